From an optimization exercise on the open Yosys and OpenROAD flow, aimed at small area, a short achievable clock period and few clock cycles per item; shortcuts taken in it are not production practice. RTL that was checked went through simulation tests only; none was proved equivalent to the original. The runs stand in the order in which they began. Some may have run side by side, so a run need not build on the results above it, and the first need not be the original design. Not every run is shown, and edits may drop behaviour that the tests do not exercise. The RTL of runs 1, 2 and 4 to 6 was laid out without a check of its function.

--- flow/run.sh ---
#!/bin/bash
# synth_recipe.tcl (not shown) runs the flow's synth.tcl, then flattens the netlist and writes it again
# the make line also repeats each setting of config.mk as NAME=value (left out here)
make -C /OpenROAD-flow-scripts/flow DESIGN_CONFIG=/design/flow/config.mk WORK_HOME=/design/flow/orfs CLKGATE_MAP_FILE= SYNTH_SCRIPT=/design/flow/synth_recipe.tcl finish
--- flow/constraint.sdc ---
create_clock -name core_clock -period 18.0 [get_ports {clk}]
set_input_delay 3.6000 -clock core_clock [delete_from_list [all_inputs] [get_ports {clk}]]
set_output_delay 3.6000 -clock core_clock [all_outputs]
set_load 0.01 [all_outputs]
--- flow/design.v ---
module zrf_hdr_dec (
    input  wire         clk,
    input  wire         rst,           
    input  wire         in_valid,
    output wire         in_ready,
    input  wire [146:0] in_bits,       
    input  wire         exp_side,
    input  wire [3:0]   exp_layer,
    input  wire [2:0]   exp_spot,
    input  wire [23:0]  exp_rb,
    input  wire [5:0]   exp_frame,
    input  wire         chk_frame,     
    output reg          out_valid,
    input  wire         out_ready,
    output reg  [63:0]  out_info,      
    output reg  [1:0]   out_nerr,      
    output reg          out_fail,      
    output reg          out_match      
);
    function automatic [7:0] gf_mul(input [7:0] a, input [7:0] b);
        integer i;
        reg [7:0] p, x;
        begin
            p = 8'd0;
            x = a;
            for (i = 0; i < 8; i = i + 1) begin
                if (b[i]) p = p ^ x;
                x = {x[6:0], 1'b0} ^ (x[7] ? 8'h1d : 8'h00);
            end
            gf_mul = p;
        end
    endfunction
    function automatic [7:0] gf_pow_alpha(input integer e);
        integer i;
        reg [7:0] x;
        begin
            x = 8'd1;
            for (i = 0; i < e; i = i + 1)
                x = {x[6:0], 1'b0} ^ (x[7] ? 8'h1d : 8'h00);
            gf_pow_alpha = x;
        end
    endfunction
    function automatic [7:0] gf_inv(input [7:0] a);
        integer i;
        reg [7:0] sq, r;
        begin
            r  = 8'd1;
            sq = a;
            for (i = 1; i < 8; i = i + 1) begin
                sq = gf_mul(sq, sq);            
                r  = gf_mul(r, sq);
            end
            gf_inv = r;
        end
    endfunction
    function automatic is_sub(input [2:0] w);
        is_sub = (w == 3'b101) || (w == 3'b100) || (w == 3'b001) || (w == 3'b010);
    endfunction
    function automatic [1:0] demod_pair(input [2:0] prev, input [2:0] cur,
                                        input [2:0] next, input prev_valid);
        begin
            if (prev_valid && is_sub(prev) && cur == 3'b000) begin
                case (prev)
                    3'b101:  demod_pair = 2'b00;
                    3'b100:  demod_pair = 2'b01;
                    3'b001:  demod_pair = 2'b00;
                    default: demod_pair = 2'b01;
                endcase
            end else if (is_sub(cur) && next == 3'b000) begin
                case (cur)
                    3'b101:  demod_pair = 2'b00;
                    3'b100:  demod_pair = 2'b00;
                    3'b001:  demod_pair = 2'b10;
                    default: demod_pair = 2'b10;
                endcase
            end else begin
                case (cur)
                    3'b101:  demod_pair = 2'b00;
                    3'b100:  demod_pair = 2'b01;
                    3'b001:  demod_pair = 2'b10;
                    3'b010:  demod_pair = 2'b11;
                    default: demod_pair = 2'b00;    
                endcase
            end
        end
    endfunction
    localparam [2:0] S_IDLE = 3'd0,
                     S_SYN  = 3'd1,    
                     S_KEY  = 3'd2,    
                     S_COR  = 3'd3,    
                     S_OUT  = 3'd4;    
    reg [2:0] state;
    assign in_ready = (state == S_IDLE);
    reg [146:0] bits_q;
    reg         e_side_q;
    reg [3:0]   e_layer_q;
    reg [2:0]   e_spot_q;
    reg [23:0]  e_rb_q;
    reg [5:0]   e_frame_q;
    reg         chk_frame_q;
    reg [7:0] rx [0:11];              
    reg [7:0] s0_q, s1_q, s2_q, s3_q;  
    reg [7:0] l1_q, l2_q;              
    reg       zero_q;                  
    reg       single_q;                
    reg       bad_q;                   
    reg [2:0]  grp [0:48];
    reg [95:0] pairs;
    reg [7:0]  rx_d [0:11];
    reg [7:0]  s_d  [0:3];
    integer g, p, k;
    always @* begin
        for (g = 0; g < 49; g = g + 1)
            grp[g] = bits_q[146 - 3*g -: 3];
        for (g = 0; g < 48; g = g + 1)
            pairs[95 - 2*g -: 2] = demod_pair((g == 0) ? 3'b000 : grp[(g == 0) ? 0 : g - 1],
                                              grp[g], grp[g + 1], g != 0);
        for (p = 0; p < 12; p = p + 1)
            rx_d[p] = pairs[95 - 8*p -: 8];
        for (k = 0; k < 4; k = k + 1) begin
            s_d[k] = 8'd0;
            for (p = 0; p < 12; p = p + 1)
                s_d[k] = s_d[k] ^ gf_mul(rx_d[p], gf_pow_alpha((k * (11 - p)) % 255));
        end
    end
    reg [7:0] det_d, n1_d, n2_d, inv_det_d, inv_s0_d;
    reg [7:0] l1_d, l2_d;
    reg       zero_d, single_d, bad_d;
    always @* begin
        det_d = gf_mul(s0_q, s2_q) ^ gf_mul(s1_q, s1_q);
        n1_d  = gf_mul(s0_q, s3_q) ^ gf_mul(s1_q, s2_q);
        n2_d  = gf_mul(s1_q, s3_q) ^ gf_mul(s2_q, s2_q);
        inv_det_d = gf_inv(det_d);
        inv_s0_d  = gf_inv(s0_q);
        zero_d   = (s0_q == 8'd0) && (s1_q == 8'd0) && (s2_q == 8'd0) && (s3_q == 8'd0);
        single_d = 1'b0;
        bad_d    = 1'b0;
        if (det_d != 8'd0) begin
            l1_d = gf_mul(n1_d, inv_det_d);
            l2_d = gf_mul(n2_d, inv_det_d);
        end else begin
            l1_d = gf_mul(s1_q, inv_s0_d);
            l2_d = 8'd0;
            single_d = 1'b1;
            if (!zero_d && (s0_q == 8'd0 || s1_q == 8'd0 || n1_d != 8'd0))
                bad_d = 1'b1;
        end
    end
    reg [11:0] root;
    reg [3:0]  nroot;
    reg [7:0]  inv_l1_d, xi, xi2, om1, yv;
    reg [7:0]  cor [0:7];
    reg [63:0] info_d;
    reg [1:0]  nerr_d;
    reg        fail_d, match_d;
    always @* begin
        nroot = 4'd0;
        for (p = 0; p < 12; p = p + 1) begin
            xi  = gf_pow_alpha((255 - (11 - p)) % 255);
            xi2 = gf_mul(xi, xi);
            root[p] = ((8'd1 ^ gf_mul(l1_q, xi) ^ gf_mul(l2_q, xi2)) == 8'd0);
            nroot = nroot + {3'd0, root[p]};
        end
        inv_l1_d = gf_inv(l1_q);
        om1 = s1_q ^ gf_mul(s0_q, l1_q);
        for (p = 0; p < 8; p = p + 1) begin
            yv = gf_mul(gf_mul(s0_q, gf_pow_alpha(11 - p)) ^ om1, inv_l1_d);
            cor[p] = root[p] ? (rx[p] ^ yv) : rx[p];
        end
        if (zero_q) begin
            fail_d = 1'b0;
            nerr_d = 2'd0;
        end else if (bad_q) begin
            fail_d = 1'b1;
            nerr_d = 2'd0;
        end else if (single_q) begin
            fail_d = (nroot != 4'd1);
            nerr_d = fail_d ? 2'd0 : 2'd1;
        end else begin
            fail_d = (nroot != 4'd2);
            nerr_d = fail_d ? 2'd0 : 2'd2;
        end
        for (p = 0; p < 8; p = p + 1)
            info_d[63 - 8*p -: 8] = (fail_d || zero_q) ? rx[p] : cor[p];
        match_d = !fail_d
               && info_d[63]     == e_side_q
               && info_d[62:59]  == e_layer_q
               && info_d[58:56]  == e_spot_q
               && info_d[55:32]  == e_rb_q
               && (!chk_frame_q || info_d[31:26] == e_frame_q);
    end
    always @(posedge clk) begin
        if (rst) begin
            state     <= S_IDLE;
            out_valid <= 1'b0;
        end else begin
            case (state)
                S_IDLE: if (in_valid) state <= S_SYN;
                S_SYN:  state <= S_KEY;
                S_KEY:  state <= S_COR;
                S_COR: begin
                    state     <= S_OUT;
                    out_valid <= 1'b1;
                end
                S_OUT: if (out_ready) begin
                    state     <= S_IDLE;
                    out_valid <= 1'b0;
                end
                default: state <= S_IDLE;
            endcase
        end
    end
    always @(posedge clk) begin
        if (state == S_IDLE && in_valid) begin
            bits_q      <= in_bits;
            e_side_q    <= exp_side;
            e_layer_q   <= exp_layer;
            e_spot_q    <= exp_spot;
            e_rb_q      <= exp_rb;
            e_frame_q   <= exp_frame;
            chk_frame_q <= chk_frame;
        end
        if (state == S_SYN) begin
            for (p = 0; p < 12; p = p + 1)
                rx[p] <= rx_d[p];
            s0_q <= s_d[0];
            s1_q <= s_d[1];
            s2_q <= s_d[2];
            s3_q <= s_d[3];
        end
        if (state == S_KEY) begin
            l1_q     <= l1_d;
            l2_q     <= l2_d;
            zero_q   <= zero_d;
            single_q <= single_d;
            bad_q    <= bad_d;
        end
        if (state == S_COR) begin
            out_info  <= info_d;
            out_nerr  <= nerr_d;
            out_fail  <= fail_d;
            out_match <= match_d;
        end
    end
endmodule
--- flow/config.mk ---
export PLATFORM = sky130hd
export DESIGN_NAME = zrf_hdr_dec
export DESIGN_NICKNAME = zrf_hdr_dec
export VERILOG_FILES = /design/flow/design.v
export SDC_FILE = /design/flow/constraint.sdc
export NUM_CORES = 4
export LEC_CHECK = 0
export CAP_MARGIN = 20
export CORE_MARGIN = 2
export CORE_UTILIZATION = 40
export SLEW_MARGIN = 20
==> results by group, run 1 <==
Synthesis
  • Post-Syn Nets: 10,800
  • Ys Warns: 6
  • Synth unique cells: 108
  • Synthesis-stage register bit count: 373
  • Synth Cell Area: 84,200 µm²
  • Synth Area per Inst: 7.95 µm²
  • Post-synth EDFFs: 369
  • Commonest register cell after synthesis: edfxtp_1
  • Async SR Flop Fraction: 0
  • Cells after Synth: 10,600
  • Register area share after synthesis: 0.133

CTS
  • # hold bufs at CTS: 0
  • Root Driver: clkbuf_16
  • Clock Sinks: 373
  • H-tree Lvls: 2
  • Cts bufs inserted: 44
  • Clock slew at reported path FFs: 0.06 ns
  • Worst-Skew Late Latency: 0.64 ns
  • TritonCTS clock tree: done
  • Clk buf depth: 3

Floorplanning
  • I/O pin total: 260
  • Die H: 463 µm
  • Initial Util: 0.402
  • Die width: 463 µm
  • Core Region: 209,000 µm²
  • Die Area: 214,000 µm²
  • FP Rows: 168

Routing
  • Routed length per placed instance: 21.2 µm
  • Vias per std cell: 5.55
  • Post-route DRC: 0
  • DRT Pass-1 Iters: 7
  • Routed wire length: 289 mm
  • Initial drt markers: 7,734
  • Routed vias: 75,600
  • Final ANT Viol Nets: 0

Global routing
  • Initial antenna violation count: 4
  • Total Routing Usage GR: 0.258
  • Largest net degree at the start of global routing: 75
  • First-pass GRT wire length: 442 mm
  • Vias in the first global route: 71,600
  • Final global-route overflow total: 0

Place
  • Area after DPL: 91,700 µm²
  • Post-Place Cells: 13,500
  • Number of port buffers: 259
  • GP Congestion: 0.980
  • HPWL after DPL: 219 mm

STA
  • Final hold violations: 0
  • Final setup skew: 0.0466 ns
  • Setup TNS: 0 ns
  • Period Utilization, post-route: 0.962
  • Fmax: 57.8 MHz
  • Slew @ Worst Pin: 1.16 ns
  • Relative slew margins: 0.224
  • Min Tclk post-route: 17.31 ns
  • Final setup violation count: 0
  • Final slew viol count: 0

Worst setup path
  • CP Launch Type: flip-flop
  • Worst path most repeated cell: xnor2_1
  • CP Capture Type: flip-flop
  • Slowest-stage cell, CP: xor3_4
  • CP max FO: 28
  • CP arrival: 17.67 ns
  • Class of the most critical setup path: reg -> reg
  • Critical Path RT: 18.36 ns
  • Critical path's largest stage delay: 0.66 ns

Layout
  • Post-route cell area: 94,100 µm²
  • Finished Layout Cells: 13,600
  • Fraction of layout cells with a size suffix above 1: 0.0902
  • P&R area growth vs syn: 11.7%
  • Nets: 11,000

Run status
  • Status: no timing/DRC/antenna violations

Min path
  • Worst min-delay path class: reg -> reg

Run
  • Max_cap viols: 0
## layer usage
metal,vias to the layer above,track usage,share of wire
met3,413,0.0266,0.068
met4,4,0.0667,0.028
met5,-,0,0.000069
li1,35900,-,-
met2,2964,0.416,0.46
met1,36300,0.365,0.45
## stage by stage
step           hold slack, ns  utilization  setup WS [ns]
3_3_place_gp            0.499        0.438          0.102
3_5_place_dp            0.508        0.438         -0.152
4_1_cts                 0.522        0.445         0.0125
6_report                0.516        0.449          0.688
5_1_grt                 0.571        0.449        -0.0210
2_1_floorplan           0.496            -           1.13
## final timing paths
path	slack, ns	endpoint	start	cells past startpoint
max	0.69	l1_q[2]	s0_q[5]	55
min	0.52	out_valid	out_valid	2
max reg2reg	0.69	l1_q[2]	s0_q[5]	55
min reg2reg	0.52	out_valid	out_valid	2
## logic make-up after synthesis
| family | synth area share |
|---|---|
| AND/OR/NAND/NOR | 0.176 |
| flip-flops | 0.133 |
| XOR/XNOR | 0.487 |
| buffers and inverters | 0.0417 |
| multiplexers | 0.0298 |
| adder cells (fa/ha/maj) | 0.00885 |
| AO/OA/AOI/OAI | 0.124 |
## placed cells by master, fill, tap and decap left out, types with 45 or more instances in the layout
cell / n
a22oi_1: 55
a31oi_1: 60
and3_1: 45
nand2b_1: 97
o22ai_1: 143
xnor3_1: 279
mux2i_1: 204
nor2_1: 1354
and2_1: 62
o21ai_0: 312
a211oi_1: 79
nor3_1: 213
o211ai_1: 48
xnor2_2: 105
xnor2_1: 2685
a21oi_1: 545
inv_1: 134
edfxtp_1: 369
nand3_1: 170
xor2_2: 51
or3_1: 47
nand2_1: 1214
xor2_1: 767
buf_4: 532
ha_1: 46
nor2b_1: 92
clkdlybuf4s50_1: 259
## worst max-delay path, delay by kind of cell, from the launching register on
kind	cells	cell delay, ns
AO/OA/AOI/OAI	7	2.28
AND/OR/NAND/NOR	5	1.03
buffers and inverters	7	1.59
multiplexers	3	0.82
flip-flops	1	0.60
adder cells (fa/ha/maj)	2	0.73
XOR/XNOR	31	9.91
## flip-flops by register name, indices dropped and copies added (netlist names), 24 cells and up
name	cells
rx	64
bits_q	147
e_rb_q	24
out_info	64
## synth_stat cells (24+ instances only)
cell | count | area, µm²
nor2_1 | 1355 | 5090
xnor2_2 | 64 | 1040
mux2_2 | 36 | 405
and2_1 | 64 | 400
a31oi_1 | 60 | 375
mux2i_1 | 205 | 2050
edfxtp_1 | 369 | 11100
a21oi_1 | 545 | 2730
nand2_1 | 1214 | 4560
xnor3_2 | 26 | 618
o21ai_0 | 312 | 1560
and3_1 | 45 | 282
xor2_2 | 31 | 504
xor2_1 | 791 | 6930
ha_1 | 46 | 576
inv_1 | 135 | 507
nor3b_1 | 27 | 203
clkbuf_1 | 379 | 1420
nor3_1 | 213 | 1070
nor2b_1 | 94 | 588
buf_4 | 48 | 360
nand3_1 | 170 | 851
o211ai_1 | 48 | 360
buf_2 | 132 | 661
nand2b_1 | 98 | 613
o21ai_1 | 24 | 120
or2_2 | 29 | 181
or3_1 | 47 | 294
nor4_1 | 26 | 163
a211oi_1 | 79 | 593
o221ai_1 | 33 | 289
a22oi_1 | 55 | 413
xnor2_1 | 2740 | 24000
o22ai_1 | 143 | 895
xor3_1 | 38 | 903
buf_1 | 87 | 327
xnor3_1 | 290 | 6530
## cell type report
cell class                      count  area (µm²)
Fill cell                       20800      115000
Multi-Input combinational cell   9401       70500
Sequential cell                   373       11200
Timing Repair Buffer              801        6740
Tap cell                         2805        3510
Clock buffer                       50        1120
Inverter                          172         656
Clock inverter                     32         373
Antenna cell                        2        5.00
## what timing repair did
item,4_1_cts,5_1_grt
pin swaps,0,10
gates resized for setup,3,79
gates cloned,0,1
setup endpoints to repair,1,43
setup buffers,0,34
Power of run 1 is not shown: default switching activity piles up to over one toggle a cycle in this logic, so the estimate is an artifact.
==> run 2, diff against run 1 <==
==> flow/design.v (replaced) <==
module zrf_hdr_dec (
    input  wire         clk,
    input  wire         rst,           
    input  wire         in_valid,
    output wire         in_ready,
    input  wire [146:0] in_bits,       
    input  wire         exp_side,
    input  wire [3:0]   exp_layer,
    input  wire [2:0]   exp_spot,
    input  wire [23:0]  exp_rb,
    input  wire [5:0]   exp_frame,
    input  wire         chk_frame,     
    output reg          out_valid,
    input  wire         out_ready,
    output reg  [63:0]  out_info,      
    output reg  [1:0]   out_nerr,      
    output reg          out_fail,      
    output reg          out_match      
);
    function automatic [7:0] gf_mul(input [7:0] a, input [7:0] b);
        integer i;
        reg [7:0] p, x;
        begin
            p = 8'd0;
            x = a;
            for (i = 0; i < 8; i = i + 1) begin
                if (b[i]) p = p ^ x;
                x = {x[6:0], 1'b0} ^ (x[7] ? 8'h1d : 8'h00);
            end
            gf_mul = p;
        end
    endfunction
    function automatic [7:0] gf_pow_alpha(input integer e);
        integer i;
        reg [7:0] x;
        begin
            x = 8'd1;
            for (i = 0; i < e; i = i + 1)
                x = {x[6:0], 1'b0} ^ (x[7] ? 8'h1d : 8'h00);
            gf_pow_alpha = x;
        end
    endfunction
    function automatic [7:0] gf_inv(input [7:0] a);
        begin
            case (a)
            8'd0: gf_inv = 8'd0;
            8'd1: gf_inv = 8'd1;
            8'd2: gf_inv = 8'd142;
            8'd3: gf_inv = 8'd244;
            8'd4: gf_inv = 8'd71;
            8'd5: gf_inv = 8'd167;
            8'd6: gf_inv = 8'd122;
            8'd7: gf_inv = 8'd186;
            8'd8: gf_inv = 8'd173;
            8'd9: gf_inv = 8'd157;
            8'd10: gf_inv = 8'd221;
            8'd11: gf_inv = 8'd152;
            8'd12: gf_inv = 8'd61;
            8'd13: gf_inv = 8'd170;
            8'd14: gf_inv = 8'd93;
            8'd15: gf_inv = 8'd150;
            8'd16: gf_inv = 8'd216;
            8'd17: gf_inv = 8'd114;
            8'd18: gf_inv = 8'd192;
            8'd19: gf_inv = 8'd88;
            8'd20: gf_inv = 8'd224;
            8'd21: gf_inv = 8'd62;
            8'd22: gf_inv = 8'd76;
            8'd23: gf_inv = 8'd102;
            8'd24: gf_inv = 8'd144;
            8'd25: gf_inv = 8'd222;
            8'd26: gf_inv = 8'd85;
            8'd27: gf_inv = 8'd128;
            8'd28: gf_inv = 8'd160;
            8'd29: gf_inv = 8'd131;
            8'd30: gf_inv = 8'd75;
            8'd31: gf_inv = 8'd42;
            8'd32: gf_inv = 8'd108;
            8'd33: gf_inv = 8'd237;
            8'd34: gf_inv = 8'd57;
            8'd35: gf_inv = 8'd81;
            8'd36: gf_inv = 8'd96;
            8'd37: gf_inv = 8'd86;
            8'd38: gf_inv = 8'd44;
            8'd39: gf_inv = 8'd138;
            8'd40: gf_inv = 8'd112;
            8'd41: gf_inv = 8'd208;
            8'd42: gf_inv = 8'd31;
            8'd43: gf_inv = 8'd74;
            8'd44: gf_inv = 8'd38;
            8'd45: gf_inv = 8'd139;
            8'd46: gf_inv = 8'd51;
            8'd47: gf_inv = 8'd110;
            8'd48: gf_inv = 8'd72;
            8'd49: gf_inv = 8'd137;
            8'd50: gf_inv = 8'd111;
            8'd51: gf_inv = 8'd46;
            8'd52: gf_inv = 8'd164;
            8'd53: gf_inv = 8'd195;
            8'd54: gf_inv = 8'd64;
            8'd55: gf_inv = 8'd94;
            8'd56: gf_inv = 8'd80;
            8'd57: gf_inv = 8'd34;
            8'd58: gf_inv = 8'd207;
            8'd59: gf_inv = 8'd169;
            8'd60: gf_inv = 8'd171;
            8'd61: gf_inv = 8'd12;
            8'd62: gf_inv = 8'd21;
            8'd63: gf_inv = 8'd225;
            8'd64: gf_inv = 8'd54;
            8'd65: gf_inv = 8'd95;
            8'd66: gf_inv = 8'd248;
            8'd67: gf_inv = 8'd213;
            8'd68: gf_inv = 8'd146;
            8'd69: gf_inv = 8'd78;
            8'd70: gf_inv = 8'd166;
            8'd71: gf_inv = 8'd4;
            8'd72: gf_inv = 8'd48;
            8'd73: gf_inv = 8'd136;
            8'd74: gf_inv = 8'd43;
            8'd75: gf_inv = 8'd30;
            8'd76: gf_inv = 8'd22;
            8'd77: gf_inv = 8'd103;
            8'd78: gf_inv = 8'd69;
            8'd79: gf_inv = 8'd147;
            8'd80: gf_inv = 8'd56;
            8'd81: gf_inv = 8'd35;
            8'd82: gf_inv = 8'd104;
            8'd83: gf_inv = 8'd140;
            8'd84: gf_inv = 8'd129;
            8'd85: gf_inv = 8'd26;
            8'd86: gf_inv = 8'd37;
            8'd87: gf_inv = 8'd97;
            8'd88: gf_inv = 8'd19;
            8'd89: gf_inv = 8'd193;
            8'd90: gf_inv = 8'd203;
            8'd91: gf_inv = 8'd99;
            8'd92: gf_inv = 8'd151;
            8'd93: gf_inv = 8'd14;
            8'd94: gf_inv = 8'd55;
            8'd95: gf_inv = 8'd65;
            8'd96: gf_inv = 8'd36;
            8'd97: gf_inv = 8'd87;
            8'd98: gf_inv = 8'd202;
            8'd99: gf_inv = 8'd91;
            8'd100: gf_inv = 8'd185;
            8'd101: gf_inv = 8'd196;
            8'd102: gf_inv = 8'd23;
            8'd103: gf_inv = 8'd77;
            8'd104: gf_inv = 8'd82;
            8'd105: gf_inv = 8'd141;
            8'd106: gf_inv = 8'd239;
            8'd107: gf_inv = 8'd179;
            8'd108: gf_inv = 8'd32;
            8'd109: gf_inv = 8'd236;
            8'd110: gf_inv = 8'd47;
            8'd111: gf_inv = 8'd50;
            8'd112: gf_inv = 8'd40;
            8'd113: gf_inv = 8'd209;
            8'd114: gf_inv = 8'd17;
            8'd115: gf_inv = 8'd217;
            8'd116: gf_inv = 8'd233;
            8'd117: gf_inv = 8'd251;
            8'd118: gf_inv = 8'd218;
            8'd119: gf_inv = 8'd121;
            8'd120: gf_inv = 8'd219;
            8'd121: gf_inv = 8'd119;
            8'd122: gf_inv = 8'd6;
            8'd123: gf_inv = 8'd187;
            8'd124: gf_inv = 8'd132;
            8'd125: gf_inv = 8'd205;
            8'd126: gf_inv = 8'd254;
            8'd127: gf_inv = 8'd252;
            8'd128: gf_inv = 8'd27;
            8'd129: gf_inv = 8'd84;
            8'd130: gf_inv = 8'd161;
            8'd131: gf_inv = 8'd29;
            8'd132: gf_inv = 8'd124;
            8'd133: gf_inv = 8'd204;
            8'd134: gf_inv = 8'd228;
            8'd135: gf_inv = 8'd176;
            8'd136: gf_inv = 8'd73;
            8'd137: gf_inv = 8'd49;
            8'd138: gf_inv = 8'd39;
            8'd139: gf_inv = 8'd45;
            8'd140: gf_inv = 8'd83;
            8'd141: gf_inv = 8'd105;
            8'd142: gf_inv = 8'd2;
            8'd143: gf_inv = 8'd245;
            8'd144: gf_inv = 8'd24;
            8'd145: gf_inv = 8'd223;
            8'd146: gf_inv = 8'd68;
            8'd147: gf_inv = 8'd79;
            8'd148: gf_inv = 8'd155;
            8'd149: gf_inv = 8'd188;
            8'd150: gf_inv = 8'd15;
            8'd151: gf_inv = 8'd92;
            8'd152: gf_inv = 8'd11;
            8'd153: gf_inv = 8'd220;
            8'd154: gf_inv = 8'd189;
            8'd155: gf_inv = 8'd148;
            8'd156: gf_inv = 8'd172;
            8'd157: gf_inv = 8'd9;
            8'd158: gf_inv = 8'd199;
            8'd159: gf_inv = 8'd162;
            8'd160: gf_inv = 8'd28;
            8'd161: gf_inv = 8'd130;
            8'd162: gf_inv = 8'd159;
            8'd163: gf_inv = 8'd198;
            8'd164: gf_inv = 8'd52;
            8'd165: gf_inv = 8'd194;
            8'd166: gf_inv = 8'd70;
            8'd167: gf_inv = 8'd5;
            8'd168: gf_inv = 8'd206;
            8'd169: gf_inv = 8'd59;
            8'd170: gf_inv = 8'd13;
            8'd171: gf_inv = 8'd60;
            8'd172: gf_inv = 8'd156;
            8'd173: gf_inv = 8'd8;
            8'd174: gf_inv = 8'd190;
            8'd175: gf_inv = 8'd183;
            8'd176: gf_inv = 8'd135;
            8'd177: gf_inv = 8'd229;
            8'd178: gf_inv = 8'd238;
            8'd179: gf_inv = 8'd107;
            8'd180: gf_inv = 8'd235;
            8'd181: gf_inv = 8'd242;
            8'd182: gf_inv = 8'd191;
            8'd183: gf_inv = 8'd175;
            8'd184: gf_inv = 8'd197;
            8'd185: gf_inv = 8'd100;
            8'd186: gf_inv = 8'd7;
            8'd187: gf_inv = 8'd123;
            8'd188: gf_inv = 8'd149;
            8'd189: gf_inv = 8'd154;
            8'd190: gf_inv = 8'd174;
            8'd191: gf_inv = 8'd182;
            8'd192: gf_inv = 8'd18;
            8'd193: gf_inv = 8'd89;
            8'd194: gf_inv = 8'd165;
            8'd195: gf_inv = 8'd53;
            8'd196: gf_inv = 8'd101;
            8'd197: gf_inv = 8'd184;
            8'd198: gf_inv = 8'd163;
            8'd199: gf_inv = 8'd158;
            8'd200: gf_inv = 8'd210;
            8'd201: gf_inv = 8'd247;
            8'd202: gf_inv = 8'd98;
            8'd203: gf_inv = 8'd90;
            8'd204: gf_inv = 8'd133;
            8'd205: gf_inv = 8'd125;
            8'd206: gf_inv = 8'd168;
            8'd207: gf_inv = 8'd58;
            8'd208: gf_inv = 8'd41;
            8'd209: gf_inv = 8'd113;
            8'd210: gf_inv = 8'd200;
            8'd211: gf_inv = 8'd246;
            8'd212: gf_inv = 8'd249;
            8'd213: gf_inv = 8'd67;
            8'd214: gf_inv = 8'd215;
            8'd215: gf_inv = 8'd214;
            8'd216: gf_inv = 8'd16;
            8'd217: gf_inv = 8'd115;
            8'd218: gf_inv = 8'd118;
            8'd219: gf_inv = 8'd120;
            8'd220: gf_inv = 8'd153;
            8'd221: gf_inv = 8'd10;
            8'd222: gf_inv = 8'd25;
            8'd223: gf_inv = 8'd145;
            8'd224: gf_inv = 8'd20;
            8'd225: gf_inv = 8'd63;
            8'd226: gf_inv = 8'd230;
            8'd227: gf_inv = 8'd240;
            8'd228: gf_inv = 8'd134;
            8'd229: gf_inv = 8'd177;
            8'd230: gf_inv = 8'd226;
            8'd231: gf_inv = 8'd241;
            8'd232: gf_inv = 8'd250;
            8'd233: gf_inv = 8'd116;
            8'd234: gf_inv = 8'd243;
            8'd235: gf_inv = 8'd180;
            8'd236: gf_inv = 8'd109;
            8'd237: gf_inv = 8'd33;
            8'd238: gf_inv = 8'd178;
            8'd239: gf_inv = 8'd106;
            8'd240: gf_inv = 8'd227;
            8'd241: gf_inv = 8'd231;
            8'd242: gf_inv = 8'd181;
            8'd243: gf_inv = 8'd234;
            8'd244: gf_inv = 8'd3;
            8'd245: gf_inv = 8'd143;
            8'd246: gf_inv = 8'd211;
            8'd247: gf_inv = 8'd201;
            8'd248: gf_inv = 8'd66;
            8'd249: gf_inv = 8'd212;
            8'd250: gf_inv = 8'd232;
            8'd251: gf_inv = 8'd117;
            8'd252: gf_inv = 8'd127;
            8'd253: gf_inv = 8'd255;
            8'd254: gf_inv = 8'd126;
            8'd255: gf_inv = 8'd253;
                default: gf_inv = 8'd0;
            endcase
        end
    endfunction
    reg adv_q;                  
    reg v1_q, v2_q;             
    reg sk_valid;               
    assign in_ready = adv_q;
    wire accept = in_valid & adv_q;
    wire pop    = out_valid & out_ready;
    wire push   = adv_q & v2_q;
    reg [2:0]  grp [0:48];
    reg [95:0] pairs;
    reg [7:0]  rx_a [0:11];
    reg [7:0]  s_a  [0:3];
    reg        sub_prev, sub_cur;
    integer g, p, k;
    always @* begin
        for (g = 0; g < 49; g = g + 1)
            grp[g] = in_bits[146 - 3*g -: 3];
        for (g = 0; g < 48; g = g + 1) begin
            sub_prev = (g != 0) && (grp[(g == 0) ? 0 : g - 1] == 3'b101 || grp[(g == 0) ? 0 : g - 1] == 3'b100 ||
                                    grp[(g == 0) ? 0 : g - 1] == 3'b001 || grp[(g == 0) ? 0 : g - 1] == 3'b010);
            sub_cur  = (grp[g] == 3'b101 || grp[g] == 3'b100 || grp[g] == 3'b001 || grp[g] == 3'b010);
            if (sub_prev && grp[g] == 3'b000)
                pairs[95 - 2*g -: 2] = {1'b0, grp[g-1] == 3'b100 || grp[g-1] == 3'b010};
            else if (sub_cur && grp[g + 1] == 3'b000)
                pairs[95 - 2*g -: 2] = {grp[g] == 3'b001 || grp[g] == 3'b010, 1'b0};
            else case (grp[g])
                3'b101:  pairs[95 - 2*g -: 2] = 2'b00;
                3'b100:  pairs[95 - 2*g -: 2] = 2'b01;
                3'b001:  pairs[95 - 2*g -: 2] = 2'b10;
                3'b010:  pairs[95 - 2*g -: 2] = 2'b11;
                default: pairs[95 - 2*g -: 2] = 2'b00;
            endcase
        end
        for (p = 0; p < 12; p = p + 1)
            rx_a[p] = pairs[95 - 8*p -: 8];
        for (k = 0; k < 4; k = k + 1) begin
            s_a[k] = 8'd0;
            for (p = 0; p < 12; p = p + 1)
                s_a[k] = s_a[k] ^ gf_mul(rx_a[p], gf_pow_alpha((k * (11 - p)) % 255));
        end
    end
    wire [37:0] d_a = pairs[95:58] ^ {exp_side, exp_layer, exp_spot, exp_rb, exp_frame};
    reg [63:0] rx1_q;
    reg [7:0]  s0_1, s1_1, s2_1, s3_1;
    reg [37:0] d1_q;
    reg        chk1_q;
    reg [7:0] det_b, n1_b, n2_b, inv_b, a_b, b_b, x;
    reg [11:0] r2_b, r1_b;
    reg [3:0] nr2_b;
    reg       zero_b, dnz_b, fail_b, nr1_b;
    reg [7:0] hit_b;
    always @* begin
        det_b = gf_mul(s0_1, s2_1) ^ gf_mul(s1_1, s1_1);
        n1_b  = gf_mul(s0_1, s3_1) ^ gf_mul(s1_1, s2_1);
        n2_b  = gf_mul(s1_1, s3_1) ^ gf_mul(s2_1, s2_1);
        inv_b = gf_inv(n1_b);
        a_b   = gf_mul(s0_1, det_b);
        b_b   = gf_mul(s1_1, det_b);
        zero_b = (s0_1 == 8'd0) && (s1_1 == 8'd0) && (s2_1 == 8'd0) && (s3_1 == 8'd0);
        dnz_b  = (det_b != 8'd0);
        nr2_b = 4'd0;
        for (p = 0; p < 12; p = p + 1) begin
            x = gf_pow_alpha(11 - p);
            r2_b[p] = (gf_mul(det_b, gf_mul(x, x)) ^ gf_mul(n1_b, x) ^ n2_b) == 8'd0;
            r1_b[p] = (gf_mul(s0_1, x) == s1_1);
            nr2_b = nr2_b + {3'd0, r2_b[p]};
        end
        nr1_b = |r1_b;
        if (zero_b)
            fail_b = 1'b0;
        else if (dnz_b)
            fail_b = (nr2_b != 4'd2);
        else
            fail_b = (s0_1 == 8'd0) || (n1_b != 8'd0) || !nr1_b;
        for (p = 0; p < 8; p = p + 1)
            hit_b[p] = !zero_b && !fail_b && (dnz_b ? r2_b[p] : r1_b[p]);
    end
    reg [63:0] rx2_q;
    reg [37:0] d2_q;
    reg        chk2_q;
    reg [7:0]  s0_2, s1_2, a_2, b_2, inv_2, hit_2;
    reg        fail_2, zero_2, dnz_2;
    reg [7:0]  u_c, v_c, y_c;
    reg [63:0] e_c, info_c;
    reg [1:0]  nerr_c;
    reg        match_c;
    always @* begin
        u_c = gf_mul(a_2, inv_2);
        v_c = gf_mul(b_2, inv_2) ^ s0_2;
        for (p = 0; p < 8; p = p + 1) begin
            y_c = gf_mul(u_c, gf_pow_alpha(11 - p)) ^ v_c;
            e_c[63 - 8*p -: 8] = hit_2[p] ? y_c : 8'd0;
        end
        info_c = rx2_q ^ e_c;
        nerr_c = (zero_2 || fail_2) ? 2'd0 : (dnz_2 ? 2'd2 : 2'd1);
        match_c = !fail_2 && (d2_q[37:6] == e_c[63:32])
               && (!chk2_q || d2_q[5:0] == e_c[31:26]);
    end
    reg [63:0] sk_info;
    reg [1:0]  sk_nerr;
    reg        sk_fail, sk_match;
    always @(posedge clk) begin
        if (adv_q) begin
            rx1_q  <= pairs[95:32];
            s0_1   <= s_a[0];
            s1_1   <= s_a[1];
            s2_1   <= s_a[2];
            s3_1   <= s_a[3];
            d1_q   <= d_a;
            chk1_q <= chk_frame;
            rx2_q  <= rx1_q;
            d2_q   <= d1_q;
            chk2_q <= chk1_q;
            s0_2   <= s0_1;
            s1_2   <= s1_1;
            a_2    <= a_b;
            b_2    <= b_b;
            inv_2  <= inv_b;
            hit_2  <= hit_b;
            fail_2 <= fail_b;
            zero_2 <= zero_b;
            dnz_2  <= dnz_b;
        end
        if (push && (!out_valid || pop) && !sk_valid) begin
            out_info  <= info_c;
            out_nerr  <= nerr_c;
            out_fail  <= fail_2;
            out_match <= match_c;
        end else if (pop && sk_valid) begin
            out_info  <= sk_info;
            out_nerr  <= sk_nerr;
            out_fail  <= sk_fail;
            out_match <= sk_match;
        end
        if (push && !((!out_valid || pop) && !sk_valid)) begin
            sk_info  <= info_c;
            sk_nerr  <= nerr_c;
            sk_fail  <= fail_2;
            sk_match <= match_c;
        end
    end
    wire ov_n = push | sk_valid | (out_valid & ~pop);
    wire sk_n = (sk_valid & ~pop) | (push & out_valid & ~pop) | (push & sk_valid);
    always @(posedge clk) begin
        if (rst) begin
            adv_q     <= 1'b1;
            v1_q      <= 1'b0;
            v2_q      <= 1'b0;
            out_valid <= 1'b0;
            sk_valid  <= 1'b0;
        end else begin
            if (adv_q) begin
                v1_q <= accept;
                v2_q <= v1_q;
            end
            out_valid <= ov_n;
            sk_valid  <= sk_n;
            adv_q     <= ~(ov_n & sk_n);
        end
    end
endmodule
==> run 2 against run 1 <==
Net effect:
- count of clock-buffer cells in the layout rose by 3
- worst hold slack lost 0.13 ns
- synthesized cell count shrank 56%
- wire length is 48% lower
- final area fell by 48%
- first-iteration DRC count fell by 42%
- clock skew decreased by 0.015 ns
- via count down 55%
- die area shrank 48%
- sequential share of layout area increased by 14 points
- critical path type unchanged
- largest cell class unchanged
==> results by group, run 2 <==
Worst setup path
  • Worst R2R End: hit_2[0]
  • CP max FO: 50
  • Class of the most critical setup path: reg -> reg
  • Critical Path RT: 18.32 ns
  • Worst r2r src: s1_1[6]
  • FF-to-FF setup slack: 8.30 ns
  • Reg2reg path depth: 27
  • CP Launch Type: flip-flop
  • CP Capture Type: flip-flop
  • CP arrival: 10.03 ns

CTS
  • Cts bufs inserted: 43
  • Clock slew at reported path FFs: 0.06 ns
  • Post-CTS Setup Repair Bufs: 0
  • Worst-Skew Late Latency: 0.58 ns
  • Clock Sinks: 422
  • Clk buf depth: 3
  • H-tree Lvls: 2
  • Post-cts resize count: 0
  • TritonCTS clock tree: done
  • # hold bufs at CTS: 0
  • Root Driver: clkbuf_16

Layout
  • P&R area growth vs syn: 12.5%
  • Nets: 5,094
  • Most frequent cells in the layout: 1,303 x xnor2_1, 842 x nand2_1, 417 x edfxtp_1, 396 x xor2_1, 302 x nor2_1
  • Fraction of layout cells with a size suffix above 1: 0.0599
  • Inserted Diodes: 0
  • Most common cell after layout, fill and taps aside: xnor2_1
  • Fillers: 10,200

STA
  • Relative slew margins: 0.151
  • Fmax: 103 MHz
  • Setup TNS: 0 ns
  • Period Utilization, post-route: 0.539
  • Final hold violations: 0
  • Final slew viol count: 0
  • Min Tclk post-route: 9.70 ns
  • RSZ-0062 raised after global routing: no
  • Slew @ Worst Pin: 1.27 ns
  • Final setup skew: 0.0319 ns
  • Final setup violation count: 0

Floorplanning
  • FP Rows: 120
  • Die Area: 111,000 µm²
  • Die width: 333 µm
  • Core Region: 107,000 µm²
  • Die H: 333 µm
  • Initial Util: 0.404
  • I/O pin total: 260

Place
  • Number of port buffers: 259
  • GP Congestion: 1.01
  • HPWL after DPL: 110 mm

Routing
  • Routed vias: 34,400
  • Routed length per placed instance: 23.6 µm
  • Final ANT Viol Nets: 0
  • Vias per std cell: 5.45
  • Routed wire length: 149 mm
  • Post-route DRC: 0
  • Initial drt markers: 4,484
  • DRT Pass-1 Iters: 6

Synthesis
  • Ys Warns: 4
  • Post-synth EDFFs: 417
  • Synth Area per Inst: 9.21 µm²
  • Synth Cell Area: 43,400 µm²
  • Synth unique cells: 89
  • Register area share after synthesis: 0.291
  • Synthesis-stage register bit count: 422
  • Synth top area cells: edfxtp_1 29%, xnor2_1 26%, xor2_1 8.0%
  • Yosys top cell area share: 0.288
  • Async SR Flop Fraction: 0
  • Synth top cells by count: 1,304 x xnor2_1, 843 x nand2_1, 417 x edfxtp_1
  • Largest area contributor in the netlist: edfxtp_1
  • Most common cell in the netlist: xnor2_1
  • Cells after Synth: 4,715
  • Commonest register cell after synthesis: edfxtp_1
  • Post-Syn Nets: 4,937

Min path
  • Hold path depth: 0
  • WHS Endpoint: rx2_q[33]
  • Worst min-delay path class: reg -> reg
  • Hold Path Origin: rx1_q[33]

Global routing
  • First-pass GRT wire length: 218 mm
  • Total Routing Usage GR: 0.260
  • Final global-route overflow total: 0
  • Largest net degree at the start of global routing: 81
  • Initial antenna violation count: 0
  • Vias in the first global route: 32,200

Run status
  • Status: no timing/DRC/antenna violations

Run
  • Max_cap viols: 0
[run 2: cell count changes after synthesis, moves of 69 or more]
cell and change:
nand2_1 -371, nor3_1 -121, xnor3_1 -192, o22ai_1 -122
mux2i_1 -165, o21ai_0 -214, clkbuf_1 -265, a21oi_1 -370
nor2b_1 -83, nor2_1 -1050, xor2_1 -393, xnor2_1 -1436
nand3_1 -121, nand2b_1 -69
[run 2: worst max path at each step]
stage / startpoint / to / slack, ns / cells past startpoint
finish: s1_1[6] / hit_2[0] / 8.30 / 27
global route: s0_1[1] / hit_2[1] / 8.01 / 26
CTS: s1_1[6] / hit_2[6] / 8.48 / 27
detailed placement: s1_1[6] / hit_2[0] / 8.51 / 27
global placement: s1_1[6] / hit_2[2] / 8.59 / 27
floorplan: adv_q / adv_q / 7.05 / 4
[run 2: final cells by class]
class,count,area (µm²),area share
clock inverter,25,241,0.00494
timing repair buffer,392,3590,0.0735
multi-input combinational,3933,29200,0.598
sequential,422,12600,0.259
inverter,80,300,0.00615
tap,1403,1760,0.0359
clock buffer,53,1110,0.0228
[run 2: worst max-delay path, cell delays in order, from the launching register on]
cell	delay, ns
edfxtp_1	0.33
buf_4	0.58
ha_1	0.55
xor3_1	0.67
nand2_1	0.14
xnor2_1	0.20
xnor3_1	0.27
xor3_1	0.78
xnor3_1	0.67
xnor2_2	0.49
xor2_1	0.14
nor4_1	0.80
nand3_1	0.22
fa_1	0.58
inv_1	0.05
fa_1	0.47
inv_1	0.06
fa_1	0.52
fa_1	0.54
inv_1	0.04
ha_1	0.22
fa_1	0.38
nand3_1	0.09
o21ai_0	0.08
nand4_1	0.10
o41ai_1	0.12
nand2b_1	0.26
nor2_1	0.10
[run 2: cell families after synthesis]
group | synth area share
mux | 0.0165
buf+inv | 0.0378
xor+xnor | 0.427
fa+ha+maj | 0.0104
compound gates | 0.0743
simple gates | 0.144
flops | 0.291
[run 2: layer usage]
metal  global-route usage  share of wire  up-vias
li1                     -              -    16000
met1                0.379           0.44    16500
met2                0.407           0.45     1578
met3               0.0323          0.085      235
met4               0.0642          0.028        0
met5                    0              0        -
[run 2: metrics by stage]
stage / util / hold WS (ns) / setup slack, ns / cells / area, µm²
floorplan: - / 0.400 / 7.05 / 4715 / 43400
global placement: 0.442 / 0.400 / 8.59 / 6230 / 47500
detailed placement: 0.442 / 0.405 / 8.51 / 6230 / 47500
CTS: 0.455 / 0.383 / 8.48 / 6308 / 48800
global route: 0.455 / 0.397 / 8.01 / 6308 / 48800
finish: 0.455 / 0.391 / 8.30 / 6308 / 48800
Power of run 2 is left out for the same reason.
==> run 3, diff against run 2 <==
==> flow/design.v (replaced) <==
module zrf_hdr_dec (
    input  wire         clk,
    input  wire         rst,           
    input  wire         in_valid,
    output wire         in_ready,
    input  wire [146:0] in_bits,       
    input  wire         exp_side,
    input  wire [3:0]   exp_layer,
    input  wire [2:0]   exp_spot,
    input  wire [23:0]  exp_rb,
    input  wire [5:0]   exp_frame,
    input  wire         chk_frame,     
    output reg          out_valid,
    input  wire         out_ready,
    output reg  [63:0]  out_info,      
    output reg  [1:0]   out_nerr,      
    output reg          out_fail,      
    output reg          out_match      
);
    localparam [3:0]  LAM   = 4'd8;
    localparam [63:0] INV16 = 64'h834a5c2f67bde910;    
    function automatic [3:0] gf16_mul(input [3:0] a, input [3:0] b);
        reg [6:0] p;
        begin
            p = ({7{b[0]}} & {3'd0, a}) ^ ({7{b[1]}} & {2'd0, a, 1'b0})
              ^ ({7{b[2]}} & {1'd0, a, 2'd0}) ^ ({7{b[3]}} & {a, 3'd0});
            gf16_mul = p[3:0] ^ {p[6:4], 1'b0} ^ {1'b0, p[6:4]};
        end
    endfunction
    function automatic [7:0] c_mul(input [7:0] a, input [7:0] b);
        reg [3:0] m0, m1, m2;
        begin
            m1 = gf16_mul(a[7:4], b[7:4]);
            m0 = gf16_mul(a[3:0], b[3:0]);
            m2 = gf16_mul(a[7:4] ^ a[3:0], b[7:4] ^ b[3:0]);
            c_mul = {m2 ^ m0, gf16_mul(m1, LAM) ^ m0};
        end
    endfunction
    function automatic [7:0] c_inv(input [7:0] a);
        reg [3:0] d, di;
        begin
            d  = gf16_mul(gf16_mul(a[7:4], a[7:4]), LAM) ^ gf16_mul(a[7:4], a[3:0])
               ^ gf16_mul(a[3:0], a[3:0]);
            di = INV16[4*d +: 4];
            c_inv = {gf16_mul(a[7:4], di), gf16_mul(a[3:0] ^ a[7:4], di)};
        end
    endfunction
    reg adv_q;                  
    reg v1_q, v2_q, v3_q;       
    reg sk_valid;               
    assign in_ready = adv_q;
    wire accept = in_valid & adv_q;
    wire pop    = out_valid & out_ready;
    wire push   = adv_q & v3_q;
    reg [2:0]  grp [0:48];
    reg [95:0] pairs;
    reg        sub_prev, sub_cur;
    integer g;
    always @* begin
        for (g = 0; g < 49; g = g + 1)
            grp[g] = in_bits[146 - 3*g -: 3];
        for (g = 0; g < 48; g = g + 1) begin
            sub_prev = (g != 0) && (grp[(g == 0) ? 0 : g - 1] == 3'b101 || grp[(g == 0) ? 0 : g - 1] == 3'b100 ||
                                    grp[(g == 0) ? 0 : g - 1] == 3'b001 || grp[(g == 0) ? 0 : g - 1] == 3'b010);
            sub_cur  = (grp[g] == 3'b101 || grp[g] == 3'b100 || grp[g] == 3'b001 || grp[g] == 3'b010);
            if (sub_prev && grp[g] == 3'b000)
                pairs[95 - 2*g -: 2] = {1'b0, grp[(g == 0) ? 0 : g - 1] == 3'b100 || grp[(g == 0) ? 0 : g - 1] == 3'b010};
            else if (sub_cur && grp[g + 1] == 3'b000)
                pairs[95 - 2*g -: 2] = {grp[g] == 3'b001 || grp[g] == 3'b010, 1'b0};
            else case (grp[g])
                3'b101:  pairs[95 - 2*g -: 2] = 2'b00;
                3'b100:  pairs[95 - 2*g -: 2] = 2'b01;
                3'b001:  pairs[95 - 2*g -: 2] = 2'b10;
                3'b010:  pairs[95 - 2*g -: 2] = 2'b11;
                default: pairs[95 - 2*g -: 2] = 2'b00;
            endcase
        end
    end
    reg [95:0] rx1_q;           
    reg [37:0] exp1_q;          
    reg        chk1_q;
    wire [95:0] rxv;            
    genvar gp;
    generate for (gp = 0; gp < 12; gp = gp + 1) begin : g_rxv
        assign rxv[8*gp +: 8] = rx1_q[95 - 8*gp -: 8];
    end endgenerate
    wire [31:0] s_b;            
    wire sy_t0 = rxv[43] ^ rxv[79];
    wire sy_t1 = rxv[18] ^ rxv[54];
    wire sy_t2 = rxv[22] ^ rxv[62];
    wire sy_t3 = rxv[26] ^ rxv[34];
    wire sy_t4 = rxv[52] ^ rxv[92];
    wire sy_t5 = rxv[63] ^ sy_t0;
    wire sy_t6 = rxv[9] ^ rxv[27];
    wire sy_t7 = rxv[44] ^ rxv[70];
    wire sy_t8 = rxv[49] ^ rxv[67];
    wire sy_t9 = rxv[58] ^ rxv[94];
    wire sy_t10 = rxv[59] ^ rxv[77];
    wire sy_t11 = sy_t1 ^ sy_t3;
    wire sy_t12 = rxv[0] ^ rxv[30];
    wire sy_t13 = rxv[11] ^ rxv[19];
    wire sy_t14 = rxv[35] ^ rxv[46];
    wire sy_t15 = rxv[57] ^ rxv[87];
    wire sy_t16 = rxv[76] ^ rxv[86];
    wire sy_t17 = rxv[29] ^ rxv[53];
    wire sy_t18 = rxv[2] ^ rxv[74];
    wire sy_t19 = rxv[4] ^ rxv[31];
    wire sy_t20 = rxv[8] ^ sy_t7;
    wire sy_t21 = rxv[12] ^ sy_t4;
    wire sy_t22 = rxv[16] ^ rxv[36];
    wire sy_t23 = rxv[17] ^ sy_t6;
    wire sy_t24 = rxv[20] ^ rxv[68];
    wire sy_t25 = rxv[64] ^ rxv[65];
    wire sy_t26 = rxv[66] ^ rxv[75];
    wire sy_t27 = rxv[90] ^ sy_t9;
    wire sy_t28 = rxv[7] ^ rxv[71];
    wire sy_t29 = rxv[38] ^ sy_t11;
    wire sy_t30 = rxv[42] ^ rxv[78];
    wire sy_t31 = rxv[51] ^ sy_t13;
    wire sy_t32 = rxv[81] ^ sy_t8;
    wire sy_t33 = sy_t5 ^ sy_t22;
    wire sy_t34 = rxv[21] ^ rxv[61];
    wire sy_t35 = rxv[3] ^ rxv[83];
    wire sy_t36 = rxv[6] ^ sy_t2;
    wire sy_t37 = rxv[14] ^ rxv[82];
    wire sy_t38 = rxv[39] ^ sy_t12;
    wire sy_t39 = rxv[48] ^ sy_t15;
    wire sy_t40 = rxv[55] ^ sy_t14;
    wire sy_t41 = rxv[69] ^ sy_t10;
    wire sy_t42 = rxv[10] ^ sy_t18;
    wire sy_t43 = rxv[25] ^ sy_t33;
    wire sy_t44 = rxv[32] ^ rxv[41];
    wire sy_t45 = rxv[40] ^ rxv[72];
    wire sy_t46 = rxv[91] ^ sy_t32;
    wire sy_t47 = rxv[5] ^ rxv[37];
    wire sy_t48 = rxv[13] ^ rxv[45];
    wire sy_t49 = rxv[15] ^ sy_t28;
    wire sy_t50 = rxv[24] ^ rxv[33];
    wire sy_t51 = rxv[28] ^ rxv[60];
    wire sy_t52 = rxv[50] ^ sy_t27;
    wire sy_t53 = rxv[84] ^ sy_t21;
    wire sy_t54 = sy_t16 ^ sy_t25;
    wire sy_t55 = sy_t20 ^ sy_t23;
    wire sy_t56 = sy_t30 ^ sy_t36;
    wire sy_t57 = sy_t17 ^ sy_t34;
    wire sy_t58 = rxv[1] ^ rxv[80];
    wire sy_t59 = rxv[47] ^ rxv[56];
    wire sy_t60 = rxv[89] ^ sy_t46;
    wire sy_t61 = rxv[95] ^ sy_t40;
    wire sy_t62 = sy_t19 ^ sy_t43;
    wire sy_t63 = sy_t24 ^ sy_t31;
    wire sy_t64 = sy_t26 ^ sy_t54;
    wire sy_t65 = sy_t29 ^ sy_t42;
    wire sy_t66 = sy_t35 ^ sy_t38;
    wire sy_t67 = rxv[85] ^ sy_t48;
    wire sy_t68 = sy_t39 ^ sy_t41;
    wire sy_t69 = rxv[23] ^ sy_t37;
    wire sy_t70 = sy_t45 ^ sy_t52;
    wire sy_t71 = sy_t51 ^ sy_t53;
    wire sy_t72 = sy_t55 ^ sy_t66;
    wire sy_t73 = rxv[93] ^ sy_t47;
    wire sy_t74 = rxv[73] ^ sy_t58;
    wire sy_t75 = rxv[45] ^ sy_t44;
    wire sy_t76 = rxv[88] ^ sy_t60;
    wire sy_t77 = sy_t49 ^ sy_t56;
    wire sy_t78 = sy_t50 ^ sy_t61;
    wire sy_t79 = sy_t70 ^ sy_t76;
    wire sy_t80 = rxv[36] ^ sy_t71;
    wire sy_t81 = sy_t57 ^ sy_t67;
    wire sy_t82 = rxv[35] ^ rxv[76];
    wire sy_t83 = rxv[69] ^ rxv[77];
    wire sy_t84 = rxv[11] ^ rxv[20];
    wire sy_t85 = rxv[48] ^ rxv[93];
    wire sy_t86 = sy_t38 ^ sy_t68;
    wire sy_t87 = sy_t39 ^ sy_t59;
    wire sy_t88 = sy_t62 ^ sy_t69;
    wire sy_t89 = sy_t63 ^ sy_t72;
    wire sy_t90 = rxv[30] ^ sy_t52;
    wire sy_t91 = rxv[39] ^ rxv[47];
    wire sy_t92 = rxv[86] ^ sy_t65;
    wire sy_t93 = rxv[87] ^ sy_t31;
    wire sy_t94 = rxv[91] ^ sy_t26;
    wire sy_t95 = rxv[4] ^ sy_t80;
    wire sy_t96 = rxv[14] ^ rxv[94];
    wire sy_t97 = rxv[43] ^ sy_t35;
    wire sy_t98 = rxv[54] ^ sy_t41;
    wire sy_t99 = rxv[67] ^ rxv[78];
    wire sy_t100 = sy_t73 ^ sy_t81;
    wire sy_t101 = sy_t19 ^ sy_t49;
    wire sy_t102 = rxv[1] ^ rxv[65];
    wire sy_t103 = rxv[33] ^ rxv[73];
    wire sy_t104 = rxv[70] ^ sy_t56;
    wire sy_t105 = rxv[6] ^ rxv[85];
    wire sy_t106 = rxv[53] ^ sy_t11;
    wire sy_t107 = rxv[56] ^ rxv[74];
    wire sy_t108 = rxv[68] ^ sy_t10;
    wire sy_t109 = sy_t43 ^ sy_t75;
    wire sy_t110 = rxv[0] ^ rxv[61];
    wire sy_t111 = rxv[22] ^ rxv[64];
    wire sy_t112 = sy_t6 ^ sy_t44;
    wire sy_t113 = sy_t21 ^ sy_t59;
    wire sy_t114 = rxv[82] ^ sy_t2;
    wire sy_t115 = rxv[83] ^ sy_t17;
    wire sy_t116 = rxv[16] ^ sy_t50;
    wire sy_t117 = rxv[17] ^ rxv[84];
    wire sy_t118 = rxv[7] ^ rxv[32];
    wire sy_t119 = sy_t29 ^ sy_t68;
    wire sy_t120 = rxv[21] ^ rxv[90];
    wire sy_t121 = sy_t5 ^ sy_t15;
    wire sy_t122 = sy_t8 ^ sy_t86;
    wire sy_t123 = rxv[80] ^ sy_t64;
    wire sy_t124 = rxv[59] ^ sy_t77;
    wire sy_t125 = sy_t64 ^ sy_t78;
    wire sy_t126 = sy_t65 ^ sy_t74;
    wire sy_t127 = sy_t71 ^ sy_t79;
    wire sy_t128 = sy_t88 ^ sy_t126;
    wire sy_t129 = sy_t61 ^ sy_t69;
    wire sy_t130 = sy_t90 ^ sy_t92;
    wire sy_t131 = rxv[46] ^ rxv[66];
    wire sy_t132 = sy_t7 ^ sy_t16;
    wire sy_t133 = sy_t24 ^ sy_t65;
    wire sy_t134 = sy_t37 ^ sy_t131;
    wire sy_t135 = sy_t95 ^ sy_t132;
    wire sy_t136 = rxv[38] ^ rxv[91];
    wire sy_t137 = rxv[75] ^ sy_t14;
    wire sy_t138 = sy_t63 ^ sy_t97;
    wire sy_t139 = sy_t96 ^ sy_t98;
    wire sy_t140 = rxv[44] ^ rxv[95];
    wire sy_t141 = rxv[63] ^ rxv[87];
    wire sy_t142 = sy_t91 ^ sy_t101;
    wire sy_t143 = rxv[25] ^ rxv[75];
    wire sy_t144 = rxv[41] ^ sy_t23;
    wire sy_t145 = rxv[57] ^ sy_t82;
    wire sy_t146 = sy_t83 ^ sy_t100;
    wire sy_t147 = rxv[10] ^ rxv[19];
    wire sy_t148 = rxv[28] ^ sy_t47;
    wire sy_t149 = rxv[62] ^ sy_t109;
    wire sy_t150 = sy_t34 ^ sy_t72;
    wire sy_t151 = sy_t105 ^ sy_t107;
    wire sy_t152 = sy_t106 ^ sy_t150;
    wire sy_t153 = rxv[5] ^ rxv[73];
    wire sy_t154 = rxv[34] ^ sy_t1;
    wire sy_t155 = rxv[52] ^ sy_t67;
    wire sy_t156 = rxv[95] ^ sy_t16;
    wire sy_t157 = sy_t112 ^ sy_t155;
    wire sy_t158 = sy_t18 ^ sy_t27;
    wire sy_t159 = sy_t32 ^ sy_t45;
    wire sy_t160 = sy_t82 ^ sy_t84;
    wire sy_t161 = sy_t159 ^ sy_t160;
    wire sy_t162 = rxv[40] ^ rxv[71];
    wire sy_t163 = sy_t9 ^ sy_t53;
    wire sy_t164 = sy_t25 ^ sy_t114;
    wire sy_t165 = sy_t62 ^ sy_t85;
    wire sy_t166 = rxv[37] ^ rxv[50];
    wire sy_t167 = rxv[71] ^ sy_t30;
    wire sy_t168 = sy_t51 ^ sy_t57;
    wire sy_t169 = sy_t102 ^ sy_t113;
    wire sy_t170 = sy_t166 ^ sy_t169;
    wire sy_t171 = sy_t2 ^ sy_t28;
    wire sy_t172 = sy_t4 ^ sy_t40;
    wire sy_t173 = sy_t13 ^ sy_t48;
    wire sy_t174 = sy_t55 ^ sy_t110;
    wire sy_t175 = sy_t171 ^ sy_t174;
    wire sy_t176 = rxv[2] ^ rxv[60];
    wire sy_t177 = rxv[38] ^ rxv[93];
    wire sy_t178 = rxv[51] ^ sy_t17;
    wire sy_t179 = rxv[52] ^ sy_t26;
    wire sy_t180 = rxv[61] ^ sy_t0;
    wire sy_t181 = rxv[85] ^ sy_t20;
    wire sy_t182 = sy_t3 ^ sy_t117;
    wire sy_t183 = sy_t116 ^ sy_t180;
    wire sy_t184 = rxv[45] ^ sy_t118;
    wire sy_t185 = rxv[68] ^ sy_t119;
    wire sy_t186 = rxv[12] ^ rxv[84];
    wire sy_t187 = rxv[22] ^ sy_t84;
    wire sy_t188 = sy_t19 ^ sy_t120;
    wire sy_t189 = sy_t42 ^ sy_t46;
    wire sy_t190 = sy_t121 ^ sy_t188;
    wire sy_t191 = rxv[5] ^ rxv[72];
    wire sy_t192 = rxv[9] ^ rxv[26];
    wire sy_t193 = rxv[33] ^ sy_t37;
    wire sy_t194 = sy_t57 ^ sy_t77;
    wire sy_t195 = sy_t63 ^ sy_t122;
    wire sy_t196 = rxv[15] ^ rxv[72];
    wire sy_t197 = sy_t24 ^ sy_t103;
    wire sy_t198 = sy_t73 ^ sy_t196;
    wire sy_t199 = sy_t115 ^ sy_t197;
    wire sy_t200 = rxv[29] ^ rxv[31];
    wire sy_t201 = rxv[58] ^ sy_t45;
    wire sy_t202 = rxv[46] ^ rxv[78];
    wire sy_t203 = sy_t33 ^ sy_t202;
    wire sy_t204 = sy_t47 ^ sy_t60;
    wire sy_t205 = rxv[14] ^ rxv[29];
    wire sy_t206 = rxv[39] ^ sy_t99;
    wire sy_t207 = sy_t74 ^ sy_t111;
    wire sy_t208 = rxv[8] ^ rxv[18];
    wire sy_t209 = rxv[28] ^ rxv[58];
    wire sy_t210 = rxv[24] ^ rxv[83];
    wire sy_t211 = rxv[60] ^ sy_t123;
    wire sy_t212 = sy_t12 ^ sy_t93;
    wire sy_t213 = sy_t10 ^ sy_t20;
    assign s_b[0] = (sy_t128 ^ ((((sy_t44 ^ sy_t87) ^ sy_t124) ^ (sy_t125 ^ sy_t89)) ^ sy_t127));
    assign s_b[1] = (sy_t130 ^ (sy_t124 ^ (sy_t129 ^ (sy_t93 ^ ((((rxv[27] ^ rxv[31]) ^ (rxv[67] ^ rxv[70])) ^ (sy_t35 ^ sy_t91)) ^ (sy_t5 ^ sy_t94))))));
    assign s_b[2] = ((((sy_t134 ^ sy_t56) ^ sy_t90) ^ sy_t133) ^ sy_t135);
    assign s_b[3] = (((((sy_t137 ^ sy_t36) ^ (sy_t99 ^ ((rxv[27] ^ rxv[30]) ^ sy_t136))) ^ sy_t100) ^ (sy_t138 ^ sy_t139)) ^ sy_t135);
    assign s_b[4] = ((((sy_t140 ^ sy_t141) ^ (sy_t24 ^ ((rxv[23] ^ rxv[55]) ^ (rxv[76] ^ rxv[79])))) ^ sy_t142) ^ sy_t80);
    assign s_b[5] = (((sy_t138 ^ sy_t60) ^ (sy_t144 ^ (sy_t145 ^ (((rxv[44] ^ rxv[59]) ^ sy_t102) ^ (sy_t103 ^ sy_t143))))) ^ sy_t95);
    assign s_b[6] = (((sy_t134 ^ sy_t104) ^ sy_t146) ^ sy_t130);
    assign s_b[7] = sy_t146;
    assign s_b[8] = (((sy_t129 ^ (((sy_t147 ^ sy_t108) ^ (sy_t148 ^ sy_t151)) ^ ((sy_t21 ^ sy_t49) ^ (sy_t54 ^ sy_t74)))) ^ sy_t149) ^ (sy_t152 ^ sy_t79));
    assign s_b[9] = (((((sy_t108 ^ sy_t154) ^ sy_t46) ^ (sy_t156 ^ ((rxv[70] ^ sy_t110) ^ (sy_t111 ^ sy_t153)))) ^ (sy_t157 ^ sy_t70)) ^ sy_t88);
    assign s_b[10] = ((((sy_t49 ^ (rxv[65] ^ sy_t36)) ^ sy_t161) ^ sy_t62) ^ (sy_t72 ^ ((sy_t113 ^ sy_t158) ^ (sy_t29 ^ sy_t81))));
    assign s_b[11] = (sy_t165 ^ ((sy_t163 ^ (((sy_t145 ^ sy_t67) ^ sy_t164) ^ (sy_t94 ^ ((rxv[73] ^ sy_t107) ^ (sy_t162 ^ sy_t8))))) ^ sy_t152));
    assign s_b[12] = (((sy_t78 ^ (sy_t168 ^ (sy_t41 ^ (rxv[87] ^ sy_t167)))) ^ sy_t149) ^ (sy_t92 ^ (sy_t170 ^ sy_t89)));
    assign s_b[13] = (((((sy_t115 ^ sy_t148) ^ sy_t172) ^ (sy_t173 ^ ((rxv[91] ^ (rxv[20] ^ rxv[89])) ^ (sy_t25 ^ sy_t59)))) ^ sy_t175) ^ sy_t128);
    assign s_b[14] = ((((((rxv[25] ^ rxv[47]) ^ (rxv[62] ^ rxv[69])) ^ (sy_t176 ^ sy_t177)) ^ (sy_t167 ^ sy_t178)) ^ ((sy_t179 ^ sy_t182) ^ (sy_t27 ^ sy_t39))) ^ ((sy_t181 ^ sy_t183) ^ sy_t161));
    assign s_b[15] = (((sy_t106 ^ (sy_t179 ^ (sy_t48 ^ (rxv[84] ^ (rxv[35] ^ rxv[57]))))) ^ sy_t175) ^ sy_t165);
    assign s_b[16] = ((sy_t185 ^ ((sy_t164 ^ sy_t181) ^ (sy_t61 ^ (((rxv[80] ^ (rxv[24] ^ rxv[79])) ^ (sy_t143 ^ sy_t18)) ^ ((sy_t22 ^ sy_t30) ^ sy_t184))))) ^ sy_t127);
    assign s_b[17] = ((sy_t139 ^ sy_t189) ^ (sy_t190 ^ ((sy_t58 ^ (rxv[75] ^ (rxv[34] ^ rxv[53]))) ^ (((sy_t105 ^ sy_t12) ^ (sy_t140 ^ sy_t186)) ^ ((sy_t25 ^ sy_t50) ^ sy_t187)))));
    assign s_b[18] = (sy_t195 ^ (((sy_t75 ^ ((rxv[64] ^ sy_t191) ^ (sy_t192 ^ sy_t58))) ^ (sy_t53 ^ ((sy_t193 ^ sy_t27) ^ (sy_t40 ^ sy_t42)))) ^ (sy_t194 ^ sy_t62)));
    assign s_b[19] = ((sy_t199 ^ ((sy_t30 ^ ((rxv[19] ^ rxv[32]) ^ (rxv[47] ^ rxv[64]))) ^ sy_t198)) ^ (((sy_t5 ^ (sy_t114 ^ sy_t23)) ^ sy_t163) ^ (sy_t189 ^ sy_t86)));
    assign s_b[20] = (sy_t195 ^ (sy_t170 ^ (sy_t104 ^ ((((sy_t26 ^ sy_t28) ^ (sy_t34 ^ sy_t44)) ^ (sy_t156 ^ sy_t201)) ^ (sy_t23 ^ (((rxv[10] ^ rxv[79]) ^ (rxv[82] ^ rxv[85])) ^ (sy_t176 ^ sy_t200)))))));
    assign s_b[21] = ((sy_t203 ^ ((sy_t69 ^ (((rxv[13] ^ rxv[1]) ^ (rxv[3] ^ rxv[41])) ^ ((rxv[50] ^ rxv[92]) ^ sy_t50))) ^ sy_t142)) ^ (sy_t204 ^ ((sy_t55 ^ ((sy_t201 ^ sy_t31) ^ sy_t168)) ^ sy_t185)));
    assign s_b[22] = ((((((rxv[66] ^ rxv[68]) ^ (rxv[77] ^ rxv[83])) ^ (sy_t16 ^ sy_t186)) ^ ((sy_t205 ^ sy_t34) ^ sy_t206)) ^ ((sy_t31 ^ sy_t73) ^ sy_t101)) ^ ((sy_t144 ^ sy_t158) ^ (sy_t207 ^ sy_t87)));
    assign s_b[23] = (sy_t122 ^ (sy_t203 ^ (sy_t199 ^ ((sy_t208 ^ sy_t209) ^ ((rxv[7] ^ sy_t147) ^ (sy_t177 ^ sy_t192))))));
    assign s_b[24] = (sy_t79 ^ (sy_t211 ^ ((((((rxv[10] ^ rxv[4]) ^ (rxv[56] ^ rxv[84])) ^ ((rxv[92] ^ rxv[95]) ^ sy_t14)) ^ ((sy_t153 ^ sy_t208) ^ (sy_t210 ^ sy_t83))) ^ sy_t212) ^ sy_t194)));
    assign s_b[25] = ((sy_t66 ^ ((((rxv[49] ^ rxv[6]) ^ (rxv[71] ^ rxv[72])) ^ (rxv[86] ^ (rxv[10] ^ rxv[12]))) ^ ((sy_t120 ^ sy_t51) ^ sy_t173))) ^ (sy_t78 ^ (((sy_t182 ^ sy_t94) ^ (sy_t96 ^ ((rxv[23] ^ rxv[2]) ^ (rxv[37] ^ rxv[48])))) ^ (sy_t207 ^ sy_t213))));
    assign s_b[26] = (((sy_t64 ^ (((sy_t2 ^ sy_t205) ^ sy_t184) ^ sy_t183)) ^ sy_t89) ^ (sy_t70 ^ ((sy_t40 ^ (((rxv[37] ^ rxv[81]) ^ sy_t19) ^ (rxv[92] ^ (rxv[15] ^ rxv[28])))) ^ sy_t119)));
    assign s_b[27] = ((sy_t98 ^ (((sy_t7 ^ sy_t85) ^ sy_t112) ^ (sy_t116 ^ sy_t187))) ^ (sy_t123 ^ (((sy_t9 ^ ((rxv[0] ^ rxv[31]) ^ (rxv[7] ^ rxv[81]))) ^ sy_t172) ^ (sy_t97 ^ ((sy_t136 ^ sy_t141) ^ (sy_t191 ^ sy_t37))))));
    assign s_b[28] = (sy_t125 ^ (((sy_t151 ^ sy_t154) ^ (sy_t206 ^ sy_t75)) ^ (sy_t121 ^ ((((rxv[44] ^ rxv[73]) ^ (rxv[81] ^ rxv[9])) ^ (sy_t117 ^ sy_t200)) ^ ((sy_t209 ^ sy_t24) ^ (sy_t4 ^ sy_t83))))));
    assign s_b[29] = ((sy_t109 ^ sy_t204) ^ (sy_t211 ^ (sy_t104 ^ ((((rxv[27] ^ (rxv[0] ^ rxv[11])) ^ (sy_t162 ^ sy_t4)) ^ (sy_t108 ^ sy_t178)) ^ (sy_t29 ^ sy_t87)))));
    assign s_b[30] = (sy_t133 ^ ((sy_t157 ^ sy_t190) ^ (sy_t198 ^ ((sy_t137 ^ sy_t54) ^ (sy_t210 ^ ((rxv[16] ^ rxv[29]) ^ (rxv[82] ^ rxv[94])))))));
    assign s_b[31] = ((((sy_t85 ^ ((rxv[42] ^ rxv[43]) ^ sy_t1)) ^ sy_t213) ^ sy_t212) ^ (sy_t64 ^ (((rxv[55] ^ (rxv[3] ^ rxv[40])) ^ (sy_t118 ^ sy_t17)) ^ (sy_t193 ^ sy_t36))));
    wire [7:0] s0_b = s_b[7:0], s1_b = s_b[15:8], s2_b = s_b[23:16], s3_b = s_b[31:24];
    wire [7:0] sq1_b, sq2_b;    
    wire q1_t0 = s1_b[2] ^ s1_b[6];
    wire q1_t1 = s1_b[5] ^ s1_b[7];
    wire q1_t2 = s1_b[4] ^ s1_b[6];
    assign sq1_b[0] = (s1_b[0] ^ q1_t0);
    assign sq1_b[1] = (q1_t0 ^ q1_t1);
    assign sq1_b[2] = (s1_b[5] ^ (s1_b[1] ^ s1_b[3]));
    assign sq1_b[3] = ((s1_b[3] ^ s1_b[7]) ^ q1_t2);
    assign sq1_b[4] = q1_t2;
    assign sq1_b[5] = s1_b[6];
    assign sq1_b[6] = q1_t1;
    assign sq1_b[7] = s1_b[7];
    wire q2_t0 = s2_b[2] ^ s2_b[6];
    wire q2_t1 = s2_b[5] ^ s2_b[7];
    wire q2_t2 = s2_b[4] ^ s2_b[6];
    assign sq2_b[0] = (s2_b[0] ^ q2_t0);
    assign sq2_b[1] = (q2_t0 ^ q2_t1);
    assign sq2_b[2] = (s2_b[5] ^ (s2_b[1] ^ s2_b[3]));
    assign sq2_b[3] = ((s2_b[3] ^ s2_b[7]) ^ q2_t2);
    assign sq2_b[4] = q2_t2;
    assign sq2_b[5] = s2_b[6];
    assign sq2_b[6] = q2_t1;
    assign sq2_b[7] = s2_b[7];
    wire [7:0] det_b = c_mul(s0_b, s2_b) ^ sq1_b;
    wire [7:0] n1_b  = c_mul(s0_b, s3_b) ^ c_mul(s1_b, s2_b);
    wire [7:0] n2_b  = c_mul(s1_b, s3_b) ^ sq2_b;
    wire       zero_b = ~|s_b;
    wire [37:0] d_b  = rx1_q[95:58] ^ exp1_q;
    reg [63:0] rx2_q;
    reg [37:0] d2_q;
    reg        chk2_q, zero2_q;
    reg [7:0]  s0_2, s1_2, det2_q, n1_2, n2_2;
    wire       dnz_c = |det2_q;
    wire [7:0] ca = dnz_c ? det2_q : 8'd0;
    wire [7:0] cb = dnz_c ? n1_2   : s0_2;
    wire [7:0] cc = dnz_c ? n2_2   : s1_2;
    wire [95:0] cf;             
    wire ch_t0 = ca[6] ^ cb[0];
    wire ch_t1 = ca[7] ^ cb[7];
    wire ch_t2 = ca[4] ^ cb[6];
    wire ch_t3 = ca[5] ^ cb[1];
    wire ch_t4 = ca[0] ^ cb[2];
    wire ch_t5 = ca[1] ^ ca[2];
    wire ch_t6 = ca[3] ^ cb[4];
    wire ch_t7 = cb[3] ^ cb[5];
    wire ch_t8 = ca[3] ^ ch_t3;
    wire ch_t9 = ca[7] ^ ch_t0;
    wire ch_t10 = cb[7] ^ ch_t0;
    wire ch_t11 = cb[3] ^ ch_t1;
    wire ch_t12 = cb[0] ^ ch_t5;
    wire ch_t13 = ca[4] ^ cb[4];
    wire ch_t14 = ca[6] ^ cb[6];
    wire ch_t15 = cb[1] ^ ch_t2;
    wire ch_t16 = ca[0] ^ cb[5];
    wire ch_t17 = ca[5] ^ ch_t2;
    wire ch_t18 = ca[1] ^ cb[2];
    wire ch_t19 = ch_t1 ^ ch_t6;
    wire ch_t20 = cb[1] ^ ch_t5;
    wire ch_t21 = ca[4] ^ ch_t8;
    wire ch_t22 = ch_t4 ^ ch_t7;
    wire ch_t23 = ca[1] ^ cb[4];
    wire ch_t24 = cb[5] ^ ch_t4;
    wire ch_t25 = ca[5] ^ ch_t7;
    wire ch_t26 = cb[2] ^ ch_t6;
    wire ch_t27 = cb[4] ^ ch_t1;
    wire ch_t28 = cb[3] ^ ch_t9;
    wire ch_t29 = ca[2] ^ cb[0];
    wire ch_t30 = ca[0] ^ ch_t0;
    wire ch_t31 = ch_t4 ^ ch_t11;
    wire ch_t32 = cb[3] ^ ch_t10;
    wire ch_t33 = cb[6] ^ cb[7];
    wire ch_t34 = ca[2] ^ cb[2];
    wire ch_t35 = ca[4] ^ ch_t6;
    wire ch_t36 = ch_t3 ^ ch_t9;
    wire ch_t37 = ch_t18 ^ ch_t21;
    wire ch_t38 = ca[2] ^ ch_t4;
    wire ch_t39 = ca[4] ^ cb[5];
    wire ch_t40 = ca[0] ^ ch_t2;
    wire ch_t41 = ca[5] ^ ch_t5;
    wire ch_t42 = ca[3] ^ ca[7];
    wire ch_t43 = cb[5] ^ ch_t3;
    wire ch_t44 = cb[6] ^ ch_t20;
    wire ch_t45 = cb[6] ^ ch_t23;
    wire ch_t46 = ch_t8 ^ ch_t12;
    wire ch_t47 = ca[0] ^ ch_t15;
    wire ch_t48 = ca[1] ^ ch_t7;
    wire ch_t49 = cb[0] ^ ch_t11;
    wire ch_t50 = ca[4] ^ ch_t19;
    wire ch_t51 = ca[3] ^ ch_t0;
    wire ch_t52 = ch_t15 ^ ch_t51;
    wire ch_t53 = ca[3] ^ ch_t12;
    wire ch_t54 = ca[3] ^ ch_t2;
    wire ch_t55 = ca[1] ^ ca[5];
    wire ch_t56 = ch_t35 ^ ch_t55;
    wire ch_t57 = cb[5] ^ ch_t14;
    wire ch_t58 = ca[2] ^ ch_t19;
    wire ch_t59 = cb[0] ^ ch_t2;
    wire ch_t60 = cb[6] ^ ch_t18;
    wire ch_t61 = ca[2] ^ cb[1];
    wire ch_t62 = ch_t12 ^ ch_t25;
    wire ch_t63 = ch_t0 ^ ch_t7;
    wire ch_t64 = ch_t1 ^ ch_t14;
    wire ch_t65 = ca[1] ^ ch_t31;
    wire ch_t66 = ca[5] ^ ch_t10;
    wire ch_t67 = cb[3] ^ ch_t17;
    wire ch_t68 = ch_t27 ^ ch_t43;
    wire ch_t69 = cb[7] ^ ch_t16;
    wire ch_t70 = ch_t20 ^ ch_t69;
    wire ch_t71 = cb[7] ^ ch_t14;
    wire ch_t72 = ca[5] ^ ch_t4;
    wire ch_t73 = ch_t20 ^ ch_t30;
    wire ch_t74 = ca[2] ^ ca[6];
    wire ch_t75 = ca[2] ^ ch_t13;
    wire ch_t76 = ch_t1 ^ ch_t8;
    wire ch_t77 = ca[6] ^ ch_t13;
    wire ch_t78 = ch_t5 ^ ch_t17;
    wire ch_t79 = ca[3] ^ cb[3];
    assign cf[0] = (ch_t44 ^ (ch_t26 ^ ch_t32)) ^ cc[0];
    assign cf[1] = (ch_t9 ^ (ch_t16 ^ ch_t45)) ^ cc[1];
    assign cf[2] = ((ch_t15 ^ ch_t27) ^ (ch_t16 ^ ch_t12)) ^ cc[2];
    assign cf[3] = ((ch_t33 ^ ch_t24) ^ ch_t46) ^ cc[3];
    assign cf[4] = (ch_t47 ^ (ca[1] ^ ch_t28)) ^ cc[4];
    assign cf[5] = ((ch_t34 ^ ch_t17) ^ ch_t32) ^ cc[5];
    assign cf[6] = (ch_t35 ^ ((ca[6] ^ ch_t3) ^ ch_t11)) ^ cc[6];
    assign cf[7] = (ch_t9 ^ (ca[5] ^ ch_t24)) ^ cc[7];
    assign cf[8] = ((ch_t13 ^ ch_t4) ^ ch_t36) ^ cc[0];
    assign cf[9] = (ca[4] ^ ch_t48) ^ cc[1];
    assign cf[10] = (ch_t29 ^ ch_t17) ^ cc[2];
    assign cf[11] = (ch_t10 ^ ch_t21) ^ cc[3];
    assign cf[12] = (ch_t49 ^ ch_t37) ^ cc[4];
    assign cf[13] = ((ch_t5 ^ ch_t30) ^ ch_t50) ^ cc[5];
    assign cf[14] = ((ca[7] ^ cb[5]) ^ ch_t46) ^ cc[6];
    assign cf[15] = (ch_t38 ^ ch_t52) ^ cc[7];
    assign cf[16] = (((ch_t13 ^ ch_t3) ^ ch_t38) ^ ch_t28) ^ cc[0];
    assign cf[17] = (ch_t39 ^ ch_t53) ^ cc[1];
    assign cf[18] = (ch_t8 ^ (ch_t29 ^ ch_t40)) ^ cc[2];
    assign cf[19] = (ch_t10 ^ ch_t37) ^ cc[3];
    assign cf[20] = (ch_t28 ^ ch_t37) ^ cc[4];
    assign cf[21] = ((ca[0] ^ ca[4]) ^ ch_t53) ^ cc[5];
    assign cf[22] = (ch_t12 ^ ch_t21) ^ cc[6];
    assign cf[23] = ((ch_t0 ^ ch_t38) ^ ch_t21) ^ cc[7];
    assign cf[24] = ((ch_t1 ^ ch_t16) ^ ch_t54) ^ cc[0];
    assign cf[25] = ((ca[7] ^ ch_t16) ^ ch_t56) ^ cc[1];
    assign cf[26] = (ch_t57 ^ (cb[4] ^ ch_t41)) ^ cc[2];
    assign cf[27] = (ch_t57 ^ ch_t58) ^ cc[3];
    assign cf[28] = (ch_t26 ^ ch_t59) ^ cc[4];
    assign cf[29] = (ch_t8 ^ (ch_t33 ^ ch_t22)) ^ cc[5];
    assign cf[30] = ((cb[4] ^ ch_t60) ^ ch_t32) ^ cc[6];
    assign cf[31] = (ch_t7 ^ (ch_t1 ^ ch_t61)) ^ cc[7];
    assign cf[32] = (ca[0] ^ ch_t62) ^ cc[0];
    assign cf[33] = (ch_t8 ^ (cb[6] ^ ch_t63)) ^ cc[1];
    assign cf[34] = ((cb[1] ^ ch_t4) ^ ch_t64) ^ cc[2];
    assign cf[35] = (ch_t13 ^ ch_t65) ^ cc[3];
    assign cf[36] = (ca[0] ^ ch_t66) ^ cc[4];
    assign cf[37] = (ch_t3 ^ (ch_t1 ^ ch_t23)) ^ cc[5];
    assign cf[38] = (ch_t39 ^ (ca[6] ^ ch_t34)) ^ cc[6];
    assign cf[39] = (ch_t42 ^ ch_t67) ^ cc[7];
    assign cf[40] = ((ch_t3 ^ ch_t59) ^ ch_t31) ^ cc[0];
    assign cf[41] = ((ch_t2 ^ ch_t23) ^ ch_t9) ^ cc[1];
    assign cf[42] = (ch_t29 ^ ch_t68) ^ cc[2];
    assign cf[43] = ((cb[2] ^ cb[5]) ^ ch_t52) ^ cc[3];
    assign cf[44] = (ch_t19 ^ ch_t24) ^ cc[4];
    assign cf[45] = ((ch_t2 ^ ch_t6) ^ ch_t65) ^ cc[5];
    assign cf[46] = (cb[7] ^ ch_t62) ^ cc[6];
    assign cf[47] = (ch_t61 ^ (ch_t14 ^ ch_t6)) ^ cc[7];
    assign cf[48] = (ca[4] ^ ch_t70) ^ cc[0];
    assign cf[49] = (ch_t43 ^ (ch_t33 ^ ch_t26)) ^ cc[1];
    assign cf[50] = (ch_t22 ^ ch_t71) ^ cc[2];
    assign cf[51] = ((ca[0] ^ ch_t45) ^ ch_t49) ^ cc[3];
    assign cf[52] = ((ch_t4 ^ ch_t42) ^ ch_t44) ^ cc[4];
    assign cf[53] = (ch_t11 ^ ch_t47) ^ cc[5];
    assign cf[54] = (((cb[0] ^ cb[7]) ^ ch_t23) ^ ch_t72) ^ cc[6];
    assign cf[55] = (ch_t7 ^ ch_t73) ^ cc[7];
    assign cf[56] = ((cb[2] ^ ch_t0) ^ ch_t68) ^ cc[0];
    assign cf[57] = ((cb[4] ^ cb[7]) ^ ch_t67) ^ cc[1];
    assign cf[58] = (ch_t39 ^ ch_t66) ^ cc[2];
    assign cf[59] = ((cb[4] ^ ch_t2) ^ ch_t36) ^ cc[3];
    assign cf[60] = (ch_t40 ^ ((ca[2] ^ ch_t7) ^ ch_t10)) ^ cc[4];
    assign cf[61] = ((ch_t7 ^ (ch_t5 ^ ch_t6)) ^ ch_t36) ^ cc[5];
    assign cf[62] = ((ch_t15 ^ ch_t24) ^ (ch_t74 ^ (ca[7] ^ ch_t6))) ^ cc[6];
    assign cf[63] = (ch_t60 ^ (ch_t19 ^ ch_t25)) ^ cc[7];
    assign cf[64] = ((ch_t6 ^ ch_t11) ^ ch_t73) ^ cc[0];
    assign cf[65] = (ch_t22 ^ (ch_t13 ^ ch_t10)) ^ cc[1];
    assign cf[66] = (ch_t48 ^ ((ca[7] ^ ch_t3) ^ ch_t40)) ^ cc[2];
    assign cf[67] = (ch_t41 ^ ((cb[6] ^ ch_t4) ^ ch_t10)) ^ cc[3];
    assign cf[68] = (ch_t75 ^ (ca[7] ^ ch_t25)) ^ cc[4];
    assign cf[69] = ((ca[2] ^ ch_t54) ^ ch_t28) ^ cc[5];
    assign cf[70] = (ca[0] ^ ch_t76) ^ cc[6];
    assign cf[71] = (ch_t18 ^ ch_t77) ^ cc[7];
    assign cf[72] = ((ch_t12 ^ ch_t17) ^ ch_t31) ^ cc[0];
    assign cf[73] = (ch_t9 ^ (ch_t15 ^ ch_t26)) ^ cc[1];
    assign cf[74] = (ch_t27 ^ ((cb[0] ^ ch_t3) ^ ch_t22)) ^ cc[2];
    assign cf[75] = (ch_t22 ^ ((ca[1] ^ ca[6]) ^ ch_t15)) ^ cc[3];
    assign cf[76] = (ch_t72 ^ (ca[6] ^ ch_t19)) ^ cc[4];
    assign cf[77] = ((cb[7] ^ ch_t22) ^ ch_t56) ^ cc[5];
    assign cf[78] = (ch_t63 ^ ch_t78) ^ cc[6];
    assign cf[79] = ((ch_t2 ^ ch_t74) ^ ch_t76) ^ cc[7];
    assign cf[80] = (ch_t30 ^ ch_t58) ^ cc[0];
    assign cf[81] = (ch_t77 ^ ch_t70) ^ cc[1];
    assign cf[82] = ((ch_t42 ^ ch_t24) ^ ch_t78) ^ cc[2];
    assign cf[83] = (ch_t71 ^ (ch_t79 ^ ch_t41)) ^ cc[3];
    assign cf[84] = (ch_t11 ^ ch_t75) ^ cc[4];
    assign cf[85] = ((ch_t29 ^ ch_t25) ^ ch_t50) ^ cc[5];
    assign cf[86] = ((ch_t14 ^ ch_t16) ^ ch_t8) ^ cc[6];
    assign cf[87] = (ch_t18 ^ ch_t64) ^ cc[7];
    assign cf[88] = (ca[0] ^ cb[0]) ^ cc[0];
    assign cf[89] = (ca[1] ^ cb[1]) ^ cc[1];
    assign cf[90] = ch_t34 ^ cc[2];
    assign cf[91] = ch_t79 ^ cc[3];
    assign cf[92] = ch_t13 ^ cc[4];
    assign cf[93] = (ca[5] ^ cb[5]) ^ cc[5];
    assign cf[94] = ch_t14 ^ cc[6];
    assign cf[95] = ch_t1 ^ cc[7];
    wire [11:0] root;
    generate for (gp = 0; gp < 12; gp = gp + 1) begin : g_root
        assign root[gp] = ~|cf[8*gp +: 8];
    end endgenerate
    wire [5:0] a1 = root[11:6] | root[5:0];
    wire [5:0] b1 = root[11:6] & root[5:0];
    wire [2:0] a2 = a1[5:3] | a1[2:0];
    wire       two_c = (|b1) | (|(a1[5:3] & a1[2:0])) | (a2[0] & a2[1]) | (a2[0] & a2[2]) | (a2[1] & a2[2]);
    wire       any_c = |a2;
    wire       fail_c = zero2_q ? 1'b0 :
                        dnz_c   ? !two_c :
                                  (s0_2 == 8'd0) || (n1_2 != 8'd0) || !any_c;
    wire [7:0] hit_c  = (zero2_q || fail_c) ? 8'd0 : root[7:0];
    wire [1:0] nerr_c = (zero2_q || fail_c) ? 2'd0 : (dnz_c ? 2'd2 : 2'd1);
    wire [7:0] w_c    = c_mul(det2_q, c_inv(n1_2));
    reg [63:0] rx3_q;
    reg [37:0] d3_q;
    reg        chk3_q, fail3_q;
    reg [1:0]  nerr3_q;
    reg [7:0]  s0_3, s1_3, w3_q, hit3_q;
    wire [7:0] u_d = c_mul(s0_3, w3_q);
    wire [7:0] v_d = c_mul(s1_3, w3_q) ^ s0_3;
    wire [63:0] ux;             
    wire [7:0]  vs_d;           
    wire fo_t0 = u_d[3] ^ u_d[5];
    wire fo_t1 = u_d[1] ^ u_d[6];
    wire fo_t2 = u_d[2] ^ u_d[4];
    wire fo_t3 = u_d[1] ^ fo_t0;
    wire fo_t4 = u_d[6] ^ u_d[7];
    wire fo_t5 = u_d[0] ^ u_d[2];
    wire fo_t6 = u_d[3] ^ u_d[6];
    wire fo_t7 = u_d[0] ^ fo_t3;
    wire fo_t8 = u_d[7] ^ fo_t3;
    wire fo_t9 = fo_t0 ^ fo_t4;
    wire fo_t10 = u_d[4] ^ fo_t1;
    wire fo_t11 = fo_t2 ^ fo_t9;
    wire fo_t12 = u_d[1] ^ fo_t5;
    wire fo_t13 = u_d[7] ^ fo_t1;
    wire fo_t14 = fo_t1 ^ fo_t5;
    wire fo_t15 = u_d[5] ^ fo_t5;
    wire fo_t16 = u_d[2] ^ fo_t4;
    assign ux[0] = fo_t8;
    assign ux[1] = fo_t6;
    assign ux[2] = (u_d[4] ^ fo_t9);
    assign ux[3] = ((u_d[0] ^ u_d[3]) ^ fo_t4);
    assign ux[4] = (u_d[2] ^ fo_t6);
    assign ux[5] = fo_t15;
    assign ux[6] = fo_t14;
    assign ux[7] = fo_t12;
    assign ux[8] = fo_t6;
    assign ux[9] = fo_t10;
    assign ux[10] = ((u_d[0] ^ u_d[5]) ^ fo_t1);
    assign ux[11] = ((u_d[2] ^ u_d[5]) ^ fo_t13);
    assign ux[12] = fo_t15;
    assign ux[13] = fo_t14;
    assign ux[14] = fo_t12;
    assign ux[15] = fo_t8;
    assign ux[16] = fo_t10;
    assign ux[17] = fo_t7;
    assign ux[18] = (u_d[2] ^ fo_t8);
    assign ux[19] = (fo_t5 ^ (u_d[6] ^ fo_t0));
    assign ux[20] = fo_t14;
    assign ux[21] = fo_t12;
    assign ux[22] = fo_t8;
    assign ux[23] = fo_t6;
    assign ux[24] = fo_t7;
    assign ux[25] = fo_t11;
    assign ux[26] = (fo_t2 ^ fo_t7);
    assign ux[27] = (u_d[0] ^ fo_t2);
    assign ux[28] = fo_t12;
    assign ux[29] = fo_t8;
    assign ux[30] = fo_t6;
    assign ux[31] = fo_t10;
    assign ux[32] = fo_t11;
    assign ux[33] = fo_t2;
    assign ux[34] = (fo_t2 ^ fo_t3);
    assign ux[35] = (u_d[2] ^ fo_t0);
    assign ux[36] = fo_t8;
    assign ux[37] = fo_t6;
    assign ux[38] = fo_t10;
    assign ux[39] = fo_t7;
    assign ux[40] = fo_t2;
    assign ux[41] = fo_t13;
    assign ux[42] = (u_d[4] ^ fo_t4);
    assign ux[43] = (fo_t1 ^ fo_t2);
    assign ux[44] = fo_t6;
    assign ux[45] = fo_t10;
    assign ux[46] = fo_t7;
    assign ux[47] = fo_t11;
    assign ux[48] = fo_t13;
    assign ux[49] = fo_t16;
    assign ux[50] = fo_t1;
    assign ux[51] = (fo_t2 ^ fo_t6);
    assign ux[52] = fo_t10;
    assign ux[53] = fo_t7;
    assign ux[54] = fo_t11;
    assign ux[55] = fo_t2;
    assign ux[56] = fo_t16;
    assign ux[57] = u_d[7];
    assign ux[58] = (fo_t2 ^ (u_d[7] ^ (u_d[1] ^ u_d[3])));
    assign ux[59] = (u_d[4] ^ u_d[7]);
    assign ux[60] = fo_t7;
    assign ux[61] = fo_t11;
    assign ux[62] = fo_t2;
    assign ux[63] = fo_t13;
    wire vs_t0 = v_d[1] ^ v_d[4];
    wire vs_t1 = v_d[6] ^ v_d[7];
    wire vs_t2 = v_d[2] ^ v_d[4];
    wire vs_t3 = v_d[3] ^ vs_t0;
    assign vs_d[0] = ((v_d[0] ^ v_d[5]) ^ vs_t2);
    assign vs_d[1] = (vs_t1 ^ (v_d[5] ^ vs_t0));
    assign vs_d[2] = (v_d[7] ^ vs_t3);
    assign vs_d[3] = (v_d[2] ^ vs_t0);
    assign vs_d[4] = (v_d[2] ^ vs_t1);
    assign vs_d[5] = v_d[7];
    assign vs_d[6] = (v_d[6] ^ vs_t3);
    assign vs_d[7] = (vs_t1 ^ vs_t2);
    wire [63:0] e_d;            
    generate for (gp = 0; gp < 8; gp = gp + 1) begin : g_err
        assign e_d[63 - 8*gp -: 8] = hit3_q[gp] ? (ux[8*gp +: 8] ^ vs_d) : 8'd0;
    end endgenerate
    wire [63:0] info_d  = rx3_q ^ e_d;
    wire        match_d = !fail3_q && (d3_q[37:6] == e_d[63:32])
                       && (!chk3_q || d3_q[5:0] == e_d[31:26]);
    reg [63:0] sk_info;
    reg [1:0]  sk_nerr;
    reg        sk_fail, sk_match;
    always @(posedge clk) begin
        if (adv_q) begin
            rx1_q   <= pairs;
            exp1_q  <= {exp_side, exp_layer, exp_spot, exp_rb, exp_frame};
            chk1_q  <= chk_frame;
            rx2_q   <= rx1_q[95:32];
            d2_q    <= d_b;
            chk2_q  <= chk1_q;
            zero2_q <= zero_b;
            s0_2    <= s0_b;
            s1_2    <= s1_b;
            det2_q  <= det_b;
            n1_2    <= n1_b;
            n2_2    <= n2_b;
            rx3_q   <= rx2_q;
            d3_q    <= d2_q;
            chk3_q  <= chk2_q;
            fail3_q <= fail_c;
            nerr3_q <= nerr_c;
            s0_3    <= s0_2;
            s1_3    <= s1_2;
            w3_q    <= w_c;
            hit3_q  <= hit_c;
        end
        if (push && (!out_valid || pop) && !sk_valid) begin
            out_info  <= info_d;
            out_nerr  <= nerr3_q;
            out_fail  <= fail3_q;
            out_match <= match_d;
        end else if (pop && sk_valid) begin
            out_info  <= sk_info;
            out_nerr  <= sk_nerr;
            out_fail  <= sk_fail;
            out_match <= sk_match;
        end
        if (push && !((!out_valid || pop) && !sk_valid)) begin
            sk_info  <= info_d;
            sk_nerr  <= nerr3_q;
            sk_fail  <= fail3_q;
            sk_match <= match_d;
        end
    end
    wire ov_n = push | sk_valid | (out_valid & ~pop);
    wire sk_n = (sk_valid & ~pop) | (push & out_valid & ~pop) | (push & sk_valid);
    always @(posedge clk) begin
        if (rst) begin
            adv_q     <= 1'b1;
            v1_q      <= 1'b0;
            v2_q      <= 1'b0;
            v3_q      <= 1'b0;
            out_valid <= 1'b0;
            sk_valid  <= 1'b0;
        end else begin
            if (adv_q) begin
                v1_q <= accept;
                v2_q <= v1_q;
                v3_q <= v2_q;
            end
            out_valid <= ov_n;
            sk_valid  <= sk_n;
            adv_q     <= ~(ov_n & sk_n);
        end
    end
endmodule
==> run 3 against run 2 <==
Net effect:
- register-to-register slack improved by 3.6 ns
- critical endpoint is now w3_q[5]
- non-clock buffer count is 84 lower
- first-iteration DRC count decreased by 31%
- critical path depth decreased by 10
- highest routed layer unchanged
- critical path type unchanged
- worst hold slack worse by 0.059 ns
- synthesized area is 0.81% lower
- final area increased by 0.25%
- clock skew increased by 0.074 ns
- synthesized cell count is 20% lower
- maximum frequency is 58% higher
- via count fell by 16%
- sequential share of layout area grew 8.3 points
==> results by group, run 3 <==
Run
  • Max_cap viols: 0

Floorplanning
  • Initial Util: 0.403
  • Die H: 332 µm
  • Core Region: 107,000 µm²
  • FP Rows: 120
  • I/O pin total: 260
  • Die width: 332 µm
  • Die Area: 110,000 µm²

Place
  • Post-Place Cells: 5,298
  • HPWL after DPL: 99.4 mm
  • Number of port buffers: 259
  • GP Congestion: 0.997
  • Pre-CTS setup slack: 11.79 ns

Synthesis
  • Commonest register cell after synthesis: edfxtp_1
  • Synth unique cells: 90
  • Synth top cells by count: 909 x xnor2_1, 553 x edfxtp_1, 362 x nor2_1
  • Synth Area per Inst: 11.4 µm²
  • Post-synth EDFFs: 553
  • Register area share after synthesis: 0.388
  • Synth Cell Area: 43,100 µm²
  • Most common cell in the netlist: xnor2_1
  • Synth top area cells: edfxtp_1 39%, xnor2_1 18%, xnor3_1 11%
  • Post-Syn Nets: 3,977
  • Synthesis-stage register bit count: 559
  • Yosys top cell area share: 0.386
  • Async SR Flop Fraction: 0
  • Cells after Synth: 3,775
  • Largest area contributor in the netlist: edfxtp_1
  • Ys Warns: 2

STA
  • Final setup violation count: 0
  • Setup WS post-layout: 11.86 ns
  • Slew @ Worst Pin: 1.10 ns
  • Final slew viol count: 0
  • Final setup skew: 0.105 ns
  • Min Tclk post-route: 6.14 ns
  • Hold Slack: 0.332 ns
  • RSZ-0062 raised after global routing: no
  • Final hold violations: 0
  • Fmax: 163 MHz
  • Setup TNS: 0 ns
  • Period Utilization, post-route: 0.341
  • Relative slew margins: 0.264

Worst setup path
  • Worst path most repeated cell: xnor2_1
  • Crit path cell chain: ha_1 -> xor2_2 -> xnor3_1 -> xnor3_2 -> inv_2 -> ha_1 -> or2_2 -> mux2i_1 -> o211ai_2 -> or3_1 -> and4_1 -> or2_0 -> xnor2_1 -> nor2_1 -> xnor2_1 -> xnor2_1 -> xnor3_1
  • CP Depth: 17
  • Worst R2R End: w3_q[5]
  • CP Launch Type: flip-flop
  • Critical Path RT: 18.42 ns
  • Class of the most critical setup path: reg -> reg
  • Crit path to: w3_q[5]
  • FF-to-FF setup slack: 11.86 ns
  • Slowest-stage cell, CP: edfxtp_1
  • Crit-path leading delay family: XOR/XNOR gates
  • Setup crit start: n1_2[2]
  • CP arrival: 6.56 ns
  • Worst r2r src: n1_2[2]
  • CP Capture Type: flip-flop
  • CP max FO: 15
  • CP bufs+invs: 1
  • Critical path's largest stage delay: 0.82 ns
  • Reg2reg path depth: 17

Layout
  • Top reg by flops: rx1_q
  • Largest register FFs: 96
  • Fraction of layout cells with a size suffix above 1: 0.0792
  • Most common cell after layout, fill and taps aside: xnor2_1
  • Most frequent cells in the layout: 908 x xnor2_1, 553 x edfxtp_1, 361 x nor2_1, 283 x xor2_1, 259 x clkdlybuf4s50_1
  • Finished Layout Cells: 5,406
  • Nets: 4,158
  • P&R area growth vs syn: 13.7%

Global routing
  • Total Routing Usage GR: 0.231
  • Final global-route overflow total: 0
  • Largest net degree at the start of global routing: 188
  • Vias in the first global route: 27,300
  • Initial antenna violation count: 1
  • First-pass GRT wire length: 188 mm

Run status
  • Status: no timing/DRC/antenna violations

CTS
  • TritonCTS clock tree: done
  • Clk buf depth: 3
  • Clock slew at reported path FFs: 0.07 ns
  • Clock Sinks: 559
  • Worst-Skew Late Latency: 0.68 ns
  • Post-CTS Setup Repair Bufs: 0
  • H-tree Lvls: 2
  • Post-cts resize count: 0
  • Cts bufs inserted: 58
  • # hold bufs at CTS: 0
  • Root Driver: clkbuf_16

Routing
  • Routed vias: 28,800
  • Vias per std cell: 5.34
  • Routed wire length: 130 mm
  • DRT Pass-1 Iters: 6
  • Post-route DRC: 0
  • Routed length per placed instance: 24.1 µm
  • Final ANT Viol Nets: 0
  • Initial drt markers: 3,090

Min path
  • Worst min-delay path class: reg -> reg
  • Hold Path Origin: d2_q[16]
run 3: changes by cell type after synthesis, moves of 68 or more:
| cell | before | now |
|---|---|---|
| xor2_1 | 398 | 284 |
| xnor2_1 | 1304 | 909 |
| mux2_2 | 12 | 80 |
| edfxtp_1 | 417 | 553 |
| nand2_1 | 843 | 234 |
| xnor3_1 | 98 | 206 |
run 3: worst min-delay path by stage:
stage	cells past startpoint	endpoint	slack (ns)
after floorplan	0	chk2_q	0.40
after global placement	0	rx3_q[28]	0.40
after detailed placement	0	d3_q[13]	0.40
after CTS	0	d3_q[16]	0.32
after global routing	0	d3_q[16]	0.33
final	0	d3_q[16]	0.33
run 3: routing by layer:
| metal | GRT usage | vias up | share of wire |
|---|---|---|---|
| met1 | 0.331 | 14200 | 0.45 |
| met2 | 0.369 | 1068 | 0.46 |
| li1 | - | 13400 | - |
| met3 | 0.0314 | 171 | 0.070 |
| met4 | 0.0555 | 0 | 0.025 |
| met5 | 0 | - | 0 |
run 3: metrics by stage:
stage / instance area [µm²] / utilization
global route: 49000 / 0.458
floorplan: 43100 / -
detailed placement: 47000 / 0.440
global placement: 47000 / 0.440
finish: 49000 / 0.458
CTS: 48900 / 0.458
run 3: kinds of logic after synthesis:
logic type                 Yosys count  share of synthesized area
adders and majority gates           13                    0.00372
xor gates and xnor gates          1490                      0.394
AOI/OAI and AO/OA                  381                     0.0554
buffers and inverters              238                     0.0236
DFF                                559                      0.388
and+or+nand+nor                    965                      0.102
muxes                              129                     0.0323
run 3: final cells by class:
cell class | instances | area (µm²)
antenna | 1 | 2.50
clock buffer | 69 | 1490
clock inverter | 37 | 417
fill | 9870 | 57900
inverter | 51 | 191
multi-input combinational | 2978 | 25400
sequential | 559 | 16700
tap | 1403 | 1760
timing repair buffer | 308 | 3000
run 3: worst register-to-register path, cell delays in order (launching register included):
cell      delay, ns
edfxtp_1       0.82
ha_1           0.31
xor2_2         0.16
xnor3_1        0.36
xnor3_2        0.52
inv_2          0.12
ha_1           0.24
or2_2          0.28
mux2i_1        0.31
o211ai_2       0.30
or3_1          0.42
and4_1         0.19
or2_0          0.40
xnor2_1        0.56
nor2_1         0.10
xnor2_1        0.18
xnor2_1        0.27
xnor3_1        0.36
Testbench counts for the RTL of run 3, summed over its fixed seeds: cycles 2,432, items 2,400.
Power of run 3 is left out for the same reason.
==> run 4: too many edits to list; what changed since run 3 <==
flow/design.v: 738 -> 2251 lines; modules unchanged: 0
  zrf_hdr_dec: edited, 738 -> 2244 lines, shown in part
  x2: new, 7 lines
==> module zrf_hdr_dec, changes in run 4, first 49 of 2696 lines <==
@@ -17,7 +17,7 @@
     output reg          out_fail,      
     output reg          out_match      
 );
-    localparam [3:0]  LAM   = 4'd8;
+    localparam [3:0]  LAM   = 4'd9;
     localparam [63:0] INV16 = 64'h834a5c2f67bde910;    
     function automatic [3:0] gf16_mul(input [3:0] a, input [3:0] b);
         reg [6:0] p;
@@ -36,21 +36,25 @@
             c_mul = {m2 ^ m0, gf16_mul(m1, LAM) ^ m0};
         end
     endfunction
-    function automatic [7:0] c_inv(input [7:0] a);
+    function automatic [7:0] c_div(input [7:0] b, input [7:0] a);
         reg [3:0] d, di;
+        reg [7:0] p;
         begin
             d  = gf16_mul(gf16_mul(a[7:4], a[7:4]), LAM) ^ gf16_mul(a[7:4], a[3:0])
                ^ gf16_mul(a[3:0], a[3:0]);
             di = INV16[4*d +: 4];
-            c_inv = {gf16_mul(a[7:4], di), gf16_mul(a[3:0] ^ a[7:4], di)};
+            p  = c_mul(b, {a[7:4], a[3:0] ^ a[7:4]});
+            c_div = {gf16_mul(p[7:4], di), gf16_mul(p[3:0], di)};
         end
     endfunction
     reg adv_q;                  
+    reg rdy_q;                  
+    reg ov_q;                   
     reg v1_q, v2_q, v3_q;       
     reg sk_valid;               
-    assign in_ready = adv_q;
+    assign in_ready = rdy_q;
     wire accept = in_valid & adv_q;
-    wire pop    = out_valid & out_ready;
+    wire pop    = ov_q & out_ready;
     wire push   = adv_q & v3_q;
     reg [2:0]  grp [0:48];
     reg [95:0] pairs;
@@ -85,275 +89,1123 @@
         assign rxv[8*gp +: 8] = rx1_q[95 - 8*gp -: 8];
     end endgenerate
     wire [31:0] s_b;            
-    wire sy_t0 = rxv[43] ^ rxv[79];
-    wire sy_t1 = rxv[18] ^ rxv[54];
-    wire sy_t2 = rxv[22] ^ rxv[62];
-    wire sy_t3 = rxv[26] ^ rxv[34];
-    wire sy_t4 = rxv[52] ^ rxv[92];
-    wire sy_t5 = rxv[63] ^ sy_t0;
==> module x2 as of run 4 <==
module x2 (
    input  wire a,
    input  wire b,
    output wire y
);
    assign y = a ^ b;
endmodule
--- a/flow/config.mk
+++ b/flow/config.mk
@@ -9,3 +9,5 @@
 export CORE_MARGIN = 2
 export CORE_UTILIZATION = 40
 export SLEW_MARGIN = 20
+export SYNTH_HIERARCHICAL = 1
+export SYNTH_MINIMUM_KEEP_SIZE = 0
==> run 4 against run 3 <==
Net effect:
- count of clock-buffer cells in the layout grew 13
- critical endpoint is now hit3_q[1]
- final cell count shrank 5.6%
- worst setup slack lost 0.39 ns
- register-to-register slack lost 0.39 ns
- still clean
- non-clock buffer count grew 6
- core utilization grew 1.3 points
- synthesized cell count shrank 5.9%
==> results by group, run 4 <==
Routing
  • Final ANT Viol Nets: 0
  • Routed vias: 25,300
  • DRT Pass-1 Iters: 8
  • Routed wire length: 109 mm
  • Initial drt markers: 1,986
  • Vias per std cell: 4.95
  • Routed length per placed instance: 21.4 µm
  • Post-route DRC: 0

Run status
  • Status: no timing/DRC/antenna violations

Synthesis
  • Most common cell in the netlist: xor2_1
  • Commonest register cell after synthesis: edfxtp_1
  • Ys Warns: 8
  • Synth Cell Area: 37,300 µm²
  • Largest area contributor in the netlist: edfxtp_1
  • Synthesis-stage register bit count: 559
  • Yosys top cell area share: 0.391
  • Register area share after synthesis: 0.430
  • Post-Syn Nets: 3,754
  • Synth top cells by count: 1,175 x xor2_1, 485 x edfxtp_1, 442 x xnor2_1
  • Cells after Synth: 3,551
  • Synth unique cells: 56
  • Post-synth EDFFs: 485
  • Async SR Flop Fraction: 0
  • Synth Area per Inst: 10.5 µm²
  • Synth top area cells: edfxtp_1 39%, xor2_1 28%, xnor2_1 10%

Floorplanning
  • Die H: 309 µm
  • Core Region: 92,100 µm²
  • Die width: 309 µm
  • Die Area: 95,700 µm²
  • Initial Util: 0.405
  • I/O pin total: 260
  • FP Rows: 111

Global routing
  • Final global-route overflow total: 0
  • Vias in the first global route: 24,400
  • Initial antenna violation count: 2
  • First-pass GRT wire length: 160 mm
  • Largest net degree at the start of global routing: 202
  • Total Routing Usage GR: 0.227

STA
  • Final slew viol count: 0
  • Final setup violation count: 0
  • Period Utilization, post-route: 0.363
  • Fmax: 153 MHz
  • Min Tclk post-route: 6.53 ns
  • Relative slew margins: 0.279
  • RSZ-0062 raised after global routing: no
  • Final setup skew: 0.0564 ns
  • Slew @ Worst Pin: 1.08 ns
  • Final hold violations: 0
  • Hold Slack: 0.377 ns
  • Setup TNS: 0 ns

Worst setup path
  • CP bufs+invs: 0
  • Reg2reg path depth: 19
  • Crit path cell chain: nor4_1 -> nand2_1 -> mux2_2 -> xor2_1 -> xor2_1 -> xor2_1 -> xor2_1 -> xor2_1 -> xor2_1 -> xor2_1 -> nor4_1 -> nand2_1 -> a21oi_1 -> nor4_1 -> o211ai_1 -> nand2_1 -> and2_1 -> or2_2 -> nor3_1
  • Slowest-stage cell, CP: edfxtp_1
  • Critical path's largest stage delay: 0.70 ns
  • CP Capture Type: flip-flop
  • Worst path most repeated cell: xor2_1
  • CP Launch Type: flip-flop
  • FF-to-FF setup slack: 11.47 ns
  • Class of the most critical setup path: reg -> reg
  • Worst R2R End: hit3_q[1]
  • CP arrival: 7.02 ns
  • CP max FO: 18
  • Critical Path RT: 18.49 ns
  • Crit-path leading delay family: XOR/XNOR gates
  • Worst r2r src: det2_q[7]

Layout
  • Fillers: 8,526
  • Largest register FFs: 96
  • P&R area growth vs syn: 16.4%
  • Top reg by flops: rx1_q
  • Nets: 4,014
  • Most common cell after layout, fill and taps aside: xor2_1
  • Most frequent cells in the layout: 1,171 x xor2_1, 485 x edfxtp_1, 442 x xnor2_1, 374 x nand2_1, 287 x nor2_1
  • Fraction of layout cells with a size suffix above 1: 0.0536

Min path
  • Hold path depth: 0
  • Hold Path Origin: rx2_q[10]
  • WHS Endpoint: rx3_q[10]
  • Worst min-delay path class: reg -> reg

Place
  • HPWL after DPL: 85.2 mm
  • Number of port buffers: 259
  • GP Congestion: 0.974

CTS
  • Root Driver: clkbuf_16
  • Worst-Skew Late Latency: 0.64 ns
  • # hold bufs at CTS: 0
  • Clock Sinks: 559
  • Cts bufs inserted: 59
  • Post-CTS Setup Repair Bufs: 0
  • Clock slew at reported path FFs: 0.07 ns
  • TritonCTS clock tree: done
  • Post-cts resize count: 0
  • H-tree Lvls: 2
  • Clk buf depth: 3

Run
  • Max_cap viols: 0
run 4: changes by cell type after synthesis, sizes merged, moves of 35 or more:
cell    previous run  this run
edfxtp           553       485
buf               95        15
a21oi            162       123
mux2              80        35
xor2             294      1176
nand2            237       374
xnor3            215        17
dfxtp              6        74
xnor2            948       451
nor3             133        98
nor2             365       288
run 4: kinds of logic after synthesis:
| logic type | after synthesis | synth area share |
|---|---|---|
| compound gates | 275 | 0.0411 |
| buf+inv | 134 | 0.0139 |
| simple gates | 874 | 0.0994 |
| flops | 559 | 0.430 |
| xor+xnor | 1645 | 0.395 |
| fa+ha+maj | 13 | 0.00436 |
| mux | 51 | 0.0159 |
run 4: worst max path at each step:
stage | from | depth (start not counted) | endpoint
floorplan | adv_q | 0 | in_ready
global placement | det2_q[1] | 19 | hit3_q[1]
detailed placement | det2_q[7] | 19 | hit3_q[1]
CTS | det2_q[1] | 19 | hit3_q[1]
global route | det2_q[1] | 19 | hit3_q[1]
finish | det2_q[7] | 19 | hit3_q[1]
run 4: per-stage QoR:
stage / setup slack [ns] / util / area, µm² / std cells
after floorplan: 4.90 / - / 37300 / 3551
final: 11.47 / 0.471 / 43400 / 5105
after detailed placement: 11.46 / 0.450 / 41500 / 4993
after global routing: 10.91 / 0.471 / 43400 / 5104
after global placement: 11.51 / 0.450 / 41500 / 4993
after CTS: 11.47 / 0.471 / 43400 / 5104
run 4: metal layers:
| metal | vias to the layer above | routed length [µm] | part of all wire | GRT usage |
|---|---|---|---|---|
| met1 | 12000 | 49900 | 0.46 | 0.319 |
| met4 | 0 | 3630 | 0.033 | 0.0746 |
| met3 | 178 | 5420 | 0.049 | 0.0253 |
| met5 | - | 0 | 0 | 0 |
| li1 | 12300 | - | - | - |
| met2 | 749 | 50600 | 0.46 | 0.366 |
run 4: area by class of cell:
class                      instances  area [µm²]  area share
multi-input combinational       2858       20800       0.478
sequential                       559       16100       0.370
timing repair buffer             314        3020      0.0695
clock buffer                      82        1640      0.0378
tap                             1243        1560      0.0358
clock inverter                    29         300     0.00692
inverter                          19        71.3     0.00164
antenna                            1        2.50   0.0000577
run 4: per-module statistics from Yosys (local to each module, per instance):
module,cell area [µm²],cells inside
zrf_hdr_dec,29300,2639
x2,8.76,1
Power of run 4 is left out for the same reason.
==> run 5, diff against run 4 <==
==> flow/flow/run.sh (new file) <==
#!/bin/bash
# The standard layout (standard.sh, standard synthesis included), with
# one change: the port buffers that global placement inserts are buf_2 cells
# instead of the default clkdlybuf4s50_1, which is larger and slower.
set -euo pipefail
bash standard.sh BUFFER_PORTS_ARGS="-buffer_cell sky130_fd_sc_hd__buf_2" > standard.log 2>&1
==> flow/standard.sh (new file) <==
#!/bin/bash
# synth_recipe.tcl (not shown) runs the flow's synth.tcl, then flattens the netlist and writes it again
# the make line also repeats each setting of config.mk as NAME=value (left out here)
make -C /OpenROAD-flow-scripts/flow DESIGN_CONFIG=/design/flow/config.mk WORK_HOME=/design/flow/orfs CLKGATE_MAP_FILE= SYNTH_SCRIPT=/design/flow/synth_recipe.tcl "${@:-finish}"
removed: flow/run.sh
==> run 5 against run 4 <==
Net effect:
- worst hold slack better by 0.033 ns
- die area stayed put
- final cell count about the same
- synthesized cell count unchanged
- synthesized area unchanged
- sequential cell count did not move
- non-clock buffer count decreased by 1
- still clean
==> results by group, run 5 <==
Worst setup path
  • Critical path's largest stage delay: 0.74 ns
  • Reg2reg path depth: 19
  • Slowest-stage cell, CP: edfxtp_1
  • Critical Path RT: 18.47 ns
  • CP arrival: 7.03 ns
  • Crit path cell chain: nor4_1 -> nand2_1 -> mux2_2 -> xor2_1 -> xor2_1 -> xor2_1 -> xor2_1 -> xor2_1 -> xor2_1 -> xor2_1 -> nor4_1 -> nand2_1 -> a31oi_1 -> o41ai_1 -> o211ai_1 -> nand2_1 -> and2_1 -> or2_2 -> nor3_1
  • CP bufs+invs: 0
  • CP Capture Type: flip-flop
  • CP Launch Type: flip-flop
  • Worst path most repeated cell: xor2_1
  • Class of the most critical setup path: reg -> reg
  • Worst r2r src: det2_q[4]
  • Crit-path leading delay family: XOR/XNOR gates
  • Worst R2R End: hit3_q[1]
  • CP max FO: 19
  • FF-to-FF setup slack: 11.44 ns

Floorplanning
  • Die H: 309 µm
  • Initial Util: 0.405
  • FP Rows: 111
  • Die Area: 95,700 µm²
  • I/O pin total: 260
  • Die width: 309 µm
  • Core Region: 92,100 µm²

STA
  • Final slew viol count: 0
  • Setup TNS: 0 ns
  • Final setup skew: 0.0412 ns
  • Min Tclk post-route: 6.56 ns
  • Final hold violations: 0
  • Period Utilization, post-route: 0.364
  • Final setup violation count: 0
  • RSZ-0062 raised after global routing: no
  • Relative slew margins: 0.254
  • Slew @ Worst Pin: 1.12 ns
  • Fmax: 152 MHz

Layout
  • Fillers: 8,593
  • Most frequent cells in the layout: 1,172 x xor2_1, 485 x edfxtp_1, 442 x xnor2_1, 374 x nand2_1, 287 x nor2_1
  • Top reg by flops: rx1_q
  • Fraction of layout cells with a size suffix above 1: 0.123
  • Most common cell after layout, fill and taps aside: xor2_1
  • Inserted Diodes: 0
  • Multi-input gate area: 20,800 µm²
  • P&R area growth vs syn: 13.3%
  • Nets: 4,015
  • Reg area: 16,100 µm²
  • Largest register FFs: 96

Synthesis
  • Commonest register cell after synthesis: edfxtp_1
  • Most common cell in the netlist: xor2_1
  • Synth unique cells: 56
  • Post-Syn Nets: 3,754
  • Cells after Synth: 3,551
  • Yosys top cell area share: 0.391
  • Async SR Flop Fraction: 0
  • Synth top area cells: edfxtp_1 39%, xor2_1 28%, xnor2_1 10%
  • Synth Cell Area: 37,300 µm²
  • Synth top cells by count: 1,175 x xor2_1, 485 x edfxtp_1, 442 x xnor2_1
  • Synthesis-stage register bit count: 559
  • Register area share after synthesis: 0.430
  • Synth Area per Inst: 10.5 µm²
  • Largest area contributor in the netlist: edfxtp_1
  • Ys Warns: 8
  • Post-synth EDFFs: 485

Routing
  • Routed wire length: 108 mm
  • Post-route DRC: 0
  • Final ANT Viol Nets: 0
  • DRT Pass-1 Iters: 5
  • Initial drt markers: 1,981
  • Routed vias: 25,400
  • Routed length per placed instance: 21.2 µm
  • Vias per std cell: 4.97

CTS
  • Clock Sinks: 559
  • Clock slew at reported path FFs: 0.07 ns
  • H-tree Lvls: 2
  • TritonCTS clock tree: done
  • Clk buf depth: 3
  • Root Driver: clkbuf_16
  • Post-CTS Setup Repair Bufs: 0
  • # hold bufs at CTS: 0
  • Cts bufs inserted: 61
  • Post-cts resize count: 0
  • Worst-Skew Late Latency: 0.65 ns

Min path
  • Hold Path Origin: rx2_q[48]
  • WHS Endpoint: rx3_q[48]
  • Worst min-delay path class: reg -> reg
  • Hold path depth: 0

Global routing
  • Largest net degree at the start of global routing: 177
  • Vias in the first global route: 24,400
  • Final global-route overflow total: 0
  • First-pass GRT wire length: 158 mm
  • Initial antenna violation count: 3
  • Total Routing Usage GR: 0.224

Run
  • Max_cap viols: 0

Place
  • HPWL after DPL: 84.2 mm
  • GP Congestion: 0.989
  • Number of port buffers: 259

Run status
  • Status: no timing/DRC/antenna violations
[run 5: metal layers]
layer / track usage / vias up / wire [µm]
li1: - / 12300 / -
met2: 0.361 / 821 / 49700
met1: 0.310 / 12100 / 48500
met3: 0.0300 / 206 / 6030
met5: 0 / - / 0
met4: 0.0739 / 0 / 3760
[run 5: final cells by class]
type / instances / area share
Inverter: 19 / 0.00169
Clock buffer: 70 / 0.0381
Tap cell: 1243 / 0.0368
Multi-Input combinational cell: 2858 / 0.491
Timing Repair Buffer: 313 / 0.0410
Clock inverter: 44 / 0.0110
Sequential cell: 559 / 0.380
[run 5: worst max-delay path by stage]
stage / startpoint / to / cells past startpoint
2_1_floorplan: adv_q / in_ready / 0
3_3_place_gp: det2_q[4] / hit3_q[1] / 19
3_5_place_dp: det2_q[4] / hit3_q[1] / 19
4_1_cts: det2_q[4] / hit3_q[1] / 19
5_1_grt: det2_q[4] / hit3_q[1] / 19
6_report: det2_q[4] / hit3_q[1] / 19
[run 5: per-module statistics from Yosys (local to each module, per instance)]
module,copies in the design,flip-flops and latches,cells
zrf_hdr_dec,1,559,2639
x2,912,0,1
[run 5: worst register-to-register path: cells and delay by family, from the launching register on]
kind | cells | cell delay, ns
xor+xnor | 7 | 2.51
simple gates | 8 | 2.18
flops | 1 | 0.74
mux | 1 | 0.61
compound gates | 3 | 0.36
[run 5: per-stage QoR]
stage,hold WS (ns),instances,setup slack [ns],util,area [µm²]
2_1_floorplan,0.400,3551,4.90,-,37300
6_report,0.411,5106,11.44,0.459,42200
5_1_grt,0.417,5106,10.91,0.459,42200
3_5_place_dp,0.405,4991,11.47,0.436,40100
3_3_place_gp,0.401,4991,11.52,0.436,40100
4_1_cts,0.412,5105,11.48,0.458,42200
[run 5: cell families after synthesis]
logic type               count (synthesis)  synth area share
adder cells (fa/ha/maj)                 13           0.00436
XOR/XNOR                              1645             0.395
buffers and inverters                  134            0.0139
flip-flops                             559             0.430
AND/OR/NAND/NOR                        874            0.0994
multiplexers                            51            0.0159
AO/OA/AOI/OAI                          275            0.0411
Power of run 5 is left out for the same reason.
==> run 6, diff against run 5 <==
==> flow/flow/run.sh (replaced) <==
#!/bin/bash
# The standard layout (standard.sh, standard synthesis included), with
# two changes: the port buffers that global placement inserts are buf_2 cells
# instead of the default clkdlybuf4s50_1, and timing repair aims for 13 ns of
# setup slack at the design's 18 ns clock, so that it also sizes the paths
# that set the achieved period.
set -euo pipefail
bash standard.sh BUFFER_PORTS_ARGS="-buffer_cell sky130_fd_sc_hd__buf_2" SETUP_SLACK_MARGIN=13 > standard.log 2>&1
==> run 6 against run 5 <==
Net effect:
- count of clock-buffer cells in the layout shrank 4
- worst hold slack lost 0.0095 ns
- first-iteration DRC count shrank 0.20%
- synthesized cell count is the same
- critical path depth shrank 18
- highest routed layer is now met5
- die area is the same
==> results by group, run 6 <==
CTS
  • Clock slew at reported path FFs: 0.06 ns
  • Cts bufs inserted: 58
  • Clk buf depth: 3
  • # hold bufs at CTS: 0
  • TritonCTS clock tree: done
  • H-tree Lvls: 2
  • Root Driver: clkbuf_16
  • Worst-Skew Late Latency: 0.65 ns
  • Clock Sinks: 559

Layout
  • Most frequent cells in the layout: 1,104 x xor2_1, 485 x edfxtp_1, 409 x xnor2_1, 373 x nand2_1, 286 x nor2_1
  • Largest register FFs: 96
  • Nets: 4,098
  • Finished Layout Cells: 5,187
  • Fraction of layout cells with a size suffix above 1: 0.170
  • P&R area growth vs syn: 19.0%
  • Most common cell after layout, fill and taps aside: xor2_1
  • Reg area: 16,100 µm²
  • Top reg by flops: rx1_q
  • Fillers: 8,392
  • Multi-input gate area: 22,000 µm²

STA
  • Final setup skew: 0.0348 ns
  • Final hold violations: 0
  • Hold Slack: 0.401 ns
  • Slew @ Worst Pin: 1.07 ns
  • Min Tclk post-route: 4.99 ns
  • Period Utilization, post-route: 0.277
  • Relative slew margins: 0.286
  • Setup WS post-layout: 13.01 ns
  • Setup TNS: 0 ns
  • Fmax: 201 MHz
  • Final setup violation count: 0
  • Final slew viol count: 0
  • RSZ-0062 raised after global routing: yes

Worst setup path
  • Critical path's largest stage delay: 0.54 ns
  • Crit-path leading delay family: flip-flops
  • Crit path cell chain: buf_2
  • CP Depth: 1
  • CP max FO: 1
  • CP Launch Type: flip-flop
  • Critical Path RT: 14.40 ns
  • Reg2reg path depth: 14
  • Slowest-stage cell, CP: edfxtp_1
  • CP arrival: 1.39 ns
  • CP Capture Type: output port
  • Class of the most critical setup path: reg -> out
  • CP bufs+invs: 1

Global routing
  • Vias in the first global route: 24,300
  • GR Layer Usage met2: 0.364
  • Final global-route overflow total: 0
  • Initial antenna violation count: 7
  • Met1 Use GR: 0.317
  • Total Routing Usage GR: 0.227
  • Met3 Resource Use GR: 0.0294
  • First-pass GRT wire length: 160 mm
  • Largest net degree at the start of global routing: 189
  • Layer with the highest usage: met2

Routing
  • Initial drt markers: 1,977
  • Post-route DRC: 0
  • Vias per std cell: 4.96
  • Routed length per placed instance: 21.3 µm
  • Routed wire length: 111 mm
  • Routed vias: 25,700
  • Final ANT Viol Nets: 0
  • DRT Pass-1 Iters: 5

Synthesis
  • Async SR Flop Fraction: 0
  • Synth top cells by count: 1,175 x xor2_1, 485 x edfxtp_1, 442 x xnor2_1
  • Register area share after synthesis: 0.430
  • Largest area contributor in the netlist: edfxtp_1
  • Synth Area per Inst: 10.5 µm²
  • Commonest register cell after synthesis: edfxtp_1
  • Synth unique cells: 56
  • Post-synth EDFFs: 485
  • Post-Syn Nets: 3,754
  • Ys Warns: 8
  • Synthesis-stage register bit count: 559
  • Synth top area cells: edfxtp_1 39%, xor2_1 28%, xnor2_1 10%
  • Most common cell in the netlist: xor2_1
  • Cells after Synth: 3,551
  • Yosys top cell area share: 0.391
  • Synth Cell Area: 37,300 µm²

Floorplanning
  • FP Rows: 111
  • Core Region: 92,100 µm²
  • Die width: 309 µm
  • Die Area: 95,700 µm²
  • Initial Util: 0.405
  • Die H: 309 µm
  • I/O pin total: 260

Place
  • GP Congestion: 0.990
  • Number of port buffers: 259
  • HPWL after DPL: 84.1 mm
  • Pre-CTS setup slack: 11.77 ns
  • Post-Place Cells: 4,988

Run
  • Max_cap viols: 0

Min path
  • Worst min-delay path class: reg -> reg
  • Hold path depth: 0

Run status
  • Status: no timing/DRC/antenna violations
## run 6: cell counts after synthesis
Identical to the previous run, type by type.
## run 6: cell families (layout without fill, tap and decap cells)
family,Yosys count,after routing,share of synthesized area
fa+ha+maj,13,13,0.00436
compound gates,275,275,0.0411
simple gates,874,874,0.0994
buf+inv,134,526,0.0139
flops,559,559,0.430
xor+xnor,1645,1645,0.395
mux,51,51,0.0159
other cells,0,1,0
## run 6: final timing paths
path,from,end,slack [ns]
setup / recovery,out_info[8],out_info[8],13.01
hold / removal,rx2_q[56],rx3_q[56],0.40
setup reg to reg,rx1_q[33],n1_2[6],13.07
hold reg to reg,rx2_q[56],rx3_q[56],0.40
## run 6: per-module statistics from Yosys (local to each module, per instance)
module	times used	area, µm²	cells inside
x2	912	8.76	1
zrf_hdr_dec	1	29300	2639
## run 6: what timing repair did
item	4_1_cts	5_1_grt
endpoints found under the setup margin	36	29
resized for setup	75	74
pin swaps	14	22
setup buffers	33	56
## run 6: layout make-up
| cell class | count | area share |
|---|---|---|
| Antenna cell | 1 | 0.0000564 |
| Clock buffer | 66 | 0.0360 |
| Clock inverter | 42 | 0.0134 |
| Inverter | 19 | 0.00161 |
| Multi-Input combinational cell | 2858 | 0.496 |
| Sequential cell | 559 | 0.362 |
| Tap cell | 1243 | 0.0350 |
| Timing Repair Buffer | 399 | 0.0565 |
## run 6: routing by layer
| metal | routed length, µm | vias up | share of wire |
|---|---|---|---|
| li1 | - | 12400 | - |
| met1 | 49700 | 12300 | 0.45 |
| met4 | 4040 | 2 | 0.037 |
| met5 | 13 | - | 0.00012 |
| met2 | 50500 | 814 | 0.46 |
| met3 | 6190 | 201 | 0.056 |
## run 6: per-stage QoR
step	util	instance area [µm²]
floorplan	-	37400
global placement	0.437	40200
detailed placement	0.437	40200
CTS	0.471	43300
global route	0.482	44400
finish	0.482	44400
Power of run 6 is left out for the same reason.
==> run 7: too many edits to list; what changed since run 6 <==
flow/design.v: 2251 -> 2313 lines; modules unchanged: 1
  zrf_hdr_dec: edited, 2244 -> 2306 lines, shown in part
==> module zrf_hdr_dec, changes in run 7, first 45 of 2921 lines <==
@@ -90,1073 +90,1123 @@
     end endgenerate
     wire [31:0] s_b;            
     wire sy_0;
-    x2 u_sy_0 (.a(rxv[5]), .b(rxv[93]), .y(sy_0));
+    x2 u_sy_0 (.a(rxv[29]), .b(rxv[93]), .y(sy_0));
     wire sy_1;
-    x2 u_sy_1 (.a(rxv[29]), .b(rxv[37]), .y(sy_1));
+    x2 u_sy_1 (.a(rxv[5]), .b(rxv[37]), .y(sy_1));
     wire sy_2;
-    x2 u_sy_2 (.a(rxv[13]), .b(rxv[21]), .y(sy_2));
+    x2 u_sy_2 (.a(rxv[57]), .b(rxv[79]), .y(sy_2));
     wire sy_3;
-    x2 u_sy_3 (.a(rxv[2]), .b(rxv[10]), .y(sy_3));
+    x2 u_sy_3 (.a(rxv[13]), .b(rxv[21]), .y(sy_3));
     wire sy_4;
-    x2 u_sy_4 (.a(rxv[57]), .b(rxv[68]), .y(sy_4));
+    x2 u_sy_4 (.a(rxv[10]), .b(rxv[46]), .y(sy_4));
     wire sy_5;
-    x2 u_sy_5 (.a(rxv[61]), .b(sy_0), .y(sy_5));
+    x2 u_sy_5 (.a(rxv[2]), .b(rxv[66]), .y(sy_5));
     wire sy_6;
-    x2 u_sy_6 (.a(rxv[74]), .b(rxv[85]), .y(sy_6));
+    x2 u_sy_6 (.a(rxv[77]), .b(sy_0), .y(sy_6));
     wire sy_7;
-    x2 u_sy_7 (.a(rxv[22]), .b(rxv[70]), .y(sy_7));
+    x2 u_sy_7 (.a(rxv[76]), .b(rxv[86]), .y(sy_7));
     wire sy_8;
-    x2 u_sy_8 (.a(rxv[76]), .b(rxv[86]), .y(sy_8));
+    x2 u_sy_8 (.a(rxv[74]), .b(rxv[85]), .y(sy_8));
     wire sy_9;
-    x2 u_sy_9 (.a(rxv[11]), .b(rxv[19]), .y(sy_9));
+    x2 u_sy_9 (.a(rxv[61]), .b(rxv[70]), .y(sy_9));
     wire sy_10;
-    x2 u_sy_10 (.a(rxv[7]), .b(rxv[71]), .y(sy_10));
+    x2 u_sy_10 (.a(rxv[11]), .b(rxv[51]), .y(sy_10));
     wire sy_11;
-    x2 u_sy_11 (.a(rxv[53]), .b(rxv[77]), .y(sy_11));
+    x2 u_sy_11 (.a(rxv[78]), .b(rxv[87]), .y(sy_11));
     wire sy_12;
-    x2 u_sy_12 (.a(rxv[66]), .b(rxv[90]), .y(sy_12));
+    x2 u_sy_12 (.a(rxv[75]), .b(rxv[84]), .y(sy_12));
     wire sy_13;
-    x2 u_sy_13 (.a(rxv[14]), .b(rxv[30]), .y(sy_13));
+    x2 u_sy_13 (.a(rxv[73]), .b(rxv[83]), .y(sy_13));
==> run 7 against run 6 <==
Net effect:
- via count up 3.1%
- global-route usage down 0.55 points
- clock skew down 0.015 ns
- worst setup slack better by 0.047 ns
- final cell count up 2.0%
- highest routed layer is now met4
- largest cell class unchanged
- count of clock-buffer cells in the layout up 10
- critical endpoint is now n1_2[4]
==> results by group, run 7 <==
Synthesis
  • Synth top cells by count: 1,184 x xor2_1, 490 x edfxtp_1, 454 x xnor2_1
  • Commonest register cell after synthesis: edfxtp_1
  • Async SR Flop Fraction: 0
  • Yosys top cell area share: 0.385
  • Largest area contributor in the netlist: edfxtp_1
  • Synth Cell Area: 38,200 µm²
  • Cells after Synth: 3,646
  • Ys Warns: 8
  • Synthesis-stage register bit count: 564
  • Synth unique cells: 77
  • Register area share after synthesis: 0.424
  • Post-Syn Nets: 3,848
  • Synth top area cells: edfxtp_1 39%, xor2_1 27%, xnor2_1 10%
  • Post-synth EDFFs: 490
  • Most common cell in the netlist: xor2_1
  • Synth Area per Inst: 10.5 µm²

Floorplanning
  • I/O pin total: 260
  • Core Region: 94,900 µm²
  • Die H: 313 µm
  • Initial Util: 0.403
  • FP Rows: 113
  • Die width: 313 µm
  • Die Area: 98,000 µm²

STA
  • Slew @ Worst Pin: 1.00 ns
  • Min Tclk post-route: 4.94 ns
  • Final hold violations: 0
  • RSZ-0062 raised after global routing: yes
  • Fmax: 202 MHz
  • Period Utilization, post-route: 0.274
  • Setup TNS: 0 ns
  • Relative slew margins: 0.332
  • Final setup skew: 0.0202 ns
  • Final slew viol count: 0
  • Final setup violation count: 0

Worst setup path
  • CP arrival: 5.30 ns
  • Worst r2r src: rx1_q[60]
  • Critical Path RT: 18.36 ns
  • CP Capture Type: flip-flop
  • Worst R2R End: n1_2[4]
  • Slowest-stage cell, CP: edfxtp_1
  • Worst path most repeated cell: xor2_1
  • Reg2reg path depth: 14
  • CP max FO: 13
  • FF-to-FF setup slack: 13.06 ns
  • Crit path cell chain: xor2_1 -> xor2_1 -> xor2_1 -> xor2_1 -> xor2_1 -> xor2_1 -> buf_4 -> nand2_1 -> xor2_1 -> xnor2_1 -> xnor2_1 -> xnor2_1 -> xnor2_1 -> xnor2_1
  • Crit-path leading delay family: XOR/XNOR gates
  • Critical path's largest stage delay: 0.79 ns
  • Class of the most critical setup path: reg -> reg
  • CP bufs+invs: 1
  • CP Launch Type: flip-flop

Routing
  • Post-route DRC: 0
  • Vias per std cell: 5.02
  • DRT Pass-1 Iters: 5
  • Final ANT Viol Nets: 0
  • Routed length per placed instance: 21.0 µm
  • Routed wire length: 111 mm
  • Routed vias: 26,500
  • Initial drt markers: 2,231

Min path
  • Hold path depth: 0
  • Worst min-delay path class: reg -> reg
  • Hold Path Origin: rx2_q[28]
  • WHS Endpoint: rx3_q[28]

Global routing
  • Initial antenna violation count: 4
  • Final global-route overflow total: 0
  • Vias in the first global route: 25,400
  • Largest net degree at the start of global routing: 177
  • First-pass GRT wire length: 164 mm
  • Total Routing Usage GR: 0.222

CTS
  • Worst-Skew Late Latency: 0.63 ns
  • Root Driver: clkbuf_16
  • TritonCTS clock tree: done
  • Cts bufs inserted: 59
  • Clock Sinks: 564
  • H-tree Lvls: 2
  • Clk buf depth: 3
  • Clock slew at reported path FFs: 0.07 ns

Layout
  • Most frequent cells in the layout: 1,140 x xor2_1, 490 x edfxtp_1, 417 x xnor2_1, 355 x nand2_1, 321 x nor2_1
  • Largest register FFs: 96
  • P&R area growth vs syn: 16.1%
  • Top reg by flops: rx1_q
  • Fraction of layout cells with a size suffix above 1: 0.153
  • Nets: 4,176
  • Most common cell after layout, fill and taps aside: xor2_1

Place
  • Number of port buffers: 259
  • GP Congestion: 0.951
  • HPWL after DPL: 84.7 mm

Run status
  • Status: no timing/DRC/antenna violations

Run
  • Max_cap viols: 0
-- run 7: changes by cell type in the layout (fill, tap and decap cells not counted), moves of 9 or more --
cell and change:
nor4_1 -25, o21ai_0 -9, xor2_1 +36, xor2_2 -14
xor2_4 -13, clkbuf_1 +10, nor2_1 +35, nand2_1 -18
or4_1 +26, mux2_2 +14, buf_4 -13
-- run 7: final cells by class --
cell class	count	area, µm²
Fill cell	8821	50500
Multi-Input combinational cell	2953	22300
Sequential cell	564	16200
Timing Repair Buffer	374	2190
Clock buffer	76	1620
Tap cell	1265	1580
Clock inverter	35	338
Inverter	22	82.6
Antenna cell	1	2.50
-- run 7: metrics by stage --
stage	util	hold slack, ns	std cells	setup slack (ns)	instance area (µm²)
after floorplan	-	0.400	3646	11.29	38200
after global placement	0.433	0.400	5111	11.75	41000
after detailed placement	0.433	0.405	5111	11.67	41000
after CTS	0.459	0.403	5251	12.95	43600
after global routing	0.467	0.413	5289	12.92	44300
final	0.467	0.406	5290	13.06	44300
-- run 7: how the worst max path moves through the flow --
stage | slack (ns) | endpoint | cells past startpoint | start
floorplan | 11.29 | in_ready | 0 | adv_q
global placement | 11.75 | out_match | 17 | w3_q[1]
detailed placement | 11.67 | out_match | 17 | w3_q[1]
CTS | 12.95 | out_match | 19 | w3_q[2]
global route | 12.92 | out_match | 19 | w3_q[3]
finish | 13.06 | n1_2[4] | 14 | rx1_q[60]
-- run 7: repair_timing --
action | in CTS | in global routing
hold endpoints to repair | 0 | 0
setup buffers | 29 | 38
pin swaps | 7 | 12
gates cloned | 0 | 0
resized for setup | 42 | 55
hold buffers | 0 | 0
endpoints found under the setup margin | 39 | 13
-- run 7: kinds of logic after synthesis --
group,after synthesis,synth area share
adder cells (fa/ha/maj),13,0.00423
buffers and inverters,129,0.0136
multiplexers,59,0.0175
XOR/XNOR,1661,0.389
AO/OA/AOI/OAI,299,0.0466
flip-flops,564,0.424
AND/OR/NAND/NOR,921,0.105
-- run 7: per-module statistics from Yosys (local to each module, per instance) --
module	flip-flops and latches	cell area [µm²]	times used
x2	0	8.76	942
zrf_hdr_dec	564	29900	1
-- run 7: routing by layer --
layer	vias up	global-route usage	part of all wire	wire (µm)
li1	12800	-	-	-
met1	12700	0.322	0.46	51200
met2	871	0.351	0.45	50600
met3	153	0.0230	0.056	6210
met4	0	0.0625	0.029	3200
met5	-	0	0	0
Testbench counts for the RTL of run 7, summed over its fixed seeds: cycles 2,432, items 2,400.
Power of run 7 is left out for the same reason.
==> run 8, diff against run 7 <==
==> flow/flow/run.sh (replaced) <==
#!/bin/bash
# The standard layout (standard.sh, standard synthesis included), with
# two changes: the port buffers that global placement inserts are buf_2 cells
# instead of the default clkdlybuf4s50_1, and timing repair aims for 13.4 ns of
# setup slack at the design's 18 ns clock, so that it also sizes the paths
# that set the achieved period.
set -euo pipefail
bash standard.sh BUFFER_PORTS_ARGS="-buffer_cell sky130_fd_sc_hd__buf_2" SETUP_SLACK_MARGIN=13.4 > standard.log 2>&1
==> run 8 against run 7 <==
Net effect:
- register-to-register slack better by 0.41 ns
- synthesized cell count unchanged
- via count increased by 1.9%
- maximum frequency fell by 0.50%
- non-clock buffer count increased by 82
- sequential cell count unchanged
==> results by group, run 8 <==
STA
  • Setup WS post-layout: 13.04 ns
  • Slew @ Worst Pin: 0.975 ns
  • Final setup skew: 0.0262 ns
  • Final hold violations: 0
  • Fmax: 201 MHz
  • Final slew viol count: 0
  • Setup TNS: 0 ns
  • Min Tclk post-route: 4.96 ns
  • RSZ-0062 raised after global routing: yes
  • Final setup violation count: 0
  • Period Utilization, post-route: 0.276
  • Relative slew margins: 0.348
  • Hold Slack: 0.401 ns

Worst setup path
  • Setup crit start: out_info[9]
  • CP Launch Type: flip-flop
  • Crit-path leading delay family: flip-flops
  • Critical Path RT: 14.40 ns
  • Crit path cell chain: buf_2
  • Worst r2r src: w3_q[3]
  • Critical path's largest stage delay: 0.53 ns
  • CP max FO: 1
  • Class of the most critical setup path: reg -> out
  • CP bufs+invs: 1
  • CP Capture Type: output port
  • CP arrival: 1.36 ns
  • Slowest-stage cell, CP: edfxtp_1

Synthesis
  • Post-Syn Nets: 3,848
  • Largest family of logic cells by synthesized area: XOR/XNOR gates
  • Commonest register cell after synthesis: edfxtp_1
  • Synth Area per Inst: 10.5 µm²
  • Post-synthesis compound-gate area fraction: 0.0466
  • Register area share after synthesis: 0.424
  • Largest area contributor in the netlist: edfxtp_1
  • Synthesis-stage register bit count: 564
  • Cells after Synth: 3,646
  • Async SR Flop Fraction: 0
  • Yosys top cell area share: 0.385
  • Synth top area cells: edfxtp_1 39%, xor2_1 27%, xnor2_1 10%
  • Simple-Gate Fraction of Synth Area: 0.105
  • Synth top cells by count: 1,184 x xor2_1, 490 x edfxtp_1, 454 x xnor2_1
  • Synth Cell Area: 38,200 µm²
  • XOR/XNOR Fraction of Synth Area: 0.389
  • Post-synth EDFFs: 490
  • Most common cell in the netlist: xor2_1
  • Synth unique cells: 77
  • Adder-cell share of the synthesized area: 0.00423
  • Ys Warns: 8
  • Post-synthesis mux area share: 0.0175

CTS
  • Cts bufs inserted: 58
  • Worst-Skew Late Latency: 0.64 ns
  • # hold bufs at CTS: 0
  • Clk buf depth: 3
  • Root Driver: clkbuf_16
  • Clock Sinks: 564
  • TritonCTS clock tree: done
  • H-tree Lvls: 2
  • Clock slew at reported path FFs: 0.06 ns

Floorplanning
  • Die Area: 98,000 µm²
  • I/O pin total: 260
  • Core Region: 94,900 µm²
  • FP Rows: 113
  • Die width: 313 µm
  • Die H: 313 µm
  • Initial Util: 0.403

Place
  • GP Congestion: 0.971
  • HPWL after DPL: 85.6 mm
  • Pre-CTS setup slack: 12.27 ns
  • Number of port buffers: 259
  • Post-Place Cells: 5,111

Global routing
  • Largest net degree at the start of global routing: 183
  • Initial antenna violation count: 1
  • First-pass GRT wire length: 167 mm
  • Total Routing Usage GR: 0.226
  • Vias in the first global route: 26,000
  • Final global-route overflow total: 0

Routing
  • Post-route DRC: 0
  • Routed vias: 27,000
  • Routed length per placed instance: 21.2 µm
  • Vias per std cell: 5.03
  • Initial drt markers: 2,488
  • Routed wire length: 114 mm
  • DRT Pass-1 Iters: 5
  • Final ANT Viol Nets: 0

Layout
  • Most frequent cells in the layout: 1,101 x xor2_1, 490 x edfxtp_1, 404 x xnor2_1, 355 x nand2_1, 321 x nor2_1
  • Most common cell after layout, fill and taps aside: xor2_1
  • Finished Layout Cells: 5,371
  • P&R area growth vs syn: 19.9%
  • Nets: 4,257
  • Fraction of layout cells with a size suffix above 1: 0.186
  • Top reg by flops: rx1_q
  • Largest register FFs: 96

Min path
  • Hold Path Origin: d2_q[19]
  • Worst min-delay path class: reg -> reg

Run
  • Max_cap viols: 0

Run status
  • Status: no timing/DRC/antenna violations
==> run 8: final timing paths <==
kind | end | slack [ns] | cells after the start
worst max register to register | out_match | 13.47 | 18
worst min-delay path | d3_q[19] | 0.40 | 0
worst min register to register | d3_q[19] | 0.40 | 0
worst max-delay path | out_info[9] | 13.04 | 1
==> run 8: kinds of logic after synthesis <==
| kind of cell | after synthesis |
|---|---|
| AND/OR/NAND/NOR | 921 |
| flip-flops | 564 |
| multiplexers | 59 |
| buffers and inverters | 129 |
| AO/OA/AOI/OAI | 299 |
| XOR/XNOR | 1661 |
| adder cells (fa/ha/maj) | 13 |
==> run 8: metrics by stage <==
stage | util | instance area (µm²)
after CTS | 0.467 | 44300
after floorplan | - | 38300
after detailed placement | 0.434 | 41100
final | 0.483 | 45800
after global routing | 0.483 | 45800
after global placement | 0.434 | 41100
==> run 8: per-module statistics from Yosys (local to each module, per instance) <==
module       cells inside  flip-flops and latches
zrf_hdr_dec          2704                     564
x2                      1                       0
==> run 8: what timing repair did <==
action	in CTS	in global routing
resized for setup	89	88
setup endpoints to repair	131	91
pin swaps	8	30
endpoints found under the hold margin	0	0
setup buffers	48	101
==> run 8: layout make-up <==
| type | count | area [µm²] |
|---|---|---|
| Clock inverter | 40 | 498 |
| Tap cell | 1265 | 1580 |
| Sequential cell | 564 | 16200 |
| Fill cell | 8694 | 49100 |
| Timing Repair Buffer | 456 | 2850 |
| Inverter | 22 | 86.3 |
| Clock buffer | 70 | 1550 |
| Multi-Input combinational cell | 2953 | 23000 |
| Antenna cell | 1 | 2.50 |
==> run 8: worst register-to-register path, delay by kind of cell (launching register included) <==
family                 cells  cell delay [ns]
XOR/XNOR                   9             2.08
buffers and inverters      3             0.56
AND/OR/NAND/NOR            4             0.71
flip-flops                 1             0.42
AO/OA/AOI/OAI              2             0.58
==> run 8: metal layers <==
metal | track usage | vias up | routed length (µm)
li1 | - | 12900 | -
met1 | 0.327 | 13000 | 51900
met2 | 0.352 | 893 | 51600
met3 | 0.0244 | 187 | 6360
met4 | 0.0799 | 0 | 3990
met5 | 0 | - | 0
Power of run 8 is left out for the same reason.
==> run 9, diff against run 8 <==
==> flow/flow/run.sh (replaced) <==
#!/bin/bash
# The standard layout (standard.sh, standard synthesis included), with
# two changes: the port buffers that global placement inserts are buf_2 cells
# instead of the default clkdlybuf4s50_1, and timing repair aims for 13 ns of
# setup slack at the design's 18 ns clock, so that it also sizes the paths
# that set the achieved period.
set -euo pipefail
bash standard.sh BUFFER_PORTS_ARGS="-buffer_cell sky130_fd_sc_hd__buf_2" SETUP_SLACK_MARGIN=13 > standard.log 2>&1
--- a/flow/config.mk
+++ b/flow/config.mk
@@ -8,6 +8,7 @@
 export CAP_MARGIN = 20
 export CORE_MARGIN = 2
 export CORE_UTILIZATION = 40
+export CTS_BUF_LIST = sky130_fd_sc_hd__clkbuf_4 sky130_fd_sc_hd__clkbuf_8
 export SLEW_MARGIN = 20
 export SYNTH_HIERARCHICAL = 1
 export SYNTH_MINIMUM_KEEP_SIZE = 0
==> run 9 against run 8 <==
Net effect:
- sequential share of layout area up 1.4 points
- global-route usage down 0.36 points
- maximum frequency down 0.62%
- via count down 1.2%
- first-iteration DRC count down 14%
- register-to-register slack worse by 0.38 ns
==> results by group, run 9 <==
Synthesis
  • Post-Syn Nets: 3,848
  • Yosys top cell area share: 0.385
  • Synth top area cells: edfxtp_1 39%, xor2_1 27%, xnor2_1 10%
  • Register area share after synthesis: 0.424
  • Commonest register cell after synthesis: edfxtp_1
  • Async SR Flop Fraction: 0
  • Synth unique cells: 77
  • Cells after Synth: 3,646
  • Post-synth EDFFs: 490
  • Ys Warns: 8
  • Synthesis-stage register bit count: 564
  • Most common cell in the netlist: xor2_1
  • Synth top cells by count: 1,184 x xor2_1, 490 x edfxtp_1, 454 x xnor2_1
  • Synth Area per Inst: 10.5 µm²
  • Synth Cell Area: 38,200 µm²
  • Largest area contributor in the netlist: edfxtp_1

CTS
  • Root Driver: clkbuf_8
  • Worst-Skew Late Latency: 0.70 ns
  • Clk buf depth: 3
  • H-tree Lvls: 3
  • Cts bufs inserted: 90
  • Clock slew at reported path FFs: 0.06 ns
  • TritonCTS clock tree: done
  • Clock Sinks: 564

STA
  • Setup WS post-layout: 13.01 ns
  • Final setup skew: 0.0352 ns
  • Slew @ Worst Pin: 0.988 ns
  • Relative slew margins: 0.341
  • Final slew viol count: 0
  • RSZ-0062 raised after global routing: yes
  • Fmax: 200 MHz
  • Min Tclk post-route: 4.99 ns
  • Final hold violations: 0
  • Final setup violation count: 0
  • Setup TNS: 0 ns
  • Period Utilization, post-route: 0.277

Global routing
  • First-pass GRT wire length: 164 mm
  • Largest net degree at the start of global routing: 177
  • Final global-route overflow total: 0
  • Vias in the first global route: 25,600
  • Total Routing Usage GR: 0.223
  • Initial antenna violation count: 4

Place
  • GP Congestion: 0.951
  • Number of port buffers: 259
  • Post-Place Cells: 5,111
  • HPWL after DPL: 84.7 mm
  • Pre-CTS setup slack: 11.67 ns

Layout
  • Reg area: 16,200 µm²
  • Nets: 4,198
  • Largest register FFs: 96
  • Most common cell after layout, fill and taps aside: xor2_1
  • Finished Layout Cells: 5,332
  • Top reg by flops: rx1_q
  • Fraction of layout cells with a size suffix above 1: 0.162
  • P&R area growth vs syn: 15.4%
  • Fillers: 8,908
  • Most frequent cells in the layout: 1,139 x xor2_1, 490 x edfxtp_1, 418 x xnor2_1, 355 x nand2_1, 321 x nor2_1
  • Multi-input gate area: 22,300 µm²

Routing
  • Post-route DRC: 0
  • Vias per std cell: 5.01
  • Initial drt markers: 2,131
  • Routed vias: 26,700
  • Routed wire length: 111 mm
  • DRT Pass-1 Iters: 5
  • Routed length per placed instance: 20.9 µm
  • Final ANT Viol Nets: 0

Floorplanning
  • Die Area: 98,000 µm²
  • Core Region: 94,900 µm²
  • I/O pin total: 260
  • Die width: 313 µm
  • Die H: 313 µm
  • Initial Util: 0.403
  • FP Rows: 113

Worst setup path
  • CP Capture Type: output port
  • CP bufs+invs: 1
  • Crit-path leading delay family: flip-flops
  • Class of the most critical setup path: reg -> out
  • Worst R2R End: n1_2[4]
  • Worst r2r src: rx1_q[60]
  • CP Depth: 1
  • CP max FO: 1
  • Crit path cell chain: buf_2
  • CP arrival: 1.39 ns
  • Slowest-stage cell, CP: edfxtp_1
  • Reg2reg path depth: 14
  • Critical path's largest stage delay: 0.51 ns
  • Setup crit start: out_info[4]
  • Critical Path RT: 14.40 ns
  • Crit path to: out_info[4]
  • CP Launch Type: flip-flop
  • FF-to-FF setup slack: 13.09 ns

Min path
  • Worst min-delay path class: reg -> reg

Run
  • Max_cap viols: 0

Run status
  • Status: no timing/DRC/antenna violations
[run 9: per-layer routing]
| layer | up-vias | global-route usage | wire [µm] |
|---|---|---|---|
| li1 | 12900 | - | - |
| met1 | 12900 | 0.322 | 51500 |
| met2 | 857 | 0.353 | 51000 |
| met3 | 161 | 0.0292 | 6190 |
| met4 | 0 | 0.0581 | 2780 |
| met5 | - | 0 | 0 |
[run 9: modules after synthesis (local to each module, per instance)]
module	copies in the design	cell area, µm²
zrf_hdr_dec	1	29900
x2	942	8.76
[run 9: cells by family after synthesis]
family                   after synthesis  share of synthesized area
XOR/XNOR                            1661                      0.389
adder cells (fa/ha/maj)               13                    0.00423
AND/OR/NAND/NOR                      921                      0.105
buffers and inverters                129                     0.0136
multiplexers                          59                     0.0175
flip-flops                           564                      0.424
AO/OA/AOI/OAI                        299                     0.0466
[run 9: area by class of cell]
class	instances	share of cell area
Clock inverter	41	0.00698
Multi-Input combinational cell	2953	0.505
Clock buffer	119	0.0339
Inverter	22	0.00187
Timing Repair Buffer	365	0.0482
Antenna cell	3	0.000170
Sequential cell	564	0.368
Tap cell	1265	0.0359
[run 9: worst min-delay path by stage]
stage / startpoint / to / cells after the start
final: rx2_q[61] / rx3_q[61] / 0
after floorplan: chk1_q / chk2_q / 0
after global routing: rx2_q[0] / rx3_q[0] / 0
after CTS: rx2_q[61] / rx3_q[61] / 0
after detailed placement: d2_q[19] / d3_q[19] / 0
after global placement: rx2_q[61] / rx3_q[61] / 0
[run 9: stage by stage]
| step | utilization | area (µm²) | hold WS [ns] |
|---|---|---|---|
| floorplan | - | 38200 | 0.400 |
| global placement | 0.433 | 41000 | 0.400 |
| global route | 0.465 | 44100 | 0.403 |
| finish | 0.465 | 44100 | 0.402 |
| detailed placement | 0.433 | 41000 | 0.405 |
| CTS | 0.457 | 43400 | 0.397 |
[run 9: what timing repair did]
action	in CTS	in global routing
setup endpoints to repair	44	15
pin swaps	5	10
setup buffers	21	37
resized for setup	43	52
gates cloned	0	0
hold buffers	0	0
Power of run 9 is left out for the same reason.
==> run 10, diff against run 9 <==
--- a/flow/config.mk
+++ b/flow/config.mk
@@ -8,7 +8,9 @@
 export CAP_MARGIN = 20
 export CORE_MARGIN = 2
 export CORE_UTILIZATION = 40
-export CTS_BUF_LIST = sky130_fd_sc_hd__clkbuf_4 sky130_fd_sc_hd__clkbuf_8
+export CTS_BUF_LIST = sky130_fd_sc_hd__clkbuf_8 sky130_fd_sc_hd__clkbuf_16
+export CTS_CLUSTER_DIAMETER = 150
+export CTS_CLUSTER_SIZE = 30
 export SLEW_MARGIN = 20
 export SYNTH_HIERARCHICAL = 1
 export SYNTH_MINIMUM_KEEP_SIZE = 0
==> run 10 against run 9 <==
Net effect:
- global-route usage decreased by 0.35 points
- critical path depth increased by 13
- non-clock buffer count increased by 10
- worst setup slack improved by 0.037 ns
- via count decreased by 1.7%
- maximum frequency increased by 0.74%
- register-to-register slack got worse by 0.05 ns
- sequential cell count unchanged
- final cell count decreased by 2.2%
- core utilization decreased by 1.2 points
- count of clock-buffer cells in the layout decreased by 96
- largest cell class unchanged
==> results by group, run 10 <==
Layout
  • Top reg by flops: rx1_q
  • Multi-input gate area: 22,200 µm²
  • Inserted Diodes: 0
  • P&R area growth vs syn: 12.6%
  • Fillers: 8,939
  • Most frequent cells in the layout: 1,143 x xor2_1, 490 x edfxtp_1, 419 x xnor2_1, 355 x nand2_1, 321 x nor2_1
  • Largest register FFs: 96
  • Reg area: 16,200 µm²
  • Nets: 4,141
  • Fraction of layout cells with a size suffix above 1: 0.139
  • Most common cell after layout, fill and taps aside: xor2_1

Floorplanning
  • Initial Util: 0.403
  • FP Rows: 113
  • Die Area: 98,000 µm²
  • Die width: 313 µm
  • Core Region: 94,900 µm²
  • Die H: 313 µm
  • I/O pin total: 260

STA
  • Period Utilization, post-route: 0.275
  • Setup WS post-layout: 13.04 ns
  • Final setup skew: 0.0244 ns
  • Slew @ Worst Pin: 0.993 ns
  • Final setup violation count: 0
  • Min Tclk post-route: 4.96 ns
  • Final slew viol count: 0
  • Final hold violations: 0
  • Relative slew margins: 0.338
  • Fmax: 202 MHz
  • Setup TNS: 0 ns
  • RSZ-0062 raised after global routing: yes

Synthesis
  • Ys Warns: 8
  • Synthesis-stage register bit count: 564
  • Synth Cell Area: 38,200 µm²
  • Async SR Flop Fraction: 0
  • Post-synth EDFFs: 490
  • Yosys top cell area share: 0.385
  • Register area share after synthesis: 0.424
  • Synth top cells by count: 1,184 x xor2_1, 490 x edfxtp_1, 454 x xnor2_1
  • Synth Area per Inst: 10.5 µm²
  • Post-Syn Nets: 3,848
  • Commonest register cell after synthesis: edfxtp_1
  • Synth unique cells: 77
  • Synth top area cells: edfxtp_1 39%, xor2_1 27%, xnor2_1 10%
  • Most common cell in the netlist: xor2_1
  • Cells after Synth: 3,646
  • Largest area contributor in the netlist: edfxtp_1

Global routing
  • Total Routing Usage GR: 0.219
  • Layer with the highest usage: met2
  • Vias in the first global route: 25,000
  • Met1 Use GR: 0.322
  • First-pass GRT wire length: 162 mm
  • Largest net degree at the start of global routing: 177
  • Final global-route overflow total: 0
  • GR Layer Usage met2: 0.350
  • Initial antenna violation count: 1
  • Met3 Resource Use GR: 0.0222

Worst setup path
  • CP Capture Type: flip-flop
  • CP Launch Type: flip-flop
  • CP max FO: 13
  • Crit path cell chain: xor2_1 -> xor2_1 -> xor2_1 -> xor2_1 -> xor2_1 -> xor2_1 -> buf_4 -> nand2_1 -> xor2_1 -> xnor2_1 -> xnor2_1 -> xnor2_1 -> xnor2_1 -> xnor2_1
  • Setup crit start: rx1_q[60]
  • Worst r2r src: rx1_q[60]
  • Worst path most repeated cell: xor2_1
  • Worst R2R End: n1_2[4]
  • Class of the most critical setup path: reg -> reg
  • Critical Path RT: 18.36 ns
  • Reg2reg path depth: 14
  • CP arrival: 5.32 ns
  • Critical path's largest stage delay: 0.80 ns
  • Crit path to: n1_2[4]
  • Slowest-stage cell, CP: edfxtp_1
  • FF-to-FF setup slack: 13.04 ns

CTS
  • Clk buf depth: 3
  • Clock Sinks: 564
  • Worst-Skew Late Latency: 0.61 ns
  • TritonCTS clock tree: done
  • H-tree Lvls: 1
  • Clock slew at reported path FFs: 0.12 ns
  • Root Driver: clkbuf_16
  • # hold bufs at CTS: 0
  • Cts bufs inserted: 23

Routing
  • Final ANT Viol Nets: 0
  • Initial drt markers: 2,274
  • Post-route DRC: 0
  • DRT Pass-1 Iters: 5
  • Routed length per placed instance: 21.2 µm
  • Vias per std cell: 5.04
  • Routed vias: 26,300
  • Routed wire length: 110 mm

Place
  • GP Congestion: 0.951
  • HPWL after DPL: 84.7 mm
  • Pre-CTS setup slack: 11.67 ns
  • Number of port buffers: 259

Run status
  • Status: no timing/DRC/antenna violations

Run
  • Max_cap viols: 0

Min path
  • Worst min-delay path class: reg -> reg
run 10: cell counts after synthesis:
No cell type changed its count.
run 10: critical path, delay by kind of cell (launching register included):
family	cells	cell delay [ns]
buf+inv	1	0.27
simple gates	1	0.10
xor+xnor	12	3.52
flops	1	0.80
run 10: stage by stage:
step                      cell area (µm²)  hold slack [ns]  instances   util
final                               43000            0.410       5216  0.453
after floorplan                     38200            0.400       3646      -
after global placement              41000            0.400       5111  0.433
after CTS                           42200            0.409       5171  0.445
after global routing                43000            0.420       5216  0.453
after detailed placement            41000            0.405       5111  0.433
run 10: layer usage:
metal / routed length, µm / vias to the layer above
li1: - / 12700
met1: 51400 / 12700
met2: 50600 / 782
met3: 5760 / 126
met4: 2740 / 0
met5: 0 / -
run 10: modules after synthesis (local to each module, per instance):
| module | times used | cell area (µm²) |
|---|---|---|
| zrf_hdr_dec | 1 | 29900 |
| x2 | 942 | 8.76 |
run 10: final cells by class:
type                    count  area share
well taps                1265      0.0368
multi-input cells        2953       0.517
flip-flops and latches    564       0.377
clock buffers              23      0.0134
inverters                  22     0.00192
repair buffers            375      0.0516
clock inverters            14     0.00204
run 10: logic make-up (layout without fill, tap and decap cells):
family,after synthesis,count (layout),synth area share
buf+inv,129,434,0.0136
xor+xnor,1661,1661,0.389
flops,564,564,0.424
simple gates,921,921,0.105
fa+ha+maj,13,13,0.00423
compound gates,299,299,0.0466
mux,59,59,0.0175
run 10: worst min-delay path by stage:
stage | from | to | slack (ns) | depth (start not counted)
floorplan | chk1_q | chk2_q | 0.40 | 0
global placement | rx2_q[61] | rx3_q[61] | 0.40 | 0
detailed placement | d2_q[19] | d3_q[19] | 0.40 | 0
CTS | rx2_q[14] | rx3_q[14] | 0.41 | 0
global route | rx2_q[14] | rx3_q[14] | 0.42 | 0
finish | rx2_q[14] | rx3_q[14] | 0.41 | 0
run 10: timing repair:
action | in CTS | in global routing
resized for setup | 41 | 48
setup endpoints to repair | 39 | 12
endpoints found under the hold margin | 0 | 0
pin swaps | 4 | 13
setup buffers | 23 | 45
Power of run 10 is left out for the same reason.
==> run 11, diff against run 10 <==
==> flow/flow/run.sh (replaced) <==
#!/bin/bash
# The standard layout (standard.sh, standard synthesis included), with
# two changes: the port buffers that global placement inserts are buf_2 cells
# instead of the default clkdlybuf4s50_1, and timing repair aims for 13.2 ns of
# setup slack at the design's 18 ns clock, so that it also sizes the paths
# that set the achieved period.
set -euo pipefail
bash standard.sh BUFFER_PORTS_ARGS="-buffer_cell sky130_fd_sc_hd__buf_2" SETUP_SLACK_MARGIN=13.2 > standard.log 2>&1
--- a/flow/config.mk
+++ b/flow/config.mk
@@ -9,8 +9,8 @@
 export CORE_MARGIN = 2
 export CORE_UTILIZATION = 40
 export CTS_BUF_LIST = sky130_fd_sc_hd__clkbuf_8 sky130_fd_sc_hd__clkbuf_16
-export CTS_CLUSTER_DIAMETER = 150
-export CTS_CLUSTER_SIZE = 30
+export CTS_CLUSTER_DIAMETER = 100
+export CTS_CLUSTER_SIZE = 20
 export SLEW_MARGIN = 20
 export SYNTH_HIERARCHICAL = 1
 export SYNTH_MINIMUM_KEEP_SIZE = 0
==> run 11 against run 10 <==
Net effect:
- final cell count rose by 0.84%
- via count rose by 1.1%
- sequential cell count did not move
- die area did not move
- critical path depth fell by 13
- non-clock buffer count rose by 25
- worst setup slack improved by 0.092 ns
- count of clock-buffer cells in the layout rose by 15
- final area rose by 2.3%
- sequential share of layout area fell by 0.86 points
- synthesized cell count did not move
==> results by group, run 11 <==
Run status
  • Status: no timing/DRC/antenna violations

Layout
  • Most common cell after layout, fill and taps aside: xor2_1
  • Fillers: 8,796
  • Reg area: 16,200 µm²
  • Inserted Diodes: 0
  • P&R area growth vs syn: 15.2%
  • Most frequent cells in the layout: 1,120 x xor2_1, 490 x edfxtp_1, 412 x xnor2_1, 355 x nand2_1, 321 x nor2_1
  • Top reg by flops: rx1_q
  • Multi-input gate area: 22,600 µm²
  • Fraction of layout cells with a size suffix above 1: 0.156
  • Largest register FFs: 96
  • Nets: 4,179

Worst setup path
  • Crit path cell chain: buf_2
  • CP arrival: 1.27 ns
  • Critical path's largest stage delay: 0.51 ns
  • Crit-path leading delay family: flip-flops
  • CP Launch Type: flip-flop
  • Class of the most critical setup path: reg -> out
  • CP max FO: 1
  • CP Capture Type: output port
  • CP bufs+invs: 1
  • Critical Path RT: 14.40 ns
  • Slowest-stage cell, CP: edfxtp_1

CTS
  • Clock slew at reported path FFs: 0.08 ns
  • Worst-Skew Late Latency: 0.58 ns
  • TritonCTS clock tree: done
  • Root Driver: clkbuf_16
  • Clock Sinks: 564
  • Clk buf depth: 3
  • H-tree Lvls: 2
  • # hold bufs at CTS: 0
  • Cts bufs inserted: 36

Synthesis
  • Post-synth EDFFs: 490
  • Async SR Flop Fraction: 0
  • Synth top area cells: edfxtp_1 39%, xor2_1 27%, xnor2_1 10%
  • Ys Warns: 8
  • Yosys top cell area share: 0.385
  • Largest area contributor in the netlist: edfxtp_1
  • Synth top cells by count: 1,184 x xor2_1, 490 x edfxtp_1, 454 x xnor2_1
  • Cells after Synth: 3,646
  • Post-Syn Nets: 3,848
  • Synth Cell Area: 38,200 µm²
  • Commonest register cell after synthesis: edfxtp_1
  • Synth unique cells: 77
  • Synth Area per Inst: 10.5 µm²
  • Synthesis-stage register bit count: 564
  • Register area share after synthesis: 0.424
  • Most common cell in the netlist: xor2_1

Global routing
  • Largest net degree at the start of global routing: 156
  • Total Routing Usage GR: 0.222
  • First-pass GRT wire length: 164 mm
  • Vias in the first global route: 25,300
  • Final global-route overflow total: 0
  • Initial antenna violation count: 2

Routing
  • Vias per std cell: 5.05
  • Final ANT Viol Nets: 0
  • Routed vias: 26,600
  • Initial drt markers: 2,168
  • Routed wire length: 111 mm
  • DRT Pass-1 Iters: 5
  • Routed length per placed instance: 21.1 µm
  • Post-route DRC: 0

Floorplanning
  • Die width: 313 µm
  • Initial Util: 0.403
  • Die Area: 98,000 µm²
  • FP Rows: 113
  • I/O pin total: 260
  • Die H: 313 µm
  • Core Region: 94,900 µm²

STA
  • Final hold violations: 0
  • Relative slew margins: 0.313
  • Slew @ Worst Pin: 1.03 ns
  • Setup TNS: 0 ns
  • Setup WS post-layout: 13.13 ns
  • Period Utilization, post-route: 0.270
  • RSZ-0062 raised after global routing: yes
  • Fmax: 206 MHz
  • Min Tclk post-route: 4.87 ns
  • Final setup violation count: 0
  • Final setup skew: 0.0214 ns
  • Final slew viol count: 0

Place
  • GP Congestion: 0.976
  • HPWL after DPL: 85.1 mm
  • Number of port buffers: 259
  • Pre-CTS setup slack: 11.99 ns

Min path
  • Worst min-delay path class: reg -> reg

Run
  • Max_cap viols: 0
[run 11: cell counts after synthesis]
Identical to the previous run, type by type.
[run 11: Yosys stat by module, one instance, submodules excluded]
| module | flip-flops and latches | cell area (µm²) | cells | times used |
|---|---|---|---|---|
| x2 | 0 | 8.76 | 1 | 942 |
| zrf_hdr_dec | 564 | 29900 | 2704 | 1 |
[run 11: final timing paths]
path	start	endpoint	slack (ns)	cells after the start
worst max register to register	w3_q[2]	out_match	13.32	18
worst min-delay path	d2_q[0]	d3_q[0]	0.41	0
worst max-delay path	out_info[4]	out_info[4]	13.13	1
worst min register to register	d2_q[0]	d3_q[0]	0.41	0
[run 11: routing by layer]
metal	up-vias	routed length [µm]	global-route usage
li1	12700	-	-
met1	12800	50800	0.319
met2	902	51300	0.357
met3	144	6340	0.0259
met4	0	2740	0.0546
met5	-	0	0
[run 11: layout make-up]
cell class,instances,share of cell area
clock buffers,38,0.0216
flip-flops and latches,564,0.368
well taps,1265,0.0360
repair buffers,400,0.0555
multi-input cells,2953,0.513
clock inverters,18,0.00393
inverters,22,0.00188
[run 11: kinds of logic after synthesis]
kind of cell / count (synthesis) / share of synthesized area
xor gates and xnor gates: 1661 / 0.389
and+or+nand+nor: 921 / 0.105
DFF: 564 / 0.424
AOI/OAI and AO/OA: 299 / 0.0466
buffers and inverters: 129 / 0.0136
muxes: 59 / 0.0175
adders and majority gates: 13 / 0.00423
[run 11: stage by stage]
step / utilization / hold slack [ns] / cells / area, µm²
2_1_floorplan: - / 0.400 / 3646 / 38300
3_3_place_gp: 0.433 / 0.400 / 5114 / 41100
3_5_place_dp: 0.433 / 0.405 / 5114 / 41100
4_1_cts: 0.453 / 0.406 / 5196 / 43000
5_1_grt: 0.464 / 0.416 / 5260 / 44000
6_report: 0.464 / 0.406 / 5260 / 44000
[run 11: timing repair]
item / CTS / global route
setup buffers: 26 / 64
gates resized for setup: 58 / 65
pin swaps: 11 / 15
endpoints found under the setup margin: 47 / 16
Power of run 11 is left out for the same reason.
==> run 12, diff against run 11 <==
--- a/flow/config.mk
+++ b/flow/config.mk
@@ -7,10 +7,11 @@
 export LEC_CHECK = 0
 export CAP_MARGIN = 20
 export CORE_MARGIN = 2
-export CORE_UTILIZATION = 40
+export CORE_UTILIZATION = 60
 export CTS_BUF_LIST = sky130_fd_sc_hd__clkbuf_8 sky130_fd_sc_hd__clkbuf_16
 export CTS_CLUSTER_DIAMETER = 100
 export CTS_CLUSTER_SIZE = 20
+export PLACE_DENSITY = 0.75
 export SLEW_MARGIN = 20
 export SYNTH_HIERARCHICAL = 1
 export SYNTH_MINIMUM_KEEP_SIZE = 0
==> run 12 against run 11 <==
Net effect:
- synthesized cell count did not move
- sequential cell count did not move
- synthesized area did not move
- wire length fell by 5.7%
- worst hold slack got worse by 0.014 ns
- final cell count fell by 7.7%
==> results by group, run 12 <==
Routing
  • DRT Pass-1 Iters: 6
  • Routed vias: 27,300
  • Vias per std cell: 5.62
  • Initial drt markers: 2,681
  • Routed length per placed instance: 21.6 µm
  • Post-route DRC: 0
  • Final ANT Viol Nets: 0
  • Routed wire length: 105 mm

Layout
  • Most common cell after layout, fill and taps aside: xor2_1
  • Largest register FFs: 96
  • P&R area growth vs syn: 13.6%
  • Top reg by flops: rx1_q
  • Nets: 4,191
  • Fillers: 4,805
  • Fraction of layout cells with a size suffix above 1: 0.155
  • Most frequent cells in the layout: 1,140 x xor2_1, 490 x edfxtp_1, 409 x xnor2_1, 355 x nand2_1, 321 x nor2_1

Worst setup path
  • CP Launch Type: flip-flop
  • CP max FO: 1
  • CP bufs+invs: 1
  • Class of the most critical setup path: reg -> out
  • Crit-path leading delay family: flip-flops
  • CP Capture Type: output port
  • CP arrival: 1.20 ns
  • Critical Path RT: 14.40 ns
  • Crit path cell chain: buf_2
  • Slowest-stage cell, CP: edfxtp_1
  • Critical path's largest stage delay: 0.44 ns

CTS
  • Clock Sinks: 564
  • TritonCTS clock tree: done
  • Root Driver: clkbuf_16
  • Clock slew at reported path FFs: 0.09 ns
  • Worst-Skew Late Latency: 0.59 ns
  • # hold bufs at CTS: 0
  • H-tree Lvls: 2
  • Clk buf depth: 3
  • Cts bufs inserted: 37

Global routing
  • Largest net degree at the start of global routing: 97
  • Vias in the first global route: 25,400
  • Initial antenna violation count: 4
  • Final global-route overflow total: 0
  • First-pass GRT wire length: 155 mm
  • Total Routing Usage GR: 0.311

Synthesis
  • Synth Area per Inst: 10.5 µm²
  • Synth top area cells: edfxtp_1 39%, xor2_1 27%, xnor2_1 10%
  • Post-synth EDFFs: 490
  • Post-Syn Nets: 3,848
  • Commonest register cell after synthesis: edfxtp_1
  • Cells after Synth: 3,646
  • Synth Cell Area: 38,200 µm²
  • Async SR Flop Fraction: 0
  • Synth unique cells: 77
  • Most common cell in the netlist: xor2_1
  • Yosys top cell area share: 0.385
  • Synth top cells by count: 1,184 x xor2_1, 490 x edfxtp_1, 454 x xnor2_1
  • Register area share after synthesis: 0.424
  • Ys Warns: 8
  • Largest area contributor in the netlist: edfxtp_1
  • Synthesis-stage register bit count: 564

STA
  • RSZ-0062 raised after global routing: yes
  • Period Utilization, post-route: 0.267
  • Fmax: 208 MHz
  • Hold Slack: 0.392 ns
  • Final slew viol count: 0
  • Slew @ Worst Pin: 1.01 ns
  • Relative slew margins: 0.325
  • Final setup skew: 0.0321 ns
  • Min Tclk post-route: 4.80 ns
  • Final hold violations: 0
  • Setup TNS: 0 ns
  • Final setup violation count: 0

Place
  • Number of port buffers: 259
  • HPWL after DPL: 77.8 mm
  • GP Congestion: 1.03

Run status
  • Status: no timing/DRC/antenna violations

Floorplanning
  • FP Rows: 92
  • Die width: 256 µm
  • Initial Util: 0.607
  • Die Area: 65,700 µm²
  • Core Region: 63,000 µm²
  • I/O pin total: 260
  • Die H: 256 µm

Run
  • Max_cap viols: 0

Min path
  • Worst min-delay path class: reg -> reg
run 12: layout make-up:
class / count / area (µm²) / area share
repair buffers: 411 / 2510 / 0.0578
well taps: 846 / 1060 / 0.0244
diodes: 1 / 2.50 / 0.0000577
flip-flops and latches: 564 / 16200 / 0.373
clock inverters: 18 / 180 / 0.00415
inverters: 22 / 86.3 / 0.00199
multi-input cells: 2953 / 22400 / 0.516
clock buffers: 39 / 976 / 0.0225
run 12: path summary, 6_finish.rpt:
check / startpoint / endpoint / slack (ns) / cells after the start
setup / recovery: out_match / out_match / 13.20 / 1
hold / removal: rx2_q[59] / rx3_q[59] / 0.39 / 0
setup reg to reg: w3_q[1] / out_match / 13.27 / 17
hold reg to reg: rx2_q[59] / rx3_q[59] / 0.39 / 0
run 12: modules after synthesis, one instance, submodules excluded:
module	cells inside	area [µm²]	copies in the design	flip-flops and latches
zrf_hdr_dec	2704	29900	1	564
x2	1	8.76	942	0
run 12: metal layers:
layer  up-vias  GRT usage  wire length, µm
met4         4     0.0984             3660
li1      12800          -                -
met1     13000      0.443            44100
met2      1256      0.499            48200
met3       215     0.0358             8840
met5         -          0               25
run 12: what timing repair did:
action                                  4_1_cts  5_1_grt
endpoints found under the setup margin       45       18
pin swaps                                    11       21
endpoints found under the hold margin         0        0
resized for setup                            49       56
setup buffers                                28       75
run 12: per-stage QoR:
stage	instances	utilization	setup slack [ns]	instance area, µm²
after floorplan	3646	-	11.29	38300
after global placement	4693	0.644	12.16	40600
after detailed placement	4693	0.644	12.05	40600
after CTS	4778	0.673	13.13	42400
after global routing	4853	0.689	13.07	43400
final	4854	0.689	13.20	43400
run 12: kinds of logic after synthesis:
family / count (synthesis) / synth area share
AO/OA/AOI/OAI: 299 / 0.0466
XOR/XNOR: 1661 / 0.389
adder cells (fa/ha/maj): 13 / 0.00423
buffers and inverters: 129 / 0.0136
flip-flops: 564 / 0.424
multiplexers: 59 / 0.0175
AND/OR/NAND/NOR: 921 / 0.105
Power of run 12 is left out for the same reason.
==> run 13, diff against run 12 <==
--- a/flow/config.mk
+++ b/flow/config.mk
@@ -5,13 +5,14 @@
 export SDC_FILE = /design/flow/constraint.sdc
 export NUM_CORES = 4
 export LEC_CHECK = 0
-export CAP_MARGIN = 20
+export CAP_MARGIN = 10
 export CORE_MARGIN = 2
 export CORE_UTILIZATION = 60
 export CTS_BUF_LIST = sky130_fd_sc_hd__clkbuf_8 sky130_fd_sc_hd__clkbuf_16
 export CTS_CLUSTER_DIAMETER = 100
 export CTS_CLUSTER_SIZE = 20
+export GPL_TIMING_DRIVEN = 1
 export PLACE_DENSITY = 0.75
-export SLEW_MARGIN = 20
+export SLEW_MARGIN = 10
 export SYNTH_HIERARCHICAL = 1
 export SYNTH_MINIMUM_KEEP_SIZE = 0
==> run 13 against run 12 <==
Net effect:
- worst setup slack did not move
- wire length did not move
- maximum frequency did not move
- non-clock buffer count did not move
- via count did not move
- core utilization did not move
- final cell count did not move
- synthesized area did not move
- sequential cell count did not move
- die area did not move
- clock skew did not move
==> results by group, run 13 <==
Layout
  • Most frequent cells in the layout: 1,140 x xor2_1, 490 x edfxtp_1, 409 x xnor2_1, 355 x nand2_1, 321 x nor2_1
  • Post-layout util: 0.689
  • Fraction of layout cells with a size suffix above 1: 0.155
  • Nets: 4,191
  • Top reg by flops: rx1_q
  • Most common cell after layout, fill and taps aside: xor2_1
  • Largest register FFs: 96
  • P&R area growth vs syn: 13.6%

Synthesis
  • Cells after Synth: 3,646
  • Synth top area cells: edfxtp_1 39%, xor2_1 27%, xnor2_1 10%
  • Post-Syn Nets: 3,848
  • Yosys top cell area share: 0.385
  • Synthesis-stage register bit count: 564
  • Synth Cell Area: 38,200 µm²
  • Async SR Flop Fraction: 0
  • Post-synth EDFFs: 490
  • Ys Warns: 8
  • Commonest register cell after synthesis: edfxtp_1
  • Synth unique cells: 77
  • Register area share after synthesis: 0.424
  • Synth top cells by count: 1,184 x xor2_1, 490 x edfxtp_1, 454 x xnor2_1
  • Largest area contributor in the netlist: edfxtp_1
  • Synth Area per Inst: 10.5 µm²
  • Most common cell in the netlist: xor2_1

Global routing
  • First-pass GRT wire length: 155 mm
  • Vias in the first global route: 25,400
  • Largest net degree at the start of global routing: 97
  • Total Routing Usage GR: 0.311
  • Initial antenna violation count: 4
  • Final global-route overflow total: 0

Place
  • Pre-CTS setup slack: 12.05 ns
  • GP Congestion: 1.03
  • HPWL after DPL: 77.8 mm
  • Number of port buffers: 259

Worst setup path
  • Setup crit start: out_match
  • Crit-path leading delay family: flip-flops
  • FF-to-FF setup slack: 13.27 ns
  • Critical path's largest stage delay: 0.44 ns
  • CP arrival: 1.20 ns
  • Worst r2r src: w3_q[1]
  • Worst R2R End: out_match
  • Class of the most critical setup path: reg -> out
  • Crit path cell chain: buf_2
  • Reg2reg path depth: 17
  • Slowest-stage cell, CP: edfxtp_1
  • Critical Path RT: 14.40 ns
  • CP Launch Type: flip-flop
  • CP Depth: 1
  • CP bufs+invs: 1
  • Crit path to: out_match
  • CP Capture Type: output port
  • CP max FO: 1

CTS
  • TritonCTS clock tree: done
  • Clock slew at reported path FFs: 0.09 ns
  • Worst-Skew Late Latency: 0.59 ns
  • H-tree Lvls: 2
  • Root Driver: clkbuf_16
  • Cts bufs inserted: 37
  • Clk buf depth: 3
  • Clock Sinks: 564

STA
  • Slew @ Worst Pin: 1.01 ns
  • Final setup skew: 0.0321 ns
  • Final hold violations: 0
  • Final slew viol count: 0
  • Setup TNS: 0 ns
  • Final setup violation count: 0
  • Setup WS post-layout: 13.20 ns
  • Hold Slack: 0.392 ns
  • Min Tclk post-route: 4.80 ns
  • Relative slew margins: 0.325
  • Fmax: 208 MHz
  • RSZ-0062 raised after global routing: yes
  • Period Utilization, post-route: 0.267

Run
  • Max_cap viols: 0

Floorplanning
  • Initial Util: 0.607
  • Die Area: 65,700 µm²
  • I/O pin total: 260
  • FP Rows: 92
  • Die H: 256 µm
  • Die width: 256 µm
  • Core Region: 63,000 µm²

Routing
  • Routed wire length: 105 mm
  • Initial drt markers: 2,681
  • Routed vias: 27,300
  • Routed length per placed instance: 21.6 µm
  • Vias per std cell: 5.62
  • Final ANT Viol Nets: 0
  • DRT Pass-1 Iters: 6
  • Post-route DRC: 0

Run status
  • Status: no timing/DRC/antenna violations

Min path
  • Worst min-delay path class: reg -> reg
-- run 13: cell counts in the layout (fill, tap and decap cells not counted) --
No cell type changed its count.
-- run 13: per-layer routing --
metal	share of wire	GRT usage
met3	0.084	0.0358
met4	0.035	0.0984
met2	0.46	0.499
met1	0.42	0.443
met5	0.00024	0
-- run 13: per-module statistics from Yosys (local to each module, per instance) --
module       area [µm²]  flops+latches  cells  copies in the design
x2                 8.76              0      1                   942
zrf_hdr_dec       29900            564   2704                     1
-- run 13: kinds of logic after synthesis --
kind of cell,count (synthesis),synth area share
xor+xnor,1661,0.389
mux,59,0.0175
compound gates,299,0.0466
simple gates,921,0.105
fa+ha+maj,13,0.00423
buf+inv,129,0.0136
flops,564,0.424
-- run 13: cell type report --
type / instances / area, µm²
Fill cell: 4805 / 19600
Antenna cell: 1 / 2.50
Multi-Input combinational cell: 2953 / 22400
Sequential cell: 564 / 16200
Clock buffer: 39 / 976
Clock inverter: 18 / 180
Inverter: 22 / 86.3
Timing Repair Buffer: 411 / 2510
Tap cell: 846 / 1060
-- run 13: worst min-delay path by stage --
| stage | start | endpoint | depth (start not counted) | slack [ns] |
|---|---|---|---|---|
| final | rx2_q[59] | rx3_q[59] | 0 | 0.39 |
| after global routing | d2_q[10] | d3_q[10] | 0 | 0.41 |
| after CTS | rx2_q[59] | rx3_q[59] | 0 | 0.40 |
| after detailed placement | d2_q[22] | d3_q[22] | 0 | 0.40 |
| after global placement | rx2_q[63] | rx3_q[63] | 0 | 0.40 |
| after floorplan | chk1_q | chk2_q | 0 | 0.40 |
-- run 13: what timing repair did --
item / CTS / global route
endpoints found under the setup margin: 45 / 18
gates resized for setup: 49 / 56
setup buffers: 28 / 75
hold buffers: 0 / 0
pin swaps: 11 / 21
-- run 13: through the flow --
stage	cell area [µm²]	cells
final	43400	4854
after floorplan	38300	3646
after global placement	40600	4693
after global routing	43400	4853
after detailed placement	40600	4693
after CTS	42400	4778
Power of run 13 is left out for the same reason.
==> run 14, diff against run 13 <==
==> flow/config.mk (replaced) <==
export PLATFORM = sky130hd
export DESIGN_NAME = zrf_hdr_dec
export DESIGN_NICKNAME = zrf_hdr_dec
export VERILOG_FILES = /design/flow/design.v
export SDC_FILE = /design/flow/constraint.sdc
export NUM_CORES = 4
export LEC_CHECK = 0
export ABC_CLOCK_PERIOD_IN_PS = 4000
export CAP_MARGIN = 20
export CORE_MARGIN = 2
export CORE_UTILIZATION = 60
export CTS_BUF_LIST = sky130_fd_sc_hd__clkbuf_8 sky130_fd_sc_hd__clkbuf_16
export CTS_CLUSTER_DIAMETER = 100
export CTS_CLUSTER_SIZE = 20
export PLACE_DENSITY = 0.75
export SLEW_MARGIN = 20
export SYNTH_HIERARCHICAL = 1
export SYNTH_MINIMUM_KEEP_SIZE = 0
==> run 14 against run 13 <==
Net effect:
- core utilization did not move
- final cell count did not move
- synthesized area unchanged
- worst setup slack unchanged
- non-clock buffer count unchanged
- global-route usage unchanged
- count of clock-buffer cells in the layout is the same
- maximum frequency stayed put
- critical endpoint unchanged
- still clean
- clock skew is the same
==> results by group, run 14 <==
Run status
  • Status: no timing/DRC/antenna violations

Worst setup path
  • Slowest-stage cell, CP: edfxtp_1
  • Class of the most critical setup path: reg -> out
  • Critical path's largest stage delay: 0.44 ns
  • CP max FO: 1
  • Critical Path RT: 14.40 ns
  • CP Launch Type: flip-flop
  • CP bufs+invs: 1
  • CP Capture Type: output port
  • CP arrival: 1.20 ns
  • Crit path cell chain: buf_2
  • Crit-path leading delay family: flip-flops

Layout
  • P&R area growth vs syn: 13.6%
  • Most frequent cells in the layout: 1,140 x xor2_1, 490 x edfxtp_1, 409 x xnor2_1, 355 x nand2_1, 321 x nor2_1
  • Post-route cell area: 43,400 µm²
  • Top reg by flops: rx1_q
  • Fillers: 4,805
  • Nets: 4,191
  • Largest register FFs: 96
  • Most common cell after layout, fill and taps aside: xor2_1
  • Fraction of layout cells with a size suffix above 1: 0.155

Synthesis
  • Largest area contributor in the netlist: edfxtp_1
  • Yosys top cell area share: 0.385
  • Cells after Synth: 3,646
  • Post-synth EDFFs: 490
  • Synth unique cells: 77
  • Synthesis-stage register bit count: 564
  • Synth Cell Area: 38,200 µm²
  • Commonest register cell after synthesis: edfxtp_1
  • Most common cell in the netlist: xor2_1
  • Post-Syn Nets: 3,848
  • Synth top area cells: edfxtp_1 39%, xor2_1 27%, xnor2_1 10%
  • Synth Area per Inst: 10.5 µm²
  • Synth top cells by count: 1,184 x xor2_1, 490 x edfxtp_1, 454 x xnor2_1
  • Async SR Flop Fraction: 0
  • Register area share after synthesis: 0.424
  • Ys Warns: 8

Floorplanning
  • Core Region: 63,000 µm²
  • Initial Util: 0.607
  • I/O pin total: 260
  • Die H: 256 µm
  • Die Area: 65,700 µm²
  • FP Rows: 92
  • Die width: 256 µm

Min path
  • Worst min-delay path class: reg -> reg

Routing
  • Routed length per placed instance: 21.6 µm
  • Vias per std cell: 5.62
  • Initial drt markers: 2,681
  • DRT Pass-1 Iters: 6
  • Routed vias: 27,300
  • Post-route DRC: 0
  • Final ANT Viol Nets: 0
  • Routed wire length: 105 mm

CTS
  • Clk buf depth: 3
  • Worst-Skew Late Latency: 0.59 ns
  • # hold bufs at CTS: 0
  • Cts bufs inserted: 37
  • H-tree Lvls: 2
  • TritonCTS clock tree: done
  • Clock slew at reported path FFs: 0.09 ns
  • Root Driver: clkbuf_16
  • Clock Sinks: 564

Global routing
  • Initial antenna violation count: 4
  • Vias in the first global route: 25,400
  • Largest net degree at the start of global routing: 97
  • First-pass GRT wire length: 155 mm
  • Final global-route overflow total: 0
  • Total Routing Usage GR: 0.311

STA
  • Period Utilization, post-route: 0.267
  • Final slew viol count: 0
  • Fmax: 208 MHz
  • Setup TNS: 0 ns
  • Min Tclk post-route: 4.80 ns
  • Final setup violation count: 0
  • Final setup skew: 0.0321 ns
  • RSZ-0062 raised after global routing: yes
  • Slew @ Worst Pin: 1.01 ns
  • Final hold violations: 0
  • Relative slew margins: 0.325

Place
  • Number of port buffers: 259
  • Area after DPL: 40,600 µm²
  • HPWL after DPL: 77.8 mm
  • GP Congestion: 1.03

Run
  • Max_cap viols: 0
-- run 14: cell counts in the layout (fill, tap and decap cells not counted) --
No cell type changed its count.
-- run 14: metal layers --
| layer | GRT usage | wire [µm] |
|---|---|---|
| met1 | 0.443 | 44100 |
| met2 | 0.499 | 48200 |
| met3 | 0.0358 | 8840 |
| met4 | 0.0984 | 3660 |
| met5 | 0 | 25 |
-- run 14: area by class of cell --
| type | count | area (µm²) | area share |
|---|---|---|---|
| clock buffer | 39 | 976 | 0.0225 |
| multi-input combinational | 2953 | 22400 | 0.516 |
| clock inverter | 18 | 180 | 0.00415 |
| timing repair buffer | 411 | 2510 | 0.0578 |
| tap | 846 | 1060 | 0.0244 |
| inverter | 22 | 86.3 | 0.00199 |
| sequential | 564 | 16200 | 0.373 |
| antenna | 1 | 2.50 | 0.0000577 |
-- run 14: timing repair --
action,in CTS,in global routing
setup endpoints to repair,45,18
gates resized for setup,49,56
pin swaps,11,21
setup buffers,28,75
-- run 14: metrics by stage --
| step | utilization | cells | worst slack, ns | hold slack, ns |
|---|---|---|---|---|
| finish | 0.689 | 4854 | 13.20 | 0.392 |
| global route | 0.689 | 4853 | 13.07 | 0.408 |
| CTS | 0.673 | 4778 | 13.13 | 0.400 |
| detailed placement | 0.644 | 4693 | 12.05 | 0.405 |
| global placement | 0.644 | 4693 | 12.16 | 0.400 |
| floorplan | - | 3646 | 11.29 | 0.400 |
-- run 14: kinds of logic (layout without fill, tap and decap cells) --
family / Yosys count / after routing / synth area share
xor+xnor: 1661 / 1661 / 0.389
other cells: 0 / 1 / 0
fa+ha+maj: 13 / 13 / 0.00423
buf+inv: 129 / 490 / 0.0136
flops: 564 / 564 / 0.424
simple gates: 921 / 921 / 0.105
mux: 59 / 59 / 0.0175
compound gates: 299 / 299 / 0.0466
-- run 14: final timing paths --
| kind | from | endpoint | slack [ns] | depth (start not counted) |
|---|---|---|---|---|
| max | out_match | out_match | 13.20 | 1 |
| min | rx2_q[59] | rx3_q[59] | 0.39 | 0 |
| max reg2reg | w3_q[1] | out_match | 13.27 | 17 |
| min reg2reg | rx2_q[59] | rx3_q[59] | 0.39 | 0 |
-- run 14: per-module statistics from Yosys, one instance, submodules excluded --
| module | cells | copies in the design |
|---|---|---|
| zrf_hdr_dec | 2704 | 1 |
| x2 | 1 | 942 |
Power of run 14 is left out for the same reason.
==> run 15, diff against run 14 <==
==> flow/flow/run.sh (replaced) <==
#!/bin/bash
# The standard layout (standard.sh, standard synthesis included), with
# two changes: the port buffers that global placement inserts are buf_2 cells
# instead of the default clkdlybuf4s50_1, and timing repair aims for 13.3 ns of
# setup slack at the design's 18 ns clock, so that it also sizes the paths
# that set the achieved period.
set -euo pipefail
bash standard.sh BUFFER_PORTS_ARGS="-buffer_cell sky130_fd_sc_hd__buf_2" SETUP_SLACK_MARGIN=13.3 > standard.log 2>&1
--- a/flow/config.mk
+++ b/flow/config.mk
@@ -5,7 +5,6 @@
 export SDC_FILE = /design/flow/constraint.sdc
 export NUM_CORES = 4
 export LEC_CHECK = 0
-export ABC_CLOCK_PERIOD_IN_PS = 4000
 export CAP_MARGIN = 20
 export CORE_MARGIN = 2
 export CORE_UTILIZATION = 60
==> run 15 against run 14 <==
Net effect:
- final cell count rose by 0.16%
- critical path depth did not move
- first-iteration DRC count rose by 6.9%
- critical endpoint unchanged
==> results by group, run 15 <==
Floorplanning
  • Die H: 256 µm
  • Die width: 256 µm
  • Initial Util: 0.607
  • FP Rows: 92
  • I/O pin total: 260
  • Core Region: 63,000 µm²
  • Die Area: 65,700 µm²

Routing
  • Vias per std cell: 5.58
  • Routed vias: 27,200
  • Routed wire length: 108 mm
  • Initial drt markers: 2,866
  • DRT Pass-1 Iters: 6
  • Final ANT Viol Nets: 0
  • Post-route DRC: 0
  • Routed length per placed instance: 22.1 µm

Worst setup path
  • CP Capture Type: output port
  • FF-to-FF setup slack: 13.32 ns
  • Worst R2R End: out_match
  • CP bufs+invs: 1
  • Reg2reg path depth: 16
  • CP Launch Type: flip-flop
  • CP max FO: 1
  • Crit-path leading delay family: flip-flops
  • Slowest-stage cell, CP: edfxtp_1
  • Critical path's largest stage delay: 0.45 ns
  • Worst r2r src: w3_q[3]
  • CP arrival: 1.23 ns
  • Critical Path RT: 14.40 ns
  • Crit path cell chain: buf_2
  • Class of the most critical setup path: reg -> out

CTS
  • Cts bufs inserted: 38
  • Clk buf depth: 3
  • Clock slew at reported path FFs: 0.09 ns
  • # hold bufs at CTS: 0
  • H-tree Lvls: 2
  • Worst-Skew Late Latency: 0.60 ns
  • Root Driver: clkbuf_16
  • TritonCTS clock tree: done
  • Clock Sinks: 564

Synthesis
  • Largest area contributor in the netlist: edfxtp_1
  • Cells after Synth: 3,646
  • Async SR Flop Fraction: 0
  • Register area share after synthesis: 0.424
  • Synthesis-stage register bit count: 564
  • Most common cell in the netlist: xor2_1
  • Commonest register cell after synthesis: edfxtp_1
  • Synth unique cells: 77
  • Synth top cells by count: 1,184 x xor2_1, 490 x edfxtp_1, 454 x xnor2_1
  • Synth top area cells: edfxtp_1 39%, xor2_1 27%, xnor2_1 10%
  • Yosys top cell area share: 0.385
  • Synth Area per Inst: 10.5 µm²
  • Post-Syn Nets: 3,848
  • Post-synth EDFFs: 490
  • Synth Cell Area: 38,200 µm²
  • Ys Warns: 8

STA
  • Setup TNS: 0 ns
  • Min Tclk post-route: 4.83 ns
  • Period Utilization, post-route: 0.268
  • Relative slew margins: 0.340
  • RSZ-0062 raised after global routing: yes
  • Fmax: 207 MHz
  • Final hold violations: 0
  • Setup WS post-layout: 13.17 ns
  • Slew @ Worst Pin: 0.989 ns
  • Final slew viol count: 0
  • Final setup skew: 0.0392 ns
  • Final setup violation count: 0

Layout
  • Post-layout util: 0.693
  • Largest register FFs: 96
  • Fraction of layout cells with a size suffix above 1: 0.163
  • Fillers: 4,812
  • Top reg by flops: rx1_q
  • Most common cell after layout, fill and taps aside: xor2_1
  • P&R area growth vs syn: 14.3%
  • Most frequent cells in the layout: 1,116 x xor2_1, 490 x edfxtp_1, 411 x xnor2_1, 355 x nand2_1, 321 x nor2_1
  • Nets: 4,197
  • Inserted Diodes: 0

Global routing
  • Initial antenna violation count: 0
  • Total Routing Usage GR: 0.319
  • First-pass GRT wire length: 158 mm
  • Final global-route overflow total: 0
  • Vias in the first global route: 25,600
  • Largest net degree at the start of global routing: 178

Min path
  • Hold path depth: 0
  • Hold Path Origin: d2_q[10]
  • Worst min-delay path class: reg -> reg
  • WHS Endpoint: d3_q[10]

Place
  • GP Congestion: 1.02
  • HPWL after DPL: 79.6 mm
  • Pre-CTS setup slack: 12.22 ns
  • Number of port buffers: 259

Run status
  • Status: no timing/DRC/antenna violations

Run
  • Max_cap viols: 0
## run 15: cell counts after synthesis
No cell type changed its count.
## run 15: worst max path at each step
stage / depth (start not counted) / slack, ns / to / from
finish: 1 / 13.17 / out_match / out_match
global route: 18 / 13.11 / out_match / w3_q[2]
global placement: 15 / 12.30 / dnz2_q / rx1_q[69]
detailed placement: 17 / 12.22 / out_match / w3_q[5]
CTS: 1 / 13.15 / out_match / out_match
floorplan: 0 / 11.29 / in_ready / adv_q
## run 15: cell families (layout without fill, tap and decap cells)
group | count (synthesis) | count (layout) | share of synthesized area
muxes | 59 | 59 | 0.0175
buffers and inverters | 129 | 499 | 0.0136
AOI/OAI and AO/OA | 299 | 299 | 0.0466
DFF | 564 | 564 | 0.424
and+or+nand+nor | 921 | 921 | 0.105
adders and majority gates | 13 | 13 | 0.00423
xor gates and xnor gates | 1661 | 1661 | 0.389
## run 15: timing repair
| action | 4_1_cts | 5_1_grt |
|---|---|---|
| pin swaps | 6 | 19 |
| setup endpoints to repair | 112 | 85 |
| resized for setup | 58 | 72 |
| setup buffers | 32 | 75 |
## run 15: cell type report
cell class                      count  area (µm²)  area share
Clock buffer                       38         951      0.0218
Clock inverter                     23         195     0.00447
Inverter                           22        82.6     0.00189
Multi-Input combinational cell   2953       22600       0.518
Sequential cell                   564       16200       0.371
Tap cell                          846        1060      0.0242
Timing Repair Buffer              416        2560      0.0587
## run 15: layer usage
layer  wire length, µm  track usage  up-vias  share of wire
met4              3810        0.101        0          0.035
li1                  -            -    12800              -
met1             45400        0.454    12900           0.42
met5                 0            0        -              0
met3              8610       0.0394      215          0.080
met2             49800        0.510     1228           0.46
## run 15: Yosys stat by module, one instance, submodules excluded
module / times used / flip-flops and latches / area, µm²
x2: 942 / 0 / 8.76
zrf_hdr_dec: 1 / 564 / 29900
## run 15: metrics by stage
| stage | instances | instance area, µm² | hold slack (ns) |
|---|---|---|---|
| floorplan | 3646 | 38300 | 0.400 |
| global placement | 4694 | 40600 | 0.400 |
| detailed placement | 4694 | 40600 | 0.405 |
| CTS | 4787 | 42500 | 0.394 |
| global route | 4862 | 43700 | 0.417 |
| finish | 4862 | 43700 | 0.394 |
Power of run 15 is left out for the same reason.
==> run 16, diff against run 15 <==
==> flow/flow/run.sh (replaced) <==
#!/bin/bash
# The standard layout (standard.sh, standard synthesis included), with
# two changes: the port buffers that global placement inserts are buf_2 cells
# instead of the default clkdlybuf4s50_1, and timing repair aims for 13.2 ns of
# setup slack at the design's 18 ns clock, so that it also sizes the paths
# that set the achieved period.
set -euo pipefail
bash standard.sh BUFFER_PORTS_ARGS="-buffer_cell sky130_fd_sc_hd__buf_2" SETUP_SLACK_MARGIN=13.2 > standard.log 2>&1
--- a/flow/config.mk
+++ b/flow/config.mk
@@ -7,11 +7,11 @@
 export LEC_CHECK = 0
 export CAP_MARGIN = 20
 export CORE_MARGIN = 2
-export CORE_UTILIZATION = 60
+export CORE_UTILIZATION = 70
 export CTS_BUF_LIST = sky130_fd_sc_hd__clkbuf_8 sky130_fd_sc_hd__clkbuf_16
 export CTS_CLUSTER_DIAMETER = 100
 export CTS_CLUSTER_SIZE = 20
-export PLACE_DENSITY = 0.75
+export PLACE_DENSITY = 0.85
 export SLEW_MARGIN = 20
 export SYNTH_HIERARCHICAL = 1
 export SYNTH_MINIMUM_KEEP_SIZE = 0
==> run 16 against run 15 <==
Net effect:
- sequential share of layout area is 0.75 points higher
- worst setup slack better by 0.046 ns
- synthesized cell count stayed put
- wire length is 0.43% lower
==> results by group, run 16 <==
Worst setup path
  • Class of the most critical setup path: reg -> out
  • CP max FO: 1
  • Setup crit start: out_match
  • CP Capture Type: output port
  • Slowest-stage cell, CP: edfxtp_1
  • CP arrival: 1.18 ns
  • Worst r2r src: w3_q[5]
  • Reg2reg path depth: 15
  • Critical path's largest stage delay: 0.43 ns
  • Crit path cell chain: buf_2
  • CP bufs+invs: 1
  • CP Launch Type: flip-flop
  • Worst R2R End: out_match
  • Crit-path leading delay family: flip-flops
  • FF-to-FF setup slack: 13.24 ns
  • Critical Path RT: 14.40 ns

Layout
  • Most common cell after layout, fill and taps aside: xor2_1
  • Largest register FFs: 96
  • Post-layout util: 0.794
  • Nets: 4,156
  • Fraction of layout cells with a size suffix above 1: 0.147
  • Most frequent cells in the layout: 1,134 x xor2_1, 490 x edfxtp_1, 413 x xnor2_1, 355 x nand2_1, 321 x nor2_1
  • P&R area growth vs syn: 12.1%
  • Fillers: 3,526
  • Finished Layout Cells: 4,667
  • Top reg by flops: rx1_q

Global routing
  • Largest net degree at the start of global routing: 195
  • GR Layer Usage met2: 0.595
  • Met1 Use GR: 0.519
  • Layer with the highest usage: met2
  • Initial antenna violation count: 2
  • Vias in the first global route: 26,100
  • Total Routing Usage GR: 0.371
  • Met3 Resource Use GR: 0.0437
  • Final global-route overflow total: 0
  • First-pass GRT wire length: 157 mm

CTS
  • TritonCTS clock tree: done
  • Clock Sinks: 564
  • Clk buf depth: 3
  • H-tree Lvls: 2
  • Worst-Skew Late Latency: 0.58 ns
  • # hold bufs at CTS: 0
  • Root Driver: clkbuf_16
  • Cts bufs inserted: 35
  • Clock slew at reported path FFs: 0.09 ns

STA
  • Slew @ Worst Pin: 0.975 ns
  • RSZ-0062 raised after global routing: yes
  • Final hold violations: 0
  • Fmax: 209 MHz
  • Setup TNS: 0 ns
  • Final setup skew: 0.0299 ns
  • Final slew viol count: 0
  • Min Tclk post-route: 4.78 ns
  • Period Utilization, post-route: 0.266
  • Final setup violation count: 0
  • Relative slew margins: 0.350
  • Setup WS post-layout: 13.22 ns

Routing
  • DRT Pass-1 Iters: 5
  • Initial drt markers: 3,110
  • Routed length per placed instance: 23.0 µm
  • Final ANT Viol Nets: 0
  • Vias per std cell: 6.00
  • Routed wire length: 107 mm
  • Routed vias: 28,000
  • Post-route DRC: 0

Synthesis
  • Most common cell in the netlist: xor2_1
  • Commonest register cell after synthesis: edfxtp_1
  • Cells after Synth: 3,646
  • Synth Cell Area: 38,200 µm²
  • Async SR Flop Fraction: 0
  • Synthesis-stage register bit count: 564
  • Largest area contributor in the netlist: edfxtp_1
  • Yosys top cell area share: 0.385
  • Synth top area cells: edfxtp_1 39%, xor2_1 27%, xnor2_1 10%
  • Synth top cells by count: 1,184 x xor2_1, 490 x edfxtp_1, 454 x xnor2_1
  • Register area share after synthesis: 0.424
  • Post-Syn Nets: 3,848
  • Synth Area per Inst: 10.5 µm²
  • Synth unique cells: 77
  • Post-synth EDFFs: 490
  • Ys Warns: 8

Floorplanning
  • Initial Util: 0.708
  • FP Rows: 85
  • Die H: 238 µm
  • Die Area: 56,400 µm²
  • Core Region: 53,900 µm²
  • Die width: 238 µm
  • I/O pin total: 260

Min path
  • Hold path depth: 0
  • Worst min-delay path class: reg -> reg
  • Hold Path Origin: rx2_q[12]
  • WHS Endpoint: rx3_q[12]

Place
  • HPWL after DPL: 78.5 mm
  • Pre-CTS setup slack: 12.01 ns
  • GP Congestion: 1.05
  • Number of port buffers: 259
  • Post-Place Cells: 4,549

Run
  • Max_cap viols: 0

Run status
  • Status: no timing/DRC/antenna violations
==> run 16: cell counts after synthesis <==
No cell type changed its count.
==> run 16: metal layers <==
metal  vias to the layer above  wire length, µm  part of all wire
li1                      12700                -                 -
met3                       304             9890             0.092
met4                         0             4880             0.046
met1                     13400            42800              0.40
met2                      1604            49600              0.46
met5                         -                0                 0
==> run 16: what timing repair did <==
action	in CTS	in global routing
setup endpoints to repair	40	15
resized for setup	41	62
cloned	1	0
setup buffers	24	39
pin swaps	7	13
==> run 16: metrics by stage <==
step	hold WS (ns)	area [µm²]
after global placement	0.400	40400
final	0.411	42800
after CTS	0.405	42000
after detailed placement	0.405	40400
after floorplan	0.400	38300
after global routing	0.420	42800
==> run 16: worst max path at each step <==
stage / to / slack, ns / cells past startpoint
after floorplan: in_ready / 11.29 / 0
after global placement: out_match / 12.09 / 17
after detailed placement: out_match / 12.01 / 17
after CTS: out_match / 13.13 / 18
after global routing: out_match / 13.03 / 18
final: out_match / 13.22 / 1
==> run 16: kinds of logic after synthesis <==
family,after synthesis,synth area share
simple gates,921,0.105
compound gates,299,0.0466
xor+xnor,1661,0.389
flops,564,0.424
mux,59,0.0175
buf+inv,129,0.0136
fa+ha+maj,13,0.00423
==> run 16: layout make-up <==
| type | count | area, µm² | share of cell area |
|---|---|---|---|
| Sequential cell | 564 | 16200 | 0.379 |
| Inverter | 22 | 82.6 | 0.00193 |
| Tap cell | 696 | 871 | 0.0203 |
| Antenna cell | 1 | 2.50 | 0.0000585 |
| Multi-Input combinational cell | 2954 | 22400 | 0.523 |
| Clock buffer | 36 | 901 | 0.0211 |
| Clock inverter | 17 | 109 | 0.00254 |
| Timing Repair Buffer | 377 | 2230 | 0.0521 |
==> run 16: Yosys stat by module (local to each module, per instance) <==
module,flops+latches,cells,area [µm²]
x2,0,1,8.76
zrf_hdr_dec,564,2704,29900
Power of run 16 is left out for the same reason.
==> run 17, diff against run 16 <==
--- a/flow/config.mk
+++ b/flow/config.mk
@@ -7,11 +7,11 @@
 export LEC_CHECK = 0
 export CAP_MARGIN = 20
 export CORE_MARGIN = 2
-export CORE_UTILIZATION = 70
+export CORE_UTILIZATION = 80
 export CTS_BUF_LIST = sky130_fd_sc_hd__clkbuf_8 sky130_fd_sc_hd__clkbuf_16
 export CTS_CLUSTER_DIAMETER = 100
 export CTS_CLUSTER_SIZE = 20
-export PLACE_DENSITY = 0.85
+export PLACE_DENSITY = 0.92
 export SLEW_MARGIN = 20
 export SYNTH_HIERARCHICAL = 1
 export SYNTH_MINIMUM_KEEP_SIZE = 0
==> run 17 against run 16 <==
Net effect:
- the run now fails in global routing (5_1_grt)
- synthesized cell count is the same
- synthesized area is the same
==> results by group, run 17 <==
STA
  • GRT worst endpoint: out_match
  • Worst_ep kind: primary output

Synthesis
  • Yosys top cell area share: 0.385
  • Synth Area per Inst: 10.5 µm²
  • Largest area contributor in the netlist: edfxtp_1
  • Async SR Flop Fraction: 0
  • Cells after Synth: 3,646
  • Synthesis-stage register bit count: 564
  • Register area share after synthesis: 0.424
  • Commonest register cell after synthesis: edfxtp_1
  • Synth top area cells: edfxtp_1 39%, xor2_1 27%, xnor2_1 10%
  • Synth top cells by count: 1,184 x xor2_1, 490 x edfxtp_1, 454 x xnor2_1
  • Ys Warns: 8
  • Post-synth EDFFs: 490
  • Synth Cell Area: 38,200 µm²
  • Most common cell in the netlist: xor2_1
  • Post-Syn Nets: 3,848
  • Synth unique cells: 77

Place
  • GP Congestion: 1.21
  • HPWL after DPL: 81.2 mm
  • Area after DPL: 40,200 µm²
  • Number of port buffers: 259

CTS
  • H-tree Lvls: 2
  • Cts bufs inserted: 35
  • Clk buf depth: 3
  • # hold bufs at CTS: 0
  • Root Driver: clkbuf_16
  • Clock Sinks: 564

Global routing
  • Largest net degree at the start of global routing: 93
  • Total Routing Usage GR: 0.816
  • Final global-route overflow total: 12

Floorplanning
  • Initial Util: 0.805
  • FP Rows: 80
  • Die H: 222 µm
  • Die width: 222 µm
  • I/O pin total: 260

Run status
  • Status: aborted with a tool error
  • Stop err: [ERROR GRT-0232] Routing congestion too high. Check the congestion heatmap in the GUI.
  • Halt point of the flow: global routing (5_1_grt)
-- run 17: worst min-delay path by stage --
| stage | to | slack (ns) | start | cells after the start |
|---|---|---|---|---|
| after CTS | rx3_q[58] | 0.41 | rx2_q[58] | 0 |
| after detailed placement | d3_q[25] | 0.40 | d2_q[25] | 0 |
| after global placement | rx3_q[39] | 0.40 | rx2_q[39] | 0 |
| after floorplan | chk2_q | 0.40 | chk1_q | 0 |
-- run 17: through the flow --
stage / hold slack (ns) / setup WS [ns] / instances
after CTS: 0.414 / 13.13 / 4550
after detailed placement: 0.405 / 11.94 / 4453
after global placement: 0.401 / 12.39 / 4453
after floorplan: 0.400 / 11.29 / 3646
-- run 17: Yosys stat by module, one instance, submodules excluded --
module,copies in the design,flip-flops and latches,cells inside
x2,942,0,1
zrf_hdr_dec,1,564,2704
-- run 17: repair_timing --
action	in CTS
gates cloned	0
setup buffers	40
setup endpoints to repair	87
gates resized for setup	69
pin swaps	11
-- run 17: kinds of logic after synthesis --
logic type / Yosys count / share of synthesized area
adder cells (fa/ha/maj): 13 / 0.00423
multiplexers: 59 / 0.0175
buffers and inverters: 129 / 0.0136
AO/OA/AOI/OAI: 299 / 0.0466
AND/OR/NAND/NOR: 921 / 0.105
flip-flops: 564 / 0.424
XOR/XNOR: 1661 / 0.389
-- run 17: metal layers --
| metal | GRT usage | overflow |
|---|---|---|
| met1 | 0.797 | 0 |
| met2 | 0.941 | 3 |
| met3 | 0.721 | 8 |
| met4 | 0.818 | 1 |
| met5 | 0.525 | 0 |
==> run 18, diff against run 17 <==
--- a/flow/config.mk
+++ b/flow/config.mk
@@ -7,11 +7,11 @@
 export LEC_CHECK = 0
 export CAP_MARGIN = 20
 export CORE_MARGIN = 2
-export CORE_UTILIZATION = 80
+export CORE_UTILIZATION = 70
 export CTS_BUF_LIST = sky130_fd_sc_hd__clkbuf_8 sky130_fd_sc_hd__clkbuf_16
 export CTS_CLUSTER_DIAMETER = 100
-export CTS_CLUSTER_SIZE = 20
-export PLACE_DENSITY = 0.92
+export CTS_CLUSTER_SIZE = 30
+export PLACE_DENSITY = 0.85
 export SLEW_MARGIN = 20
 export SYNTH_HIERARCHICAL = 1
 export SYNTH_MINIMUM_KEEP_SIZE = 0
==> run 18 against run 17 <==
Net effect:
- the run now finishes clean
- synthesized area is the same
- synthesized cell count is the same
==> results by group, run 18 <==
Run status
  • Status: no timing/DRC/antenna violations

Global routing
  • Vias in the first global route: 25,700
  • Largest net degree at the start of global routing: 195
  • First-pass GRT wire length: 155 mm
  • Final global-route overflow total: 0
  • Initial antenna violation count: 1
  • Total Routing Usage GR: 0.365

Layout
  • Most common cell after layout, fill and taps aside: xor2_1
  • Fraction of layout cells with a size suffix above 1: 0.150
  • Most frequent cells in the layout: 1,132 x xor2_1, 490 x edfxtp_1, 414 x xnor2_1, 355 x nand2_1, 321 x nor2_1
  • Reg area: 16,200 µm²
  • P&R area growth vs syn: 12.0%
  • Fillers: 3,503
  • Nets: 4,166
  • Top reg by flops: rx1_q
  • Largest register FFs: 96
  • Post-route cell area: 42,800 µm²
  • Multi-input gate area: 22,400 µm²

STA
  • Setup WS post-layout: 13.18 ns
  • RSZ-0062 raised after global routing: yes
  • Setup TNS: 0 ns
  • Period Utilization, post-route: 0.268
  • Slew @ Worst Pin: 0.984 ns
  • Final slew viol count: 0
  • Hold Slack: 0.410 ns
  • Fmax: 207 MHz
  • Final setup skew: 0.0278 ns
  • Final setup violation count: 0
  • Min Tclk post-route: 4.82 ns
  • Final hold violations: 0
  • Relative slew margins: 0.344

Routing
  • Final ANT Viol Nets: 0
  • Routed vias: 28,100
  • DRT Pass-1 Iters: 6
  • Routed length per placed instance: 22.9 µm
  • Routed wire length: 107 mm
  • Vias per std cell: 6.01
  • Post-route DRC: 0
  • Initial drt markers: 3,171

CTS
  • H-tree Lvls: 1
  • TritonCTS clock tree: done
  • Clock slew at reported path FFs: 0.11 ns
  • Clk buf depth: 3
  • Cts bufs inserted: 25
  • Root Driver: clkbuf_16
  • Clock Sinks: 564
  • Worst-Skew Late Latency: 0.60 ns
  • # hold bufs at CTS: 0

Place
  • Area after DPL: 40,400 µm²
  • Number of port buffers: 259
  • HPWL after DPL: 78.5 mm
  • GP Congestion: 1.05
  • Pre-CTS setup slack: 12.01 ns

Worst setup path
  • Critical path's largest stage delay: 0.45 ns
  • Class of the most critical setup path: reg -> out
  • Slowest-stage cell, CP: edfxtp_1
  • Crit path cell chain: buf_2
  • Crit-path leading delay family: flip-flops
  • CP arrival: 1.22 ns
  • CP Launch Type: flip-flop
  • CP bufs+invs: 1
  • CP max FO: 1
  • CP Capture Type: output port
  • Critical Path RT: 14.40 ns

Synthesis
  • Synth Area per Inst: 10.5 µm²
  • Ys Warns: 8
  • Post-synth EDFFs: 490
  • Synth top cells by count: 1,184 x xor2_1, 490 x edfxtp_1, 454 x xnor2_1
  • Synth Cell Area: 38,200 µm²
  • Commonest register cell after synthesis: edfxtp_1
  • Largest area contributor in the netlist: edfxtp_1
  • Async SR Flop Fraction: 0
  • Yosys top cell area share: 0.385
  • Synth top area cells: edfxtp_1 39%, xor2_1 27%, xnor2_1 10%
  • Post-Syn Nets: 3,848
  • Cells after Synth: 3,646
  • Most common cell in the netlist: xor2_1
  • Register area share after synthesis: 0.424
  • Synthesis-stage register bit count: 564
  • Synth unique cells: 77

Floorplanning
  • Core Region: 53,900 µm²
  • FP Rows: 85
  • Die Area: 56,400 µm²
  • I/O pin total: 260
  • Die H: 238 µm
  • Initial Util: 0.708
  • Die width: 238 µm

Min path
  • Worst min-delay path class: reg -> reg

Run
  • Max_cap viols: 0
[run 18: per-module statistics from Yosys, one instance, submodules excluded]
module | flip-flops and latches | area, µm² | cells | copies in the design
x2 | 0 | 8.76 | 1 | 942
zrf_hdr_dec | 564 | 29900 | 2704 | 1
[run 18: area by class of cell]
class	instances	area share
inverter	22	0.00193
antenna	1	0.0000585
multi-input combinational	2954	0.525
timing repair buffer	397	0.0565
clock inverter	15	0.00322
clock buffer	25	0.0146
sequential	564	0.379
tap	696	0.0204
[run 18: timing repair]
action / 4_1_cts / 5_1_grt
resized for setup: 40 / 69
pin swaps: 6 / 18
gates cloned: 0 / 1
setup buffers: 23 / 60
endpoints found under the setup margin: 42 / 16
[run 18: metrics by stage]
stage | std cells | utilization
finish | 4674 | 0.793
global placement | 4549 | 0.750
detailed placement | 4549 | 0.750
global route | 4674 | 0.793
CTS | 4612 | 0.774
floorplan | 3646 | -
[run 18: final timing paths]
| path | cells after the start | slack, ns | to | from |
|---|---|---|---|---|
| worst max-delay path | 1 | 13.18 | out_match | out_match |
| worst min-delay path | 0 | 0.41 | rx3_q[18] | rx2_q[18] |
| worst min register to register | 0 | 0.41 | rx3_q[18] | rx2_q[18] |
| worst max register to register | 18 | 13.21 | out_match | s0_3[3] |
[run 18: logic make-up after synthesis]
kind of cell               share of synthesized area
DFF                                            0.424
muxes                                         0.0175
adders and majority gates                    0.00423
xor gates and xnor gates                       0.389
buffers and inverters                         0.0136
AOI/OAI and AO/OA                             0.0466
and+or+nand+nor                                0.105
[run 18: per-layer routing]
metal  wire length, µm  global-route usage
met1             42600               0.517
met2             49300               0.585
met3              9880              0.0373
met4              5270               0.139
met5                 0                   0
Power of run 18 is left out for the same reason.
==> run 19, diff against run 18 <==
==> flow/flow/run.sh (replaced) <==
#!/bin/bash
# The standard layout (standard.sh, standard synthesis included), with
# two changes: the port buffers that global placement inserts are buf_2 cells
# instead of the default clkdlybuf4s50_1, and timing repair aims for 13.25 ns of
# setup slack at the design's 18 ns clock, so that it also sizes the paths
# that set the achieved period.
set -euo pipefail
bash standard.sh BUFFER_PORTS_ARGS="-buffer_cell sky130_fd_sc_hd__buf_2" SETUP_SLACK_MARGIN=13.25 > standard.log 2>&1
--- a/flow/config.mk
+++ b/flow/config.mk
@@ -10,7 +10,7 @@
 export CORE_UTILIZATION = 70
 export CTS_BUF_LIST = sky130_fd_sc_hd__clkbuf_8 sky130_fd_sc_hd__clkbuf_16
 export CTS_CLUSTER_DIAMETER = 100
-export CTS_CLUSTER_SIZE = 30
+export CTS_CLUSTER_SIZE = 20
 export PLACE_DENSITY = 0.85
 export SLEW_MARGIN = 20
 export SYNTH_HIERARCHICAL = 1
==> run 19 against run 18 <==
Net effect:
- worst setup slack better by 0.029 ns
- die area stayed put
- highest routed layer is now met5
- wire length is 2.5% higher
- still clean on timing, DRC and antenna
- final cell count increased by 0.62%
- first-iteration DRC count down 4.9%
- non-clock buffer count is 12 higher
- critical endpoint unchanged
- maximum frequency rose by 0.60%
- final area rose by 1.3%
- via count hardly changed
- synthesized cell count is the same
- sequential share of layout area shrank 0.48 points
==> results by group, run 19 <==
STA
  • Final slew viol count: 0
  • Setup TNS: 0 ns
  • Relative slew margins: 0.304
  • Final hold violations: 0
  • Final setup violation count: 0
  • Final setup skew: 0.0256 ns
  • Period Utilization, post-route: 0.266
  • Min Tclk post-route: 4.79 ns
  • RSZ-0062 raised after global routing: yes
  • Slew @ Worst Pin: 1.04 ns
  • Fmax: 209 MHz

Synthesis
  • Post-synth EDFFs: 490
  • Largest area contributor in the netlist: edfxtp_1
  • Register area share after synthesis: 0.424
  • Yosys top cell area share: 0.385
  • Synth unique cells: 77
  • Synth top area cells: edfxtp_1 39%, xor2_1 27%, xnor2_1 10%
  • Most common cell in the netlist: xor2_1
  • Ys Warns: 8
  • Synth Cell Area: 38,200 µm²
  • Commonest register cell after synthesis: edfxtp_1
  • Post-Syn Nets: 3,848
  • Synth top cells by count: 1,184 x xor2_1, 490 x edfxtp_1, 454 x xnor2_1
  • Synth Area per Inst: 10.5 µm²
  • Synthesis-stage register bit count: 564
  • Cells after Synth: 3,646
  • Async SR Flop Fraction: 0

Global routing
  • Layer with the highest usage: met2
  • First-pass GRT wire length: 161 mm
  • Total Routing Usage GR: 0.381
  • Final global-route overflow total: 0
  • Largest net degree at the start of global routing: 107
  • Initial antenna violation count: 2
  • Met3 Resource Use GR: 0.0473
  • Vias in the first global route: 26,500
  • GR Layer Usage met2: 0.606
  • Met1 Use GR: 0.529

CTS
  • Root Driver: clkbuf_16
  • Worst-Skew Late Latency: 0.58 ns
  • Clk buf depth: 3
  • Cts bufs inserted: 37
  • Clock Sinks: 564
  • TritonCTS clock tree: done
  • H-tree Lvls: 2
  • # hold bufs at CTS: 0
  • Clock slew at reported path FFs: 0.08 ns

Routing
  • Final ANT Viol Nets: 0
  • Routed vias: 28,100
  • Vias per std cell: 5.96
  • Post-route DRC: 0
  • Routed wire length: 110 mm
  • DRT Pass-1 Iters: 8
  • Routed length per placed instance: 23.3 µm
  • Initial drt markers: 3,017

Layout
  • Inserted Diodes: 0
  • Most common cell after layout, fill and taps aside: xor2_1
  • Fillers: 3,291
  • Post-layout util: 0.804
  • Fraction of layout cells with a size suffix above 1: 0.158
  • P&R area growth vs syn: 13.5%
  • Nets: 4,189
  • Largest register FFs: 96
  • Most frequent cells in the layout: 1,123 x xor2_1, 490 x edfxtp_1, 410 x xnor2_1, 355 x nand2_1, 321 x nor2_1
  • Post-route cell area: 43,300 µm²
  • Top reg by flops: rx1_q

Floorplanning
  • Die H: 238 µm
  • FP Rows: 85
  • I/O pin total: 260
  • Initial Util: 0.708
  • Die width: 238 µm
  • Core Region: 53,900 µm²
  • Die Area: 56,400 µm²

Worst setup path
  • CP Capture Type: output port
  • CP arrival: 1.19 ns
  • Class of the most critical setup path: reg -> out
  • Critical path's largest stage delay: 0.45 ns
  • Slowest-stage cell, CP: edfxtp_1
  • CP Launch Type: flip-flop
  • CP bufs+invs: 1
  • CP max FO: 1
  • Crit path cell chain: buf_2
  • Critical Path RT: 14.40 ns
  • Crit-path leading delay family: flip-flops

Run
  • Max_cap viols: 0

Min path
  • Worst min-delay path class: reg -> reg

Run status
  • Status: no timing/DRC/antenna violations

Place
  • HPWL after DPL: 80.3 mm
  • Number of port buffers: 259
  • Area after DPL: 40,400 µm²
  • GP Congestion: 1.02
[run 19: cell count changes in the layout (fill, tap and decap cells not counted), sizes merged]
| cell | before | now |
|---|---|---|
| inv | 35 | 39 |
| xnor2 | 461 | 460 |
| clkbuf | 25 | 38 |
| buf | 397 | 409 |
| diode | 1 | 0 |
| clkinv | 2 | 4 |
[run 19: routing by layer]
| layer | vias up | wire length [µm] |
|---|---|---|
| met5 | - | 26 |
| met4 | 4 | 5340 |
| met3 | 337 | 9710 |
| met2 | 1522 | 50800 |
| met1 | 13400 | 43800 |
| li1 | 12800 | - |
[run 19: logic make-up after synthesis]
kind of cell	share of synthesized area
compound gates	0.0466
xor+xnor	0.389
fa+ha+maj	0.00423
buf+inv	0.0136
flops	0.424
mux	0.0175
simple gates	0.105
[run 19: layout make-up]
| class | instances | area, µm² | share of cell area |
|---|---|---|---|
| multi-input combinational | 2953 | 22600 | 0.521 |
| clock buffer | 38 | 951 | 0.0219 |
| clock inverter | 21 | 171 | 0.00396 |
| inverter | 22 | 82.6 | 0.00191 |
| tap | 696 | 871 | 0.0201 |
| sequential | 564 | 16200 | 0.374 |
| timing repair buffer | 409 | 2480 | 0.0573 |
[run 19: per-module statistics from Yosys (local to each module, per instance)]
| module | cells inside | area (µm²) | flops+latches | times used |
|---|---|---|---|---|
| x2 | 1 | 8.76 | 0 | 942 |
| zrf_hdr_dec | 2704 | 29900 | 564 | 1 |
[run 19: path summary, 6_finish.rpt]
kind | from | end | slack, ns | depth (start not counted)
max | out_match | out_match | 13.21 | 1
min | rx2_q[10] | rx3_q[10] | 0.42 | 0
max reg2reg | rx1_q[54] | n2_2[5] | 13.26 | 13
min reg2reg | rx2_q[10] | rx3_q[10] | 0.42 | 0
[run 19: timing repair]
action / CTS / global route
endpoints found under the setup margin: 38 / 19
setup buffers: 28 / 68
resized for setup: 55 / 71
pin swaps: 10 / 32
[run 19: per-stage QoR]
stage / setup WS, ns / instances / hold slack (ns)
3_3_place_gp: 12.31 / 4548 / 0.400
2_1_floorplan: 11.29 / 3646 / 0.400
5_1_grt: 13.06 / 4703 / 0.418
4_1_cts: 13.18 / 4635 / 0.412
6_report: 13.21 / 4703 / 0.415
3_5_place_dp: 12.22 / 4548 / 0.405
Power of run 19 is left out for the same reason.
==> run 20, diff against run 19 <==
==> flow/flow/run.sh (replaced) <==
#!/bin/bash
# The standard layout (standard.sh, standard synthesis included), with
# two changes: the port buffers that global placement inserts are buf_2 cells
# instead of the default clkdlybuf4s50_1, and timing repair aims for 13.2 ns of
# setup slack at the design's 18 ns clock, so that it also sizes the paths
# that set the achieved period.
set -euo pipefail
bash standard.sh BUFFER_PORTS_ARGS="-buffer_cell sky130_fd_sc_hd__buf_2" SETUP_SLACK_MARGIN=13.2 > standard.log 2>&1
--- a/flow/config.mk
+++ b/flow/config.mk
@@ -8,9 +8,9 @@
 export CAP_MARGIN = 20
 export CORE_MARGIN = 2
 export CORE_UTILIZATION = 70
-export CTS_BUF_LIST = sky130_fd_sc_hd__clkbuf_8 sky130_fd_sc_hd__clkbuf_16
-export CTS_CLUSTER_DIAMETER = 100
-export CTS_CLUSTER_SIZE = 20
+export CTS_BUF_LIST = sky130_fd_sc_hd__clkbuf_4 sky130_fd_sc_hd__clkbuf_8
+export CTS_CLUSTER_DIAMETER = 80
+export CTS_CLUSTER_SIZE = 16
 export PLACE_DENSITY = 0.85
 export SLEW_MARGIN = 20
 export SYNTH_HIERARCHICAL = 1
==> run 20 against run 19 <==
Net effect:
- still clean
- sequential share of layout area grew 0.64 points
- first-iteration DRC count is 0.93% higher
- die area did not move
- worst setup slack worse by 0.079 ns
- non-clock buffer count fell by 27
- critical path type unchanged
- largest cell class unchanged
==> results by group, run 20 <==
Routing
  • Routed length per placed instance: 22.6 µm
  • Final ANT Viol Nets: 0
  • DRT Pass-1 Iters: 6
  • Initial drt markers: 3,045
  • Post-route DRC: 0
  • Routed vias: 27,800
  • Routed wire length: 106 mm
  • Vias per std cell: 5.93

STA
  • Final slew viol count: 0
  • Slew @ Worst Pin: 0.992 ns
  • Setup TNS: 0 ns
  • Final hold violations: 0
  • Relative slew margins: 0.339
  • Final setup violation count: 0
  • Min Tclk post-route: 4.87 ns
  • Hold Slack: 0.410 ns
  • Final setup skew: 0.0412 ns
  • Period Utilization, post-route: 0.271
  • RSZ-0062 raised after global routing: yes
  • Fmax: 205 MHz

Worst setup path
  • CP Capture Type: output port
  • CP Depth: 1
  • Reg2reg path depth: 16
  • Class of the most critical setup path: reg -> out
  • Crit path cell chain: buf_2
  • CP Launch Type: flip-flop
  • CP arrival: 1.27 ns
  • Critical Path RT: 14.40 ns
  • Critical path's largest stage delay: 0.44 ns
  • CP bufs+invs: 1
  • Slowest-stage cell, CP: edfxtp_1
  • Crit-path leading delay family: flip-flops
  • CP max FO: 1

Synthesis
  • Async SR Flop Fraction: 0
  • Synth Area per Inst: 10.5 µm²
  • Most common cell in the netlist: xor2_1
  • Post-Syn Nets: 3,848
  • Synth top cells by count: 1,184 x xor2_1, 490 x edfxtp_1, 454 x xnor2_1
  • Synth unique cells: 77
  • Yosys top cell area share: 0.385
  • Commonest register cell after synthesis: edfxtp_1
  • Synth top area cells: edfxtp_1 39%, xor2_1 27%, xnor2_1 10%
  • Post-synth EDFFs: 490
  • Ys Warns: 8
  • Cells after Synth: 3,646
  • Synth Cell Area: 38,200 µm²
  • Largest area contributor in the netlist: edfxtp_1
  • Register area share after synthesis: 0.424
  • Synthesis-stage register bit count: 564

Floorplanning
  • Die Area: 56,400 µm²
  • Die width: 238 µm
  • FP Rows: 85
  • Die H: 238 µm
  • Core Region: 53,900 µm²
  • Initial Util: 0.708
  • I/O pin total: 260

Layout
  • Largest register FFs: 96
  • Top reg by flops: rx1_q
  • Nets: 4,171
  • Fraction of layout cells with a size suffix above 1: 0.153
  • Most common cell after layout, fill and taps aside: xor2_1
  • P&R area growth vs syn: 11.6%
  • Post-layout util: 0.790
  • Most frequent cells in the layout: 1,136 x xor2_1, 490 x edfxtp_1, 418 x xnor2_1, 355 x nand2_1, 321 x nor2_1
  • Fillers: 3,556

Place
  • HPWL after DPL: 78.5 mm
  • GP Congestion: 1.05
  • Number of port buffers: 259

CTS
  • H-tree Lvls: 2
  • Clock Sinks: 564
  • Root Driver: clkbuf_8
  • Worst-Skew Late Latency: 0.67 ns
  • Clock slew at reported path FFs: 0.10 ns
  • Cts bufs inserted: 44
  • # hold bufs at CTS: 0
  • TritonCTS clock tree: done
  • Clk buf depth: 3

Global routing
  • Largest net degree at the start of global routing: 195
  • Total Routing Usage GR: 0.368
  • Initial antenna violation count: 2
  • First-pass GRT wire length: 156 mm
  • Vias in the first global route: 26,000
  • Final global-route overflow total: 0

Run
  • Max_cap viols: 0

Run status
  • Status: no timing/DRC/antenna violations

Min path
  • Worst min-delay path class: reg -> reg
  • Hold path depth: 0
run 20: cell counts after synthesis:
No cell type changed its count.
run 20: per-layer routing:
layer  part of all wire  global-route usage  wire, µm  up-vias
met1               0.40               0.515     42500    13200
met5                  0                   0         0        -
met2               0.46               0.587     49000     1528
met4              0.045               0.148      4760        0
met3              0.092              0.0448      9700      272
li1                   -                   -         -    12700
run 20: path summary, 6_finish.rpt:
path | start | to | slack [ns]
max reg2reg | s0_3[3] | out_match | 13.24
min reg2reg | rx2_q[23] | rx3_q[23] | 0.41
max | out_match | out_match | 13.13
min | rx2_q[23] | rx3_q[23] | 0.41
run 20: area by class of cell:
class                      instances  area [µm²]  share of cell area
timing repair buffer             382        2280              0.0535
sequential                       564       16200               0.380
clock buffer                      59         724              0.0170
clock inverter                     9        95.1             0.00223
multi-input combinational       2955       22300               0.524
tap                              696         871              0.0204
inverter                          22        82.6             0.00194
antenna                            3        7.51            0.000176
run 20: metrics by stage:
stage	worst slack (ns)	instances	instance area, µm²
5_1_grt	13.04	4689	42600
3_3_place_gp	12.09	4549	40400
4_1_cts	13.10	4639	41800
2_1_floorplan	11.29	3646	38300
6_report	13.13	4690	42600
3_5_place_dp	12.01	4549	40400
run 20: repair_timing:
item	in CTS	in global routing
pin swaps	7	13
setup endpoints to repair	78	48
setup buffers	21	47
resized for setup	42	56
cloned	1	1
run 20: Yosys stat by module, one instance, submodules excluded:
module | area, µm² | times used | flip-flops and latches
x2 | 8.76 | 942 | 0
zrf_hdr_dec | 29900 | 1 | 564
run 20: logic make-up (layout without fill, tap and decap cells):
logic type      after synthesis  in the layout  share of synthesized area
mux                          59             59                     0.0175
xor+xnor                   1661           1663                      0.389
simple gates                921            921                      0.105
flops                       564            564                      0.424
buf+inv                     129            472                     0.0136
other cells                   0              3                          0
compound gates              299            299                     0.0466
fa+ha+maj                    13             13                    0.00423
Power of run 20 is left out for the same reason.
==> run 21, diff against run 20 <==
==> flow/run.sh (new file) <==
#!/bin/bash
# synth_recipe.tcl (not shown) runs the flow's synth.tcl, then flattens the netlist and writes it again
# the make line also repeats each setting of config.mk as NAME=value (left out here)
make -C /OpenROAD-flow-scripts/flow DESIGN_CONFIG=/design/flow/config.mk WORK_HOME=/design/flow/orfs CLKGATE_MAP_FILE= SYNTH_SCRIPT=/design/flow/synth_recipe.tcl finish
--- a/flow/config.mk
+++ b/flow/config.mk
@@ -8,10 +8,11 @@
 export CAP_MARGIN = 20
 export CORE_MARGIN = 2
 export CORE_UTILIZATION = 70
-export CTS_BUF_LIST = sky130_fd_sc_hd__clkbuf_4 sky130_fd_sc_hd__clkbuf_8
-export CTS_CLUSTER_DIAMETER = 80
-export CTS_CLUSTER_SIZE = 16
+export CTS_BUF_LIST = sky130_fd_sc_hd__clkbuf_8 sky130_fd_sc_hd__clkbuf_16
+export CTS_CLUSTER_DIAMETER = 100
+export CTS_CLUSTER_SIZE = 20
 export PLACE_DENSITY = 0.85
+export SETUP_SLACK_MARGIN = 5
 export SLEW_MARGIN = 20
 export SYNTH_HIERARCHICAL = 1
 export SYNTH_MINIMUM_KEEP_SIZE = 0
removed: flow/flow/run.sh
removed: flow/standard.sh
==> run 21 against run 20 <==
Net effect:
- largest cell class unchanged
- first-iteration DRC count is 18% higher
- global-route usage is 3.2 points higher
- critical path type is now reg -> reg
- worst setup slack worse by 1.8 ns
- final cell count is 1.9% lower
- critical path depth is 16 higher
- sequential cell count stayed put
- non-clock buffer count is 71 lower
- count of clock-buffer cells in the layout is 24 lower
==> results by group, run 21 <==
Worst setup path
  • Critical path's largest stage delay: 0.86 ns
  • CP bufs+invs: 0
  • CP Capture Type: flip-flop
  • Class of the most critical setup path: reg -> reg
  • Slowest-stage cell, CP: xnor2_1
  • Crit path cell chain: xnor2_1 -> nor2_1 -> xor2_1 -> xnor2_1 -> xnor2_1 -> xnor2_1 -> xor2_1 -> xor2_1 -> xor2_1 -> xor2_1 -> xnor2_1 -> a221o_1 -> a221oi_1 -> nand4_1 -> nor4b_2 -> nand4_1 -> o31ai_1
  • CP arrival: 7.06 ns
  • CP Launch Type: flip-flop
  • Critical Path RT: 18.38 ns
  • Crit-path leading delay family: XOR/XNOR gates
  • CP max FO: 11

Place
  • GP Congestion: 1.07
  • Number of port buffers: 259
  • Post-Place Cells: 4,546
  • HPWL after DPL: 84.8 mm

Floorplanning
  • Die H: 238 µm
  • I/O pin total: 260
  • Initial Util: 0.708
  • FP Rows: 85
  • Core Region: 53,900 µm²
  • Die width: 238 µm
  • Die Area: 56,400 µm²

Synthesis
  • Synth Cell Area: 38,200 µm²
  • Largest family of logic cells by synthesized area: XOR/XNOR gates
  • Post-synth EDFFs: 490
  • Cells after Synth: 3,646
  • Simple-Gate Fraction of Synth Area: 0.105
  • Yosys top cell area share: 0.385
  • Synth Area per Inst: 10.5 µm²
  • Adder-cell share of the synthesized area: 0.00423
  • Async SR Flop Fraction: 0
  • Synth top cells by count: 1,184 x xor2_1, 490 x edfxtp_1, 454 x xnor2_1
  • Synthesis-stage register bit count: 564
  • Post-synthesis compound-gate area fraction: 0.0466
  • Synth top area cells: edfxtp_1 39%, xor2_1 27%, xnor2_1 10%
  • Ys Warns: 8
  • Most common cell in the netlist: xor2_1
  • XOR/XNOR Fraction of Synth Area: 0.389
  • Register area share after synthesis: 0.424
  • Post-synthesis mux area share: 0.0175
  • Synth unique cells: 77
  • Post-Syn Nets: 3,848
  • Commonest register cell after synthesis: edfxtp_1
  • Largest area contributor in the netlist: edfxtp_1

Global routing
  • Final global-route overflow total: 0
  • Initial antenna violation count: 4
  • First-pass GRT wire length: 169 mm
  • Vias in the first global route: 27,800
  • Total Routing Usage GR: 0.400
  • Largest net degree at the start of global routing: 93

CTS
  • Post-CTS Setup Repair Bufs: 0
  • Root Driver: clkbuf_16
  • Clock slew at reported path FFs: 0.08 ns
  • Cts bufs inserted: 35
  • Clk buf depth: 3
  • # hold bufs at CTS: 0
  • TritonCTS clock tree: done
  • Post-cts resize count: 0
  • H-tree Lvls: 2
  • Clock Sinks: 564
  • Worst-Skew Late Latency: 0.59 ns

Layout
  • Post-layout util: 0.790
  • Largest register FFs: 96
  • Most frequent cells in the layout: 1,183 x xor2_1, 490 x edfxtp_1, 454 x xnor2_1, 355 x nand2_1, 321 x nor2_1
  • P&R area growth vs syn: 11.6%
  • Most common cell after layout, fill and taps aside: xor2_1
  • Top reg by flops: rx1_q
  • Fraction of layout cells with a size suffix above 1: 0.0418
  • Nets: 4,089
  • Finished Layout Cells: 4,601

Routing
  • Routed vias: 28,400
  • Routed length per placed instance: 24.7 µm
  • Final ANT Viol Nets: 0
  • Post-route DRC: 0
  • Initial drt markers: 3,599
  • Vias per std cell: 6.18
  • Routed wire length: 113 mm
  • DRT Pass-1 Iters: 11

STA
  • Fmax: 150 MHz
  • Setup TNS: 0 ns
  • Relative slew margins: 0.267
  • Min Tclk post-route: 6.68 ns
  • Period Utilization, post-route: 0.371
  • Slew @ Worst Pin: 1.09 ns
  • Final setup violation count: 0
  • Final slew viol count: 0
  • Final setup skew: 0.0281 ns
  • Hold Slack: 0.413 ns
  • RSZ-0062 raised after global routing: no
  • Final hold violations: 0

Run status
  • Status: no timing/DRC/antenna violations

Run
  • Max_cap viols: 0

Min path
  • Worst min-delay path class: reg -> reg
## run 21: modules after synthesis, one instance, submodules excluded
module / cells / flip-flops and latches / cell area (µm²) / times used
zrf_hdr_dec: 2704 / 564 / 29900 / 1
x2: 1 / 0 / 8.76 / 942
## run 21: cells by family after synthesis
family,count (synthesis)
and+or+nand+nor,921
xor gates and xnor gates,1661
DFF,564
adders and majority gates,13
buffers and inverters,129
muxes,59
AOI/OAI and AO/OA,299
## run 21: cell type report
cell class | count | area, µm²
Tap cell | 696 | 871
Clock inverter | 19 | 123
Sequential cell | 564 | 16200
Clock buffer | 35 | 876
Fill cell | 3199 | 11300
Multi-Input combinational cell | 2953 | 21500
Inverter | 22 | 82.6
Antenna cell | 1 | 2.50
Timing Repair Buffer | 311 | 2980
## run 21: routing by layer
metal | GRT usage | up-vias | wire length [µm]
met4 | 0.165 | 2 | 5460
met3 | 0.0658 | 410 | 11500
met1 | 0.521 | 13500 | 43100
met2 | 0.666 | 1902 | 53400
met5 | 0 | - | 13
li1 | - | 12600 | -
## run 21: worst paths after layout
check                 start         to  slack [ns]  depth (start not counted)
setup / recovery    w3_q[2]  out_match       11.32                         17
setup reg to reg    w3_q[2]  out_match       11.32                         17
hold reg to reg   rx2_q[38]  rx3_q[38]        0.41                          0
hold / removal    rx2_q[38]  rx3_q[38]        0.41                          0
## run 21: per-stage QoR
stage                     setup slack (ns)  cell area [µm²]
after global placement               11.56            41600
after global routing                 10.95            42600
final                                11.32            42600
after floorplan                       9.17            38200
after CTS                            11.45            42600
after detailed placement             11.45            41600
Power of run 21 is left out for the same reason.
==> run 22, diff against run 21 <==
==> flow/flow/run.sh (new file) <==
#!/bin/bash
# The standard layout (standard.sh, standard synthesis included), with
# three changes: the port buffers that global placement inserts are buf_2
# cells instead of the default clkdlybuf4s50_1; timing repair aims for 13.2 ns
# of setup slack at the design's 18 ns clock, so that it also sizes the paths
# that set the achieved period; and after global routing the cells on the 30%
# of paths with the most slack are downsized (ORFS's RECOVER_POWER step).
set -euo pipefail
bash standard.sh BUFFER_PORTS_ARGS="-buffer_cell sky130_fd_sc_hd__buf_2" SETUP_SLACK_MARGIN=13.2 RECOVER_POWER=30 > standard.log 2>&1
==> flow/standard.sh (new file) <==
#!/bin/bash
# synth_recipe.tcl (not shown) runs the flow's synth.tcl, then flattens the netlist and writes it again
# the make line also repeats each setting of config.mk as NAME=value (left out here)
make -C /OpenROAD-flow-scripts/flow DESIGN_CONFIG=/design/flow/config.mk WORK_HOME=/design/flow/orfs CLKGATE_MAP_FILE= SYNTH_SCRIPT=/design/flow/synth_recipe.tcl "${@:-finish}"
--- a/flow/config.mk
+++ b/flow/config.mk
@@ -12,7 +12,6 @@
 export CTS_CLUSTER_DIAMETER = 100
 export CTS_CLUSTER_SIZE = 20
 export PLACE_DENSITY = 0.85
-export SETUP_SLACK_MARGIN = 5
 export SLEW_MARGIN = 20
 export SYNTH_HIERARCHICAL = 1
 export SYNTH_MINIMUM_KEEP_SIZE = 0
removed: flow/run.sh
==> run 22 against run 21 <==
Net effect:
- now fails the layout checks on max-capacitance violations, max-slew violations
- largest cell class unchanged
- final cell count is 1.4% higher
- first-iteration DRC count is 9.9% lower
- core utilization is 0.14 points higher
- non-clock buffer count is 66 higher
- global-route usage is 2.9 points lower
- synthesized area stayed put
==> results by group, run 22 <==
Synthesis
  • Synth top area cells: edfxtp_1 39%, xor2_1 27%, xnor2_1 10%
  • Yosys top cell area share: 0.385
  • Ys Warns: 8
  • Cells after Synth: 3,646
  • Adder-cell share of the synthesized area: 0.00423
  • Post-synth EDFFs: 490
  • Synth Cell Area: 38,200 µm²
  • Simple-Gate Fraction of Synth Area: 0.105
  • Register area share after synthesis: 0.424
  • Largest family of logic cells by synthesized area: XOR/XNOR gates
  • Commonest register cell after synthesis: edfxtp_1
  • XOR/XNOR Fraction of Synth Area: 0.389
  • Post-synthesis compound-gate area fraction: 0.0466
  • Post-synthesis mux area share: 0.0175
  • Most common cell in the netlist: xor2_1
  • Synth top cells by count: 1,184 x xor2_1, 490 x edfxtp_1, 454 x xnor2_1
  • Synth unique cells: 77
  • Largest area contributor in the netlist: edfxtp_1
  • Async SR Flop Fraction: 0
  • Synthesis-stage register bit count: 564
  • Synth Area per Inst: 10.5 µm²
  • Post-Syn Nets: 3,848

Routing
  • Post-route DRC: 0
  • Vias per std cell: 5.98
  • Final ANT Viol Nets: 0
  • Routed vias: 27,900
  • DRT Pass-1 Iters: 6
  • Routed wire length: 107 mm
  • Initial drt markers: 3,244
  • Routed length per placed instance: 23.0 µm

Layout
  • Largest register FFs: 96
  • Most common cell after layout, fill and taps aside: xor2_1
  • Most frequent cells in the layout: 1,135 x xor2_1, 490 x edfxtp_1, 413 x xnor2_1, 355 x nand2_1, 321 x nor2_1
  • Fraction of layout cells with a size suffix above 1: 0.143
  • P&R area growth vs syn: 11.8%
  • Nets: 4,156
  • Top reg by flops: rx1_q

STA
  • Setup TNS: 0 ns
  • Relative slew margins: -1.28
  • Final setup violation count: 0
  • Min Tclk post-route: 6.83 ns
  • Slew @ Worst Pin: 3.41 ns
  • Final setup skew: 0.0303 ns
  • Final slew viol count: 126
  • Fmax: 146 MHz
  • Period Utilization, post-route: 0.380
  • Final hold violations: 0
  • RSZ-0062 raised after global routing: yes

CTS
  • H-tree Lvls: 2
  • Clock Sinks: 564
  • TritonCTS clock tree: done
  • Cts bufs inserted: 35
  • Clk buf depth: 3
  • Worst-Skew Late Latency: 0.58 ns
  • Root Driver: clkbuf_16
  • Clock slew at reported path FFs: 0.09 ns

Floorplanning
  • Initial Util: 0.708
  • Die Area: 56,400 µm²
  • Die H: 238 µm
  • I/O pin total: 260
  • Die width: 238 µm
  • FP Rows: 85
  • Core Region: 53,900 µm²

Worst setup path
  • Critical Path RT: 18.44 ns
  • Reg2reg path depth: 5
  • Worst r2r src: adv_q
  • CP max FO: 60
  • Worst R2R End: adv_q
  • CP Capture Type: flip-flop
  • Class of the most critical setup path: reg -> reg
  • CP Launch Type: flip-flop
  • CP arrival: 7.27 ns
  • FF-to-FF setup slack: 11.17 ns

Global routing
  • Largest net degree at the start of global routing: 195
  • Initial antenna violation count: 2
  • Final global-route overflow total: 0
  • First-pass GRT wire length: 157 mm
  • Total Routing Usage GR: 0.371
  • Vias in the first global route: 26,100

Min path
  • WHS Endpoint: rx3_q[12]
  • Hold path depth: 0
  • Worst min-delay path class: reg -> reg
  • Hold Path Origin: rx2_q[12]

Place
  • Number of port buffers: 259
  • GP Congestion: 1.05
  • HPWL after DPL: 78.5 mm

Run
  • Max_cap viols: 3

Run status
  • Status: failed layout checks
  • Layout Check Failures: max-capacitance violations, max-slew violations
==> run 22: worst max-delay path, cell delays in order, from the launching register on <==
cell and delay (ns):
dfxtp_1 0.54, clkbuf_1 0.71, clkbuf_1 2.20, clkbuf_1 2.53
a31oi_1 0.24, a211o_1 0.45
==> run 22: through the flow <==
stage	utilization	instances	setup WS [ns]	hold WS, ns	area (µm²)
CTS	0.779	4627	13.13	0.405	42000
finish	0.792	4667	11.17	0.409	42700
detailed placement	0.750	4549	12.01	0.405	40400
global placement	0.750	4549	12.09	0.400	40400
global route	0.792	4667	10.71	0.420	42700
floorplan	-	3646	11.29	0.400	38300
==> run 22: cell families after synthesis <==
group           Yosys count
compound gates          299
xor+xnor               1661
fa+ha+maj                13
buf+inv                 129
flops                   564
mux                      59
simple gates            921
==> run 22: final cells by class <==
cell class / instances / area, µm²
diodes: 1 / 2.50
clock buffers: 36 / 901
clock inverters: 17 / 109
fillers: 3547 / 11200
inverters: 22 / 82.6
multi-input cells: 2954 / 22400
flip-flops and latches: 564 / 16200
well taps: 696 / 871
repair buffers: 377 / 2160
==> run 22: repair_timing <==
item | 4_1_cts | 5_1_grt
setup buffers | 24 | 39
pin swaps | 7 | 13
hold buffers | 0 | 0
resized for setup | 41 | 62
setup endpoints to repair | 40 | 15
gates cloned | 1 | 0
hold endpoints to repair | 0 | 0
==> run 22: routing by layer <==
| metal | wire length (µm) | global-route usage |
|---|---|---|
| met5 | 0 | 0 |
| met4 | 4880 | 0.144 |
| met3 | 9640 | 0.0437 |
| met2 | 49400 | 0.595 |
| met1 | 43200 | 0.519 |
==> run 22: how the worst max path moves through the flow <==
| stage | startpoint | endpoint | slack, ns | cells after the start |
|---|---|---|---|---|
| final | adv_q | adv_q | 11.17 | 5 |
| after global routing | adv_q | sk_valid | 10.71 | 6 |
| after CTS | w3_q[3] | out_match | 13.13 | 18 |
| after detailed placement | w3_q[2] | out_match | 12.01 | 17 |
| after global placement | w3_q[2] | out_match | 12.09 | 17 |
| after floorplan | adv_q | in_ready | 11.29 | 0 |
==> run 22: Yosys stat by module, one instance, submodules excluded <==
module	cell area, µm²	flops+latches	times used	cells inside
zrf_hdr_dec	29900	564	1	2704
x2	8.76	0	942	1
Power of run 22 is left out for the same reason.

==> what the ideal ports hide <==
In the flow no input, the clock included, has a driving cell. The finished layouts below were timed again as built, in two steps. Step 1 sets driving cells, clkbuf_16 on the clock port and buf_2 on the other inputs (assumed; they add their load-dependent delay and slew). Step 2 times the ports against the registers' clock, not the clock port: input delays grow and output delays shrink by t, the midpoint of the rising clock arrivals with the driver on. a / b / c = ideal ports / drivers / drivers and shift; a / b = the first two.
| run | shift t [ns] | setup WS [ns] | slew at the worst register clock pin (ns) |
|---|---|---|---|
| run 1 | 0.694 | 0.688 / 0.688 / 0.688 | 0.07 / 0.07 |
| run 2 | 0.627 | 8.298 / 8.298 / 8.298 | 0.07 / 0.07 |
| run 3 | 0.702 | 11.856 / 11.856 / 11.720 | 0.07 / 0.07 |
| run 4 | 0.680 | 11.467 / 11.467 / 11.467 | 0.07 / 0.07 |
| run 5 | 0.698 | 11.442 / 11.442 / 11.442 | 0.07 / 0.07 |
| run 6 | 0.698 | 13.014 / 12.952 / 13.023 | 0.08 / 0.08 |
| run 7 | 0.682 | 13.062 / 13.004 / 13.062 | 0.07 / 0.07 |
| run 8 | 0.693 | 13.037 / 12.967 / 13.007 | 0.07 / 0.07 |
| run 9 | 0.744 | 13.006 / 12.944 / 13.071 | 0.08 / 0.08 |
| run 10 | 0.665 | 13.042 / 12.994 / 13.042 | 0.12 / 0.12 |
| run 11 | 0.629 | 13.134 / 13.071 / 13.046 | 0.08 / 0.08 |
| run 12 | 0.641 | 13.197 / 13.132 / 13.008 | 0.09 / 0.09 |
| run 13 | 0.641 | 13.197 / 13.132 / 13.008 | 0.09 / 0.09 |
| run 14 | 0.641 | 13.197 / 13.132 / 13.008 | 0.09 / 0.09 |
| run 15 | 0.641 | 13.172 / 13.113 / 13.152 | 0.09 / 0.09 |
| run 16 | 0.621 | 13.219 / 13.160 / 13.137 | 0.09 / 0.09 |
| run 18 | 0.647 | 13.177 / 13.118 / 13.149 | 0.11 / 0.11 |
| run 19 | 0.638 | 13.206 / 13.139 / 13.083 | 0.09 / 0.09 |
| run 20 | 0.699 | 13.127 / 13.073 / 13.136 | 0.11 / 0.11 |
| run 21 | 0.645 | 11.320 / 11.320 / 11.320 | 0.09 / 0.09 |
| run 22 | 0.621 | 11.166 / 11.166 / 11.166 | 0.09 / 0.09 |
